What follows belongs to an exercise in optimizing a design on an open flow for small area and a short achievable clock period; a production flow would make more cautious choices. Only simulation tests tie the RTL to the original design; equivalence was not proved. Order is by start time. A run may have started before the one above it ended, and the first run may already hold edits. The series may have gaps, and a smaller design here may also do less where the tests do not look. Power figures rest on the tool's default switching activity, not on a simulated workload.

<file path="run.sh">
#!/bin/bash
# synth_recipe.tcl (not shown) runs the flow's synth.tcl, then flattens the netlist and writes it again
# the make line also repeats each setting of config.mk as NAME=value (left out here)
make -C /OpenROAD-flow-scripts/flow DESIGN_CONFIG=/design/flow/config.mk WORK_HOME=/design/flow/orfs CLKGATE_MAP_FILE= SYNTH_SCRIPT=/design/flow/synth_recipe.tcl finish
</file>
<file path="design.v">
module ecc80_64 (
    input  wire        clk,
    input  wire [63:0] enc_data,
    output reg  [15:0] enc_check,     
    input  wire [79:0] dec_word,
    output reg  [63:0] dec_data,      
    output reg  [1:0]  dec_status,    
    output reg  [3:0]  dec_symbol     
);
    function automatic [7:0] gf_mul(input [7:0] a, input [7:0] b);
        reg [7:0] p;
        reg [7:0] x;
        integer n;
        begin
            p = 8'h00;
            x = a;
            for (n = 0; n < 8; n = n + 1) begin
                if (b[n]) p = p ^ x;
                x = {x[6:0], 1'b0} ^ (x[7] ? 8'h1D : 8'h00);
            end
            gf_mul = p;
        end
    endfunction
    function automatic [7:0] alpha_pow(input integer n);
        reg [7:0] x;
        integer k;
        begin
            x = 8'h01;
            for (k = 0; k < n; k = k + 1)
                x = gf_mul(x, 8'h02);
            alpha_pow = x;
        end
    endfunction
    function automatic [7:0] gf_log(input [7:0] a);
        begin
            case (a)
            8'd1: gf_log = 8'd0;
            8'd2: gf_log = 8'd1;
            8'd3: gf_log = 8'd25;
            8'd4: gf_log = 8'd2;
            8'd5: gf_log = 8'd50;
            8'd6: gf_log = 8'd26;
            8'd7: gf_log = 8'd198;
            8'd8: gf_log = 8'd3;
            8'd9: gf_log = 8'd223;
            8'd10: gf_log = 8'd51;
            8'd11: gf_log = 8'd238;
            8'd12: gf_log = 8'd27;
            8'd13: gf_log = 8'd104;
            8'd14: gf_log = 8'd199;
            8'd15: gf_log = 8'd75;
            8'd16: gf_log = 8'd4;
            8'd17: gf_log = 8'd100;
            8'd18: gf_log = 8'd224;
            8'd19: gf_log = 8'd14;
            8'd20: gf_log = 8'd52;
            8'd21: gf_log = 8'd141;
            8'd22: gf_log = 8'd239;
            8'd23: gf_log = 8'd129;
            8'd24: gf_log = 8'd28;
            8'd25: gf_log = 8'd193;
            8'd26: gf_log = 8'd105;
            8'd27: gf_log = 8'd248;
            8'd28: gf_log = 8'd200;
            8'd29: gf_log = 8'd8;
            8'd30: gf_log = 8'd76;
            8'd31: gf_log = 8'd113;
            8'd32: gf_log = 8'd5;
            8'd33: gf_log = 8'd138;
            8'd34: gf_log = 8'd101;
            8'd35: gf_log = 8'd47;
            8'd36: gf_log = 8'd225;
            8'd37: gf_log = 8'd36;
            8'd38: gf_log = 8'd15;
            8'd39: gf_log = 8'd33;
            8'd40: gf_log = 8'd53;
            8'd41: gf_log = 8'd147;
            8'd42: gf_log = 8'd142;
            8'd43: gf_log = 8'd218;
            8'd44: gf_log = 8'd240;
            8'd45: gf_log = 8'd18;
            8'd46: gf_log = 8'd130;
            8'd47: gf_log = 8'd69;
            8'd48: gf_log = 8'd29;
            8'd49: gf_log = 8'd181;
            8'd50: gf_log = 8'd194;
            8'd51: gf_log = 8'd125;
            8'd52: gf_log = 8'd106;
            8'd53: gf_log = 8'd39;
            8'd54: gf_log = 8'd249;
            8'd55: gf_log = 8'd185;
            8'd56: gf_log = 8'd201;
            8'd57: gf_log = 8'd154;
            8'd58: gf_log = 8'd9;
            8'd59: gf_log = 8'd120;
            8'd60: gf_log = 8'd77;
            8'd61: gf_log = 8'd228;
            8'd62: gf_log = 8'd114;
            8'd63: gf_log = 8'd166;
            8'd64: gf_log = 8'd6;
            8'd65: gf_log = 8'd191;
            8'd66: gf_log = 8'd139;
            8'd67: gf_log = 8'd98;
            8'd68: gf_log = 8'd102;
            8'd69: gf_log = 8'd221;
            8'd70: gf_log = 8'd48;
            8'd71: gf_log = 8'd253;
            8'd72: gf_log = 8'd226;
            8'd73: gf_log = 8'd152;
            8'd74: gf_log = 8'd37;
            8'd75: gf_log = 8'd179;
            8'd76: gf_log = 8'd16;
            8'd77: gf_log = 8'd145;
            8'd78: gf_log = 8'd34;
            8'd79: gf_log = 8'd136;
            8'd80: gf_log = 8'd54;
            8'd81: gf_log = 8'd208;
            8'd82: gf_log = 8'd148;
            8'd83: gf_log = 8'd206;
            8'd84: gf_log = 8'd143;
            8'd85: gf_log = 8'd150;
            8'd86: gf_log = 8'd219;
            8'd87: gf_log = 8'd189;
            8'd88: gf_log = 8'd241;
            8'd89: gf_log = 8'd210;
            8'd90: gf_log = 8'd19;
            8'd91: gf_log = 8'd92;
            8'd92: gf_log = 8'd131;
            8'd93: gf_log = 8'd56;
            8'd94: gf_log = 8'd70;
            8'd95: gf_log = 8'd64;
            8'd96: gf_log = 8'd30;
            8'd97: gf_log = 8'd66;
            8'd98: gf_log = 8'd182;
            8'd99: gf_log = 8'd163;
            8'd100: gf_log = 8'd195;
            8'd101: gf_log = 8'd72;
            8'd102: gf_log = 8'd126;
            8'd103: gf_log = 8'd110;
            8'd104: gf_log = 8'd107;
            8'd105: gf_log = 8'd58;
            8'd106: gf_log = 8'd40;
            8'd107: gf_log = 8'd84;
            8'd108: gf_log = 8'd250;
            8'd109: gf_log = 8'd133;
            8'd110: gf_log = 8'd186;
            8'd111: gf_log = 8'd61;
            8'd112: gf_log = 8'd202;
            8'd113: gf_log = 8'd94;
            8'd114: gf_log = 8'd155;
            8'd115: gf_log = 8'd159;
            8'd116: gf_log = 8'd10;
            8'd117: gf_log = 8'd21;
            8'd118: gf_log = 8'd121;
            8'd119: gf_log = 8'd43;
            8'd120: gf_log = 8'd78;
            8'd121: gf_log = 8'd212;
            8'd122: gf_log = 8'd229;
            8'd123: gf_log = 8'd172;
            8'd124: gf_log = 8'd115;
            8'd125: gf_log = 8'd243;
            8'd126: gf_log = 8'd167;
            8'd127: gf_log = 8'd87;
            8'd128: gf_log = 8'd7;
            8'd129: gf_log = 8'd112;
            8'd130: gf_log = 8'd192;
            8'd131: gf_log = 8'd247;
            8'd132: gf_log = 8'd140;
            8'd133: gf_log = 8'd128;
            8'd134: gf_log = 8'd99;
            8'd135: gf_log = 8'd13;
            8'd136: gf_log = 8'd103;
            8'd137: gf_log = 8'd74;
            8'd138: gf_log = 8'd222;
            8'd139: gf_log = 8'd237;
            8'd140: gf_log = 8'd49;
            8'd141: gf_log = 8'd197;
            8'd142: gf_log = 8'd254;
            8'd143: gf_log = 8'd24;
            8'd144: gf_log = 8'd227;
            8'd145: gf_log = 8'd165;
            8'd146: gf_log = 8'd153;
            8'd147: gf_log = 8'd119;
            8'd148: gf_log = 8'd38;
            8'd149: gf_log = 8'd184;
            8'd150: gf_log = 8'd180;
            8'd151: gf_log = 8'd124;
            8'd152: gf_log = 8'd17;
            8'd153: gf_log = 8'd68;
            8'd154: gf_log = 8'd146;
            8'd155: gf_log = 8'd217;
            8'd156: gf_log = 8'd35;
            8'd157: gf_log = 8'd32;
            8'd158: gf_log = 8'd137;
            8'd159: gf_log = 8'd46;
            8'd160: gf_log = 8'd55;
            8'd161: gf_log = 8'd63;
            8'd162: gf_log = 8'd209;
            8'd163: gf_log = 8'd91;
            8'd164: gf_log = 8'd149;
            8'd165: gf_log = 8'd188;
            8'd166: gf_log = 8'd207;
            8'd167: gf_log = 8'd205;
            8'd168: gf_log = 8'd144;
            8'd169: gf_log = 8'd135;
            8'd170: gf_log = 8'd151;
            8'd171: gf_log = 8'd178;
            8'd172: gf_log = 8'd220;
            8'd173: gf_log = 8'd252;
            8'd174: gf_log = 8'd190;
            8'd175: gf_log = 8'd97;
            8'd176: gf_log = 8'd242;
            8'd177: gf_log = 8'd86;
            8'd178: gf_log = 8'd211;
            8'd179: gf_log = 8'd171;
            8'd180: gf_log = 8'd20;
            8'd181: gf_log = 8'd42;
            8'd182: gf_log = 8'd93;
            8'd183: gf_log = 8'd158;
            8'd184: gf_log = 8'd132;
            8'd185: gf_log = 8'd60;
            8'd186: gf_log = 8'd57;
            8'd187: gf_log = 8'd83;
            8'd188: gf_log = 8'd71;
            8'd189: gf_log = 8'd109;
            8'd190: gf_log = 8'd65;
            8'd191: gf_log = 8'd162;
            8'd192: gf_log = 8'd31;
            8'd193: gf_log = 8'd45;
            8'd194: gf_log = 8'd67;
            8'd195: gf_log = 8'd216;
            8'd196: gf_log = 8'd183;
            8'd197: gf_log = 8'd123;
            8'd198: gf_log = 8'd164;
            8'd199: gf_log = 8'd118;
            8'd200: gf_log = 8'd196;
            8'd201: gf_log = 8'd23;
            8'd202: gf_log = 8'd73;
            8'd203: gf_log = 8'd236;
            8'd204: gf_log = 8'd127;
            8'd205: gf_log = 8'd12;
            8'd206: gf_log = 8'd111;
            8'd207: gf_log = 8'd246;
            8'd208: gf_log = 8'd108;
            8'd209: gf_log = 8'd161;
            8'd210: gf_log = 8'd59;
            8'd211: gf_log = 8'd82;
            8'd212: gf_log = 8'd41;
            8'd213: gf_log = 8'd157;
            8'd214: gf_log = 8'd85;
            8'd215: gf_log = 8'd170;
            8'd216: gf_log = 8'd251;
            8'd217: gf_log = 8'd96;
            8'd218: gf_log = 8'd134;
            8'd219: gf_log = 8'd177;
            8'd220: gf_log = 8'd187;
            8'd221: gf_log = 8'd204;
            8'd222: gf_log = 8'd62;
            8'd223: gf_log = 8'd90;
            8'd224: gf_log = 8'd203;
            8'd225: gf_log = 8'd89;
            8'd226: gf_log = 8'd95;
            8'd227: gf_log = 8'd176;
            8'd228: gf_log = 8'd156;
            8'd229: gf_log = 8'd169;
            8'd230: gf_log = 8'd160;
            8'd231: gf_log = 8'd81;
            8'd232: gf_log = 8'd11;
            8'd233: gf_log = 8'd245;
            8'd234: gf_log = 8'd22;
            8'd235: gf_log = 8'd235;
            8'd236: gf_log = 8'd122;
            8'd237: gf_log = 8'd117;
            8'd238: gf_log = 8'd44;
            8'd239: gf_log = 8'd215;
            8'd240: gf_log = 8'd79;
            8'd241: gf_log = 8'd174;
            8'd242: gf_log = 8'd213;
            8'd243: gf_log = 8'd233;
            8'd244: gf_log = 8'd230;
            8'd245: gf_log = 8'd231;
            8'd246: gf_log = 8'd173;
            8'd247: gf_log = 8'd232;
            8'd248: gf_log = 8'd116;
            8'd249: gf_log = 8'd214;
            8'd250: gf_log = 8'd244;
            8'd251: gf_log = 8'd234;
            8'd252: gf_log = 8'd168;
            8'd253: gf_log = 8'd80;
            8'd254: gf_log = 8'd88;
            8'd255: gf_log = 8'd175;
            default: gf_log = 8'd0;
            endcase
        end
    endfunction
    localparam [7:0] ALPHA9     = 8'h3A;
    localparam [7:0] INV_A8_A9  = 8'h8A;    
    reg [7:0] enc_a, enc_b, enc_c0, enc_c1;
    integer i;
    always @(*) begin
        enc_a = 8'h00;
        enc_b = 8'h00;
        for (i = 0; i < 8; i = i + 1) begin
            enc_a = enc_a ^ enc_data[8*i +: 8];
            enc_b = enc_b ^ gf_mul(enc_data[8*i +: 8], alpha_pow(i));
        end
        enc_c0 = gf_mul(enc_b ^ gf_mul(enc_a, ALPHA9), INV_A8_A9);
        enc_c1 = enc_a ^ enc_c0;
    end
    always @(posedge clk)
        enc_check <= {enc_c1, enc_c0};
    reg [7:0]  s0, s1;
    reg [8:0]  log_diff;      
    reg [63:0] fixed;
    reg [1:0]  status;
    reg [3:0]  symbol;
    always @(*) begin
        s0 = 8'h00;
        s1 = 8'h00;
        for (i = 0; i < 10; i = i + 1) begin
            s0 = s0 ^ dec_word[8*i +: 8];
            s1 = s1 ^ gf_mul(dec_word[8*i +: 8], alpha_pow(i));
        end
        log_diff = {1'b0, gf_log(s1)} + 9'd255 - {1'b0, gf_log(s0)};
        if (log_diff >= 9'd255)
            log_diff = log_diff - 9'd255;
        fixed = dec_word[63:0];
        if (s0 == 8'h00 && s1 == 8'h00) begin
            status = 2'd0;
            symbol = 4'd0;
        end else if (s0 != 8'h00 && s1 != 8'h00 && log_diff <= 9'd9) begin
            status = 2'd1;
            symbol = log_diff[3:0];
            for (i = 0; i < 8; i = i + 1)
                if (log_diff == i[8:0])
                    fixed[8*i +: 8] = dec_word[8*i +: 8] ^ s0;
        end else begin
            status = 2'd2;
            symbol = 4'hF;
        end
    end
    always @(posedge clk) begin
        dec_data   <= fixed;
        dec_status <= status;
        dec_symbol <= symbol;
    end
endmodule
</file>
<file path="config.mk">
export PLATFORM = sky130hd
export DESIGN_NAME = ecc80_64
export DESIGN_NICKNAME = ecc80_64
export VERILOG_FILES = /design/flow/design.v
export SDC_FILE = /design/flow/constraint.sdc
export NUM_CORES = 4
export LEC_CHECK = 0
export CAP_MARGIN = 20
export CORE_AREA = 10 10 250 250
export DIE_AREA = 0 0 260 260
export SLEW_MARGIN = 20
</file>
<file path="constraint.sdc">
create_clock -name core_clock -period 10.0 [get_ports {clk}]
set_input_delay 2.0000 -clock core_clock [delete_from_list [all_inputs] [get_ports {clk}]]
set_output_delay 2.0000 -clock core_clock [all_outputs]
set_load 0.01 [all_outputs]
</file>
==> out/qor.csv, run 1 <==
metric,value,unit
syn_to_final_growth,45.43,%
slowest_stage_cell_cp,sky130_fd_sc_hd__xnor2_4,
ys_dominant_reg_cell,sky130_fd_sc_hd__dfxtp_1,
drv_cap,0,
portbufs,230,
cp.required,10250,ps
finalSetupViolCount,0,
critical_path_class,in -> reg,
pin_count,231,
critical_path_arrival,9830,ps
drc,0,
worst_setup_hold_path_clk_slew,70,ps
setup.worst_path.start_class,input pin,
syn_area_per_cell,7.656,um^2
ys_types,90,
xor_and_xnor_fraction_of_the_mapped_netlist_area,0.3020,
grt_pass1_vias,16960,
finish.net_count,2392,
die_width,260,um
floorplan.rows,87,
post-route-util,0.3456,
gp_congestion,1.042,
dr_total_vias,16950,
end_kind,flop,
n_antenna_cell,0,
antenna_violations_before_repair,0,
synth-seq-area-share,0.1278,
syn_inst,1760,
grt_first_pass_wirelength,114.1,mm
core-area,0.05671,mm^2
most-common-layout-cells,"sky130_fd_sc_hd__buf_4, sky130_fd_sc_hd__xnor2_1, sky130_fd_sc_hd__clkdlybuf4s50_1, sky130_fd_sc_hd__nand2_1, sky130_fd_sc_hd__nor2_1",
crit_path_max_fanout,15,
synth_simple_gate_area_share,0.1606,
synth_fa_ha_area_frac,0.03120,
synth_compound_gate_area_share,0.2924,
grtUsageTotal,0.2229,
ys_warns,1,
initial_core_util,0.2376,
final_common_cell,sky130_fd_sc_hd__buf_4,
drv_slew,0,
clock_tree.htree_level_count,3,
final_hold_viol_count,0,
synth_area_leaders,"sky130_fd_sc_hd__xnor2_1, sky130_fd_sc_hd__dfxtp_1, sky130_fd_sc_hd__xor2_1",
buffer_depth_of_the_longest_clock_path,2,
worst_pin_slew,1062,ps
netlist.area_leader.share,0.1976,
cp-startpoint,dec_word[75],
post_synthesis_cell_area,0.01348,mm^2
detailedPlacementHpwl,61.36,mm
slew_headroom,0.2908,
synthMuxAreaShare,0.03045,
cp_common_cell,sky130_fd_sc_hd__buf_4,
cp_slowest_stage_delay,660,ps
drt-wirelength-per-cell,26.35,um
chipHeight,260,um
hp-class,in -> reg,
synth-edff-count,0,
finalCriticalPeriod,9576,ps
dominant_combinational_cell_family_by_area_after_synthesis,XOR/XNOR gates,
antenna_violating_nets_post_route,0,
wirelength,78.38,mm
design.die.area,0.06760,mm^2
drt_pass1_iterations,8,
tritoncts,done,
rsz_0062_raised_after_global_routing,true,
vias_per_cell,5.699,
max_freq,104.4,MHz
tritoncts_num_sinks,86,
result_of_the_run,"complete, no violations",
synth_top_cell_by_area,sky130_fd_sc_hd__xnor2_1,
layout.filler_cells,5903,
drt-initial-drc-count,2204,
largest_net_degree_at_the_start_of_global_routing,56,
drive_above_1_share,0.1993,
grt_remaining_overflow,0,
synthArstFlopShare,0,
worstSetupEndpoint,dec_data[53],
ys_seq_elements,86,
cts_inserted_buffers,9,
cts_root_buffer,sky130_fd_sc_hd__clkbuf_16,
postSynthNetCount,1938,
post_cts_hold_buffer_count,0,
layout_worst_path_cycle_share,0.9576,
## kinds of logic after synthesis
family / count (synthesis)
DFF: 86
xor gates and xnor gates: 410
and+or+nand+nor: 462
muxes: 33
buffers and inverters: 178
adders and majority gates: 33
AOI/OAI and AO/OA: 558
## synthesized netlist by cell type (8+ instances only)
master / n
sky130_fd_sc_hd__nand4_1: 28
sky130_fd_sc_hd__a21o_1: 13
sky130_fd_sc_hd__o211ai_1: 44
sky130_fd_sc_hd__a311o_1: 8
sky130_fd_sc_hd__o22ai_1: 9
sky130_fd_sc_hd__o31ai_1: 9
sky130_fd_sc_hd__clkbuf_1: 102
sky130_fd_sc_hd__mux2i_1: 23
sky130_fd_sc_hd__xnor3_1: 25
sky130_fd_sc_hd__o2111ai_1: 32
sky130_fd_sc_hd__nor4_1: 9
sky130_fd_sc_hd__o21ai_0: 99
sky130_fd_sc_hd__a21oi_1: 105
sky130_fd_sc_hd__o311ai_0: 24
sky130_fd_sc_hd__nand2_1: 141
sky130_fd_sc_hd__buf_2: 27
sky130_fd_sc_hd__dfxtp_1: 86
sky130_fd_sc_hd__xor2_1: 69
sky130_fd_sc_hd__nand3_1: 47
sky130_fd_sc_hd__nor2_1: 117
sky130_fd_sc_hd__ha_1: 32
sky130_fd_sc_hd__and2_1: 8
sky130_fd_sc_hd__a211oi_1: 34
sky130_fd_sc_hd__nand2b_1: 10
sky130_fd_sc_hd__a221oi_1: 13
sky130_fd_sc_hd__buf_1: 19
sky130_fd_sc_hd__nor3_1: 59
sky130_fd_sc_hd__o21a_1: 10
sky130_fd_sc_hd__inv_1: 18
sky130_fd_sc_hd__xnor2_1: 304
sky130_fd_sc_hd__a31oi_1: 27
sky130_fd_sc_hd__a311oi_1: 28
sky130_fd_sc_hd__o221ai_1: 14
## per-layer routing
layer / global-route usage / up-vias / wire (um)
met5: 0 / - / 0
met4: 0.1119 / 0 / 4223
met3: 0.06295 / 226 / 9081
met2: 0.3352 / 1234 / 32970
met1: 0.2863 / 8029 / 32100
li1: - / 7459 / -
## worst min-delay path by stage
stage / depth (start not counted) / from / end
detailed placement: 2 / dec_word[7] / dec_data[7]
global route: 2 / dec_word[7] / dec_data[7]
finish: 2 / dec_word[25] / dec_data[25]
global placement: 2 / dec_word[7] / dec_data[7]
floorplan: 1 / dec_word[22] / dec_data[22]
CTS: 2 / dec_word[7] / dec_data[7]
## metrics by stage
stage,setup slack [ps],std cells,area [um^2],TNS (ps),hold slack (ps)
detailed placement,-11.88,2955,19240,-16.52,2645
global placement,26.04,2955,19240,0,2649
global route,1.049,2974,19600,0,2273
floorplan,265.1,1760,13480,0,2097
CTS,375.9,2970,19540,0,2253
finish,424.1,2974,19600,0,2264
## final cells by class
type | count | area (um^2) | area share
inverters | 21 | 78.83 | 0.004022
repair buffers | 600 | 5368 | 0.2739
multi-input cells | 1496 | 11190 | 0.5708
clock buffers | 9 | 225.2 | 0.01149
clock inverters | 6 | 71.32 | 0.003639
flip-flops and latches | 86 | 1722 | 0.08785
well taps | 756 | 945.9 | 0.04827
## critical path: cells and delay by family
kind	cells	cell delay, ps
buffers and inverters	6	1490
AO/OA/AOI/OAI	8	1780
adder cells (fa/ha/maj)	2	520
XOR/XNOR	6	2470
AND/OR/NAND/NOR	7	1520
## state kept, by name, summed over array words and instances (netlist names)
name        flops
dec_data       64
enc_check      16
dec_symbol      4
dec_status      2
## what timing repair did
action,CTS,global route
endpoints found under the setup margin,0,48
setup buffers,0,4
gates resized for setup,0,3
Power of run 1 is left out: the tool's default activity adds up to more than one toggle a clock period on the data nets, which glitch-free logic cannot reach.
==> run 2: changes to the inputs <==
==> design.v (replaced) <==
module ecc_x2 (input wire a, input wire b, output wire y);
    assign y = a ^ b;
endmodule
module ecc_eq8 (input wire [7:0] a, input wire [7:0] b, output wire y);
    assign y = (a == b);
endmodule
module ecc_fix (input wire v, input wire s, input wire z, output wire y);
    assign y = v ^ (s & z);
endmodule
module ecc80_64 (
    input  wire        clk,
    input  wire [63:0] enc_data,
    output reg  [15:0] enc_check,     
    input  wire [79:0] dec_word,
    output reg  [63:0] dec_data,      
    output reg  [1:0]  dec_status,    
    output reg  [3:0]  dec_symbol     
);
    wire xe0;
    ecc_x2 u_xe0 (.a(enc_data[15]), .b(enc_data[22]), .y(xe0));
    wire xe1;
    ecc_x2 u_xe1 (.a(enc_data[0]), .b(enc_data[23]), .y(xe1));
    wire xe2;
    ecc_x2 u_xe2 (.a(enc_data[1]), .b(enc_data[8]), .y(xe2));
    wire xe3;
    ecc_x2 u_xe3 (.a(enc_data[18]), .b(enc_data[25]), .y(xe3));
    wire xe4;
    ecc_x2 u_xe4 (.a(enc_data[3]), .b(enc_data[10]), .y(xe4));
    wire xe5;
    ecc_x2 u_xe5 (.a(xe0), .b(xe1), .y(xe5));
    wire xe6;
    ecc_x2 u_xe6 (.a(enc_data[31]), .b(xe2), .y(xe6));
    wire xe7;
    ecc_x2 u_xe7 (.a(enc_data[30]), .b(xe5), .y(xe7));
    wire xe8;
    ecc_x2 u_xe8 (.a(enc_data[6]), .b(enc_data[13]), .y(xe8));
    wire xe9;
    ecc_x2 u_xe9 (.a(enc_data[5]), .b(enc_data[12]), .y(xe9));
    wire xe10;
    ecc_x2 u_xe10 (.a(enc_data[9]), .b(enc_data[16]), .y(xe10));
    wire xe11;
    ecc_x2 u_xe11 (.a(enc_data[32]), .b(xe3), .y(xe11));
    wire xe12;
    ecc_x2 u_xe12 (.a(enc_data[29]), .b(enc_data[36]), .y(xe12));
    wire xe13;
    ecc_x2 u_xe13 (.a(enc_data[4]), .b(enc_data[11]), .y(xe13));
    wire xe14;
    ecc_x2 u_xe14 (.a(enc_data[17]), .b(xe4), .y(xe14));
    wire xe15;
    ecc_x2 u_xe15 (.a(enc_data[38]), .b(xe6), .y(xe15));
    wire xe16;
    ecc_x2 u_xe16 (.a(xe7), .b(xe15), .y(xe16));
    wire xe17;
    ecc_x2 u_xe17 (.a(enc_data[49]), .b(enc_data[56]), .y(xe17));
    wire xe18;
    ecc_x2 u_xe18 (.a(enc_data[20]), .b(enc_data[27]), .y(xe18));
    wire xe19;
    ecc_x2 u_xe19 (.a(enc_data[26]), .b(enc_data[33]), .y(xe19));
    wire xe20;
    ecc_x2 u_xe20 (.a(enc_data[7]), .b(enc_data[14]), .y(xe20));
    wire xe21;
    ecc_x2 u_xe21 (.a(enc_data[2]), .b(xe10), .y(xe21));
    wire xe22;
    ecc_x2 u_xe22 (.a(enc_data[19]), .b(xe9), .y(xe22));
    wire xe23;
    ecc_x2 u_xe23 (.a(enc_data[34]), .b(enc_data[41]), .y(xe23));
    wire xe24;
    ecc_x2 u_xe24 (.a(enc_data[37]), .b(enc_data[44]), .y(xe24));
    wire xe25;
    ecc_x2 u_xe25 (.a(enc_data[39]), .b(enc_data[47]), .y(xe25));
    wire xe26;
    ecc_x2 u_xe26 (.a(xe8), .b(xe18), .y(xe26));
    wire xe27;
    ecc_x2 u_xe27 (.a(xe12), .b(xe24), .y(xe27));
    wire xe28;
    ecc_x2 u_xe28 (.a(enc_data[24]), .b(xe14), .y(xe28));
    wire xe29;
    ecc_x2 u_xe29 (.a(enc_data[45]), .b(xe16), .y(xe29));
    wire xe30;
    ecc_x2 u_xe30 (.a(enc_data[21]), .b(xe13), .y(xe30));
    wire xe31;
    ecc_x2 u_xe31 (.a(enc_data[48]), .b(xe23), .y(xe31));
    wire xe32;
    ecc_x2 u_xe32 (.a(enc_data[42]), .b(xe17), .y(xe32));
    wire xe33;
    ecc_x2 u_xe33 (.a(enc_data[40]), .b(xe19), .y(xe33));
    wire xe34;
    ecc_x2 u_xe34 (.a(xe11), .b(xe32), .y(xe34));
    wire xe35;
    ecc_x2 u_xe35 (.a(xe21), .b(xe33), .y(xe35));
    wire xe36;
    ecc_x2 u_xe36 (.a(enc_data[46]), .b(enc_data[53]), .y(xe36));
    wire xe37;
    ecc_x2 u_xe37 (.a(enc_data[43]), .b(enc_data[50]), .y(xe37));
    wire xe38;
    ecc_x2 u_xe38 (.a(enc_data[54]), .b(xe20), .y(xe38));
    wire xe39;
    ecc_x2 u_xe39 (.a(enc_data[55]), .b(xe25), .y(xe39));
    wire xe40;
    ecc_x2 u_xe40 (.a(enc_data[51]), .b(xe27), .y(xe40));
    wire xe41;
    ecc_x2 u_xe41 (.a(enc_data[52]), .b(xe29), .y(xe41));
    wire xe42;
    ecc_x2 u_xe42 (.a(enc_data[28]), .b(enc_data[35]), .y(xe42));
    wire xe43;
    ecc_x2 u_xe43 (.a(xe30), .b(xe42), .y(xe43));
    wire xe44;
    ecc_x2 u_xe44 (.a(xe11), .b(xe38), .y(xe44));
    wire xe45;
    ecc_x2 u_xe45 (.a(xe22), .b(xe37), .y(xe45));
    wire xe46;
    ecc_x2 u_xe46 (.a(xe35), .b(xe39), .y(xe46));
    wire xe47;
    ecc_x2 u_xe47 (.a(xe28), .b(xe31), .y(xe47));
    wire xe48;
    ecc_x2 u_xe48 (.a(xe26), .b(xe40), .y(xe48));
    wire xe49;
    ecc_x2 u_xe49 (.a(xe8), .b(xe36), .y(xe49));
    wire xe50;
    ecc_x2 u_xe50 (.a(enc_data[61]), .b(xe49), .y(xe50));
    wire xe51;
    ecc_x2 u_xe51 (.a(xe20), .b(xe43), .y(xe51));
    wire xe52;
    ecc_x2 u_xe52 (.a(xe44), .b(xe50), .y(xe52));
    wire xe53;
    ecc_x2 u_xe53 (.a(enc_data[57]), .b(xe45), .y(xe53));
    wire xe54;
    ecc_x2 u_xe54 (.a(enc_data[63]), .b(xe47), .y(xe54));
    wire xe55;
    ecc_x2 u_xe55 (.a(enc_data[58]), .b(xe48), .y(xe55));
    wire xe56;
    ecc_x2 u_xe56 (.a(xe22), .b(xe46), .y(xe56));
    wire xe57;
    ecc_x2 u_xe57 (.a(enc_data[60]), .b(xe41), .y(xe57));
    wire xe58;
    ecc_x2 u_xe58 (.a(enc_data[43]), .b(enc_data[59]), .y(xe58));
    wire xe59;
    ecc_x2 u_xe59 (.a(enc_data[29]), .b(enc_data[37]), .y(xe59));
    wire xe60;
    ecc_x2 u_xe60 (.a(enc_data[46]), .b(enc_data[62]), .y(xe60));
    wire xe61;
    ecc_x2 u_xe61 (.a(enc_data[34]), .b(xe10), .y(xe61));
    wire xe62;
    ecc_x2 u_xe62 (.a(enc_data[39]), .b(xe36), .y(xe62));
    wire xe63;
    ecc_x2 u_xe63 (.a(xe0), .b(xe12), .y(xe63));
    wire xe64;
    ecc_x2 u_xe64 (.a(enc_data[3]), .b(xe58), .y(xe64));
    wire xe65;
    ecc_x2 u_xe65 (.a(xe3), .b(xe19), .y(xe65));
    wire xe66;
    ecc_x2 u_xe66 (.a(enc_data[11]), .b(xe9), .y(xe66));
    wire xe67;
    ecc_x2 u_xe67 (.a(xe4), .b(xe17), .y(xe67));
    wire xe68;
    ecc_x2 u_xe68 (.a(xe30), .b(xe59), .y(xe68));
    wire xe69;
    ecc_x2 u_xe69 (.a(xe31), .b(xe62), .y(xe69));
    wire xe70;
    ecc_x2 u_xe70 (.a(xe61), .b(xe67), .y(xe70));
    wire xe71;
    ecc_x2 u_xe71 (.a(xe21), .b(xe26), .y(xe71));
    wire xe72;
    ecc_x2 u_xe72 (.a(xe14), .b(xe65), .y(xe72));
    wire xe73;
    ecc_x2 u_xe73 (.a(xe27), .b(xe66), .y(xe73));
    wire xe74;
    ecc_x2 u_xe74 (.a(enc_data[15]), .b(xe6), .y(xe74));
    wire xe75;
    ecc_x2 u_xe75 (.a(xe34), .b(xe64), .y(xe75));
    wire xe76;
    ecc_x2 u_xe76 (.a(xe34), .b(xe71), .y(xe76));
    wire xe77;
    ecc_x2 u_xe77 (.a(xe25), .b(xe28), .y(xe77));
    wire xe78;
    ecc_x2 u_xe78 (.a(xe7), .b(xe13), .y(xe78));
    wire xe79;
    ecc_x2 u_xe79 (.a(xe52), .b(xe77), .y(xe79));
    wire xe80;
    ecc_x2 u_xe80 (.a(xe51), .b(xe53), .y(xe80));
    wire xe81;
    ecc_x2 u_xe81 (.a(xe16), .b(xe60), .y(xe81));
    wire xe82;
    ecc_x2 u_xe82 (.a(xe63), .b(xe80), .y(xe82));
    wire xe83;
    ecc_x2 u_xe83 (.a(xe54), .b(xe56), .y(xe83));
    wire xe84;
    ecc_x2 u_xe84 (.a(xe55), .b(xe78), .y(xe84));
    wire xe85;
    ecc_x2 u_xe85 (.a(xe29), .b(xe68), .y(xe85));
    wire xe86;
    ecc_x2 u_xe86 (.a(xe57), .b(xe73), .y(xe86));
    wire xe87;
    ecc_x2 u_xe87 (.a(enc_data[1]), .b(enc_data[16]), .y(xe87));
    wire xe88;
    ecc_x2 u_xe88 (.a(enc_data[12]), .b(enc_data[62]), .y(xe88));
    wire xe89;
    ecc_x2 u_xe89 (.a(enc_data[20]), .b(enc_data[28]), .y(xe89));
    wire xe90;
    ecc_x2 u_xe90 (.a(enc_data[8]), .b(enc_data[49]), .y(xe90));
    wire xe91;
    ecc_x2 u_xe91 (.a(enc_data[25]), .b(enc_data[40]), .y(xe91));
    wire xe92;
    ecc_x2 u_xe92 (.a(enc_data[32]), .b(enc_data[33]), .y(xe92));
    wire xe93;
    ecc_x2 u_xe93 (.a(enc_data[2]), .b(enc_data[9]), .y(xe93));
    wire xe94;
    ecc_x2 u_xe94 (.a(enc_data[27]), .b(enc_data[35]), .y(xe94));
    wire xe95;
    ecc_x2 u_xe95 (.a(enc_data[18]), .b(enc_data[26]), .y(xe95));
    wire xe96;
    ecc_x2 u_xe96 (.a(enc_data[14]), .b(enc_data[23]), .y(xe96));
    wire xe97;
    ecc_x2 u_xe97 (.a(enc_data[42]), .b(enc_data[48]), .y(xe97));
    wire xe98;
    ecc_x2 u_xe98 (.a(xe90), .b(xe93), .y(xe98));
    wire xe99;
    ecc_x2 u_xe99 (.a(enc_data[13]), .b(xe18), .y(xe99));
    wire xe100;
    ecc_x2 u_xe100 (.a(enc_data[59]), .b(xe91), .y(xe100));
    wire xe101;
    ecc_x2 u_xe101 (.a(enc_data[56]), .b(xe87), .y(xe101));
    wire xe102;
    ecc_x2 u_xe102 (.a(enc_data[21]), .b(xe89), .y(xe102));
    wire xe103;
    ecc_x2 u_xe103 (.a(enc_data[7]), .b(xe1), .y(xe103));
    wire xe104;
    ecc_x2 u_xe104 (.a(enc_data[6]), .b(xe13), .y(xe104));
    wire xe105;
    ecc_x2 u_xe105 (.a(xe37), .b(xe92), .y(xe105));
    wire xe106;
    ecc_x2 u_xe106 (.a(enc_data[19]), .b(xe88), .y(xe106));
    wire xe107;
    ecc_x2 u_xe107 (.a(xe38), .b(xe99), .y(xe107));
    wire xe108;
    ecc_x2 u_xe108 (.a(xe39), .b(xe96), .y(xe108));
    wire xe109;
    ecc_x2 u_xe109 (.a(xe100), .b(xe105), .y(xe109));
    wire xe110;
    ecc_x2 u_xe110 (.a(xe26), .b(xe103), .y(xe110));
    wire xe111;
    ecc_x2 u_xe111 (.a(xe23), .b(xe101), .y(xe111));
    wire xe112;
    ecc_x2 u_xe112 (.a(xe97), .b(xe98), .y(xe112));
    wire xe113;
    ecc_x2 u_xe113 (.a(enc_data[0]), .b(xe28), .y(xe113));
    wire xe114;
    ecc_x2 u_xe114 (.a(xe43), .b(xe74), .y(xe114));
    wire xe115;
    ecc_x2 u_xe115 (.a(xe45), .b(xe95), .y(xe115));
    wire xe116;
    ecc_x2 u_xe116 (.a(xe40), .b(xe69), .y(xe116));
    wire xe117;
    ecc_x2 u_xe117 (.a(xe72), .b(xe112), .y(xe117));
    wire xe118;
    ecc_x2 u_xe118 (.a(xe34), .b(xe69), .y(xe118));
    wire xe119;
    ecc_x2 u_xe119 (.a(xe34), .b(xe35), .y(xe119));
    wire xe120;
    ecc_x2 u_xe120 (.a(xe70), .b(xe109), .y(xe120));
    wire xe121;
    ecc_x2 u_xe121 (.a(xe72), .b(xe111), .y(xe121));
    wire xe122;
    ecc_x2 u_xe122 (.a(xe44), .b(xe104), .y(xe122));
    wire xe123;
    ecc_x2 u_xe123 (.a(xe74), .b(xe110), .y(xe123));
    wire xe124;
    ecc_x2 u_xe124 (.a(xe2), .b(xe76), .y(xe124));
    wire xe125;
    ecc_x2 u_xe125 (.a(xe48), .b(xe75), .y(xe125));
    wire xe126;
    ecc_x2 u_xe126 (.a(xe22), .b(xe116), .y(xe126));
    wire xe127;
    ecc_x2 u_xe127 (.a(xe46), .b(xe52), .y(xe127));
    wire xe128;
    ecc_x2 u_xe128 (.a(xe53), .b(xe121), .y(xe128));
    wire xe129;
    ecc_x2 u_xe129 (.a(xe108), .b(xe114), .y(xe129));
    wire xe130;
    ecc_x2 u_xe130 (.a(xe47), .b(xe51), .y(xe130));
    wire xe131;
    ecc_x2 u_xe131 (.a(xe113), .b(xe119), .y(xe131));
    wire xe132;
    ecc_x2 u_xe132 (.a(xe70), .b(xe115), .y(xe132));
    wire xe133;
    ecc_x2 u_xe133 (.a(xe94), .b(xe118), .y(xe133));
    wire xe134;
    ecc_x2 u_xe134 (.a(xe81), .b(xe107), .y(xe134));
    wire xe135;
    ecc_x2 u_xe135 (.a(xe106), .b(xe127), .y(xe135));
    wire xe136;
    ecc_x2 u_xe136 (.a(xe124), .b(xe130), .y(xe136));
    wire xe137;
    ecc_x2 u_xe137 (.a(xe55), .b(xe120), .y(xe137));
    wire xe138;
    ecc_x2 u_xe138 (.a(xe56), .b(xe122), .y(xe138));
    wire xe139;
    ecc_x2 u_xe139 (.a(xe76), .b(xe129), .y(xe139));
    wire xe140;
    ecc_x2 u_xe140 (.a(xe79), .b(xe102), .y(xe140));
    wire xe141;
    ecc_x2 u_xe141 (.a(xe75), .b(xe126), .y(xe141));
    wire xe142;
    ecc_x2 u_xe142 (.a(enc_data[5]), .b(xe79), .y(xe142));
    wire xe143;
    ecc_x2 u_xe143 (.a(xe35), .b(xe125), .y(xe143));
    wire xe144;
    ecc_x2 u_xe144 (.a(xe84), .b(xe132), .y(xe144));
    wire xe145;
    ecc_x2 u_xe145 (.a(xe81), .b(xe138), .y(xe145));
    wire xe146;
    ecc_x2 u_xe146 (.a(xe85), .b(xe142), .y(xe146));
    wire xe147;
    ecc_x2 u_xe147 (.a(xe83), .b(xe123), .y(xe147));
    wire xe148;
    ecc_x2 u_xe148 (.a(xe82), .b(xe131), .y(xe148));
    wire xe149;
    ecc_x2 u_xe149 (.a(xe83), .b(xe134), .y(xe149));
    wire xe150;
    ecc_x2 u_xe150 (.a(xe85), .b(xe135), .y(xe150));
    wire xe151;
    ecc_x2 u_xe151 (.a(xe54), .b(xe139), .y(xe151));
    wire xe152;
    ecc_x2 u_xe152 (.a(xe84), .b(xe128), .y(xe152));
    wire xe153;
    ecc_x2 u_xe153 (.a(xe41), .b(xe143), .y(xe153));
    wire xe154;
    ecc_x2 u_xe154 (.a(xe82), .b(xe117), .y(xe154));
    wire xe155;
    ecc_x2 u_xe155 (.a(xe41), .b(xe137), .y(xe155));
    wire xe156;
    ecc_x2 u_xe156 (.a(xe57), .b(xe141), .y(xe156));
    wire xe157;
    ecc_x2 u_xe157 (.a(xe86), .b(xe140), .y(xe157));
    wire xe158;
    ecc_x2 u_xe158 (.a(xe86), .b(xe133), .y(xe158));
    wire [15:0] enc_c = {xe136, xe147, xe145, xe146, xe158, xe153, xe144, xe154, xe151, xe149, xe150, xe157, xe156, xe155, xe152, xe148};
    always @(posedge clk)
        enc_check <= enc_c;
    wire xs0;
    ecc_x2 u_xs0 (.a(dec_word[47]), .b(dec_word[75]), .y(xs0));
    wire xs1;
    ecc_x2 u_xs1 (.a(dec_word[54]), .b(dec_word[68]), .y(xs1));
    wire xs2;
    ecc_x2 u_xs2 (.a(dec_word[61]), .b(xs0), .y(xs2));
    wire xs3;
    ecc_x2 u_xs3 (.a(xs1), .b(xs2), .y(xs3));
    wire xs4;
    ecc_x2 u_xs4 (.a(dec_word[52]), .b(dec_word[73]), .y(xs4));
    wire xs5;
    ecc_x2 u_xs5 (.a(dec_word[15]), .b(dec_word[22]), .y(xs5));
    wire xs6;
    ecc_x2 u_xs6 (.a(dec_word[36]), .b(dec_word[50]), .y(xs6));
    wire xs7;
    ecc_x2 u_xs7 (.a(dec_word[44]), .b(dec_word[65]), .y(xs7));
    wire xs8;
    ecc_x2 u_xs8 (.a(dec_word[37]), .b(dec_word[58]), .y(xs8));
    wire xs9;
    ecc_x2 u_xs9 (.a(dec_word[29]), .b(dec_word[57]), .y(xs9));
    wire xs10;
    ecc_x2 u_xs10 (.a(dec_word[46]), .b(dec_word[67]), .y(xs10));
    wire xs11;
    ecc_x2 u_xs11 (.a(dec_word[31]), .b(dec_word[66]), .y(xs11));
    wire xs12;
    ecc_x2 u_xs12 (.a(dec_word[39]), .b(dec_word[60]), .y(xs12));
    wire xs13;
    ecc_x2 u_xs13 (.a(dec_word[55]), .b(dec_word[69]), .y(xs13));
    wire xs14;
    ecc_x2 u_xs14 (.a(dec_word[43]), .b(dec_word[64]), .y(xs14));
    wire xs15;
    ecc_x2 u_xs15 (.a(dec_word[30]), .b(dec_word[72]), .y(xs15));
    wire xs16;
    ecc_x2 u_xs16 (.a(dec_word[62]), .b(dec_word[76]), .y(xs16));
    wire xs17;
    ecc_x2 u_xs17 (.a(dec_word[45]), .b(dec_word[59]), .y(xs17));
    wire xs18;
    ecc_x2 u_xs18 (.a(dec_word[53]), .b(dec_word[74]), .y(xs18));
    wire xs19;
    ecc_x2 u_xs19 (.a(dec_word[23]), .b(dec_word[51]), .y(xs19));
    wire xs20;
    ecc_x2 u_xs20 (.a(xs7), .b(xs19), .y(xs20));
    wire xs21;
    ecc_x2 u_xs21 (.a(xs4), .b(xs17), .y(xs21));
    wire xs22;
    ecc_x2 u_xs22 (.a(xs5), .b(xs9), .y(xs22));
    wire xs23;
    ecc_x2 u_xs23 (.a(xs12), .b(xs18), .y(xs23));
    wire xs24;
    ecc_x2 u_xs24 (.a(dec_word[38]), .b(xs11), .y(xs24));
    wire xs25;
    ecc_x2 u_xs25 (.a(xs6), .b(xs14), .y(xs25));
    wire xs26;
    ecc_x2 u_xs26 (.a(xs8), .b(xs15), .y(xs26));
    wire xs27;
    ecc_x2 u_xs27 (.a(xs13), .b(xs16), .y(xs27));
    wire xs28;
    ecc_x2 u_xs28 (.a(xs21), .b(xs24), .y(xs28));
    wire xs29;
    ecc_x2 u_xs29 (.a(xs22), .b(xs25), .y(xs29));
    wire xs30;
    ecc_x2 u_xs30 (.a(xs10), .b(xs23), .y(xs30));
    wire xs31;
    ecc_x2 u_xs31 (.a(xs20), .b(xs26), .y(xs31));
    wire xs32;
    ecc_x2 u_xs32 (.a(dec_word[63]), .b(dec_word[70]), .y(xs32));
    wire xs33;
    ecc_x2 u_xs33 (.a(dec_word[71]), .b(dec_word[78]), .y(xs33));
    wire xs34;
    ecc_x2 u_xs34 (.a(dec_word[77]), .b(xs32), .y(xs34));
    wire xs35;
    ecc_x2 u_xs35 (.a(dec_word[79]), .b(xs3), .y(xs35));
    wire xs36;
    ecc_x2 u_xs36 (.a(xs27), .b(xs33), .y(xs36));
    wire xs37;
    ecc_x2 u_xs37 (.a(xs28), .b(xs31), .y(xs37));
    wire xs38;
    ecc_x2 u_xs38 (.a(xs3), .b(xs27), .y(xs38));
    wire xs39;
    ecc_x2 u_xs39 (.a(xs29), .b(xs34), .y(xs39));
    wire xs40;
    ecc_x2 u_xs40 (.a(xs30), .b(xs35), .y(xs40));
    wire xs41;
    ecc_x2 u_xs41 (.a(dec_word[19]), .b(dec_word[27]), .y(xs41));
    wire xs42;
    ecc_x2 u_xs42 (.a(dec_word[36]), .b(dec_word[76]), .y(xs42));
    wire xs43;
    ecc_x2 u_xs43 (.a(dec_word[47]), .b(dec_word[71]), .y(xs43));
    wire xs44;
    ecc_x2 u_xs44 (.a(dec_word[33]), .b(dec_word[65]), .y(xs44));
    wire xs45;
    ecc_x2 u_xs45 (.a(dec_word[11]), .b(dec_word[59]), .y(xs45));
    wire xs46;
    ecc_x2 u_xs46 (.a(dec_word[40]), .b(dec_word[64]), .y(xs46));
    wire xs47;
    ecc_x2 u_xs47 (.a(dec_word[10]), .b(dec_word[74]), .y(xs47));
    wire xs48;
    ecc_x2 u_xs48 (.a(dec_word[18]), .b(dec_word[26]), .y(xs48));
    wire xs49;
    ecc_x2 u_xs49 (.a(dec_word[21]), .b(dec_word[56]), .y(xs49));
    wire xs50;
    ecc_x2 u_xs50 (.a(dec_word[7]), .b(dec_word[28]), .y(xs50));
    wire xs51;
    ecc_x2 u_xs51 (.a(dec_word[13]), .b(dec_word[37]), .y(xs51));
    wire xs52;
    ecc_x2 u_xs52 (.a(dec_word[8]), .b(dec_word[24]), .y(xs52));
    wire xs53;
    ecc_x2 u_xs53 (.a(dec_word[69]), .b(dec_word[77]), .y(xs53));
    wire xs54;
    ecc_x2 u_xs54 (.a(dec_word[29]), .b(dec_word[61]), .y(xs54));
    wire xs55;
    ecc_x2 u_xs55 (.a(dec_word[20]), .b(dec_word[60]), .y(xs55));
    wire xs56;
    ecc_x2 u_xs56 (.a(dec_word[32]), .b(dec_word[48]), .y(xs56));
    wire xs57;
    ecc_x2 u_xs57 (.a(dec_word[57]), .b(dec_word[73]), .y(xs57));
    wire xs58;
    ecc_x2 u_xs58 (.a(dec_word[6]), .b(dec_word[38]), .y(xs58));
    wire xs59;
    ecc_x2 u_xs59 (.a(dec_word[34]), .b(dec_word[58]), .y(xs59));
    wire xs60;
    ecc_x2 u_xs60 (.a(dec_word[16]), .b(dec_word[56]), .y(xs60));
    wire xs61;
    ecc_x2 u_xs61 (.a(dec_word[34]), .b(dec_word[48]), .y(xs61));
    wire xs62;
    ecc_x2 u_xs62 (.a(dec_word[12]), .b(dec_word[44]), .y(xs62));
    wire xs63;
    ecc_x2 u_xs63 (.a(dec_word[14]), .b(dec_word[46]), .y(xs63));
    wire xs64;
    ecc_x2 u_xs64 (.a(dec_word[10]), .b(dec_word[24]), .y(xs64));
    wire xs65;
    ecc_x2 u_xs65 (.a(dec_word[1]), .b(dec_word[25]), .y(xs65));
    wire xs66;
    ecc_x2 u_xs66 (.a(dec_word[4]), .b(dec_word[52]), .y(xs66));
    wire xs67;
    ecc_x2 u_xs67 (.a(dec_word[51]), .b(dec_word[75]), .y(xs67));
    wire xs68;
    ecc_x2 u_xs68 (.a(dec_word[55]), .b(dec_word[79]), .y(xs68));
    wire xs69;
    ecc_x2 u_xs69 (.a(dec_word[20]), .b(dec_word[27]), .y(xs69));
    wire xs70;
    ecc_x2 u_xs70 (.a(dec_word[19]), .b(dec_word[40]), .y(xs70));
    wire xs71;
    ecc_x2 u_xs71 (.a(dec_word[12]), .b(dec_word[26]), .y(xs71));
    wire xs72;
    ecc_x2 u_xs72 (.a(dec_word[62]), .b(dec_word[70]), .y(xs72));
    wire xs73;
    ecc_x2 u_xs73 (.a(dec_word[15]), .b(dec_word[31]), .y(xs73));
    wire xs74;
    ecc_x2 u_xs74 (.a(dec_word[14]), .b(dec_word[49]), .y(xs74));
    wire xs75;
    ecc_x2 u_xs75 (.a(dec_word[22]), .b(dec_word[54]), .y(xs75));
    wire xs76;
    ecc_x2 u_xs76 (.a(dec_word[4]), .b(dec_word[25]), .y(xs76));
    wire xs77;
    ecc_x2 u_xs77 (.a(dec_word[35]), .b(dec_word[42]), .y(xs77));
    wire xs78;
    ecc_x2 u_xs78 (.a(dec_word[2]), .b(dec_word[42]), .y(xs78));
    wire xs79;
    ecc_x2 u_xs79 (.a(dec_word[11]), .b(dec_word[32]), .y(xs79));
    wire xs80;
    ecc_x2 u_xs80 (.a(dec_word[43]), .b(dec_word[67]), .y(xs80));
    wire xs81;
    ecc_x2 u_xs81 (.a(dec_word[3]), .b(dec_word[17]), .y(xs81));
    wire xs82;
    ecc_x2 u_xs82 (.a(dec_word[39]), .b(dec_word[63]), .y(xs82));
    wire xs83;
    ecc_x2 u_xs83 (.a(dec_word[1]), .b(dec_word[8]), .y(xs83));
    wire xs84;
    ecc_x2 u_xs84 (.a(dec_word[30]), .b(dec_word[78]), .y(xs84));
    wire xs85;
    ecc_x2 u_xs85 (.a(dec_word[9]), .b(dec_word[49]), .y(xs85));
    wire xs86;
    ecc_x2 u_xs86 (.a(dec_word[50]), .b(dec_word[66]), .y(xs86));
    wire xs87;
    ecc_x2 u_xs87 (.a(dec_word[45]), .b(dec_word[53]), .y(xs87));
    wire xs88;
    ecc_x2 u_xs88 (.a(dec_word[0]), .b(dec_word[72]), .y(xs88));
    wire xs89;
    ecc_x2 u_xs89 (.a(dec_word[5]), .b(dec_word[21]), .y(xs89));
    wire xs90;
    ecc_x2 u_xs90 (.a(dec_word[7]), .b(dec_word[23]), .y(xs90));
    wire xs91;
    ecc_x2 u_xs91 (.a(dec_word[6]), .b(dec_word[41]), .y(xs91));
    wire xs92;
    ecc_x2 u_xs92 (.a(dec_word[5]), .b(dec_word[33]), .y(xs92));
    wire xs93;
    ecc_x2 u_xs93 (.a(dec_word[2]), .b(dec_word[9]), .y(xs93));
    wire xs94;
    ecc_x2 u_xs94 (.a(dec_word[3]), .b(dec_word[35]), .y(xs94));
    wire xs95;
    ecc_x2 u_xs95 (.a(dec_word[28]), .b(dec_word[68]), .y(xs95));
    wire xs96;
    ecc_x2 u_xs96 (.a(dec_word[17]), .b(dec_word[41]), .y(xs96));
    wire xs97;
    ecc_x2 u_xs97 (.a(xs44), .b(xs85), .y(xs97));
    wire xs98;
    ecc_x2 u_xs98 (.a(xs76), .b(xs79), .y(xs98));
    wire xs99;
    ecc_x2 u_xs99 (.a(xs59), .b(xs78), .y(xs99));
    wire xs100;
    ecc_x2 u_xs100 (.a(xs63), .b(xs75), .y(xs100));
    wire xs101;
    ecc_x2 u_xs101 (.a(xs70), .b(xs71), .y(xs101));
    wire xs102;
    ecc_x2 u_xs102 (.a(xs57), .b(xs65), .y(xs102));
    wire xs103;
    ecc_x2 u_xs103 (.a(xs43), .b(xs90), .y(xs103));
    wire xs104;
    ecc_x2 u_xs104 (.a(xs61), .b(xs91), .y(xs104));
    wire xs105;
    ecc_x2 u_xs105 (.a(xs52), .b(xs56), .y(xs105));
    wire xs106;
    ecc_x2 u_xs106 (.a(xs42), .b(xs55), .y(xs106));
    wire xs107;
    ecc_x2 u_xs107 (.a(xs74), .b(xs77), .y(xs107));
    wire xs108;
    ecc_x2 u_xs108 (.a(xs68), .b(xs73), .y(xs108));
    wire xs109;
    ecc_x2 u_xs109 (.a(xs51), .b(xs54), .y(xs109));
    wire xs110;
    ecc_x2 u_xs110 (.a(dec_word[13]), .b(xs69), .y(xs110));
    wire xs111;
    ecc_x2 u_xs111 (.a(xs47), .b(xs86), .y(xs111));
    wire xs112;
    ecc_x2 u_xs112 (.a(xs58), .b(xs84), .y(xs112));
    wire xs113;
    ecc_x2 u_xs113 (.a(xs53), .b(xs89), .y(xs113));
    wire xs114;
    ecc_x2 u_xs114 (.a(xs46), .b(xs60), .y(xs114));
    wire xs115;
    ecc_x2 u_xs115 (.a(xs45), .b(xs94), .y(xs115));
    wire xs116;
    ecc_x2 u_xs116 (.a(dec_word[16]), .b(xs93), .y(xs116));
    wire xs117;
    ecc_x2 u_xs117 (.a(xs33), .b(xs92), .y(xs117));
    wire xs118;
    ecc_x2 u_xs118 (.a(xs41), .b(xs80), .y(xs118));
    wire xs119;
    ecc_x2 u_xs119 (.a(xs64), .b(xs81), .y(xs119));
    wire xs120;
    ecc_x2 u_xs120 (.a(xs66), .b(xs95), .y(xs120));
    wire xs121;
    ecc_x2 u_xs121 (.a(xs49), .b(xs50), .y(xs121));
    wire xs122;
    ecc_x2 u_xs122 (.a(xs48), .b(xs99), .y(xs122));
    wire xs123;
    ecc_x2 u_xs123 (.a(xs109), .b(xs113), .y(xs123));
    wire xs124;
    ecc_x2 u_xs124 (.a(xs82), .b(xs103), .y(xs124));
    wire xs125;
    ecc_x2 u_xs125 (.a(xs88), .b(xs114), .y(xs125));
    wire xs126;
    ecc_x2 u_xs126 (.a(xs100), .b(xs112), .y(xs126));
    wire xs127;
    ecc_x2 u_xs127 (.a(xs107), .b(xs121), .y(xs127));
    wire xs128;
    ecc_x2 u_xs128 (.a(dec_word[18]), .b(xs98), .y(xs128));
    wire xs129;
    ecc_x2 u_xs129 (.a(xs67), .b(xs115), .y(xs129));
    wire xs130;
    ecc_x2 u_xs130 (.a(xs104), .b(xs110), .y(xs130));
    wire xs131;
    ecc_x2 u_xs131 (.a(xs106), .b(xs120), .y(xs131));
    wire xs132;
    ecc_x2 u_xs132 (.a(xs34), .b(xs83), .y(xs132));
    wire xs133;
    ecc_x2 u_xs133 (.a(xs97), .b(xs102), .y(xs133));
    wire xs134;
    ecc_x2 u_xs134 (.a(xs101), .b(xs117), .y(xs134));
    wire xs135;
    ecc_x2 u_xs135 (.a(xs31), .b(xs36), .y(xs135));
    wire xs136;
    ecc_x2 u_xs136 (.a(xs28), .b(xs116), .y(xs136));
    wire xs137;
    ecc_x2 u_xs137 (.a(xs31), .b(xs119), .y(xs137));
    wire xs138;
    ecc_x2 u_xs138 (.a(xs118), .b(xs129), .y(xs138));
    wire xs139;
    ecc_x2 u_xs139 (.a(xs87), .b(xs123), .y(xs139));
    wire xs140;
    ecc_x2 u_xs140 (.a(xs108), .b(xs124), .y(xs140));
    wire xs141;
    ecc_x2 u_xs141 (.a(xs30), .b(xs134), .y(xs141));
    wire xs142;
    ecc_x2 u_xs142 (.a(xs105), .b(xs125), .y(xs142));
    wire xs143;
    ecc_x2 u_xs143 (.a(xs72), .b(xs126), .y(xs143));
    wire xs144;
    ecc_x2 u_xs144 (.a(xs29), .b(xs36), .y(xs144));
    wire xs145;
    ecc_x2 u_xs145 (.a(xs96), .b(xs133), .y(xs145));
    wire xs146;
    ecc_x2 u_xs146 (.a(xs28), .b(xs130), .y(xs146));
    wire xs147;
    ecc_x2 u_xs147 (.a(xs30), .b(xs127), .y(xs147));
    wire xs148;
    ecc_x2 u_xs148 (.a(xs62), .b(xs131), .y(xs148));
    wire xs149;
    ecc_x2 u_xs149 (.a(xs111), .b(xs122), .y(xs149));
    wire xs150;
    ecc_x2 u_xs150 (.a(xs37), .b(xs39), .y(xs150));
    wire xs151;
    ecc_x2 u_xs151 (.a(xs37), .b(xs141), .y(xs151));
    wire xs152;
    ecc_x2 u_xs152 (.a(xs132), .b(xs135), .y(xs152));
    wire xs153;
    ecc_x2 u_xs153 (.a(xs35), .b(xs136), .y(xs153));
    wire xs154;
    ecc_x2 u_xs154 (.a(xs38), .b(xs147), .y(xs154));
    wire xs155;
    ecc_x2 u_xs155 (.a(xs29), .b(xs137), .y(xs155));
    wire xs156;
    ecc_x2 u_xs156 (.a(dec_word[0]), .b(xs39), .y(xs156));
    wire xs157;
    ecc_x2 u_xs157 (.a(xs144), .b(xs153), .y(xs157));
    wire xs158;
    ecc_x2 u_xs158 (.a(xs38), .b(xs156), .y(xs158));
    wire xs159;
    ecc_x2 u_xs159 (.a(xs40), .b(xs146), .y(xs159));
    wire xs160;
    ecc_x2 u_xs160 (.a(xs128), .b(xs150), .y(xs160));
    wire xs161;
    ecc_x2 u_xs161 (.a(xs40), .b(xs155), .y(xs161));
    wire [7:0] s0 = {xs140, xs143, xs139, xs148, xs138, xs149, xs145, xs142};
    wire [7:0] s1 = {xs154, xs159, xs151, xs160, xs161, xs157, xs152, xs158};
    wire xp0;
    ecc_x2 u_xp0 (.a(s0[6]), .b(s0[7]), .y(xp0));
    wire xp1;
    ecc_x2 u_xp1 (.a(s0[4]), .b(s0[5]), .y(xp1));
    wire xp2;
    ecc_x2 u_xp2 (.a(s0[3]), .b(s0[7]), .y(xp2));
    wire xp3;
    ecc_x2 u_xp3 (.a(s0[0]), .b(s0[6]), .y(xp3));
    wire xp4;
    ecc_x2 u_xp4 (.a(s0[1]), .b(s0[5]), .y(xp4));
    wire xp5;
    ecc_x2 u_xp5 (.a(s0[3]), .b(s0[4]), .y(xp5));
    wire xp6;
    ecc_x2 u_xp6 (.a(s0[2]), .b(xp0), .y(xp6));
    wire xp7;
    ecc_x2 u_xp7 (.a(s0[1]), .b(s0[2]), .y(xp7));
    wire xp8;
    ecc_x2 u_xp8 (.a(xp1), .b(xp3), .y(xp8));
    wire xp9;
    ecc_x2 u_xp9 (.a(xp0), .b(xp4), .y(xp9));
    wire xp10;
    ecc_x2 u_xp10 (.a(s0[3]), .b(xp1), .y(xp10));
    wire xp11;
    ecc_x2 u_xp11 (.a(s0[2]), .b(xp5), .y(xp11));
    wire xp12;
    ecc_x2 u_xp12 (.a(xp2), .b(xp7), .y(xp12));
    wire xp13;
    ecc_x2 u_xp13 (.a(s0[0]), .b(s0[2]), .y(xp13));
    wire xp14;
    ecc_x2 u_xp14 (.a(s0[3]), .b(s0[6]), .y(xp14));
    wire xp15;
    ecc_x2 u_xp15 (.a(xp3), .b(xp7), .y(xp15));
    wire xp16;
    ecc_x2 u_xp16 (.a(s0[1]), .b(xp0), .y(xp16));
    wire xp17;
    ecc_x2 u_xp17 (.a(s0[7]), .b(xp1), .y(xp17));
    wire xp18;
    ecc_x2 u_xp18 (.a(s0[5]), .b(s0[7]), .y(xp18));
    wire xp19;
    ecc_x2 u_xp19 (.a(s0[4]), .b(s0[6]), .y(xp19));
    wire xp20;
    ecc_x2 u_xp20 (.a(s0[1]), .b(s0[7]), .y(xp20));
    wire xp21;
    ecc_x2 u_xp21 (.a(s0[0]), .b(s0[1]), .y(xp21));
    wire xp22;
    ecc_x2 u_xp22 (.a(s0[2]), .b(s0[5]), .y(xp22));
    wire xp23;
    ecc_x2 u_xp23 (.a(s0[2]), .b(s0[7]), .y(xp23));
    wire xp24;
    ecc_x2 u_xp24 (.a(xp5), .b(xp21), .y(xp24));
    wire xp25;
    ecc_x2 u_xp25 (.a(xp14), .b(xp22), .y(xp25));
    wire xp26;
    ecc_x2 u_xp26 (.a(xp1), .b(xp7), .y(xp26));
    wire xp27;
    ecc_x2 u_xp27 (.a(s0[5]), .b(xp2), .y(xp27));
    wire xp28;
    ecc_x2 u_xp28 (.a(s0[5]), .b(xp3), .y(xp28));
    wire xp29;
    ecc_x2 u_xp29 (.a(xp0), .b(xp5), .y(xp29));
    wire xp30;
    ecc_x2 u_xp30 (.a(s0[0]), .b(xp4), .y(xp30));
    wire xp31;
    ecc_x2 u_xp31 (.a(xp2), .b(xp13), .y(xp31));
    wire xp32;
    ecc_x2 u_xp32 (.a(xp4), .b(xp14), .y(xp32));
    wire xp33;
    ecc_x2 u_xp33 (.a(xp13), .b(xp17), .y(xp33));
    wire xp34;
    ecc_x2 u_xp34 (.a(xp5), .b(xp16), .y(xp34));
    wire xp35;
    ecc_x2 u_xp35 (.a(s0[4]), .b(xp6), .y(xp35));
    wire [7:0] p0 = s0;
    wire [7:0] p1 = {s0[6], s0[5], s0[4], xp2, xp23, xp20, s0[0], s0[7]};
    wire [7:0] p2 = {s0[5], s0[4], xp2, xp6, xp16, xp3, s0[7], s0[6]};
    wire [7:0] p3 = {s0[4], xp2, xp6, xp9, xp28, xp18, s0[6], s0[5]};
    wire [7:0] p4 = {xp2, xp6, xp9, xp8, xp17, xp19, s0[5], s0[4]};
    wire [7:0] p5 = {xp6, xp9, xp8, xp10, xp29, xp27, s0[4], xp2};
    wire [7:0] p6 = {xp9, xp8, xp10, xp11, xp25, xp35, xp2, xp6};
    wire [7:0] p7 = {xp8, xp10, xp11, xp12, xp26, xp32, xp6, xp9};
    wire [7:0] p8 = {xp10, xp11, xp12, xp15, xp24, xp33, xp9, xp8};
    wire [7:0] p9 = {xp11, xp12, xp15, xp30, xp31, xp34, xp8, xp10};
    wire [9:0] z;
    ecc_eq8 u_eq0 (.a(s1), .b(p0), .y(z[0]));
    ecc_eq8 u_eq1 (.a(s1), .b(p1), .y(z[1]));
    ecc_eq8 u_eq2 (.a(s1), .b(p2), .y(z[2]));
    ecc_eq8 u_eq3 (.a(s1), .b(p3), .y(z[3]));
    ecc_eq8 u_eq4 (.a(s1), .b(p4), .y(z[4]));
    ecc_eq8 u_eq5 (.a(s1), .b(p5), .y(z[5]));
    ecc_eq8 u_eq6 (.a(s1), .b(p6), .y(z[6]));
    ecc_eq8 u_eq7 (.a(s1), .b(p7), .y(z[7]));
    ecc_eq8 u_eq8 (.a(s1), .b(p8), .y(z[8]));
    ecc_eq8 u_eq9 (.a(s1), .b(p9), .y(z[9]));
    wire noerr = z[0] & z[1];
    wire anyz  = |z;
    wire unc   = ~anyz;
    wire [63:0] fixed;
    genvar g;
    generate
        for (g = 0; g < 64; g = g + 1) begin : g_fix
            ecc_fix u_fix (.v(dec_word[g]), .s(s0[g % 8]), .z(z[g / 8]), .y(fixed[g]));
        end
    endgenerate
    reg [3:0] symbol;
    always @(*) begin
        symbol[0] = unc | (~z[0] & (z[1] | z[3] | z[5] | z[7] | z[9]));
        symbol[1] = unc | (~z[0] & (z[2] | z[3] | z[6] | z[7]));
        symbol[2] = unc | (~z[0] & (z[4] | z[5] | z[6] | z[7]));
        symbol[3] = unc | (~z[0] & (z[8] | z[9]));
    end
    always @(posedge clk) begin
        dec_data   <= fixed;
        dec_status <= {unc, anyz & ~noerr};
        dec_symbol <= symbol;
    end
endmodule
--- a/config.mk
+++ b/config.mk
@@ -7,5 +7,8 @@
 export LEC_CHECK = 0
 export CAP_MARGIN = 20
-export CORE_AREA = 10 10 250 250
-export DIE_AREA = 0 0 260 260
+export CORE_MARGIN = 2
+export CORE_UTILIZATION = 50
+export GPL_TIMING_DRIVEN = 0
 export SLEW_MARGIN = 20
+export SYNTH_HIERARCHICAL = 1
+export SYNTH_MINIMUM_KEEP_SIZE = 0
==> run 2 against run 1 <==
Still clean on timing, DRC and antenna. Final cell count shrank 62%. Via count is 68% lower. Synthesized cell count is 61% lower. Non-clock buffer count down 366. Sequential cell count stayed put. Global-route usage up 6.7 points. Synthesized area fell by 51%. Final area decreased by 51%. Critical path depth down 16. Die area fell by 79%. Sequential share of layout area grew 9.1 points. Maximum frequency grew 39%. Critical path type unchanged. Highest routed layer unchanged.
==> out/qor.csv, run 2 <==
metric,value,unit,change
largest_net_degree_at_the_start_of_global_routing,20,,-64%
detailedPlacementHpwl,16.40,mm,-73%
die_width,118.8,um,-54%
postSynthNetCount,840,,-57%
cts_inserted_buffers,9,,unchanged
drc,0,,unchanged
finish.instance_area,0.009643,mm^2,-51%
crit_path_max_fanout,18,,+3
most-common-layout-cells,"sky130_fd_sc_hd__xor2_1, sky130_fd_sc_hd__clkdlybuf4s50_1, sky130_fd_sc_hd__xnor2_1, sky130_fd_sc_hd__dfxtp_1, sky130_fd_sc_hd__nand2_1",,
grtUsageTotal,0.2902,,+0.06731
report.power.total,0.003231,W,
power_density,335.0,mW/mm^2,
static-leakage-power,3.768,nW,
grt_remaining_overflow,0,,unchanged
layout_worst_path_cycle_share,0.6875,,-0.2700
initial_core_util,0.5181,,+0.2805
dr_total_vias,5462,,-68%
post_synthesis_cell_area,0.006591,mm^2,-51%
synth_top_cell_by_area,sky130_fd_sc_hd__xor2_1,,
drv_slew,0,,unchanged
drt_pass1_iterations,4,,-4
antenna_violations_before_repair,0,,unchanged
result_of_the_run,"complete, no violations",,
syn_area_per_cell,9.484,um^2,+24%
core-area,0.01272,mm^2,-78%
drt-initial-drc-count,332,,-85%
design.die.area,0.01412,mm^2,-79%
final_hold_viol_count,0,,unchanged
largestRegisters,"dec_data: 64 flops, enc_check: 16 flops, dec_symbol: 4 flops",,
critical_path_class,in -> reg,,
syn_inst,695,,-61%
grt_util_met2,0.5198,,+0.1846
cp-startpoint,dec_word[52],,
wirelength,20.32,mm,-74%
top_register_by_number_of_flip_flops,dec_data,,
instances_no_fill,1117,,-62%
cts_root_buffer,sky130_fd_sc_hd__clkbuf_16,,
synth_cell_count_leaders,"sky130_fd_sc_hd__xor2_1, sky130_fd_sc_hd__xnor2_1, sky130_fd_sc_hd__dfxtp_1",,
ys_dominant_reg_cell,sky130_fd_sc_hd__dfxtp_1,,
holdPathStages,2,,unchanged
critical_path_arrival,7140,ps,-2690 ps
grt_pass1_vias,5844,,-66%
synth-edff-count,0,,unchanged
finalSetupViolCount,0,,unchanged
portbufs,230,,unchanged
floorplan.rows,41,,-53%
final_common_cell,sky130_fd_sc_hd__xor2_1,,
gp_congestion,0.8810,,-15%
buffer_depth_of_the_longest_clock_path,2,,unchanged
post_cts_hold_buffer_count,0,,unchanged
synth-seq-area-share,0.2612,,+0.1334
setup_tns,0,ps,unchanged
end_kind,flop,,
ys_seq_elements,86,,unchanged
cp.required,10270,ps,+20 ps
ys_types,13,,-86%
grt_first_pass_wirelength,31.58,mm,-72%
largest_register_ff_count,64,,unchanged
post_cts.repair.setup_buffers,0,,unchanged
max_freq,145.4,MHz,+39%
tritoncts,done,,
hold_end,dec_data[40],,
finish.net_count,1085,,-55%
worst_setup_hold_path_clk_slew,70,ps,about the same
chipHeight,118.8,um,-54%
rsz_0062_raised_after_global_routing,false,,
tritoncts_num_sinks,86,,unchanged
layout.filler_cells,990,,-83%
worst_pin_slew,1287,ps,+224.6 ps
power.ir.vdd_worst,0.1842,mV,
met1_usage,0.3207,,+0.03438
global_route.peak_usage_layer,met2,,
cts_repair_resize_count,0,,unchanged
hold_start,dec_word[40],,
most_used_standard_cell_by_instance_count_after_synthesis,sky130_fd_sc_hd__xor2_1,,
antenna_violating_nets_post_route,0,,unchanged
globalRouteMet3Util,0.06418,,+0.001228
finalCriticalPeriod,6875,ps,-2700 ps
drv_cap,0,,unchanged
synthArstFlopShare,0,,unchanged
slew_headroom,0.1390,,-0.1518
syn_to_final_growth,46.30,%,
pin_count,231,,unchanged
clock_tree.htree_level_count,3,,unchanged
drive_above_1_share,0.03915,,-0.1601
place.detailed.instances,1100,,-63%
post-route-util,0.7580,,+0.4124
hp-class,in -> reg,,
setup.worst_path.start_class,input pin,,
synth_area_leaders,"sky130_fd_sc_hd__xor2_1, sky130_fd_sc_hd__dfxtp_1, sky130_fd_sc_hd__xnor2_1",,
ys_warns,7,,+6
drt-wirelength-per-cell,18.19,um,-31%
vias_per_cell,4.890,,-14%
netlist.area_leader.share,0.4744,,+0.2768
dpl_cell_area,0.009289,mm^2,-52%
n_antenna_cell,0,,unchanged
run 2: metal layers:
| metal | wire length (um) | share of wire |
|---|---|---|
| met1 | 7595 | 0.37 |
| met2 | 10330 | 0.51 |
| met3 | 1517 | 0.075 |
| met4 | 873 | 0.043 |
| met5 | 0 | 0 |
run 2: how the worst max path moves through the flow:
| stage | to | slack, ps | cells after the start |
|---|---|---|---|
| 6_report | dec_status[0] | 3120 | 13 |
| 5_1_grt | dec_status[0] | 2910 | 15 |
| 4_1_cts | dec_symbol[3] | 3170 | 15 |
| 3_5_place_dp | dec_symbol[3] | 2860 | 15 |
| 3_3_place_gp | dec_symbol[3] | 2160 | 14 |
| 2_1_floorplan | dec_status[0] | 4240 | 13 |
run 2: cell type report:
class,count,area [um^2],area share
sequential,86,1722,0.1785
tap,172,215.2,0.02232
multi-input combinational,608,5009,0.5194
clock inverter,6,100.1,0.01038
timing repair buffer,234,2355,0.2442
inverter,1,3.754,0.0003893
clock buffer,10,239.0,0.02478
run 2: per-stage QoR:
stage	worst slack, ps	hold WS, ps
finish	3125	2329
global route	2907	2326
CTS	3170	2321
detailed placement	2857	2684
global placement	2156	2676
floorplan	4243	2097
run 2: cell families after synthesis:
family | count (synthesis) | synth area share
XOR/XNOR | 501 | 0.6657
buffers and inverters | 1 | 0.0005689
flip-flops | 86 | 0.2612
AND/OR/NAND/NOR | 102 | 0.06834
AO/OA/AOI/OAI | 5 | 0.004175
run 2: worst max-delay path: stages:
cell and delay (ps):
sky130_fd_sc_hd__clkdlybuf4s50_1 570, sky130_fd_sc_hd__xor2_1 350, sky130_fd_sc_hd__xor2_1 230, sky130_fd_sc_hd__xor2_1 370, sky130_fd_sc_hd__xor2_4 650, sky130_fd_sc_hd__xor2_1 420
sky130_fd_sc_hd__xor2_1 670, sky130_fd_sc_hd__xnor2_1 190, sky130_fd_sc_hd__nand4_1 110, sky130_fd_sc_hd__nor2_1 990, sky130_fd_sc_hd__nor4_2 140, sky130_fd_sc_hd__nand4_1 240
sky130_fd_sc_hd__a21boi_0 190
run 2: per-module statistics from Yosys, one instance, submodules excluded:
module	cells inside	flops+latches
ecc_fix	2	0
ecc_x2	1	0
ecc80_64	100	86
ecc_eq8	11	0
run 2: where the power goes:
group          switching (W)  leakage, nW  internal [W]
clock               0.000150        0.168      0.000231
sequential         0.0000242        0.724      0.000428
combinational        0.00131         2.88       0.00109
==> run 3: changes to the inputs <==
--- a/config.mk
+++ b/config.mk
@@ -8,5 +8,5 @@
 export CAP_MARGIN = 20
 export CORE_MARGIN = 2
-export CORE_UTILIZATION = 50
+export CORE_UTILIZATION = 65
 export GPL_TIMING_DRIVEN = 0
 export SLEW_MARGIN = 20
==> run 3 against run 2 <==
The run now fails in global placement. Synthesized area stayed put. Synthesized cell count is the same.
==> out/qor.csv, run 3 <==
metric,value,unit,change
syn_inst,695,,unchanged
synth_top_cell_by_area,sky130_fd_sc_hd__xor2_1,,
chipHeight,104.7,um,-12%
pin_count,231,,unchanged
tool_error_message,[ERROR GPL-0301] Utilization 100.370 % exceeds 100%.,,
die_width,104.7,um,-12%
synth-seq-area-share,0.2612,,unchanged
ys_dominant_reg_cell,sky130_fd_sc_hd__dfxtp_1,,
most_used_standard_cell_by_instance_count_after_synthesis,sky130_fd_sc_hd__xor2_1,,
ys_types,13,,unchanged
synth_area_leaders,"sky130_fd_sc_hd__xor2_1, sky130_fd_sc_hd__dfxtp_1, sky130_fd_sc_hd__xnor2_1",,
ys_seq_elements,86,,unchanged
floorplan.rows,36,,-12%
result_of_the_run,aborted with a tool error,,
failing_step,global placement,,
initial_core_util,0.6713,,+0.1532
post_synthesis_cell_area,0.006591,mm^2,unchanged
synthArstFlopShare,0,,unchanged
netlist.area_leader.share,0.4744,,unchanged
synth-edff-count,0,,unchanged
synth_cell_count_leaders,"sky130_fd_sc_hd__xor2_1, sky130_fd_sc_hd__xnor2_1, sky130_fd_sc_hd__dfxtp_1",,
portbufs,230,,unchanged
postSynthNetCount,840,,unchanged
syn_area_per_cell,9.484,um^2,unchanged
ys_warns,7,,unchanged
## run 3: cell counts after synthesis
No cell type changed its count.
## run 3: cell families after synthesis
group | after synthesis | synth area share
xor+xnor | 501 | 0.6657
buf+inv | 1 | 0.0005689
simple gates | 102 | 0.06834
compound gates | 5 | 0.004175
flops | 86 | 0.2612
## run 3: Yosys stat by module, one instance, submodules excluded
module	cell area [um^2]	times used	cells inside	flip-flops and latches
ecc_eq8	86.33	10	11	0
ecc_fix	12.51	64	2	0
ecc_x2	8.758	357	1	0
ecc80_64	1800	1	100	86
==> run 4: changes to the inputs <==
==> design.v (replaced) <==
module ecc_x2 (input wire a, input wire b, output wire y);
    assign y = a ^ b;
endmodule
module ecc80_64 (
    input  wire        clk,
    input  wire [63:0] enc_data,
    output reg  [15:0] enc_check,     
    input  wire [79:0] dec_word,
    output reg  [63:0] dec_data,      
    output reg  [1:0]  dec_status,    
    output reg  [3:0]  dec_symbol     
);
    wire xe0;
    ecc_x2 u_xe0 (.a(enc_data[15]), .b(enc_data[23]), .y(xe0));
    wire xe1;
    ecc_x2 u_xe1 (.a(enc_data[0]), .b(enc_data[22]), .y(xe1));
    wire xe2;
    ecc_x2 u_xe2 (.a(enc_data[1]), .b(enc_data[8]), .y(xe2));
    wire xe3;
    ecc_x2 u_xe3 (.a(enc_data[18]), .b(enc_data[25]), .y(xe3));
    wire xe4;
    ecc_x2 u_xe4 (.a(enc_data[3]), .b(enc_data[10]), .y(xe4));
    wire xe5;
    ecc_x2 u_xe5 (.a(enc_data[31]), .b(xe0), .y(xe5));
    wire xe6;
    ecc_x2 u_xe6 (.a(enc_data[30]), .b(xe1), .y(xe6));
    wire xe7;
    ecc_x2 u_xe7 (.a(xe2), .b(xe5), .y(xe7));
    wire xe8;
    ecc_x2 u_xe8 (.a(enc_data[9]), .b(enc_data[16]), .y(xe8));
    wire xe9;
    ecc_x2 u_xe9 (.a(enc_data[6]), .b(enc_data[13]), .y(xe9));
    wire xe10;
    ecc_x2 u_xe10 (.a(enc_data[5]), .b(enc_data[12]), .y(xe10));
    wire xe11;
    ecc_x2 u_xe11 (.a(enc_data[32]), .b(xe3), .y(xe11));
    wire xe12;
    ecc_x2 u_xe12 (.a(enc_data[29]), .b(enc_data[36]), .y(xe12));
    wire xe13;
    ecc_x2 u_xe13 (.a(enc_data[4]), .b(enc_data[11]), .y(xe13));
    wire xe14;
    ecc_x2 u_xe14 (.a(enc_data[17]), .b(xe4), .y(xe14));
    wire xe15;
    ecc_x2 u_xe15 (.a(enc_data[37]), .b(xe6), .y(xe15));
    wire xe16;
    ecc_x2 u_xe16 (.a(enc_data[39]), .b(xe7), .y(xe16));
    wire xe17;
    ecc_x2 u_xe17 (.a(enc_data[20]), .b(enc_data[27]), .y(xe17));
    wire xe18;
    ecc_x2 u_xe18 (.a(enc_data[7]), .b(enc_data[14]), .y(xe18));
    wire xe19;
    ecc_x2 u_xe19 (.a(enc_data[49]), .b(enc_data[56]), .y(xe19));
    wire xe20;
    ecc_x2 u_xe20 (.a(enc_data[19]), .b(enc_data[26]), .y(xe20));
    wire xe21;
    ecc_x2 u_xe21 (.a(enc_data[2]), .b(xe8), .y(xe21));
    wire xe22;
    ecc_x2 u_xe22 (.a(enc_data[34]), .b(enc_data[41]), .y(xe22));
    wire xe23;
    ecc_x2 u_xe23 (.a(enc_data[33]), .b(enc_data[40]), .y(xe23));
    wire xe24;
    ecc_x2 u_xe24 (.a(enc_data[38]), .b(enc_data[46]), .y(xe24));
    wire xe25;
    ecc_x2 u_xe25 (.a(xe10), .b(xe12), .y(xe25));
    wire xe26;
    ecc_x2 u_xe26 (.a(xe9), .b(xe17), .y(xe26));
    wire xe27;
    ecc_x2 u_xe27 (.a(enc_data[24]), .b(xe14), .y(xe27));
    wire xe28;
    ecc_x2 u_xe28 (.a(enc_data[45]), .b(xe15), .y(xe28));
    wire xe29;
    ecc_x2 u_xe29 (.a(enc_data[47]), .b(xe16), .y(xe29));
    wire xe30;
    ecc_x2 u_xe30 (.a(enc_data[21]), .b(xe13), .y(xe30));
    wire xe31;
    ecc_x2 u_xe31 (.a(enc_data[48]), .b(xe22), .y(xe31));
    wire xe32;
    ecc_x2 u_xe32 (.a(enc_data[42]), .b(xe19), .y(xe32));
    wire xe33;
    ecc_x2 u_xe33 (.a(xe11), .b(xe32), .y(xe33));
    wire xe34;
    ecc_x2 u_xe34 (.a(xe21), .b(xe23), .y(xe34));
    wire xe35;
    ecc_x2 u_xe35 (.a(enc_data[44]), .b(enc_data[52]), .y(xe35));
    wire xe36;
    ecc_x2 u_xe36 (.a(enc_data[43]), .b(enc_data[50]), .y(xe36));
    wire xe37;
    ecc_x2 u_xe37 (.a(xe18), .b(xe20), .y(xe37));
    wire xe38;
    ecc_x2 u_xe38 (.a(enc_data[53]), .b(xe24), .y(xe38));
    wire xe39;
    ecc_x2 u_xe39 (.a(xe28), .b(xe35), .y(xe39));
    wire xe40;
    ecc_x2 u_xe40 (.a(enc_data[54]), .b(xe29), .y(xe40));
    wire xe41;
    ecc_x2 u_xe41 (.a(enc_data[28]), .b(enc_data[35]), .y(xe41));
    wire xe42;
    ecc_x2 u_xe42 (.a(enc_data[51]), .b(xe26), .y(xe42));
    wire xe43;
    ecc_x2 u_xe43 (.a(xe25), .b(xe36), .y(xe43));
    wire xe44;
    ecc_x2 u_xe44 (.a(xe30), .b(xe41), .y(xe44));
    wire xe45;
    ecc_x2 u_xe45 (.a(xe34), .b(xe37), .y(xe45));
    wire xe46;
    ecc_x2 u_xe46 (.a(xe27), .b(xe31), .y(xe46));
    wire xe47;
    ecc_x2 u_xe47 (.a(xe11), .b(xe40), .y(xe47));
    wire xe48;
    ecc_x2 u_xe48 (.a(enc_data[55]), .b(enc_data[62]), .y(xe48));
    wire xe49;
    ecc_x2 u_xe49 (.a(enc_data[61]), .b(xe9), .y(xe49));
    wire xe50;
    ecc_x2 u_xe50 (.a(xe38), .b(xe49), .y(xe50));
    wire xe51;
    ecc_x2 u_xe51 (.a(enc_data[60]), .b(xe25), .y(xe51));
    wire xe52;
    ecc_x2 u_xe52 (.a(xe33), .b(xe44), .y(xe52));
    wire xe53;
    ecc_x2 u_xe53 (.a(enc_data[58]), .b(xe42), .y(xe53));
    wire xe54;
    ecc_x2 u_xe54 (.a(enc_data[57]), .b(xe43), .y(xe54));
    wire xe55;
    ecc_x2 u_xe55 (.a(xe26), .b(xe46), .y(xe55));
    wire xe56;
    ecc_x2 u_xe56 (.a(xe45), .b(xe48), .y(xe56));
    wire xe57;
    ecc_x2 u_xe57 (.a(xe39), .b(xe51), .y(xe57));
    wire xe58;
    ecc_x2 u_xe58 (.a(enc_data[3]), .b(enc_data[59]), .y(xe58));
    wire xe59;
    ecc_x2 u_xe59 (.a(enc_data[55]), .b(enc_data[63]), .y(xe59));
    wire xe60;
    ecc_x2 u_xe60 (.a(enc_data[44]), .b(xe13), .y(xe60));
    wire xe61;
    ecc_x2 u_xe61 (.a(enc_data[34]), .b(xe4), .y(xe61));
    wire xe62;
    ecc_x2 u_xe62 (.a(enc_data[33]), .b(xe3), .y(xe62));
    wire xe63;
    ecc_x2 u_xe63 (.a(xe8), .b(xe19), .y(xe63));
    wire xe64;
    ecc_x2 u_xe64 (.a(xe10), .b(xe24), .y(xe64));
    wire xe65;
    ecc_x2 u_xe65 (.a(enc_data[43]), .b(xe58), .y(xe65));
    wire xe66;
    ecc_x2 u_xe66 (.a(enc_data[38]), .b(xe12), .y(xe66));
    wire xe67;
    ecc_x2 u_xe67 (.a(xe0), .b(xe20), .y(xe67));
    wire xe68;
    ecc_x2 u_xe68 (.a(xe6), .b(xe64), .y(xe68));
    wire xe69;
    ecc_x2 u_xe69 (.a(xe60), .b(xe67), .y(xe69));
    wire xe70;
    ecc_x2 u_xe70 (.a(xe31), .b(xe38), .y(xe70));
    wire xe71;
    ecc_x2 u_xe71 (.a(xe14), .b(xe62), .y(xe71));
    wire xe72;
    ecc_x2 u_xe72 (.a(xe61), .b(xe63), .y(xe72));
    wire xe73;
    ecc_x2 u_xe73 (.a(enc_data[29]), .b(xe30), .y(xe73));
    wire xe74;
    ecc_x2 u_xe74 (.a(xe18), .b(xe27), .y(xe74));
    wire xe75;
    ecc_x2 u_xe75 (.a(xe33), .b(xe70), .y(xe75));
    wire xe76;
    ecc_x2 u_xe76 (.a(xe15), .b(xe69), .y(xe76));
    wire xe77;
    ecc_x2 u_xe77 (.a(xe50), .b(xe73), .y(xe77));
    wire xe78;
    ecc_x2 u_xe78 (.a(xe7), .b(xe66), .y(xe78));
    wire xe79;
    ecc_x2 u_xe79 (.a(xe53), .b(xe76), .y(xe79));
    wire xe80;
    ecc_x2 u_xe80 (.a(enc_data[15]), .b(xe54), .y(xe80));
    wire xe81;
    ecc_x2 u_xe81 (.a(xe16), .b(xe75), .y(xe81));
    wire xe82;
    ecc_x2 u_xe82 (.a(xe21), .b(xe52), .y(xe82));
    wire xe83;
    ecc_x2 u_xe83 (.a(xe28), .b(xe77), .y(xe83));
    wire xe84;
    ecc_x2 u_xe84 (.a(xe56), .b(xe68), .y(xe84));
    wire xe85;
    ecc_x2 u_xe85 (.a(xe55), .b(xe59), .y(xe85));
    wire xe86;
    ecc_x2 u_xe86 (.a(xe39), .b(xe78), .y(xe86));
    wire xe87;
    ecc_x2 u_xe87 (.a(xe57), .b(xe81), .y(xe87));
    wire xe88;
    ecc_x2 u_xe88 (.a(xe29), .b(xe85), .y(xe88));
    wire xe89;
    ecc_x2 u_xe89 (.a(enc_data[22]), .b(enc_data[42]), .y(xe89));
    wire xe90;
    ecc_x2 u_xe90 (.a(enc_data[11]), .b(enc_data[35]), .y(xe90));
    wire xe91;
    ecc_x2 u_xe91 (.a(enc_data[11]), .b(enc_data[28]), .y(xe91));
    wire xe92;
    ecc_x2 u_xe92 (.a(enc_data[0]), .b(enc_data[7]), .y(xe92));
    wire xe93;
    ecc_x2 u_xe93 (.a(enc_data[2]), .b(enc_data[49]), .y(xe93));
    wire xe94;
    ecc_x2 u_xe94 (.a(enc_data[16]), .b(enc_data[56]), .y(xe94));
    wire xe95;
    ecc_x2 u_xe95 (.a(enc_data[19]), .b(enc_data[51]), .y(xe95));
    wire xe96;
    ecc_x2 u_xe96 (.a(enc_data[8]), .b(enc_data[48]), .y(xe96));
    wire xe97;
    ecc_x2 u_xe97 (.a(enc_data[13]), .b(enc_data[63]), .y(xe97));
    wire xe98;
    ecc_x2 u_xe98 (.a(enc_data[25]), .b(enc_data[32]), .y(xe98));
    wire xe99;
    ecc_x2 u_xe99 (.a(enc_data[20]), .b(enc_data[21]), .y(xe99));
    wire xe100;
    ecc_x2 u_xe100 (.a(xe17), .b(xe97), .y(xe100));
    wire xe101;
    ecc_x2 u_xe101 (.a(enc_data[59]), .b(xe98), .y(xe101));
    wire xe102;
    ecc_x2 u_xe102 (.a(xe89), .b(xe96), .y(xe102));
    wire xe103;
    ecc_x2 u_xe103 (.a(enc_data[1]), .b(xe94), .y(xe103));
    wire xe104;
    ecc_x2 u_xe104 (.a(xe2), .b(xe18), .y(xe104));
    wire xe105;
    ecc_x2 u_xe105 (.a(xe91), .b(xe99), .y(xe105));
    wire xe106;
    ecc_x2 u_xe106 (.a(xe20), .b(xe92), .y(xe106));
    wire xe107;
    ecc_x2 u_xe107 (.a(enc_data[6]), .b(xe13), .y(xe107));
    wire xe108;
    ecc_x2 u_xe108 (.a(enc_data[27]), .b(xe90), .y(xe108));
    wire xe109;
    ecc_x2 u_xe109 (.a(enc_data[9]), .b(xe93), .y(xe109));
    wire xe110;
    ecc_x2 u_xe110 (.a(xe23), .b(xe36), .y(xe110));
    wire xe111;
    ecc_x2 u_xe111 (.a(xe101), .b(xe110), .y(xe111));
    wire xe112;
    ecc_x2 u_xe112 (.a(xe37), .b(xe109), .y(xe112));
    wire xe113;
    ecc_x2 u_xe113 (.a(xe22), .b(xe103), .y(xe113));
    wire xe114;
    ecc_x2 u_xe114 (.a(xe65), .b(xe95), .y(xe114));
    wire xe115;
    ecc_x2 u_xe115 (.a(enc_data[26]), .b(xe65), .y(xe115));
    wire xe116;
    ecc_x2 u_xe116 (.a(xe10), .b(xe106), .y(xe116));
    wire xe117;
    ecc_x2 u_xe117 (.a(xe34), .b(xe116), .y(xe117));
    wire xe118;
    ecc_x2 u_xe118 (.a(xe34), .b(xe42), .y(xe118));
    wire xe119;
    ecc_x2 u_xe119 (.a(xe43), .b(xe72), .y(xe119));
    wire xe120;
    ecc_x2 u_xe120 (.a(xe71), .b(xe113), .y(xe120));
    wire xe121;
    ecc_x2 u_xe121 (.a(xe50), .b(xe105), .y(xe121));
    wire xe122;
    ecc_x2 u_xe122 (.a(xe1), .b(xe27), .y(xe122));
    wire xe123;
    ecc_x2 u_xe123 (.a(xe33), .b(xe115), .y(xe123));
    wire xe124;
    ecc_x2 u_xe124 (.a(xe102), .b(xe112), .y(xe124));
    wire xe125;
    ecc_x2 u_xe125 (.a(xe72), .b(xe111), .y(xe125));
    wire xe126;
    ecc_x2 u_xe126 (.a(xe44), .b(xe71), .y(xe126));
    wire xe127;
    ecc_x2 u_xe127 (.a(enc_data[18]), .b(xe119), .y(xe127));
    wire xe128;
    ecc_x2 u_xe128 (.a(xe46), .b(xe100), .y(xe128));
    wire xe129;
    ecc_x2 u_xe129 (.a(xe53), .b(xe125), .y(xe129));
    wire xe130;
    ecc_x2 u_xe130 (.a(xe124), .b(xe126), .y(xe130));
    wire xe131;
    ecc_x2 u_xe131 (.a(xe118), .b(xe123), .y(xe131));
    wire xe132;
    ecc_x2 u_xe132 (.a(xe54), .b(xe120), .y(xe132));
    wire xe133;
    ecc_x2 u_xe133 (.a(xe45), .b(xe52), .y(xe133));
    wire xe134;
    ecc_x2 u_xe134 (.a(xe74), .b(xe121), .y(xe134));
    wire xe135;
    ecc_x2 u_xe135 (.a(enc_data[5]), .b(xe74), .y(xe135));
    wire xe136;
    ecc_x2 u_xe136 (.a(xe80), .b(xe122), .y(xe136));
    wire xe137;
    ecc_x2 u_xe137 (.a(xe55), .b(xe104), .y(xe137));
    wire xe138;
    ecc_x2 u_xe138 (.a(xe79), .b(xe127), .y(xe138));
    wire xe139;
    ecc_x2 u_xe139 (.a(xe80), .b(xe130), .y(xe139));
    wire xe140;
    ecc_x2 u_xe140 (.a(xe79), .b(xe132), .y(xe140));
    wire xe141;
    ecc_x2 u_xe141 (.a(xe83), .b(xe135), .y(xe141));
    wire xe142;
    ecc_x2 u_xe142 (.a(xe56), .b(xe83), .y(xe142));
    wire xe143;
    ecc_x2 u_xe143 (.a(enc_data[14]), .b(xe82), .y(xe143));
    wire xe144;
    ecc_x2 u_xe144 (.a(enc_data[12]), .b(xe142), .y(xe144));
    wire xe145;
    ecc_x2 u_xe145 (.a(xe82), .b(xe137), .y(xe145));
    wire xe146;
    ecc_x2 u_xe146 (.a(xe57), .b(xe134), .y(xe146));
    wire xe147;
    ecc_x2 u_xe147 (.a(xe40), .b(xe84), .y(xe147));
    wire xe148;
    ecc_x2 u_xe148 (.a(xe133), .b(xe136), .y(xe148));
    wire xe149;
    ecc_x2 u_xe149 (.a(xe84), .b(xe107), .y(xe149));
    wire xe150;
    ecc_x2 u_xe150 (.a(xe86), .b(xe129), .y(xe150));
    wire xe151;
    ecc_x2 u_xe151 (.a(xe86), .b(xe131), .y(xe151));
    wire xe152;
    ecc_x2 u_xe152 (.a(xe88), .b(xe143), .y(xe152));
    wire xe153;
    ecc_x2 u_xe153 (.a(xe88), .b(xe117), .y(xe153));
    wire xe154;
    ecc_x2 u_xe154 (.a(xe87), .b(xe114), .y(xe154));
    wire xe155;
    ecc_x2 u_xe155 (.a(xe47), .b(xe146), .y(xe155));
    wire xe156;
    ecc_x2 u_xe156 (.a(xe47), .b(xe149), .y(xe156));
    wire xe157;
    ecc_x2 u_xe157 (.a(xe87), .b(xe108), .y(xe157));
    wire xe158;
    ecc_x2 u_xe158 (.a(xe47), .b(xe141), .y(xe158));
    wire xe159;
    ecc_x2 u_xe159 (.a(xe128), .b(xe147), .y(xe159));
    wire xe160;
    ecc_x2 u_xe160 (.a(xe47), .b(xe144), .y(xe160));
    wire [15:0] enc_c = {xe145, xe153, xe156, xe158, xe157, xe151, xe138, xe139, xe152, xe159, xe160, xe155, xe154, xe150, xe140, xe148};
    always @(posedge clk)
        enc_check <= enc_c;
    wire xs0;
    ecc_x2 u_xs0 (.a(dec_word[47]), .b(dec_word[75]), .y(xs0));
    wire xs1;
    ecc_x2 u_xs1 (.a(dec_word[54]), .b(dec_word[68]), .y(xs1));
    wire xs2;
    ecc_x2 u_xs2 (.a(dec_word[61]), .b(xs0), .y(xs2));
    wire xs3;
    ecc_x2 u_xs3 (.a(xs1), .b(xs2), .y(xs3));
    wire xs4;
    ecc_x2 u_xs4 (.a(dec_word[44]), .b(dec_word[65]), .y(xs4));
    wire xs5;
    ecc_x2 u_xs5 (.a(dec_word[29]), .b(dec_word[43]), .y(xs5));
    wire xs6;
    ecc_x2 u_xs6 (.a(dec_word[23]), .b(dec_word[51]), .y(xs6));
    wire xs7;
    ecc_x2 u_xs7 (.a(dec_word[15]), .b(dec_word[64]), .y(xs7));
    wire xs8;
    ecc_x2 u_xs8 (.a(dec_word[22]), .b(dec_word[50]), .y(xs8));
    wire xs9;
    ecc_x2 u_xs9 (.a(dec_word[45]), .b(dec_word[73]), .y(xs9));
    wire xs10;
    ecc_x2 u_xs10 (.a(dec_word[62]), .b(dec_word[76]), .y(xs10));
    wire xs11;
    ecc_x2 u_xs11 (.a(dec_word[46]), .b(dec_word[53]), .y(xs11));
    wire xs12;
    ecc_x2 u_xs12 (.a(dec_word[30]), .b(dec_word[58]), .y(xs12));
    wire xs13;
    ecc_x2 u_xs13 (.a(dec_word[38]), .b(dec_word[59]), .y(xs13));
    wire xs14;
    ecc_x2 u_xs14 (.a(dec_word[55]), .b(dec_word[69]), .y(xs14));
    wire xs15;
    ecc_x2 u_xs15 (.a(dec_word[60]), .b(dec_word[67]), .y(xs15));
    wire xs16;
    ecc_x2 u_xs16 (.a(dec_word[36]), .b(dec_word[57]), .y(xs16));
    wire xs17;
    ecc_x2 u_xs17 (.a(dec_word[37]), .b(dec_word[72]), .y(xs17));
    wire xs18;
    ecc_x2 u_xs18 (.a(dec_word[31]), .b(dec_word[66]), .y(xs18));
    wire xs19;
    ecc_x2 u_xs19 (.a(dec_word[39]), .b(dec_word[74]), .y(xs19));
    wire xs20;
    ecc_x2 u_xs20 (.a(xs5), .b(xs16), .y(xs20));
    wire xs21;
    ecc_x2 u_xs21 (.a(xs6), .b(xs12), .y(xs21));
    wire xs22;
    ecc_x2 u_xs22 (.a(dec_word[52]), .b(xs9), .y(xs22));
    wire xs23;
    ecc_x2 u_xs23 (.a(xs15), .b(xs19), .y(xs23));
    wire xs24;
    ecc_x2 u_xs24 (.a(xs10), .b(xs14), .y(xs24));
    wire xs25;
    ecc_x2 u_xs25 (.a(xs7), .b(xs8), .y(xs25));
    wire xs26;
    ecc_x2 u_xs26 (.a(xs4), .b(xs17), .y(xs26));
    wire xs27;
    ecc_x2 u_xs27 (.a(xs13), .b(xs18), .y(xs27));
    wire xs28;
    ecc_x2 u_xs28 (.a(xs21), .b(xs26), .y(xs28));
    wire xs29;
    ecc_x2 u_xs29 (.a(xs20), .b(xs25), .y(xs29));
    wire xs30;
    ecc_x2 u_xs30 (.a(xs22), .b(xs27), .y(xs30));
    wire xs31;
    ecc_x2 u_xs31 (.a(xs11), .b(xs23), .y(xs31));
    wire xs32;
    ecc_x2 u_xs32 (.a(dec_word[70]), .b(dec_word[77]), .y(xs32));
    wire xs33;
    ecc_x2 u_xs33 (.a(dec_word[71]), .b(dec_word[78]), .y(xs33));
    wire xs34;
    ecc_x2 u_xs34 (.a(dec_word[63]), .b(xs32), .y(xs34));
    wire xs35;
    ecc_x2 u_xs35 (.a(xs3), .b(xs24), .y(xs35));
    wire xs36;
    ecc_x2 u_xs36 (.a(dec_word[79]), .b(xs31), .y(xs36));
    wire xs37;
    ecc_x2 u_xs37 (.a(xs28), .b(xs34), .y(xs37));
    wire xs38;
    ecc_x2 u_xs38 (.a(xs30), .b(xs33), .y(xs38));
    wire xs39;
    ecc_x2 u_xs39 (.a(xs3), .b(xs36), .y(xs39));
    wire xs40;
    ecc_x2 u_xs40 (.a(xs29), .b(xs35), .y(xs40));
    wire xs41;
    ecc_x2 u_xs41 (.a(dec_word[0]), .b(dec_word[32]), .y(xs41));
    wire xs42;
    ecc_x2 u_xs42 (.a(dec_word[13]), .b(dec_word[45]), .y(xs42));
    wire xs43;
    ecc_x2 u_xs43 (.a(dec_word[33]), .b(dec_word[40]), .y(xs43));
    wire xs44;
    ecc_x2 u_xs44 (.a(dec_word[49]), .b(dec_word[65]), .y(xs44));
    wire xs45;
    ecc_x2 u_xs45 (.a(dec_word[16]), .b(dec_word[24]), .y(xs45));
    wire xs46;
    ecc_x2 u_xs46 (.a(dec_word[31]), .b(dec_word[55]), .y(xs46));
    wire xs47;
    ecc_x2 u_xs47 (.a(dec_word[10]), .b(dec_word[24]), .y(xs47));
    wire xs48;
    ecc_x2 u_xs48 (.a(dec_word[26]), .b(dec_word[34]), .y(xs48));
    wire xs49;
    ecc_x2 u_xs49 (.a(dec_word[28]), .b(dec_word[42]), .y(xs49));
    wire xs50;
    ecc_x2 u_xs50 (.a(dec_word[59]), .b(dec_word[75]), .y(xs50));
    wire xs51;
    ecc_x2 u_xs51 (.a(dec_word[18]), .b(dec_word[58]), .y(xs51));
    wire xs52;
    ecc_x2 u_xs52 (.a(dec_word[36]), .b(dec_word[60]), .y(xs52));
    wire xs53;
    ecc_x2 u_xs53 (.a(dec_word[42]), .b(dec_word[66]), .y(xs53));
    wire xs54;
    ecc_x2 u_xs54 (.a(dec_word[9]), .b(dec_word[79]), .y(xs54));
    wire xs55;
    ecc_x2 u_xs55 (.a(dec_word[15]), .b(dec_word[71]), .y(xs55));
    wire xs56;
    ecc_x2 u_xs56 (.a(dec_word[10]), .b(dec_word[74]), .y(xs56));
    wire xs57;
    ecc_x2 u_xs57 (.a(dec_word[8]), .b(dec_word[56]), .y(xs57));
    wire xs58;
    ecc_x2 u_xs58 (.a(dec_word[46]), .b(dec_word[70]), .y(xs58));
    wire xs59;
    ecc_x2 u_xs59 (.a(dec_word[53]), .b(dec_word[61]), .y(xs59));
    wire xs60;
    ecc_x2 u_xs60 (.a(dec_word[3]), .b(dec_word[17]), .y(xs60));
    wire xs61;
    ecc_x2 u_xs61 (.a(dec_word[4]), .b(dec_word[20]), .y(xs61));
    wire xs62;
    ecc_x2 u_xs62 (.a(dec_word[3]), .b(dec_word[19]), .y(xs62));
    wire xs63;
    ecc_x2 u_xs63 (.a(dec_word[27]), .b(dec_word[48]), .y(xs63));
    wire xs64;
    ecc_x2 u_xs64 (.a(dec_word[57]), .b(dec_word[73]), .y(xs64));
    wire xs65;
    ecc_x2 u_xs65 (.a(dec_word[14]), .b(dec_word[62]), .y(xs65));
    wire xs66;
    ecc_x2 u_xs66 (.a(dec_word[51]), .b(dec_word[67]), .y(xs66));
    wire xs67;
    ecc_x2 u_xs67 (.a(dec_word[47]), .b(dec_word[79]), .y(xs67));
    wire xs68;
    ecc_x2 u_xs68 (.a(dec_word[28]), .b(dec_word[68]), .y(xs68));
    wire xs69;
    ecc_x2 u_xs69 (.a(dec_word[11]), .b(dec_word[27]), .y(xs69));
    wire xs70;
    ecc_x2 u_xs70 (.a(dec_word[5]), .b(dec_word[69]), .y(xs70));
    wire xs71;
    ecc_x2 u_xs71 (.a(dec_word[38]), .b(dec_word[78]), .y(xs71));
    wire xs72;
    ecc_x2 u_xs72 (.a(dec_word[7]), .b(dec_word[35]), .y(xs72));
    wire xs73;
    ecc_x2 u_xs73 (.a(dec_word[4]), .b(dec_word[11]), .y(xs73));
    wire xs74;
    ecc_x2 u_xs74 (.a(dec_word[23]), .b(dec_word[63]), .y(xs74));
    wire xs75;
    ecc_x2 u_xs75 (.a(dec_word[12]), .b(dec_word[44]), .y(xs75));
    wire xs76;
    ecc_x2 u_xs76 (.a(dec_word[40]), .b(dec_word[48]), .y(xs76));
    wire xs77;
    ecc_x2 u_xs77 (.a(dec_word[6]), .b(dec_word[54]), .y(xs77));
    wire xs78;
    ecc_x2 u_xs78 (.a(dec_word[6]), .b(dec_word[13]), .y(xs78));
    wire xs79;
    ecc_x2 u_xs79 (.a(dec_word[17]), .b(dec_word[33]), .y(xs79));
    wire xs80;
    ecc_x2 u_xs80 (.a(dec_word[22]), .b(dec_word[30]), .y(xs80));
    wire xs81;
    ecc_x2 u_xs81 (.a(dec_word[20]), .b(dec_word[34]), .y(xs81));
    wire xs82;
    ecc_x2 u_xs82 (.a(dec_word[12]), .b(dec_word[19]), .y(xs82));
    wire xs83;
    ecc_x2 u_xs83 (.a(dec_word[64]), .b(dec_word[72]), .y(xs83));
    wire xs84;
    ecc_x2 u_xs84 (.a(dec_word[14]), .b(dec_word[21]), .y(xs84));
    wire xs85;
    ecc_x2 u_xs85 (.a(dec_word[1]), .b(dec_word[41]), .y(xs85));
    wire xs86;
    ecc_x2 u_xs86 (.a(dec_word[2]), .b(dec_word[16]), .y(xs86));
    wire xs87;
    ecc_x2 u_xs87 (.a(dec_word[21]), .b(dec_word[29]), .y(xs87));
    wire xs88;
    ecc_x2 u_xs88 (.a(dec_word[9]), .b(dec_word[25]), .y(xs88));
    wire xs89;
    ecc_x2 u_xs89 (.a(dec_word[49]), .b(dec_word[56]), .y(xs89));
    wire xs90;
    ecc_x2 u_xs90 (.a(dec_word[52]), .b(dec_word[76]), .y(xs90));
    wire xs91;
    ecc_x2 u_xs91 (.a(dec_word[7]), .b(dec_word[39]), .y(xs91));
    wire xs92;
    ecc_x2 u_xs92 (.a(dec_word[2]), .b(dec_word[50]), .y(xs92));
    wire xs93;
    ecc_x2 u_xs93 (.a(dec_word[18]), .b(dec_word[25]), .y(xs93));
    wire xs94;
    ecc_x2 u_xs94 (.a(dec_word[5]), .b(dec_word[26]), .y(xs94));
    wire xs95;
    ecc_x2 u_xs95 (.a(dec_word[35]), .b(dec_word[43]), .y(xs95));
    wire xs96;
    ecc_x2 u_xs96 (.a(dec_word[37]), .b(dec_word[77]), .y(xs96));
    wire xs97;
    ecc_x2 u_xs97 (.a(dec_word[1]), .b(dec_word[8]), .y(xs97));
    wire xs98;
    ecc_x2 u_xs98 (.a(xs33), .b(xs97), .y(xs98));
    wire xs99;
    ecc_x2 u_xs99 (.a(xs53), .b(xs56), .y(xs99));
    wire xs100;
    ecc_x2 u_xs100 (.a(xs82), .b(xs94), .y(xs100));
    wire xs101;
    ecc_x2 u_xs101 (.a(xs42), .b(xs70), .y(xs101));
    wire xs102;
    ecc_x2 u_xs102 (.a(xs55), .b(xs67), .y(xs102));
    wire xs103;
    ecc_x2 u_xs103 (.a(xs59), .b(xs96), .y(xs103));
    wire xs104;
    ecc_x2 u_xs104 (.a(dec_word[41]), .b(xs63), .y(xs104));
    wire xs105;
    ecc_x2 u_xs105 (.a(xs62), .b(xs69), .y(xs105));
    wire xs106;
    ecc_x2 u_xs106 (.a(xs49), .b(xs72), .y(xs106));
    wire xs107;
    ecc_x2 u_xs107 (.a(xs51), .b(xs92), .y(xs107));
    wire xs108;
    ecc_x2 u_xs108 (.a(xs44), .b(xs88), .y(xs108));
    wire xs109;
    ecc_x2 u_xs109 (.a(xs76), .b(xs83), .y(xs109));
    wire xs110;
    ecc_x2 u_xs110 (.a(xs65), .b(xs80), .y(xs110));
    wire xs111;
    ecc_x2 u_xs111 (.a(xs45), .b(xs57), .y(xs111));
    wire xs112;
    ecc_x2 u_xs112 (.a(xs52), .b(xs75), .y(xs112));
    wire xs113;
    ecc_x2 u_xs113 (.a(xs78), .b(xs81), .y(xs113));
    wire xs114;
    ecc_x2 u_xs114 (.a(xs50), .b(xs95), .y(xs114));
    wire xs115;
    ecc_x2 u_xs115 (.a(xs73), .b(xs93), .y(xs115));
    wire xs116;
    ecc_x2 u_xs116 (.a(xs58), .b(xs71), .y(xs116));
    wire xs117;
    ecc_x2 u_xs117 (.a(xs47), .b(xs60), .y(xs117));
    wire xs118;
    ecc_x2 u_xs118 (.a(xs61), .b(xs90), .y(xs118));
    wire xs119;
    ecc_x2 u_xs119 (.a(xs79), .b(xs85), .y(xs119));
    wire xs120;
    ecc_x2 u_xs120 (.a(xs84), .b(xs89), .y(xs120));
    wire xs121;
    ecc_x2 u_xs121 (.a(xs46), .b(xs91), .y(xs121));
    wire xs122;
    ecc_x2 u_xs122 (.a(xs54), .b(xs86), .y(xs122));
    wire xs123;
    ecc_x2 u_xs123 (.a(xs87), .b(xs101), .y(xs123));
    wire xs124;
    ecc_x2 u_xs124 (.a(dec_word[0]), .b(xs34), .y(xs124));
    wire xs125;
    ecc_x2 u_xs125 (.a(xs68), .b(xs112), .y(xs125));
    wire xs126;
    ecc_x2 u_xs126 (.a(xs24), .b(xs98), .y(xs126));
    wire xs127;
    ecc_x2 u_xs127 (.a(xs99), .b(xs107), .y(xs127));
    wire xs128;
    ecc_x2 u_xs128 (.a(xs64), .b(xs119), .y(xs128));
    wire xs129;
    ecc_x2 u_xs129 (.a(xs104), .b(xs113), .y(xs129));
    wire xs130;
    ecc_x2 u_xs130 (.a(xs106), .b(xs120), .y(xs130));
    wire xs131;
    ecc_x2 u_xs131 (.a(xs109), .b(xs111), .y(xs131));
    wire xs132;
    ecc_x2 u_xs132 (.a(xs74), .b(xs121), .y(xs132));
    wire xs133;
    ecc_x2 u_xs133 (.a(xs77), .b(xs110), .y(xs133));
    wire xs134;
    ecc_x2 u_xs134 (.a(xs105), .b(xs114), .y(xs134));
    wire xs135;
    ecc_x2 u_xs135 (.a(dec_word[32]), .b(xs115), .y(xs135));
    wire xs136;
    ecc_x2 u_xs136 (.a(xs43), .b(xs100), .y(xs136));
    wire xs137;
    ecc_x2 u_xs137 (.a(xs29), .b(xs135), .y(xs137));
    wire xs138;
    ecc_x2 u_xs138 (.a(xs108), .b(xs128), .y(xs138));
    wire xs139;
    ecc_x2 u_xs139 (.a(xs118), .b(xs125), .y(xs139));
    wire xs140;
    ecc_x2 u_xs140 (.a(xs28), .b(xs136), .y(xs140));
    wire xs141;
    ecc_x2 u_xs141 (.a(xs28), .b(xs117), .y(xs141));
    wire xs142;
    ecc_x2 u_xs142 (.a(xs30), .b(xs129), .y(xs142));
    wire xs143;
    ecc_x2 u_xs143 (.a(xs31), .b(xs130), .y(xs143));
    wire xs144;
    ecc_x2 u_xs144 (.a(xs41), .b(xs131), .y(xs144));
    wire xs145;
    ecc_x2 u_xs145 (.a(xs66), .b(xs134), .y(xs145));
    wire xs146;
    ecc_x2 u_xs146 (.a(xs102), .b(xs132), .y(xs146));
    wire xs147;
    ecc_x2 u_xs147 (.a(xs116), .b(xs133), .y(xs147));
    wire xs148;
    ecc_x2 u_xs148 (.a(xs48), .b(xs127), .y(xs148));
    wire xs149;
    ecc_x2 u_xs149 (.a(xs103), .b(xs123), .y(xs149));
    wire xs150;
    ecc_x2 u_xs150 (.a(xs38), .b(xs140), .y(xs150));
    wire xs151;
    ecc_x2 u_xs151 (.a(xs30), .b(xs37), .y(xs151));
    wire xs152;
    ecc_x2 u_xs152 (.a(xs37), .b(xs126), .y(xs152));
    wire xs153;
    ecc_x2 u_xs153 (.a(xs29), .b(xs141), .y(xs153));
    wire xs154;
    ecc_x2 u_xs154 (.a(xs35), .b(xs143), .y(xs154));
    wire xs155;
    ecc_x2 u_xs155 (.a(xs38), .b(xs122), .y(xs155));
    wire xs156;
    ecc_x2 u_xs156 (.a(xs40), .b(xs124), .y(xs156));
    wire xs157;
    ecc_x2 u_xs157 (.a(xs39), .b(xs142), .y(xs157));
    wire xs158;
    ecc_x2 u_xs158 (.a(xs137), .b(xs151), .y(xs158));
    wire xs159;
    ecc_x2 u_xs159 (.a(xs31), .b(xs150), .y(xs159));
    wire xs160;
    ecc_x2 u_xs160 (.a(xs39), .b(xs153), .y(xs160));
    wire xs161;
    ecc_x2 u_xs161 (.a(xs40), .b(xs155), .y(xs161));
    wire [7:0] s0 = {xs146, xs147, xs149, xs139, xs145, xs148, xs138, xs144};
    wire [7:0] s1 = {xs154, xs157, xs159, xs158, xs160, xs161, xs152, xs156};
    wire xp0;
    ecc_x2 u_xp0 (.a(s0[6]), .b(s0[7]), .y(xp0));
    wire xp1;
    ecc_x2 u_xp1 (.a(s0[4]), .b(s0[5]), .y(xp1));
    wire xp2;
    ecc_x2 u_xp2 (.a(s0[3]), .b(s0[7]), .y(xp2));
    wire xp3;
    ecc_x2 u_xp3 (.a(s0[0]), .b(s0[6]), .y(xp3));
    wire xp4;
    ecc_x2 u_xp4 (.a(s0[1]), .b(s0[5]), .y(xp4));
    wire xp5;
    ecc_x2 u_xp5 (.a(s0[3]), .b(s0[4]), .y(xp5));
    wire xp6;
    ecc_x2 u_xp6 (.a(s0[2]), .b(xp0), .y(xp6));
    wire xp7;
    ecc_x2 u_xp7 (.a(s0[1]), .b(s0[2]), .y(xp7));
    wire xp8;
    ecc_x2 u_xp8 (.a(xp1), .b(xp3), .y(xp8));
    wire xp9;
    ecc_x2 u_xp9 (.a(xp0), .b(xp4), .y(xp9));
    wire xp10;
    ecc_x2 u_xp10 (.a(s0[3]), .b(xp1), .y(xp10));
    wire xp11;
    ecc_x2 u_xp11 (.a(s0[2]), .b(xp5), .y(xp11));
    wire xp12;
    ecc_x2 u_xp12 (.a(xp2), .b(xp7), .y(xp12));
    wire xp13;
    ecc_x2 u_xp13 (.a(s0[0]), .b(s0[2]), .y(xp13));
    wire xp14;
    ecc_x2 u_xp14 (.a(s0[3]), .b(s0[6]), .y(xp14));
    wire xp15;
    ecc_x2 u_xp15 (.a(xp3), .b(xp7), .y(xp15));
    wire xp16;
    ecc_x2 u_xp16 (.a(s0[1]), .b(xp5), .y(xp16));
    wire xp17;
    ecc_x2 u_xp17 (.a(s0[7]), .b(xp1), .y(xp17));
    wire xp18;
    ecc_x2 u_xp18 (.a(s0[1]), .b(s0[7]), .y(xp18));
    wire xp19;
    ecc_x2 u_xp19 (.a(s0[2]), .b(s0[5]), .y(xp19));
    wire xp20;
    ecc_x2 u_xp20 (.a(s0[5]), .b(s0[7]), .y(xp20));
    wire xp21;
    ecc_x2 u_xp21 (.a(s0[4]), .b(s0[6]), .y(xp21));
    wire xp22;
    ecc_x2 u_xp22 (.a(s0[2]), .b(s0[7]), .y(xp22));
    wire xp23;
    ecc_x2 u_xp23 (.a(xp14), .b(xp19), .y(xp23));
    wire xp24;
    ecc_x2 u_xp24 (.a(s0[1]), .b(xp0), .y(xp24));
    wire xp25;
    ecc_x2 u_xp25 (.a(s0[5]), .b(xp3), .y(xp25));
    wire xp26;
    ecc_x2 u_xp26 (.a(xp1), .b(xp7), .y(xp26));
    wire xp27;
    ecc_x2 u_xp27 (.a(xp0), .b(xp5), .y(xp27));
    wire xp28;
    ecc_x2 u_xp28 (.a(s0[5]), .b(xp2), .y(xp28));
    wire xp29;
    ecc_x2 u_xp29 (.a(xp4), .b(xp14), .y(xp29));
    wire xp30;
    ecc_x2 u_xp30 (.a(xp2), .b(xp13), .y(xp30));
    wire xp31;
    ecc_x2 u_xp31 (.a(s0[0]), .b(xp4), .y(xp31));
    wire xp32;
    ecc_x2 u_xp32 (.a(xp0), .b(xp16), .y(xp32));
    wire xp33;
    ecc_x2 u_xp33 (.a(s0[0]), .b(xp16), .y(xp33));
    wire xp34;
    ecc_x2 u_xp34 (.a(s0[4]), .b(xp6), .y(xp34));
    wire xp35;
    ecc_x2 u_xp35 (.a(xp13), .b(xp17), .y(xp35));
    wire [7:0] p0 = s0;
    wire [7:0] p1 = {s0[6], s0[5], s0[4], xp2, xp22, xp18, s0[0], s0[7]};
    wire [7:0] p2 = {s0[5], s0[4], xp2, xp6, xp24, xp3, s0[7], s0[6]};
    wire [7:0] p3 = {s0[4], xp2, xp6, xp9, xp25, xp20, s0[6], s0[5]};
    wire [7:0] p4 = {xp2, xp6, xp9, xp8, xp17, xp21, s0[5], s0[4]};
    wire [7:0] p5 = {xp6, xp9, xp8, xp10, xp27, xp28, s0[4], xp2};
    wire [7:0] p6 = {xp9, xp8, xp10, xp11, xp23, xp34, xp2, xp6};
    wire [7:0] p7 = {xp8, xp10, xp11, xp12, xp26, xp29, xp6, xp9};
    wire [7:0] p8 = {xp10, xp11, xp12, xp15, xp33, xp35, xp9, xp8};
    wire [7:0] p9 = {xp11, xp12, xp15, xp31, xp30, xp32, xp8, xp10};
    wire [9:0] z = {s1 == p9, s1 == p8, s1 == p7, s1 == p6, s1 == p5,
                    s1 == p4, s1 == p3, s1 == p2, s1 == p1, s1 == p0};
    wire s0nz = |s0;
    wire anyz = |z;
    reg [63:0] fixed;
    reg [3:0]  symbol;
    integer i;
    always @(*) begin
        for (i = 0; i < 8; i = i + 1)
            fixed[8*i +: 8] = dec_word[8*i +: 8] ^ (s0 & {8{z[i]}});
        symbol[0] = ~anyz | (s0nz & (z[1] | z[3] | z[5] | z[7] | z[9]));
        symbol[1] = ~anyz | (s0nz & (z[2] | z[3] | z[6] | z[7]));
        symbol[2] = ~anyz | (s0nz & (z[4] | z[5] | z[6] | z[7]));
        symbol[3] = ~anyz | (s0nz & (z[8] | z[9]));
    end
    always @(posedge clk) begin
        dec_data   <= fixed;
        dec_status <= {~anyz, s0nz & anyz};
        dec_symbol <= symbol;
    end
endmodule
==> flow/run.sh (new file) <==
#!/bin/bash
# The standard layout (standard.sh), with two changes: the port buffers are
# sky130_fd_sc_hd__buf_1 instead of the delay-buffer cell buffer_ports picks by
# default, and timing repair aims for 5.5 ns of setup slack at the design's
# 10 ns clock (a shorter achieved period). Make's output goes to flow_make.log,
# each ORFS step's to orfs/logs/.
set -euo pipefail
bash standard.sh "BUFFER_PORTS_ARGS=-buffer_cell sky130_fd_sc_hd__buf_1" \
    SETUP_SLACK_MARGIN=5.5 finish > flow_make.log 2>&1
==> standard.sh (new file) <==
#!/bin/bash
# synth_recipe.tcl (not shown) runs the flow's synth.tcl, then flattens the netlist and writes it again
# the make line also repeats each setting of config.mk as NAME=value (left out here)
make -C /OpenROAD-flow-scripts/flow DESIGN_CONFIG=/design/flow/config.mk WORK_HOME=/design/flow/orfs CLKGATE_MAP_FILE= SYNTH_SCRIPT=/design/flow/synth_recipe.tcl "${@:-finish}"
--- a/config.mk
+++ b/config.mk
@@ -8,5 +8,5 @@
 export CAP_MARGIN = 20
 export CORE_MARGIN = 2
-export CORE_UTILIZATION = 65
+export CORE_UTILIZATION = 50
 export GPL_TIMING_DRIVEN = 0
 export SLEW_MARGIN = 20
removed: run.sh
==> run 4 against run 3 <==
Now clean on timing, DRC and antenna. Synthesized area up 4.6%. Synthesized cell count up 4.0%.
==> out/qor.csv, run 4 <==
metric,value,unit,change
result_of_the_run,"complete, no violations",,
critical_path_arrival,4940,ps,
die_width,121.4,um,+16%
synthArstFlopShare,0,,unchanged
synth_fa_ha_area_frac,0,,unchanged
floorplan.rows,42,,+17%
final_common_cell,sky130_fd_sc_hd__xor2_1,,
ys_warns,7,,unchanged
grt_first_pass_wirelength,31.81,mm,
final_hold_viol_count,0,,
cts_root_buffer,sky130_fd_sc_hd__clkbuf_16,,
finalSetupViolCount,0,,
holdPathStages,2,,
most_used_standard_cell_by_instance_count_after_synthesis,sky130_fd_sc_hd__xor2_1,,
setup.worst_path.start_class,input pin,,
hp-class,in -> reg,,
buffer_depth_of_the_longest_clock_path,2,,
syn_to_final_growth,47.57,%,
wirelength,22.61,mm,
antenna_violations_before_repair,0,,
hold_end,dec_data[22],,
chipHeight,121.4,um,+16%
critical_path_class,in -> reg,,
synth-edff-count,0,,unchanged
portbufs,230,,unchanged
post_synthesis_cell_area,0.006894,mm^2,+4.6%
drv_cap,0,,
xor_and_xnor_fraction_of_the_mapped_netlist_area,0.6390,,-0.02670
synth-seq-area-share,0.2497,,-0.01147
cts_inserted_buffers,9,,
layout_worst_path_cycle_share,0.4714,,
end_kind,flop,,
n_antenna_cell,0,,
top_register_by_number_of_flip_flops,dec_data,,
tritoncts,done,,
largestRegisters,"dec_data: 64 flops, enc_check: 16 flops, dec_symbol: 4 flops",,
hold_start,dec_word[22],,
netlist.area_leader.share,0.4662,,-0.008130
crit_path_max_fanout,10,,
synth_cell_count_leaders,"sky130_fd_sc_hd__xor2_1, sky130_fd_sc_hd__xnor2_1, sky130_fd_sc_hd__dfxtp_1",,
postSynthNetCount,868,,+3.3%
detailedPlacementHpwl,15.74,mm,
cp_common_cell,sky130_fd_sc_hd__xor2_1,,
dominant_combinational_cell_family_by_area_after_synthesis,XOR/XNOR gates,,
drc,0,,
pin_count,231,,unchanged
gp_congestion,0.8795,,
antenna_violating_nets_post_route,0,,
finalCriticalPeriod,4714,ps,
clock_tree.htree_level_count,3,,
cp_slowest_stage_delay,450,ps,
setup_tns,0,ps,
synth_compound_gate_area_share,0.002904,,-0.001272
slew_headroom,0.6506,,
drt-initial-drc-count,322,,
crit_chain,"buf_2, xor2_1, xor2_1, xor2_1, xor2_4, buf_12, xor2_4, buf_4, xor2_1, xnor2_1, nand4_1, nor2_4, buf_8, nor4_1, o21ai_1",,
vias_per_cell,4.816,,
worst_pin_slew,522.3,ps,
tritoncts_num_sinks,86,,
synth_top_cell_by_area,sky130_fd_sc_hd__xor2_1,,
finish.net_count,1201,,
slowest_stage_cell_cp,sky130_fd_sc_hd__nor4_1,,
initial_core_util,0.5165,,-0.1548
grt_pass1_vias,6068,,
syn_inst,723,,+4.0%
synthMuxAreaShare,0.001452,,+0.001452
drt_pass1_iterations,4,,
syn_area_per_cell,9.535,um^2,+0.54%
design.die.area,0.01474,mm^2,
dr_total_vias,5953,,
synth_simple_gate_area_share,0.07840,,+0.01007
core-area,0.01335,mm^2,
drt-wirelength-per-cell,18.29,um,
grtUsageTotal,0.2857,,
largest_net_degree_at_the_start_of_global_routing,16,,
ys_types,23,,+10
drv_slew,0,,
most-common-layout-cells,"sky130_fd_sc_hd__xor2_1, sky130_fd_sc_hd__buf_1, sky130_fd_sc_hd__xnor2_1, sky130_fd_sc_hd__dfxtp_1, sky130_fd_sc_hd__buf_4",,
drive_above_1_share,0.2594,,
max_freq,212.1,MHz,
worst_setup_hold_path_clk_slew,70,ps,
rsz_0062_raised_after_global_routing,true,,
ys_dominant_reg_cell,sky130_fd_sc_hd__dfxtp_1,,
largest_register_ff_count,64,,
synth_area_leaders,"sky130_fd_sc_hd__xor2_1, sky130_fd_sc_hd__dfxtp_1, sky130_fd_sc_hd__xnor2_1",,
ys_seq_elements,86,,unchanged
grt_remaining_overflow,0,,
cp.required,10220,ps,
run 4: logic make-up after synthesis:
| kind of cell | after synthesis |
|---|---|
| compound gates | 4 |
| xor+xnor | 503 |
| buf+inv | 25 |
| flops | 86 |
| mux | 1 |
| simple gates | 104 |
run 4: how the worst max path moves through the flow:
| stage | from | end | slack, ps | depth (start not counted) |
|---|---|---|---|---|
| after CTS | dec_word[39] | dec_symbol[2] | 5500 | 16 |
| after detailed placement | dec_word[12] | dec_symbol[3] | 4510 | 13 |
| after global placement | dec_word[44] | dec_symbol[3] | 4560 | 13 |
| after global routing | dec_word[29] | dec_status[0] | 5210 | 16 |
| final | dec_word[1] | dec_symbol[1] | 5290 | 15 |
| after floorplan | dec_word[62] | dec_status[0] | 5370 | 14 |
run 4: area by class of cell:
type / instances / area [um^2]
clock inverters: 5 / 66.31
plain buffers: 24 / 217.7
repair buffers: 322 / 1952
multi-input cells: 612 / 5753
well taps: 176 / 220.2
clock buffers: 10 / 239.0
flip-flops and latches: 86 / 1722
inverters: 1 / 3.754
fillers: 962 / 3174
run 4: per-module statistics from Yosys, one instance, submodules excluded:
| module | copies in the design | cells | cell area [um^2] |
|---|---|---|---|
| ecc_x2 | 359 | 1 | 8.758 |
| ecc80_64 | 1 | 364 | 3750 |
run 4: per-stage QoR:
step	utilization	cell area, um^2	setup WS [ps]	hold slack (ps)	cells
2_1_floorplan	-	7015	5365	2097	723
3_3_place_gp	0.6068	8099	4556	2315	1129
6_report	0.7622	10170	5286	1841	1236
5_1_grt	0.7622	10170	5215	1850	1236
3_5_place_dp	0.6068	8099	4513	2320	1129
4_1_cts	0.6961	9291	5497	1838	1195
run 4: worst max-delay path: cells and delay by family:
family          cells  cell delay (ps)
compound gates      1              110
xor+xnor            7             1490
buf+inv             4              640
simple gates        3              700
run 4: routing by layer:
layer,global-route usage,vias to the layer above,wire [um]
met4,0.1114,0,864
met2,0.4856,250,10980
met1,0.3576,2804,9171
li1,-,2842,-
met5,0,-,0
met3,0.05263,57,1595
run 4: what timing repair did:
action | CTS | global route
hold buffers | 0 | 0
setup buffers | 51 | 39
pin swaps | 57 | 65
endpoints found under the setup margin | 70 | 71
cloned | 0 | 2
resized for setup | 96 | 106
Power of run 4 is not shown: the default activity estimate is doubtful for this run.
==> run 5: changes to the inputs <==
==> design.v (replaced) <==
module ecc_x2 (input wire a, input wire b, output wire y);
    assign y = a ^ b;
endmodule
module ecc_xn2 (input wire a, input wire b, output wire y);
    assign y = ~(a ^ b);
endmodule
module ecc_nand4 (input wire [3:0] a, output wire y);
    assign y = ~&a;
endmodule
module ecc_o22ai (input wire a1, input wire a2, input wire b1, input wire b2, output wire y);
    assign y = ~((a1 | a2) & (b1 | b2));
endmodule
module ecc_nor2 (input wire a, input wire b, output wire y);
    assign y = ~(a | b);
endmodule
module ecc_nor3 (input wire a, input wire b, input wire c, output wire y);
    assign y = ~(a | b | c);
endmodule
module ecc_nor4 (input wire a, input wire b, input wire c, input wire d, output wire y);
    assign y = ~(a | b | c | d);
endmodule
module ecc_and2 (input wire a, input wire b, output wire y);
    assign y = a & b;
endmodule
module ecc_a21oi (input wire a1, input wire a2, input wire b, output wire y);
    assign y = ~((a1 & a2) | b);
endmodule
module ecc_fix (input wire v, input wire s0, input wire z, output wire y);
    assign y = v ^ (s0 & z);
endmodule
module ecc80_64 (
    input  wire        clk,
    input  wire [63:0] enc_data,
    output reg  [15:0] enc_check,     
    input  wire [79:0] dec_word,
    output reg  [63:0] dec_data,      
    output reg  [1:0]  dec_status,    
    output reg  [3:0]  dec_symbol     
);
    wire xe0;
    ecc_x2  u_xe0 (.a(enc_data[15]), .b(enc_data[23]), .y(xe0));
    wire xe1;
    ecc_x2  u_xe1 (.a(enc_data[1]), .b(enc_data[8]), .y(xe1));
    wire xe2;
    ecc_x2  u_xe2 (.a(enc_data[18]), .b(enc_data[25]), .y(xe2));
    wire xe3;
    ecc_x2  u_xe3 (.a(enc_data[0]), .b(enc_data[22]), .y(xe3));
    wire xe4;
    ecc_x2  u_xe4 (.a(enc_data[3]), .b(enc_data[10]), .y(xe4));
    wire xe5;
    ecc_x2  u_xe5 (.a(enc_data[30]), .b(xe3), .y(xe5));
    wire xe6;
    ecc_x2  u_xe6 (.a(xe0), .b(xe1), .y(xe6));
    wire xe7;
    ecc_x2  u_xe7 (.a(enc_data[31]), .b(xe6), .y(xe7));
    wire xe8;
    ecc_x2  u_xe8 (.a(enc_data[5]), .b(enc_data[12]), .y(xe8));
    wire xe9;
    ecc_x2  u_xe9 (.a(enc_data[6]), .b(enc_data[13]), .y(xe9));
    wire xe10;
    ecc_x2  u_xe10 (.a(enc_data[9]), .b(enc_data[16]), .y(xe10));
    wire xe11;
    ecc_x2  u_xe11 (.a(enc_data[32]), .b(xe2), .y(xe11));
    wire xe12;
    ecc_x2  u_xe12 (.a(enc_data[29]), .b(enc_data[37]), .y(xe12));
    wire xe13;
    ecc_x2  u_xe13 (.a(enc_data[4]), .b(enc_data[11]), .y(xe13));
    wire xe14;
    ecc_x2  u_xe14 (.a(enc_data[17]), .b(xe4), .y(xe14));
    wire xe15;
    ecc_x2  u_xe15 (.a(xe5), .b(xe12), .y(xe15));
    wire xe16;
    ecc_x2  u_xe16 (.a(enc_data[39]), .b(xe7), .y(xe16));
    wire xe17;
    ecc_x2  u_xe17 (.a(enc_data[19]), .b(enc_data[26]), .y(xe17));
    wire xe18;
    ecc_x2  u_xe18 (.a(enc_data[7]), .b(enc_data[14]), .y(xe18));
    wire xe19;
    ecc_x2  u_xe19 (.a(enc_data[20]), .b(enc_data[27]), .y(xe19));
    wire xe20;
    ecc_x2  u_xe20 (.a(enc_data[49]), .b(enc_data[56]), .y(xe20));
    wire xe21;
    ecc_x2  u_xe21 (.a(enc_data[2]), .b(xe10), .y(xe21));
    wire xe22;
    ecc_x2  u_xe22 (.a(enc_data[38]), .b(enc_data[46]), .y(xe22));
    wire xe23;
    ecc_x2  u_xe23 (.a(enc_data[34]), .b(enc_data[41]), .y(xe23));
    wire xe24;
    ecc_x2  u_xe24 (.a(enc_data[36]), .b(enc_data[43]), .y(xe24));
    wire xe25;
    ecc_x2  u_xe25 (.a(enc_data[33]), .b(enc_data[40]), .y(xe25));
    wire xe26;
    ecc_x2  u_xe26 (.a(xe8), .b(xe17), .y(xe26));
    wire xe27;
    ecc_x2  u_xe27 (.a(xe9), .b(xe19), .y(xe27));
    wire xe28;
    ecc_x2  u_xe28 (.a(enc_data[24]), .b(xe14), .y(xe28));
    wire xe29;
    ecc_x2  u_xe29 (.a(enc_data[44]), .b(xe15), .y(xe29));
    wire xe30;
    ecc_x2  u_xe30 (.a(xe16), .b(xe22), .y(xe30));
    wire xe31;
    ecc_x2  u_xe31 (.a(enc_data[48]), .b(xe23), .y(xe31));
    wire xe32;
    ecc_x2  u_xe32 (.a(enc_data[21]), .b(xe18), .y(xe32));
    wire xe33;
    ecc_x2  u_xe33 (.a(enc_data[42]), .b(xe20), .y(xe33));
    wire xe34;
    ecc_x2  u_xe34 (.a(xe21), .b(xe25), .y(xe34));
    wire xe35;
    ecc_x2  u_xe35 (.a(xe11), .b(xe13), .y(xe35));
    wire xe36;
    ecc_x2  u_xe36 (.a(enc_data[45]), .b(enc_data[52]), .y(xe36));
    wire xe37;
    ecc_x2  u_xe37 (.a(enc_data[47]), .b(enc_data[55]), .y(xe37));
    wire xe38;
    ecc_x2  u_xe38 (.a(enc_data[51]), .b(xe24), .y(xe38));
    wire xe39;
    ecc_x2  u_xe39 (.a(xe29), .b(xe36), .y(xe39));
    wire xe40;
    ecc_x2  u_xe40 (.a(enc_data[54]), .b(xe30), .y(xe40));
    wire xe41;
    ecc_x2  u_xe41 (.a(enc_data[28]), .b(enc_data[35]), .y(xe41));
    wire xe42;
    ecc_x2  u_xe42 (.a(xe27), .b(xe38), .y(xe42));
    wire xe43;
    ecc_x2  u_xe43 (.a(xe31), .b(xe33), .y(xe43));
    wire xe44;
    ecc_x2  u_xe44 (.a(enc_data[50]), .b(xe26), .y(xe44));
    wire xe45;
    ecc_x2  u_xe45 (.a(xe34), .b(xe37), .y(xe45));
    wire xe46;
    ecc_x2  u_xe46 (.a(xe28), .b(xe32), .y(xe46));
    wire xe47;
    ecc_x2  u_xe47 (.a(xe11), .b(xe39), .y(xe47));
    wire xe48;
    ecc_x2  u_xe48 (.a(enc_data[53]), .b(enc_data[60]), .y(xe48));
    wire xe49;
    ecc_x2  u_xe49 (.a(enc_data[61]), .b(xe9), .y(xe49));
    wire xe50;
    ecc_x2  u_xe50 (.a(xe8), .b(xe48), .y(xe50));
    wire xe51;
    ecc_x2  u_xe51 (.a(enc_data[57]), .b(xe44), .y(xe51));
    wire xe52;
    ecc_x2  u_xe52 (.a(enc_data[63]), .b(xe28), .y(xe52));
    wire xe53;
    ecc_x2  u_xe53 (.a(enc_data[58]), .b(xe42), .y(xe53));
    wire xe54;
    ecc_x2  u_xe54 (.a(xe35), .b(xe41), .y(xe54));
    wire xe55;
    ecc_x2  u_xe55 (.a(enc_data[62]), .b(xe45), .y(xe55));
    wire xe56;
    ecc_x2  u_xe56 (.a(xe40), .b(xe49), .y(xe56));
    wire xe57;
    ecc_x2  u_xe57 (.a(xe47), .b(xe50), .y(xe57));
    wire xe58;
    ecc_x2  u_xe58 (.a(enc_data[15]), .b(enc_data[29]), .y(xe58));
    wire xe59;
    ecc_x2  u_xe59 (.a(enc_data[38]), .b(enc_data[59]), .y(xe59));
    wire xe60;
    ecc_x2  u_xe60 (.a(enc_data[45]), .b(enc_data[53]), .y(xe60));
    wire xe61;
    ecc_x2  u_xe61 (.a(enc_data[11]), .b(enc_data[36]), .y(xe61));
    wire xe62;
    ecc_x2  u_xe62 (.a(xe0), .b(xe13), .y(xe62));
    wire xe63;
    ecc_x2  u_xe63 (.a(enc_data[34]), .b(xe4), .y(xe63));
    wire xe64;
    ecc_x2  u_xe64 (.a(xe24), .b(xe58), .y(xe64));
    wire xe65;
    ecc_x2  u_xe65 (.a(xe10), .b(xe20), .y(xe65));
    wire xe66;
    ecc_x2  u_xe66 (.a(enc_data[33]), .b(xe2), .y(xe66));
    wire xe67;
    ecc_x2  u_xe67 (.a(xe5), .b(xe18), .y(xe67));
    wire xe68;
    ecc_x2  u_xe68 (.a(xe14), .b(xe66), .y(xe68));
    wire xe69;
    ecc_x2  u_xe69 (.a(xe26), .b(xe31), .y(xe69));
    wire xe70;
    ecc_x2  u_xe70 (.a(xe21), .b(xe27), .y(xe70));
    wire xe71;
    ecc_x2  u_xe71 (.a(xe63), .b(xe65), .y(xe71));
    wire xe72;
    ecc_x2  u_xe72 (.a(xe43), .b(xe70), .y(xe72));
    wire xe73;
    ecc_x2  u_xe73 (.a(xe15), .b(xe60), .y(xe73));
    wire xe74;
    ecc_x2  u_xe74 (.a(xe33), .b(xe34), .y(xe74));
    wire xe75;
    ecc_x2  u_xe75 (.a(xe7), .b(xe59), .y(xe75));
    wire xe76;
    ecc_x2  u_xe76 (.a(xe54), .b(xe72), .y(xe76));
    wire xe77;
    ecc_x2  u_xe77 (.a(xe29), .b(xe62), .y(xe77));
    wire xe78;
    ecc_x2  u_xe78 (.a(xe35), .b(xe73), .y(xe78));
    wire xe79;
    ecc_x2  u_xe79 (.a(xe51), .b(xe64), .y(xe79));
    wire xe80;
    ecc_x2  u_xe80 (.a(enc_data[47]), .b(xe46), .y(xe80));
    wire xe81;
    ecc_x2  u_xe81 (.a(xe53), .b(xe71), .y(xe81));
    wire xe82;
    ecc_x2  u_xe82 (.a(xe52), .b(xe69), .y(xe82));
    wire xe83;
    ecc_x2  u_xe83 (.a(xe30), .b(xe43), .y(xe83));
    wire xe84;
    ecc_x2  u_xe84 (.a(xe55), .b(xe67), .y(xe84));
    wire xe85;
    ecc_x2  u_xe85 (.a(xe40), .b(xe84), .y(xe85));
    wire xe86;
    ecc_x2  u_xe86 (.a(xe57), .b(xe83), .y(xe86));
    wire xe87;
    ecc_x2  u_xe87 (.a(xe56), .b(xe80), .y(xe87));
    wire xe88;
    ecc_x2  u_xe88 (.a(enc_data[3]), .b(enc_data[59]), .y(xe88));
    wire xe89;
    ecc_x2  u_xe89 (.a(enc_data[8]), .b(enc_data[42]), .y(xe89));
    wire xe90;
    ecc_x2  u_xe90 (.a(enc_data[9]), .b(enc_data[22]), .y(xe90));
    wire xe91;
    ecc_x2  u_xe91 (.a(enc_data[1]), .b(enc_data[56]), .y(xe91));
    wire xe92;
    ecc_x2  u_xe92 (.a(enc_data[48]), .b(enc_data[49]), .y(xe92));
    wire xe93;
    ecc_x2  u_xe93 (.a(enc_data[3]), .b(enc_data[26]), .y(xe93));
    wire xe94;
    ecc_x2  u_xe94 (.a(enc_data[14]), .b(enc_data[21]), .y(xe94));
    wire xe95;
    ecc_x2  u_xe95 (.a(enc_data[0]), .b(enc_data[7]), .y(xe95));
    wire xe96;
    ecc_x2  u_xe96 (.a(enc_data[32]), .b(enc_data[50]), .y(xe96));
    wire xe97;
    ecc_x2  u_xe97 (.a(enc_data[27]), .b(enc_data[35]), .y(xe97));
    wire xe98;
    ecc_x2  u_xe98 (.a(enc_data[20]), .b(enc_data[28]), .y(xe98));
    wire xe99;
    ecc_x2  u_xe99 (.a(xe89), .b(xe92), .y(xe99));
    wire xe100;
    ecc_x2  u_xe100 (.a(xe13), .b(xe41), .y(xe100));
    wire xe101;
    ecc_x2  u_xe101 (.a(enc_data[2]), .b(xe90), .y(xe101));
    wire xe102;
    ecc_x2  u_xe102 (.a(enc_data[16]), .b(xe23), .y(xe102));
    wire xe103;
    ecc_x2  u_xe103 (.a(xe37), .b(xe94), .y(xe103));
    wire xe104;
    ecc_x2  u_xe104 (.a(enc_data[13]), .b(xe19), .y(xe104));
    wire xe105;
    ecc_x2  u_xe105 (.a(xe61), .b(xe97), .y(xe105));
    wire xe106;
    ecc_x2  u_xe106 (.a(enc_data[25]), .b(xe25), .y(xe106));
    wire xe107;
    ecc_x2  u_xe107 (.a(enc_data[19]), .b(xe88), .y(xe107));
    wire xe108;
    ecc_x2  u_xe108 (.a(xe61), .b(xe98), .y(xe108));
    wire xe109;
    ecc_x2  u_xe109 (.a(enc_data[12]), .b(xe17), .y(xe109));
    wire xe110;
    ecc_x2  u_xe110 (.a(xe27), .b(xe95), .y(xe110));
    wire xe111;
    ecc_x2  u_xe111 (.a(xe99), .b(xe100), .y(xe111));
    wire xe112;
    ecc_x2  u_xe112 (.a(enc_data[6]), .b(xe26), .y(xe112));
    wire xe113;
    ecc_x2  u_xe113 (.a(xe96), .b(xe106), .y(xe113));
    wire xe114;
    ecc_x2  u_xe114 (.a(xe32), .b(xe109), .y(xe114));
    wire xe115;
    ecc_x2  u_xe115 (.a(xe32), .b(xe101), .y(xe115));
    wire xe116;
    ecc_x2  u_xe116 (.a(xe91), .b(xe102), .y(xe116));
    wire xe117;
    ecc_x2  u_xe117 (.a(xe38), .b(xe107), .y(xe117));
    wire xe118;
    ecc_x2  u_xe118 (.a(xe111), .b(xe115), .y(xe118));
    wire xe119;
    ecc_x2  u_xe119 (.a(xe42), .b(xe93), .y(xe119));
    wire xe120;
    ecc_x2  u_xe120 (.a(enc_data[18]), .b(xe44), .y(xe120));
    wire xe121;
    ecc_x2  u_xe121 (.a(xe68), .b(xe116), .y(xe121));
    wire xe122;
    ecc_x2  u_xe122 (.a(xe35), .b(xe112), .y(xe122));
    wire xe123;
    ecc_x2  u_xe123 (.a(xe54), .b(xe74), .y(xe123));
    wire xe124;
    ecc_x2  u_xe124 (.a(xe51), .b(xe53), .y(xe124));
    wire xe125;
    ecc_x2  u_xe125 (.a(xe68), .b(xe118), .y(xe125));
    wire xe126;
    ecc_x2  u_xe126 (.a(xe45), .b(xe110), .y(xe126));
    wire xe127;
    ecc_x2  u_xe127 (.a(xe75), .b(xe119), .y(xe127));
    wire xe128;
    ecc_x2  u_xe128 (.a(xe75), .b(xe113), .y(xe128));
    wire xe129;
    ecc_x2  u_xe129 (.a(xe16), .b(xe103), .y(xe129));
    wire xe130;
    ecc_x2  u_xe130 (.a(xe1), .b(xe46), .y(xe130));
    wire xe131;
    ecc_x2  u_xe131 (.a(xe3), .b(xe46), .y(xe131));
    wire xe132;
    ecc_x2  u_xe132 (.a(xe121), .b(xe124), .y(xe132));
    wire xe133;
    ecc_x2  u_xe133 (.a(xe52), .b(xe129), .y(xe133));
    wire xe134;
    ecc_x2  u_xe134 (.a(xe74), .b(xe127), .y(xe134));
    wire xe135;
    ecc_x2  u_xe135 (.a(xe81), .b(xe128), .y(xe135));
    wire xe136;
    ecc_x2  u_xe136 (.a(xe79), .b(xe125), .y(xe136));
    wire xe137;
    ecc_x2  u_xe137 (.a(xe82), .b(xe126), .y(xe137));
    wire xe138;
    ecc_x2  u_xe138 (.a(xe76), .b(xe130), .y(xe138));
    wire xe139;
    ecc_x2  u_xe139 (.a(xe78), .b(xe114), .y(xe139));
    wire xe140;
    ecc_x2  u_xe140 (.a(enc_data[5]), .b(xe78), .y(xe140));
    wire xe141;
    ecc_x2  u_xe141 (.a(xe82), .b(xe104), .y(xe141));
    wire xe142;
    ecc_x2  u_xe142 (.a(xe81), .b(xe120), .y(xe142));
    wire xe143;
    ecc_x2  u_xe143 (.a(xe123), .b(xe131), .y(xe143));
    wire xe144;
    ecc_x2  u_xe144 (.a(xe77), .b(xe142), .y(xe144));
    wire xe145;
    ecc_x2  u_xe145 (.a(xe16), .b(xe137), .y(xe145));
    wire xe146;
    ecc_x2  u_xe146 (.a(xe55), .b(xe139), .y(xe146));
    wire xe147;
    ecc_x2  u_xe147 (.a(xe79), .b(xe143), .y(xe147));
    wire xe148;
    ecc_x2  u_xe148 (.a(xe47), .b(xe134), .y(xe148));
    wire xe149;
    ecc_x2  u_xe149 (.a(xe77), .b(xe132), .y(xe149));
    wire xe150;
    ecc_x2  u_xe150 (.a(xe39), .b(xe135), .y(xe150));
    wire xe151;
    ecc_x2  u_xe151 (.a(xe76), .b(xe133), .y(xe151));
    wire xe152;
    ecc_x2  u_xe152 (.a(xe85), .b(xe122), .y(xe152));
    wire xe153;
    ecc_x2  u_xe153 (.a(xe56), .b(xe146), .y(xe153));
    wire xe154;
    ecc_x2  u_xe154 (.a(xe57), .b(xe108), .y(xe154));
    wire xe155;
    ecc_x2  u_xe155 (.a(xe85), .b(xe141), .y(xe155));
    wire xe156;
    ecc_x2  u_xe156 (.a(xe87), .b(xe154), .y(xe156));
    wire xe157;
    ecc_x2  u_xe157 (.a(xe86), .b(xe117), .y(xe157));
    wire xe158;
    ecc_x2  u_xe158 (.a(xe87), .b(xe140), .y(xe158));
    wire xe159;
    ecc_x2  u_xe159 (.a(xe86), .b(xe105), .y(xe159));
    wire [15:0] enc_c = {xe138, xe145, xe152, xe158, xe159, xe148, xe144, xe136, xe151, xe155, xe153, xe156, xe157, xe150, xe149, xe147};
    always @(posedge clk)
        enc_check <= enc_c;
    wire xs0;
    ecc_x2  u_xs0 (.a(dec_word[54]), .b(dec_word[75]), .y(xs0));
    wire xs1;
    ecc_x2  u_xs1 (.a(dec_word[47]), .b(dec_word[68]), .y(xs1));
    wire xs2;
    ecc_x2  u_xs2 (.a(xs0), .b(xs1), .y(xs2));
    wire xs3;
    ecc_x2  u_xs3 (.a(dec_word[31]), .b(dec_word[45]), .y(xs3));
    wire xs4;
    ecc_x2  u_xs4 (.a(dec_word[51]), .b(dec_word[72]), .y(xs4));
    wire xs5;
    ecc_x2  u_xs5 (.a(dec_word[55]), .b(dec_word[62]), .y(xs5));
    wire xs6;
    ecc_x2  u_xs6 (.a(dec_word[46]), .b(dec_word[67]), .y(xs6));
    wire xs7;
    ecc_x2  u_xs7 (.a(dec_word[59]), .b(dec_word[73]), .y(xs7));
    wire xs8;
    ecc_x2  u_xs8 (.a(dec_word[53]), .b(dec_word[74]), .y(xs8));
    wire xs9;
    ecc_x2  u_xs9 (.a(dec_word[29]), .b(dec_word[43]), .y(xs9));
    wire xs10;
    ecc_x2  u_xs10 (.a(dec_word[50]), .b(dec_word[64]), .y(xs10));
    wire xs11;
    ecc_x2  u_xs11 (.a(dec_word[30]), .b(dec_word[44]), .y(xs11));
    wire xs12;
    ecc_x2  u_xs12 (.a(dec_word[23]), .b(dec_word[58]), .y(xs12));
    wire xs13;
    ecc_x2  u_xs13 (.a(dec_word[38]), .b(dec_word[66]), .y(xs13));
    wire xs14;
    ecc_x2  u_xs14 (.a(dec_word[15]), .b(dec_word[57]), .y(xs14));
    wire xs15;
    ecc_x2  u_xs15 (.a(dec_word[39]), .b(dec_word[60]), .y(xs15));
    wire xs16;
    ecc_x2  u_xs16 (.a(dec_word[37]), .b(dec_word[65]), .y(xs16));
    wire xs17;
    ecc_x2  u_xs17 (.a(dec_word[22]), .b(dec_word[36]), .y(xs17));
    wire xs18;
    ecc_x2  u_xs18 (.a(dec_word[69]), .b(dec_word[76]), .y(xs18));
    wire xs19;
    ecc_x2  u_xs19 (.a(xs10), .b(xs17), .y(xs19));
    wire xs20;
    ecc_x2  u_xs20 (.a(xs3), .b(xs13), .y(xs20));
    wire xs21;
    ecc_x2  u_xs21 (.a(xs5), .b(xs18), .y(xs21));
    wire xs22;
    ecc_x2  u_xs22 (.a(xs4), .b(xs11), .y(xs22));
    wire xs23;
    ecc_x2  u_xs23 (.a(xs12), .b(xs16), .y(xs23));
    wire xs24;
    ecc_x2  u_xs24 (.a(dec_word[52]), .b(xs7), .y(xs24));
    wire xs25;
    ecc_x2  u_xs25 (.a(xs8), .b(xs15), .y(xs25));
    wire xs26;
    ecc_x2  u_xs26 (.a(xs9), .b(xs14), .y(xs26));
    wire xs27;
    ecc_x2  u_xs27 (.a(xs22), .b(xs23), .y(xs27));
    wire xs28;
    ecc_x2  u_xs28 (.a(xs19), .b(xs26), .y(xs28));
    wire xs29;
    ecc_x2  u_xs29 (.a(xs20), .b(xs24), .y(xs29));
    wire xs30;
    ecc_x2  u_xs30 (.a(dec_word[70]), .b(dec_word[77]), .y(xs30));
    wire xs31;
    ecc_x2  u_xs31 (.a(dec_word[71]), .b(dec_word[78]), .y(xs31));
    wire xs32;
    ecc_x2  u_xs32 (.a(dec_word[61]), .b(dec_word[79]), .y(xs32));
    wire xs33;
    ecc_x2  u_xs33 (.a(xs6), .b(xs25), .y(xs33));
    wire xs34;
    ecc_x2  u_xs34 (.a(xs2), .b(xs21), .y(xs34));
    wire xs35;
    ecc_x2  u_xs35 (.a(dec_word[21]), .b(dec_word[61]), .y(xs35));
    wire xs36;
    ecc_x2  u_xs36 (.a(dec_word[63]), .b(xs30), .y(xs36));
    wire xs37;
    ecc_x2  u_xs37 (.a(xs27), .b(xs28), .y(xs37));
    wire xs38;
    ecc_x2  u_xs38 (.a(xs28), .b(xs34), .y(xs38));
    wire xs39;
    ecc_x2  u_xs39 (.a(xs29), .b(xs33), .y(xs39));
    wire xs40;
    ecc_x2  u_xs40 (.a(dec_word[44]), .b(dec_word[76]), .y(xs40));
    wire xs41;
    ecc_x2  u_xs41 (.a(dec_word[19]), .b(dec_word[27]), .y(xs41));
    wire xs42;
    ecc_x2  u_xs42 (.a(dec_word[52]), .b(dec_word[68]), .y(xs42));
    wire xs43;
    ecc_x2  u_xs43 (.a(dec_word[49]), .b(dec_word[56]), .y(xs43));
    wire xs44;
    ecc_x2  u_xs44 (.a(dec_word[45]), .b(dec_word[77]), .y(xs44));
    wire xs45;
    ecc_x2  u_xs45 (.a(dec_word[0]), .b(dec_word[8]), .y(xs45));
    wire xs46;
    ecc_x2  u_xs46 (.a(dec_word[53]), .b(dec_word[69]), .y(xs46));
    wire xs47;
    ecc_x2  u_xs47 (.a(dec_word[35]), .b(dec_word[43]), .y(xs47));
    wire xs48;
    ecc_x2  u_xs48 (.a(dec_word[20]), .b(dec_word[48]), .y(xs48));
    wire xs49;
    ecc_x2  u_xs49 (.a(dec_word[14]), .b(dec_word[78]), .y(xs49));
    wire xs50;
    ecc_x2  u_xs50 (.a(dec_word[23]), .b(dec_word[79]), .y(xs50));
    wire xs51;
    ecc_x2  u_xs51 (.a(dec_word[4]), .b(dec_word[18]), .y(xs51));
    wire xs52;
    ecc_x2  u_xs52 (.a(dec_word[12]), .b(dec_word[40]), .y(xs52));
    wire xs53;
    ecc_x2  u_xs53 (.a(dec_word[51]), .b(dec_word[75]), .y(xs53));
    wire xs54;
    ecc_x2  u_xs54 (.a(dec_word[25]), .b(dec_word[49]), .y(xs54));
    wire xs55;
    ecc_x2  u_xs55 (.a(dec_word[7]), .b(dec_word[55]), .y(xs55));
    wire xs56;
    ecc_x2  u_xs56 (.a(dec_word[10]), .b(dec_word[24]), .y(xs56));
    wire xs57;
    ecc_x2  u_xs57 (.a(dec_word[63]), .b(dec_word[71]), .y(xs57));
    wire xs58;
    ecc_x2  u_xs58 (.a(dec_word[6]), .b(dec_word[22]), .y(xs58));
    wire xs59;
    ecc_x2  u_xs59 (.a(dec_word[33]), .b(dec_word[65]), .y(xs59));
    wire xs60;
    ecc_x2  u_xs60 (.a(dec_word[28]), .b(dec_word[36]), .y(xs60));
    wire xs61;
    ecc_x2  u_xs61 (.a(dec_word[4]), .b(dec_word[20]), .y(xs61));
    wire xs62;
    ecc_x2  u_xs62 (.a(dec_word[3]), .b(dec_word[59]), .y(xs62));
    wire xs63;
    ecc_x2  u_xs63 (.a(dec_word[24]), .b(dec_word[32]), .y(xs63));
    wire xs64;
    ecc_x2  u_xs64 (.a(dec_word[50]), .b(dec_word[66]), .y(xs64));
    wire xs65;
    ecc_x2  u_xs65 (.a(dec_word[56]), .b(dec_word[64]), .y(xs65));
    wire xs66;
    ecc_x2  u_xs66 (.a(dec_word[17]), .b(dec_word[57]), .y(xs66));
    wire xs67;
    ecc_x2  u_xs67 (.a(dec_word[2]), .b(dec_word[74]), .y(xs67));
    wire xs68;
    ecc_x2  u_xs68 (.a(dec_word[13]), .b(dec_word[37]), .y(xs68));
    wire xs69;
    ecc_x2  u_xs69 (.a(dec_word[34]), .b(dec_word[42]), .y(xs69));
    wire xs70;
    ecc_x2  u_xs70 (.a(dec_word[15]), .b(dec_word[31]), .y(xs70));
    wire xs71;
    ecc_x2  u_xs71 (.a(dec_word[6]), .b(dec_word[41]), .y(xs71));
    wire xs72;
    ecc_x2  u_xs72 (.a(dec_word[26]), .b(dec_word[58]), .y(xs72));
    wire xs73;
    ecc_x2  u_xs73 (.a(dec_word[39]), .b(dec_word[47]), .y(xs73));
    wire xs74;
    ecc_x2  u_xs74 (.a(dec_word[54]), .b(dec_word[62]), .y(xs74));
    wire xs75;
    ecc_x2  u_xs75 (.a(dec_word[19]), .b(dec_word[33]), .y(xs75));
    wire xs76;
    ecc_x2  u_xs76 (.a(dec_word[7]), .b(dec_word[42]), .y(xs76));
    wire xs77;
    ecc_x2  u_xs77 (.a(dec_word[41]), .b(dec_word[73]), .y(xs77));
    wire xs78;
    ecc_x2  u_xs78 (.a(dec_word[48]), .b(dec_word[72]), .y(xs78));
    wire xs79;
    ecc_x2  u_xs79 (.a(dec_word[14]), .b(dec_word[35]), .y(xs79));
    wire xs80;
    ecc_x2  u_xs80 (.a(dec_word[10]), .b(dec_word[18]), .y(xs80));
    wire xs81;
    ecc_x2  u_xs81 (.a(dec_word[13]), .b(dec_word[27]), .y(xs81));
    wire xs82;
    ecc_x2  u_xs82 (.a(dec_word[1]), .b(dec_word[9]), .y(xs82));
    wire xs83;
    ecc_x2  u_xs83 (.a(dec_word[32]), .b(dec_word[63]), .y(xs83));
    wire xs84;
    ecc_x2  u_xs84 (.a(dec_word[30]), .b(dec_word[38]), .y(xs84));
    wire xs85;
    ecc_x2  u_xs85 (.a(dec_word[5]), .b(dec_word[26]), .y(xs85));
    wire xs86;
    ecc_x2  u_xs86 (.a(dec_word[12]), .b(dec_word[60]), .y(xs86));
    wire xs87;
    ecc_x2  u_xs87 (.a(dec_word[2]), .b(dec_word[16]), .y(xs87));
    wire xs88;
    ecc_x2  u_xs88 (.a(dec_word[11]), .b(dec_word[25]), .y(xs88));
    wire xs89;
    ecc_x2  u_xs89 (.a(dec_word[1]), .b(dec_word[8]), .y(xs89));
    wire xs90;
    ecc_x2  u_xs90 (.a(dec_word[3]), .b(dec_word[17]), .y(xs90));
    wire xs91;
    ecc_x2  u_xs91 (.a(dec_word[5]), .b(dec_word[29]), .y(xs91));
    wire xs92;
    ecc_x2  u_xs92 (.a(dec_word[0]), .b(dec_word[61]), .y(xs92));
    wire xs93;
    ecc_x2  u_xs93 (.a(dec_word[46]), .b(dec_word[70]), .y(xs93));
    wire xs94;
    ecc_x2  u_xs94 (.a(dec_word[16]), .b(dec_word[40]), .y(xs94));
    wire xs95;
    ecc_x2  u_xs95 (.a(dec_word[11]), .b(dec_word[67]), .y(xs95));
    wire xs96;
    ecc_x2  u_xs96 (.a(dec_word[34]), .b(xs48), .y(xs96));
    wire xs97;
    ecc_x2  u_xs97 (.a(xs30), .b(xs83), .y(xs97));
    wire xs98;
    ecc_x2  u_xs98 (.a(xs63), .b(xs65), .y(xs98));
    wire xs99;
    ecc_x2  u_xs99 (.a(xs70), .b(xs73), .y(xs99));
    wire xs100;
    ecc_x2  u_xs100 (.a(xs32), .b(xs56), .y(xs100));
    wire xs101;
    ecc_x2  u_xs101 (.a(xs35), .b(xs46), .y(xs101));
    wire xs102;
    ecc_x2  u_xs102 (.a(dec_word[28]), .b(xs43), .y(xs102));
    wire xs103;
    ecc_x2  u_xs103 (.a(xs32), .b(xs71), .y(xs103));
    wire xs104;
    ecc_x2  u_xs104 (.a(xs72), .b(xs80), .y(xs104));
    wire xs105;
    ecc_x2  u_xs105 (.a(xs59), .b(xs66), .y(xs105));
    wire xs106;
    ecc_x2  u_xs106 (.a(xs64), .b(xs69), .y(xs106));
    wire xs107;
    ecc_x2  u_xs107 (.a(xs58), .b(xs74), .y(xs107));
    wire xs108;
    ecc_x2  u_xs108 (.a(xs50), .b(xs55), .y(xs108));
    wire xs109;
    ecc_x2  u_xs109 (.a(xs41), .b(xs47), .y(xs109));
    wire xs110;
    ecc_x2  u_xs110 (.a(xs60), .b(xs61), .y(xs110));
    wire xs111;
    ecc_x2  u_xs111 (.a(xs42), .b(xs86), .y(xs111));
    wire xs112;
    ecc_x2  u_xs112 (.a(xs44), .b(xs68), .y(xs112));
    wire xs113;
    ecc_x2  u_xs113 (.a(xs78), .b(xs94), .y(xs113));
    wire xs114;
    ecc_x2  u_xs114 (.a(xs54), .b(xs82), .y(xs114));
    wire xs115;
    ecc_x2  u_xs115 (.a(xs53), .b(xs62), .y(xs115));
    wire xs116;
    ecc_x2  u_xs116 (.a(xs49), .b(xs84), .y(xs116));
    wire xs117;
    ecc_x2  u_xs117 (.a(xs31), .b(xs87), .y(xs117));
    wire xs118;
    ecc_x2  u_xs118 (.a(xs35), .b(xs79), .y(xs118));
    wire xs119;
    ecc_x2  u_xs119 (.a(xs52), .b(xs75), .y(xs119));
    wire xs120;
    ecc_x2  u_xs120 (.a(xs31), .b(xs85), .y(xs120));
    wire xs121;
    ecc_x2  u_xs121 (.a(dec_word[9]), .b(xs32), .y(xs121));
    wire xs122;
    ecc_x2  u_xs122 (.a(xs31), .b(xs89), .y(xs122));
    wire xs123;
    ecc_x2  u_xs123 (.a(xs6), .b(xs90), .y(xs123));
    wire xs124;
    ecc_x2  u_xs124 (.a(xs51), .b(xs88), .y(xs124));
    wire xs125;
    ecc_x2  u_xs125 (.a(xs101), .b(xs112), .y(xs125));
    wire xs126;
    ecc_x2  u_xs126 (.a(xs110), .b(xs111), .y(xs126));
    wire xs127;
    ecc_x2  u_xs127 (.a(xs77), .b(xs114), .y(xs127));
    wire xs128;
    ecc_x2  u_xs128 (.a(xs45), .b(xs98), .y(xs128));
    wire xs129;
    ecc_x2  u_xs129 (.a(xs67), .b(xs106), .y(xs129));
    wire xs130;
    ecc_x2  u_xs130 (.a(xs2), .b(xs25), .y(xs130));
    wire xs131;
    ecc_x2  u_xs131 (.a(xs109), .b(xs115), .y(xs131));
    wire xs132;
    ecc_x2  u_xs132 (.a(xs57), .b(xs108), .y(xs132));
    wire xs133;
    ecc_x2  u_xs133 (.a(xs21), .b(xs36), .y(xs133));
    wire xs134;
    ecc_x2  u_xs134 (.a(xs81), .b(xs103), .y(xs134));
    wire xs135;
    ecc_x2  u_xs135 (.a(xs93), .b(xs116), .y(xs135));
    wire xs136;
    ecc_x2  u_xs136 (.a(xs76), .b(xs102), .y(xs136));
    wire xs137;
    ecc_x2  u_xs137 (.a(xs97), .b(xs124), .y(xs137));
    wire xs138;
    ecc_x2  u_xs138 (.a(xs117), .b(xs121), .y(xs138));
    wire xs139;
    ecc_x2  u_xs139 (.a(xs2), .b(xs96), .y(xs139));
    wire xs140;
    ecc_x2  u_xs140 (.a(xs36), .b(xs92), .y(xs140));
    wire xs141;
    ecc_x2  u_xs141 (.a(xs100), .b(xs123), .y(xs141));
    wire xs142;
    ecc_x2  u_xs142 (.a(xs119), .b(xs120), .y(xs142));
    wire xs143;
    ecc_x2  u_xs143 (.a(xs27), .b(xs133), .y(xs143));
    wire xs144;
    ecc_x2  u_xs144 (.a(xs134), .b(xs139), .y(xs144));
    wire xs145;
    ecc_x2  u_xs145 (.a(xs130), .b(xs141), .y(xs145));
    wire xs146;
    ecc_x2  u_xs146 (.a(xs29), .b(xs138), .y(xs146));
    wire xs147;
    ecc_x2  u_xs147 (.a(xs27), .b(xs142), .y(xs147));
    wire xs148;
    ecc_x2  u_xs148 (.a(xs33), .b(xs34), .y(xs148));
    wire xs149;
    ecc_x2  u_xs149 (.a(xs95), .b(xs131), .y(xs149));
    wire xs150;
    ecc_x2  u_xs150 (.a(xs40), .b(xs126), .y(xs150));
    wire xs151;
    ecc_x2  u_xs151 (.a(xs113), .b(xs128), .y(xs151));
    wire xs152;
    ecc_x2  u_xs152 (.a(xs29), .b(xs137), .y(xs152));
    wire xs153;
    ecc_x2  u_xs153 (.a(xs104), .b(xs129), .y(xs153));
    wire xs154;
    ecc_x2  u_xs154 (.a(xs91), .b(xs125), .y(xs154));
    wire xs155;
    ecc_x2  u_xs155 (.a(xs99), .b(xs132), .y(xs155));
    wire xs156;
    ecc_x2  u_xs156 (.a(xs118), .b(xs136), .y(xs156));
    wire xs157;
    ecc_x2  u_xs157 (.a(xs105), .b(xs127), .y(xs157));
    wire xs158;
    ecc_x2  u_xs158 (.a(xs107), .b(xs135), .y(xs158));
    wire xs159;
    ecc_x2  u_xs159 (.a(xs38), .b(xs140), .y(xs159));
    wire xs160;
    ecc_x2  u_xs160 (.a(xs122), .b(xs143), .y(xs160));
    wire xs161;
    ecc_x2  u_xs161 (.a(xs37), .b(xs145), .y(xs161));
    wire xs162;
    ecc_x2  u_xs162 (.a(xs39), .b(xs147), .y(xs162));
    wire xs163;
    ecc_x2  u_xs163 (.a(xs38), .b(xs146), .y(xs163));
    wire xs164;
    ecc_x2  u_xs164 (.a(xs148), .b(xs156), .y(xs164));
    wire xs165;
    ecc_x2  u_xs165 (.a(xs37), .b(xs152), .y(xs165));
    wire xs166;
    ecc_x2  u_xs166 (.a(xs39), .b(xs144), .y(xs166));
    wire [7:0] s0 = {xs155, xs158, xs154, xs150, xs149, xs153, xs157, xs151};
    wire [7:0] s1 = {xs164, xs166, xs162, xs165, xs161, xs163, xs160, xs159};
    wire xt0;
    ecc_x2  u_xt0 (.a(s0[6]), .b(s0[7]), .y(xt0));
    wire xt1;
    ecc_x2  u_xt1 (.a(s0[4]), .b(s0[5]), .y(xt1));
    wire xt2;
    ecc_x2  u_xt2 (.a(s0[3]), .b(s0[7]), .y(xt2));
    wire xt3;
    ecc_x2  u_xt3 (.a(s0[0]), .b(s0[6]), .y(xt3));
    wire xt4;
    ecc_x2  u_xt4 (.a(s0[1]), .b(s0[5]), .y(xt4));
    wire xt5;
    ecc_x2  u_xt5 (.a(s0[3]), .b(s0[4]), .y(xt5));
    wire xt6;
    ecc_x2  u_xt6 (.a(s0[2]), .b(xt0), .y(xt6));
    wire xt7;
    ecc_x2  u_xt7 (.a(s0[1]), .b(s0[2]), .y(xt7));
    wire xt8;
    ecc_x2  u_xt8 (.a(xt1), .b(xt3), .y(xt8));
    wire xt9;
    ecc_x2  u_xt9 (.a(xt0), .b(xt4), .y(xt9));
    wire xt10;
    ecc_x2  u_xt10 (.a(s0[3]), .b(xt1), .y(xt10));
    wire xt11;
    ecc_x2  u_xt11 (.a(s0[2]), .b(xt5), .y(xt11));
    wire xt12;
    ecc_x2  u_xt12 (.a(s0[2]), .b(s1[3]), .y(xt12));
    wire xt13;
    ecc_x2  u_xt13 (.a(s0[7]), .b(s1[2]), .y(xt13));
    wire xt14;
    ecc_x2  u_xt14 (.a(xt2), .b(xt7), .y(xt14));
    wire xt15;
    ecc_x2  u_xt15 (.a(s0[3]), .b(s0[6]), .y(xt15));
    wire xt16;
    ecc_x2  u_xt16 (.a(s1[3]), .b(xt0), .y(xt16));
    wire xt17;
    ecc_x2  u_xt17 (.a(s0[1]), .b(xt5), .y(xt17));
    wire xt18;
    ecc_x2  u_xt18 (.a(xt3), .b(xt7), .y(xt18));
    wire xt19;
    ecc_x2  u_xt19 (.a(s0[4]), .b(s1[2]), .y(xt19));
    wire xt20;
    ecc_x2  u_xt20 (.a(s1[3]), .b(xt1), .y(xt20));
    wire xt21;
    ecc_x2  u_xt21 (.a(s0[0]), .b(s0[2]), .y(xt21));
    wire xt22;
    ecc_x2  u_xt22 (.a(s1[2]), .b(xt2), .y(xt22));
    wire xt23;
    ecc_xn2 u_xt23 (.a(s0[1]), .b(s1[1]), .y(xt23));
    wire xt24;
    ecc_xn2 u_xt24 (.a(s0[6]), .b(s1[0]), .y(xt24));
    wire xt25;
    ecc_xn2 u_xt25 (.a(s0[7]), .b(s1[7]), .y(xt25));
    wire xt26;
    ecc_x2  u_xt26 (.a(s0[5]), .b(xt3), .y(xt26));
    wire xt27;
    ecc_xn2 u_xt27 (.a(s0[4]), .b(s1[7]), .y(xt27));
    wire xt28;
    ecc_x2  u_xt28 (.a(xt1), .b(xt21), .y(xt28));
    wire xt29;
    ecc_xn2 u_xt29 (.a(s1[4]), .b(xt2), .y(xt29));
    wire xt30;
    ecc_x2  u_xt30 (.a(s1[2]), .b(xt4), .y(xt30));
    wire xt31;
    ecc_xn2 u_xt31 (.a(s0[5]), .b(s1[6]), .y(xt31));
    wire xt32;
    ecc_xn2 u_xt32 (.a(s0[0]), .b(s1[1]), .y(xt32));
    wire xt33;
    ecc_xn2 u_xt33 (.a(s1[2]), .b(xt3), .y(xt33));
    wire xt34;
    ecc_xn2 u_xt34 (.a(s0[6]), .b(s1[1]), .y(xt34));
    wire xt35;
    ecc_xn2 u_xt35 (.a(s0[0]), .b(s1[0]), .y(xt35));
    wire xt36;
    ecc_x2  u_xt36 (.a(s0[0]), .b(xt2), .y(xt36));
    wire xt37;
    ecc_xn2 u_xt37 (.a(s1[5]), .b(xt2), .y(xt37));
    wire xt38;
    ecc_xn2 u_xt38 (.a(s0[5]), .b(s1[5]), .y(xt38));
    wire xt39;
    ecc_xn2 u_xt39 (.a(s1[6]), .b(xt2), .y(xt39));
    wire xt40;
    ecc_x2  u_xt40 (.a(s1[4]), .b(xt4), .y(xt40));
    wire xt41;
    ecc_x2  u_xt41 (.a(s0[0]), .b(s1[3]), .y(xt41));
    wire xt42;
    ecc_xn2 u_xt42 (.a(s1[0]), .b(xt2), .y(xt42));
    wire xt43;
    ecc_x2  u_xt43 (.a(s0[5]), .b(xt15), .y(xt43));
    wire xt44;
    ecc_xn2 u_xt44 (.a(s0[5]), .b(s1[0]), .y(xt44));
    wire xt45;
    ecc_xn2 u_xt45 (.a(s0[6]), .b(s1[7]), .y(xt45));
    wire xt46;
    ecc_xn2 u_xt46 (.a(s0[7]), .b(s1[1]), .y(xt46));
    wire xt47;
    ecc_xn2 u_xt47 (.a(s1[7]), .b(xt2), .y(xt47));
    wire xt48;
    ecc_xn2 u_xt48 (.a(s0[3]), .b(s1[3]), .y(xt48));
    wire xt49;
    ecc_xn2 u_xt49 (.a(s0[4]), .b(s1[4]), .y(xt49));
    wire xt50;
    ecc_xn2 u_xt50 (.a(s1[1]), .b(xt2), .y(xt50));
    wire xt51;
    ecc_xn2 u_xt51 (.a(s0[4]), .b(s1[5]), .y(xt51));
    wire xt52;
    ecc_xn2 u_xt52 (.a(s0[4]), .b(s1[6]), .y(xt52));
    wire xt53;
    ecc_xn2 u_xt53 (.a(s0[4]), .b(s1[1]), .y(xt53));
    wire xt54;
    ecc_x2  u_xt54 (.a(s1[2]), .b(xt0), .y(xt54));
    wire xt55;
    ecc_xn2 u_xt55 (.a(s0[6]), .b(s1[6]), .y(xt55));
    wire xt56;
    ecc_xn2 u_xt56 (.a(s0[5]), .b(s1[7]), .y(xt56));
    wire xt57;
    ecc_xn2 u_xt57 (.a(s0[2]), .b(s1[2]), .y(xt57));
    wire xt58;
    ecc_xn2 u_xt58 (.a(s0[4]), .b(s1[0]), .y(xt58));
    wire xt59;
    ecc_xn2 u_xt59 (.a(s0[7]), .b(s1[0]), .y(xt59));
    wire xt60;
    ecc_xn2 u_xt60 (.a(s0[5]), .b(s1[1]), .y(xt60));
    wire xt61;
    ecc_xn2 u_xt61 (.a(s0[7]), .b(xt12), .y(xt61));
    wire xt62;
    ecc_xn2 u_xt62 (.a(s1[4]), .b(xt11), .y(xt62));
    wire xt63;
    ecc_xn2 u_xt63 (.a(s1[7]), .b(xt8), .y(xt63));
    wire xt64;
    ecc_xn2 u_xt64 (.a(s1[4]), .b(xt10), .y(xt64));
    wire xt65;
    ecc_xn2 u_xt65 (.a(xt17), .b(xt54), .y(xt65));
    wire xt66;
    ecc_xn2 u_xt66 (.a(s1[0]), .b(xt6), .y(xt66));
    wire xt67;
    ecc_xn2 u_xt67 (.a(s1[7]), .b(xt11), .y(xt67));
    wire xt68;
    ecc_xn2 u_xt68 (.a(s1[5]), .b(xt9), .y(xt68));
    wire xt69;
    ecc_xn2 u_xt69 (.a(xt5), .b(xt16), .y(xt69));
    wire xt70;
    ecc_xn2 u_xt70 (.a(s1[3]), .b(xt26), .y(xt70));
    wire xt71;
    ecc_xn2 u_xt71 (.a(xt15), .b(xt30), .y(xt71));
    wire xt72;
    ecc_xn2 u_xt72 (.a(xt12), .b(xt36), .y(xt72));
    wire xt73;
    ecc_xn2 u_xt73 (.a(xt17), .b(xt41), .y(xt73));
    wire xt74;
    ecc_xn2 u_xt74 (.a(s1[5]), .b(xt6), .y(xt74));
    wire xt75;
    ecc_xn2 u_xt75 (.a(s1[6]), .b(xt14), .y(xt75));
    wire xt76;
    ecc_xn2 u_xt76 (.a(s0[6]), .b(xt19), .y(xt76));
    wire xt77;
    ecc_xn2 u_xt77 (.a(s1[6]), .b(xt9), .y(xt77));
    wire xt78;
    ecc_xn2 u_xt78 (.a(s1[5]), .b(xt14), .y(xt78));
    wire xt79;
    ecc_xn2 u_xt79 (.a(s1[4]), .b(xt14), .y(xt79));
    wire xt80;
    ecc_xn2 u_xt80 (.a(s1[1]), .b(xt6), .y(xt80));
    wire xt81;
    ecc_xn2 u_xt81 (.a(s0[7]), .b(xt20), .y(xt81));
    wire xt82;
    ecc_xn2 u_xt82 (.a(s1[0]), .b(xt9), .y(xt82));
    wire xt83;
    ecc_xn2 u_xt83 (.a(xt12), .b(xt43), .y(xt83));
    wire xt84;
    ecc_xn2 u_xt84 (.a(s1[0]), .b(xt8), .y(xt84));
    wire xt85;
    ecc_xn2 u_xt85 (.a(s0[1]), .b(xt13), .y(xt85));
    wire xt86;
    ecc_xn2 u_xt86 (.a(s1[7]), .b(xt6), .y(xt86));
    wire xt87;
    ecc_xn2 u_xt87 (.a(xt6), .b(xt19), .y(xt87));
    wire xt88;
    ecc_xn2 u_xt88 (.a(s1[4]), .b(xt8), .y(xt88));
    wire xt89;
    ecc_xn2 u_xt89 (.a(s1[6]), .b(xt8), .y(xt89));
    wire xt90;
    ecc_xn2 u_xt90 (.a(s0[5]), .b(xt13), .y(xt90));
    wire xt91;
    ecc_xn2 u_xt91 (.a(s0[5]), .b(xt22), .y(xt91));
    wire xt92;
    ecc_xn2 u_xt92 (.a(s1[1]), .b(xt9), .y(xt92));
    wire xt93;
    ecc_xn2 u_xt93 (.a(s1[4]), .b(xt6), .y(xt93));
    wire xt94;
    ecc_xn2 u_xt94 (.a(s0[1]), .b(xt16), .y(xt94));
    wire xt95;
    ecc_xn2 u_xt95 (.a(s1[1]), .b(xt8), .y(xt95));
    wire xt96;
    ecc_xn2 u_xt96 (.a(xt13), .b(xt28), .y(xt96));
    wire xt97;
    ecc_xn2 u_xt97 (.a(s1[7]), .b(xt9), .y(xt97));
    wire xt98;
    ecc_xn2 u_xt98 (.a(s1[6]), .b(xt6), .y(xt98));
    wire xt99;
    ecc_xn2 u_xt99 (.a(s1[7]), .b(xt10), .y(xt99));
    wire xt100;
    ecc_xn2 u_xt100 (.a(s1[5]), .b(xt11), .y(xt100));
    wire xt101;
    ecc_xn2 u_xt101 (.a(s1[6]), .b(xt11), .y(xt101));
    wire xt102;
    ecc_xn2 u_xt102 (.a(s1[5]), .b(xt8), .y(xt102));
    wire xt103;
    ecc_xn2 u_xt103 (.a(s1[4]), .b(xt18), .y(xt103));
    wire xt104;
    ecc_xn2 u_xt104 (.a(xt7), .b(xt20), .y(xt104));
    wire xt105;
    ecc_xn2 u_xt105 (.a(s1[0]), .b(xt10), .y(xt105));
    wire xt106;
    ecc_xn2 u_xt106 (.a(s1[6]), .b(xt10), .y(xt106));
    wire xt107;
    ecc_xn2 u_xt107 (.a(s1[5]), .b(xt18), .y(xt107));
    wire xt108;
    ecc_xn2 u_xt108 (.a(s1[5]), .b(xt10), .y(xt108));
    wire xt109;
    ecc_xn2 u_xt109 (.a(s1[4]), .b(xt9), .y(xt109));
    wire xt110;
    ecc_xn2 u_xt110 (.a(s0[0]), .b(xt40), .y(xt110));
    wire [7:0] tn0 = {xt25, xt55, xt38, xt49, xt48, xt57, xt23, xt35};
    wire [7:0] tn1 = {xt45, xt31, xt51, xt29, xt61, xt85, xt32, xt59};
    wire [7:0] tn2 = {xt56, xt52, xt37, xt93, xt94, xt33, xt46, xt24};
    wire [7:0] tn3 = {xt27, xt39, xt74, xt109, xt70, xt90, xt34, xt44};
    wire [7:0] tn4 = {xt47, xt98, xt68, xt88, xt81, xt76, xt60, xt58};
    wire [7:0] tn5 = {xt86, xt77, xt102, xt64, xt69, xt91, xt53, xt42};
    wire [7:0] tn6 = {xt97, xt89, xt108, xt62, xt83, xt87, xt50, xt66};
    wire [7:0] tn7 = {xt63, xt106, xt100, xt79, xt104, xt71, xt80, xt82};
    wire [7:0] tn8 = {xt99, xt101, xt78, xt103, xt73, xt96, xt92, xt84};
    wire [7:0] tn9 = {xt67, xt75, xt107, xt110, xt72, xt65, xt95, xt105};
    wire [79:0] tn = {tn9, tn8, tn7, tn6, tn5, tn4, tn3, tn2, tn1, tn0};
    wire [9:0] na, nb;
    genvar g;
    generate
        for (g = 0; g < 10; g = g + 1) begin : g_z
            ecc_nand4 u_na (.a(tn[8*g +: 4]), .y(na[g]));
            ecc_nand4 u_nb (.a(tn[8*g+4 +: 4]), .y(nb[g]));
        end
    endgenerate
    wire [9:0] z;
    generate
        for (g = 0; g < 10; g = g + 1) begin : g_zz
            ecc_nor2 u_z (.a(na[g]), .b(nb[g]), .y(z[g]));
        end
    endgenerate
    wire [63:0] fixed;
    generate
        for (g = 0; g < 64; g = g + 1) begin : g_fix
            ecc_fix u_fix (.v(dec_word[g]), .s0(s0[g % 8]), .z(z[g / 8]), .y(fixed[g]));
        end
    endgenerate
    wire w01, w23, w45, w67, w89, w02, w46;
    ecc_o22ai u_w01 (.a1(na[0]), .a2(nb[0]), .b1(na[1]), .b2(nb[1]), .y(w01));
    ecc_o22ai u_w23 (.a1(na[2]), .a2(nb[2]), .b1(na[3]), .b2(nb[3]), .y(w23));
    ecc_o22ai u_w45 (.a1(na[4]), .a2(nb[4]), .b1(na[5]), .b2(nb[5]), .y(w45));
    ecc_o22ai u_w67 (.a1(na[6]), .a2(nb[6]), .b1(na[7]), .b2(nb[7]), .y(w67));
    ecc_o22ai u_w89 (.a1(na[8]), .a2(nb[8]), .b1(na[9]), .b2(nb[9]), .y(w89));
    ecc_o22ai u_w02 (.a1(na[0]), .a2(nb[0]), .b1(na[2]), .b2(nb[2]), .y(w02));
    ecc_o22ai u_w46 (.a1(na[4]), .a2(nb[4]), .b1(na[6]), .b2(nb[6]), .y(w46));
    wire [3:0] symbol;
    wire       w4567n, unc, s0z, corr;
    ecc_nor3 u_sy0 (.a(w02), .b(w46), .c(z[8]), .y(symbol[0]));
    ecc_nor3 u_sy1 (.a(w01), .b(w45), .c(w89), .y(symbol[1]));
    ecc_nor3 u_sy2 (.a(w01), .b(w23), .c(w89), .y(symbol[2]));
    ecc_nor4 u_sy3 (.a(w01), .b(w23), .c(w45), .d(w67), .y(symbol[3]));
    ecc_nor2 u_w4567n (.a(w45), .b(w67), .y(w4567n));
    ecc_and2 u_unc (.a(symbol[2]), .b(w4567n), .y(unc));
    assign s0z = ~|s0;
    ecc_a21oi u_corr (.a1(symbol[2]), .a2(w4567n), .b(s0z), .y(corr));
    always @(posedge clk) begin
        dec_data   <= fixed;
        dec_status <= {unc, corr};
        dec_symbol <= symbol;
    end
endmodule
==> run 5 against run 4 <==
Still clean on timing, DRC and antenna. Critical path depth shrank 1. Global-route usage grew 3.0 points. Worst setup slack lost 260 ps. Die area shrank 3.5%. Critical path type unchanged.
==> out/qor.csv, run 5 <==
metric,value,unit,change
result_of_the_run,"complete, no violations",,
grt_remaining_overflow,0,,unchanged
n_antenna_cell,0,,unchanged
ff_latch_area,0.001722,mm^2,unchanged
cp.required,10250,ps,+30 ps
ys_types,12,,-48%
portbufs,230,,unchanged
tritoncts_num_sinks,86,,unchanged
syn_inst,698,,-3.5%
largestRegisters,"dec_data: 64 flops, enc_check: 16 flops, dec_symbol: 4 flops",,
global_route.peak_usage_layer,met2,,
critical_path_arrival,5230,ps,+290 ps
largest_register_ff_count,64,,unchanged
post_synthesis_cell_area,0.006641,mm^2,-3.7%
drt-initial-drc-count,454,,+41%
top_register_by_number_of_flip_flops,dec_data,,
setup_tns,0,ps,unchanged
layout_worst_path_cycle_share,0.4977,,+0.02631
design.die.area,0.01422,mm^2,-3.5%
antenna_violations_before_repair,0,,unchanged
worst_pin_slew,826.2,ps,+303.9 ps
most_used_standard_cell_by_instance_count_after_synthesis,sky130_fd_sc_hd__xor2_1,,
floorplan.rows,42,,unchanged
dr_total_vias,6539,,+9.8%
end_kind,flop,,
tritoncts,done,,
clock_tree.htree_level_count,3,,unchanged
crit_path_max_fanout,3,,-7
synth-seq-area-share,0.2592,,+0.009504
crit_chain,"buf_1, xor2_1, xor2_1, xor2_2, buf_4, xor2_4, xor2_4, buf_4, xnor2_1, nand4_1, buf_4, o22ai_4, nor3_4, and2_1",,
ys_warns,7,,unchanged
globalRouteMet3Util,0.06944,,+0.01681
synth_area_leaders,"sky130_fd_sc_hd__xor2_1, sky130_fd_sc_hd__dfxtp_1, sky130_fd_sc_hd__xnor2_1",,
drt_pass1_iterations,7,,+3
drv_slew,0,,unchanged
netlist.area_leader.share,0.4721,,+0.005874
cts_inserted_buffers,9,,unchanged
synth_top_cell_by_area,sky130_fd_sc_hd__xor2_1,,
antenna_violating_nets_post_route,0,,unchanged
wirelength,27.48,mm,+22%
slowest_stage_cell_cp,sky130_fd_sc_hd__xor2_1,,
cp_common_cell,sky130_fd_sc_hd__buf_4,,
finish.net_count,1193,,-0.67%
pin_count,231,,unchanged
synthArstFlopShare,0,,unchanged
grt_first_pass_wirelength,33.67,mm,+5.8%
critical_path_class,in -> reg,,
die_width,119.3,um,-1.8%
post_cts_hold_buffer_count,0,,unchanged
vias_per_cell,5.321,,+10%
multi_input_area,0.006793,mm^2,+18%
buffer_depth_of_the_longest_clock_path,2,,unchanged
syn_to_final_growth,69.97,%,
grt_pass1_vias,6071,,+0.049%
finalSetupViolCount,0,,unchanged
syn_area_per_cell,9.515,um^2,-0.22%
final_common_cell,sky130_fd_sc_hd__xor2_1,,
grtUsageTotal,0.3153,,+0.02964
ys_dominant_reg_cell,sky130_fd_sc_hd__dfxtp_1,,
max_freq,200.9,MHz,-5.3%
core-area,0.01309,mm^2,-2.0%
most-common-layout-cells,"sky130_fd_sc_hd__xor2_1, sky130_fd_sc_hd__buf_1, sky130_fd_sc_hd__xnor2_1, sky130_fd_sc_hd__dfxtp_1",,
final_hold_viol_count,0,,unchanged
slew_headroom,0.4487,,-0.2019
synth-edff-count,0,,unchanged
setup.worst_path.start_class,input pin,,
drv_cap,0,,unchanged
grt_util_met2,0.5524,,+0.06684
hp-class,in -> reg,,
initial_core_util,0.5076,,-0.008944
drive_above_1_share,0.3533,,+0.09384
met1_usage,0.3817,,+0.02409
finalCriticalPeriod,4977,ps,+263.1 ps
ys_seq_elements,86,,unchanged
layout.filler_cells,653,,-32%
drt-wirelength-per-cell,22.36,um,+22%
largest_net_degree_at_the_start_of_global_routing,16,,unchanged
detailedPlacementHpwl,15.58,mm,-1.1%
post-route-util,0.8627,,+0.1005
postSynthNetCount,843,,-2.9%
rsz_0062_raised_after_global_routing,true,,
cp_slowest_stage_delay,390,ps,-60 ps
drc,0,,unchanged
gp_congestion,0.8870,,+0.85%
chipHeight,119.3,um,-1.8%
cts_root_buffer,sky130_fd_sc_hd__clkbuf_16,,
worst_setup_hold_path_clk_slew,70,ps,about the same
synth_cell_count_leaders,"sky130_fd_sc_hd__xor2_1, sky130_fd_sc_hd__xnor2_1, sky130_fd_sc_hd__dfxtp_1",,
==> run 5: changes by cell type after synthesis, sizes merged, moves of 3 or more <==
cell	change
nor4	-3
xor2	-9
buf	-22
xnor2	+8
o22ai	+7
nor3	+3
o21ai	-3
==> run 5: logic make-up after synthesis <==
kind of cell,Yosys count,share of synthesized area
and+or+nand+nor,102,0.07084
AOI/OAI and AO/OA,8,0.007913
DFF,86,0.2592
xor gates and xnor gates,502,0.6620
==> run 5: Yosys stat by module, one instance, submodules excluded, excerpt <==
| module | copies in the design | cells inside |
|---|---|---|
| ecc80_64 | 1 | 89 |
| ecc_fix | 64 | 2 |
| ecc_nor4 | 1 | 1 |
| ecc_nor3 | 3 | 1 |
| ecc_a21oi | 1 | 1 |
| ecc_xn2 | 80 | 1 |
| ecc_o22ai | 7 | 1 |
| ecc_and2 | 1 | 1 |
| ecc_nor2 | 10 | 1 |
==> run 5: stage by stage <==
| step | worst slack, ps | instances | hold WS [ps] | area (um^2) |
|---|---|---|---|---|
| after floorplan | 5228 | 698 | 2097 | 7074 |
| after global placement | 4094 | 1104 | 2301 | 8158 |
| after detailed placement | 4044 | 1104 | 2316 | 8158 |
| after CTS | 5499 | 1192 | 1879 | 9887 |
| after global routing | 5003 | 1229 | 1842 | 11290 |
| final | 5023 | 1229 | 1843 | 11290 |
==> run 5: worst paths after layout <==
path | end | slack, ps | cells past startpoint | start
min | dec_data[38] | 1840 | 2 | dec_word[38]
max | dec_status[1] | 5020 | 14 | dec_word[73]
==> run 5: worst max-delay path, delay by kind of cell <==
kind / cells / cell delay [ps]
simple gates: 3 / 500
xor+xnor: 6 / 1720
buf+inv: 4 / 770
compound gates: 1 / 220
==> run 5: per-layer routing <==
metal / vias to the layer above / part of all wire
met5: - / 0
met4: 0 / 0.057
met3: 129 / 0.083
met2: 448 / 0.50
met1: 3180 / 0.36
li1: 2782 / -
==> run 5: cell type report <==
type,instances,share of cell area
Timing Repair Buffer,338,0.2020
Tap cell,176,0.01951
Multi-Input combinational cell,613,0.6018
Clock buffer,10,0.02028
Clock inverter,6,0.003990
Sequential cell,86,0.1525
==> run 5: timing repair <==
item                                    in CTS  in global routing
endpoints found under the setup margin      70                 74
resized for setup                          117                228
setup buffers                               71                 37
pin swaps                                   69                114
gates cloned                                 1                  0
Power of run 5 is not shown: the default activity estimate is doubtful for this run.
==> run 6: changes to the inputs <==
--- a/design.v
+++ b/design.v
@@ -39,324 +39,310 @@
 );
     wire xe0;
-    ecc_x2  u_xe0 (.a(enc_data[15]), .b(enc_data[23]), .y(xe0));
+    ecc_x2  u_xe0 (.a(enc_data[1]), .b(enc_data[8]), .y(xe0));
     wire xe1;
-    ecc_x2  u_xe1 (.a(enc_data[1]), .b(enc_data[8]), .y(xe1));
+    ecc_x2  u_xe1 (.a(enc_data[2]), .b(enc_data[9]), .y(xe1));
     wire xe2;
-    ecc_x2  u_xe2 (.a(enc_data[18]), .b(enc_data[25]), .y(xe2));
+    ecc_x2  u_xe2 (.a(xe1), .b(enc_data[16]), .y(xe2));
     wire xe3;
-    ecc_x2  u_xe3 (.a(enc_data[0]), .b(enc_data[22]), .y(xe3));
+    ecc_x2  u_xe3 (.a(enc_data[3]), .b(enc_data[10]), .y(xe3));
     wire xe4;
-    ecc_x2  u_xe4 (.a(enc_data[3]), .b(enc_data[10]), .y(xe4));
+    ecc_x2  u_xe4 (.a(enc_data[17]), .b(enc_data[24]), .y(xe4));
     wire xe5;
-    ecc_x2  u_xe5 (.a(enc_data[30]), .b(xe3), .y(xe5));
+    ecc_x2  u_xe5 (.a(xe3), .b(xe4), .y(xe5));
     wire xe6;
-    ecc_x2  u_xe6 (.a(xe0), .b(xe1), .y(xe6));
+    ecc_x2  u_xe6 (.a(enc_data[4]), .b(enc_data[11]), .y(xe6));
     wire xe7;
-    ecc_x2  u_xe7 (.a(enc_data[31]), .b(xe6), .y(xe7));
+    ecc_x2  u_xe7 (.a(enc_data[18]), .b(enc_data[25]), .y(xe7));
     wire xe8;
-    ecc_x2  u_xe8 (.a(enc_data[5]), .b(enc_data[12]), .y(xe8));
+    ecc_x2  u_xe8 (.a(xe6), .b(xe7), .y(xe8));
     wire xe9;
-    ecc_x2  u_xe9 (.a(enc_data[6]), .b(enc_data[13]), .y(xe9));
+    ecc_x2  u_xe9 (.a(xe8), .b(enc_data[32]), .y(xe9));
     wire xe10;
-    ecc_x2  u_xe10 (.a(enc_data[9]), .b(enc_data[16]), .y(xe10));
+    ecc_x2  u_xe10 (.a(enc_data[5]), .b(enc_data[12]), .y(xe10));
     wire xe11;
-    ecc_x2  u_xe11 (.a(enc_data[32]), .b(xe2), .y(xe11));
+    ecc_x2  u_xe11 (.a(enc_data[19]), .b(enc_data[26]), .y(xe11));
     wire xe12;
-    ecc_x2  u_xe12 (.a(enc_data[29]), .b(enc_data[37]), .y(xe12));
+    ecc_x2  u_xe12 (.a(enc_data[33]), .b(enc_data[40]), .y(xe12));
     wire xe13;
-    ecc_x2  u_xe13 (.a(enc_data[4]), .b(enc_data[11]), .y(xe13));
+    ecc_x2  u_xe13 (.a(xe10), .b(xe11), .y(xe13));
     wire xe14;
-    ecc_x2  u_xe14 (.a(enc_data[17]), .b(xe4), .y(xe14));
+    ecc_x2  u_xe14 (.a(xe13), .b(xe12), .y(xe14));
     wire xe15;
-    ecc_x2  u_xe15 (.a(xe5), .b(xe12), .y(xe15));
+    ecc_x2  u_xe15 (.a(enc_data[6]), .b(enc_data[13]), .y(xe15));
     wire xe16;
-    ecc_x2  u_xe16 (.a(enc_data[39]), .b(xe7), .y(xe16));
+    ecc_x2  u_xe16 (.a(enc_data[20]), .b(enc_data[27]), .y(xe16));
     wire xe17;
-    ecc_x2  u_xe17 (.a(enc_data[19]), .b(enc_data[26]), .y(xe17));
+    ecc_x2  u_xe17 (.a(enc_data[34]), .b(enc_data[41]), .y(xe17));
     wire xe18;
-    ecc_x2  u_xe18 (.a(enc_data[7]), .b(enc_data[14]), .y(xe18));
+    ecc_x2  u_xe18 (.a(xe15), .b(xe16), .y(xe18));
     wire xe19;
-    ecc_x2  u_xe19 (.a(enc_data[20]), .b(enc_data[27]), .y(xe19));
+    ecc_x2  u_xe19 (.a(xe17), .b(enc_data[48]), .y(xe19));
     wire xe20;
-    ecc_x2  u_xe20 (.a(enc_data[49]), .b(enc_data[56]), .y(xe20));
+    ecc_x2  u_xe20 (.a(xe18), .b(xe19), .y(xe20));
     wire xe21;
-    ecc_x2  u_xe21 (.a(enc_data[2]), .b(xe10), .y(xe21));
+    ecc_x2  u_xe21 (.a(enc_data[7]), .b(enc_data[14]), .y(xe21));
     wire xe22;
-    ecc_x2  u_xe22 (.a(enc_data[38]), .b(enc_data[46]), .y(xe22));
+    ecc_x2  u_xe22 (.a(enc_data[21]), .b(enc_data[28]), .y(xe22));
     wire xe23;
-    ecc_x2  u_xe23 (.a(enc_data[34]), .b(enc_data[41]), .y(xe23));
+    ecc_x2  u_xe23 (.a(enc_data[35]), .b(enc_data[42]), .y(xe23));
     wire xe24;
-    ecc_x2  u_xe24 (.a(enc_data[36]), .b(enc_data[43]), .y(xe24));
+    ecc_x2  u_xe24 (.a(enc_data[49]), .b(enc_data[56]), .y(xe24));
     wire xe25;
-    ecc_x2  u_xe25 (.a(enc_data[33]), .b(enc_data[40]), .y(xe25));
+    ecc_x2  u_xe25 (.a(xe21), .b(xe22), .y(xe25));
     wire xe26;
-    ecc_x2  u_xe26 (.a(xe8), .b(xe17), .y(xe26));
+    ecc_x2  u_xe26 (.a(xe23), .b(xe24), .y(xe26));
     wire xe27;
-    ecc_x2  u_xe27 (.a(xe9), .b(xe19), .y(xe27));
+    ecc_x2  u_xe27 (.a(xe25), .b(xe26), .y(xe27));
     wire xe28;
-    ecc_x2  u_xe28 (.a(enc_data[24]), .b(xe14), .y(xe28));
+    ecc_x2  u_xe28 (.a(enc_data[15]), .b(enc_data[22]), .y(xe28));
     wire xe29;
-    ecc_x2  u_xe29 (.a(enc_data[44]), .b(xe15), .y(xe29));
+    ecc_x2  u_xe29 (.a(enc_data[29]), .b(enc_data[36]), .y(xe29));
     wire xe30;
-    ecc_x2  u_xe30 (.a(xe16), .b(xe22), .y(xe30));
+    ecc_x2  u_xe30 (.a(enc_data[43]), .b(enc_data[50]), .y(xe30));
     wire xe31;
-    ecc_x2  u_xe31 (.a(enc_data[48]), .b(xe23), .y(xe31));
+    ecc_x2  u_xe31 (.a(xe28), .b(xe29), .y(xe31));
     wire xe32;
-    ecc_x2  u_xe32 (.a(enc_data[21]), .b(xe18), .y(xe32));
+    ecc_x2  u_xe32 (.a(xe30), .b(enc_data[57]), .y(xe32));
     wire xe33;
-    ecc_x2  u_xe33 (.a(enc_data[42]), .b(xe20), .y(xe33));
+    ecc_x2  u_xe33 (.a(xe31), .b(xe32), .y(xe33));
     wire xe34;
-    ecc_x2  u_xe34 (.a(xe21), .b(xe25), .y(xe34));
+    ecc_x2  u_xe34 (.a(enc_data[23]), .b(enc_data[30]), .y(xe34));
     wire xe35;
-    ecc_x2  u_xe35 (.a(xe11), .b(xe13), .y(xe35));
+    ecc_x2  u_xe35 (.a(enc_data[37]), .b(enc_data[44]), .y(xe35));
     wire xe36;
-    ecc_x2  u_xe36 (.a(enc_data[45]), .b(enc_data[52]), .y(xe36));
+    ecc_x2  u_xe36 (.a(enc_data[51]), .b(enc_data[58]), .y(xe36));
     wire xe37;
-    ecc_x2  u_xe37 (.a(enc_data[47]), .b(enc_data[55]), .y(xe37));
+    ecc_x2  u_xe37 (.a(xe34), .b(xe35), .y(xe37));
     wire xe38;
-    ecc_x2  u_xe38 (.a(enc_data[51]), .b(xe24), .y(xe38));
+    ecc_x2  u_xe38 (.a(xe37), .b(xe36), .y(xe38));
     wire xe39;
-    ecc_x2  u_xe39 (.a(xe29), .b(xe36), .y(xe39));
+    ecc_x2  u_xe39 (.a(enc_data[31]), .b(enc_data[38]), .y(xe39));
     wire xe40;
-    ecc_x2  u_xe40 (.a(enc_data[54]), .b(xe30), .y(xe40));
+    ecc_x2  u_xe40 (.a(enc_data[45]), .b(enc_data[52]), .y(xe40));
     wire xe41;
-    ecc_x2  u_xe41 (.a(enc_data[28]), .b(enc_data[35]), .y(xe41));
+    ecc_x2  u_xe41 (.a(xe39), .b(xe40), .y(xe41));
     wire xe42;
-    ecc_x2  u_xe42 (.a(xe27), .b(xe38), .y(xe42));
+    ecc_x2  u_xe42 (.a(xe41), .b(enc_data[59]), .y(xe42));
     wire xe43;
-    ecc_x2  u_xe43 (.a(xe31), .b(xe33), .y(xe43));
+    ecc_x2  u_xe43 (.a(enc_data[39]), .b(enc_data[46]), .y(xe43));
     wire xe44;
-    ecc_x2  u_xe44 (.a(enc_data[50]), .b(xe26), .y(xe44));
+    ecc_x2  u_xe44 (.a(enc_data[53]), .b(enc_data[60]), .y(xe44));
     wire xe45;
-    ecc_x2  u_xe45 (.a(xe34), .b(xe37), .y(xe45));
+    ecc_x2  u_xe45 (.a(xe43), .b(xe44), .y(xe45));
     wire xe46;
-    ecc_x2  u_xe46 (.a(xe28), .b(xe32), .y(xe46));
+    ecc_x2  u_xe46 (.a(enc_data[47]), .b(enc_data[54]), .y(xe46));
     wire xe47;
-    ecc_x2  u_xe47 (.a(xe11), .b(xe39), .y(xe47));
+    ecc_x2  u_xe47 (.a(xe46), .b(enc_data[61]), .y(xe47));
     wire xe48;
-    ecc_x2  u_xe48 (.a(enc_data[53]), .b(enc_data[60]), .y(xe48));
+    ecc_x2  u_xe48 (.a(enc_data[55]), .b(enc_data[62]), .y(xe48));
     wire xe49;
-    ecc_x2  u_xe49 (.a(enc_data[61]), .b(xe9), .y(xe49));
+    ecc_x2  u_xe49 (.a(enc_data[0]), .b(enc_data[8]), .y(xe49));
     wire xe50;
-    ecc_x2  u_xe50 (.a(xe8), .b(xe48), .y(xe50));
+    ecc_x2  u_xe50 (.a(enc_data[16]), .b(enc_data[24]), .y(xe50));
     wire xe51;
-    ecc_x2  u_xe51 (.a(enc_data[57]), .b(xe44), .y(xe51));
+    ecc_x2  u_xe51 (.a(enc_data[32]), .b(enc_data[40]), .y(xe51));
     wire xe52;
-    ecc_x2  u_xe52 (.a(enc_data[63]), .b(xe28), .y(xe52));
+    ecc_x2  u_xe52 (.a(enc_data[48]), .b(enc_data[56]), .y(xe52));
     wire xe53;
-    ecc_x2  u_xe53 (.a(enc_data[58]), .b(xe42), .y(xe53));
+    ecc_x2  u_xe53 (.a(xe49), .b(xe50), .y(xe53));
     wire xe54;
-    ecc_x2  u_xe54 (.a(xe35), .b(xe41), .y(xe54));
+    ecc_x2  u_xe54 (.a(xe51), .b(xe52), .y(xe54));
     wire xe55;
-    ecc_x2  u_xe55 (.a(enc_data[62]), .b(xe45), .y(xe55));
+    ecc_x2  u_xe55 (.a(xe53), .b(xe54), .y(xe55));
     wire xe56;
-    ecc_x2  u_xe56 (.a(xe40), .b(xe49), .y(xe56));
+    ecc_x2  u_xe56 (.a(enc_data[1]), .b(enc_data[9]), .y(xe56));
     wire xe57;
-    ecc_x2  u_xe57 (.a(xe47), .b(xe50), .y(xe57));
+    ecc_x2  u_xe57 (.a(enc_data[17]), .b(enc_data[25]), .y(xe57));
     wire xe58;
-    ecc_x2  u_xe58 (.a(enc_data[15]), .b(enc_data[29]), .y(xe58));
+    ecc_x2  u_xe58 (.a(enc_data[33]), .b(enc_data[41]), .y(xe58));
     wire xe59;
-    ecc_x2  u_xe59 (.a(enc_data[38]), .b(enc_data[59]), .y(xe59));
+    ecc_x2  u_xe59 (.a(enc_data[49]), .b(enc_data[57]), .y(xe59));
     wire xe60;
-    ecc_x2  u_xe60 (.a(enc_data[45]), .b(enc_data[53]), .y(xe60));
+    ecc_x2  u_xe60 (.a(xe56), .b(xe57), .y(xe60));
     wire xe61;
-    ecc_x2  u_xe61 (.a(enc_data[11]), .b(enc_data[36]), .y(xe61));
+    ecc_x2  u_xe61 (.a(xe58), .b(xe59), .y(xe61));
     wire xe62;
-    ecc_x2  u_xe62 (.a(xe0), .b(xe13), .y(xe62));
+    ecc_x2  u_xe62 (.a(xe60), .b(xe61), .y(xe62));
     wire xe63;
-    ecc_x2  u_xe63 (.a(enc_data[34]), .b(xe4), .y(xe63));
+    ecc_x2  u_xe63 (.a(enc_data[2]), .b(enc_data[10]), .y(xe63));
     wire xe64;
-    ecc_x2  u_xe64 (.a(xe24), .b(xe58), .y(xe64));
+    ecc_x2  u_xe64 (.a(enc_data[18]), .b(enc_data[26]), .y(xe64));
     wire xe65;
-    ecc_x2  u_xe65 (.a(xe10), .b(xe20), .y(xe65));
+    ecc_x2  u_xe65 (.a(enc_data[34]), .b(enc_data[42]), .y(xe65));
     wire xe66;
-    ecc_x2  u_xe66 (.a(enc_data[33]), .b(xe2), .y(xe66));
+    ecc_x2  u_xe66 (.a(enc_data[50]), .b(enc_data[58]), .y(xe66));
     wire xe67;
-    ecc_x2  u_xe67 (.a(xe5), .b(xe18), .y(xe67));
+    ecc_x2  u_xe67 (.a(xe63), .b(xe64), .y(xe67));
     wire xe68;
-    ecc_x2  u_xe68 (.a(xe14), .b(xe66), .y(xe68));
+    ecc_x2  u_xe68 (.a(xe65), .b(xe66), .y(xe68));
     wire xe69;
-    ecc_x2  u_xe69 (.a(xe26), .b(xe31), .y(xe69));
+    ecc_x2  u_xe69 (.a(xe67), .b(xe68), .y(xe69));
     wire xe70;
-    ecc_x2  u_xe70 (.a(xe21), .b(xe27), .y(xe70));
+    ecc_x2  u_xe70 (.a(enc_data[3]), .b(enc_data[11]), .y(xe70));
     wire xe71;
-    ecc_x2  u_xe71 (.a(xe63), .b(xe65), .y(xe71));
+    ecc_x2  u_xe71 (.a(enc_data[19]), .b(enc_data[27]), .y(xe71));
     wire xe72;
-    ecc_x2  u_xe72 (.a(xe43), .b(xe70), .y(xe72));
+    ecc_x2  u_xe72 (.a(enc_data[35]), .b(enc_data[43]), .y(xe72));
     wire xe73;
-    ecc_x2  u_xe73 (.a(xe15), .b(xe60), .y(xe73));
+    ecc_x2  u_xe73 (.a(enc_data[51]), .b(enc_data[59]), .y(xe73));
     wire xe74;
-    ecc_x2  u_xe74 (.a(xe33), .b(xe34), .y(xe74));
+    ecc_x2  u_xe74 (.a(xe70), .b(xe71), .y(xe74));
     wire xe75;
-    ecc_x2  u_xe75 (.a(xe7), .b(xe59), .y(xe75));
+    ecc_x2  u_xe75 (.a(xe72), .b(xe73), .y(xe75));
     wire xe76;
-    ecc_x2  u_xe76 (.a(xe54), .b(xe72), .y(xe76));
+    ecc_x2  u_xe76 (.a(xe74), .b(xe75), .y(xe76));
     wire xe77;
-    ecc_x2  u_xe77 (.a(xe29), .b(xe62), .y(xe77));
+    ecc_x2  u_xe77 (.a(enc_data[4]), .b(enc_data[12]), .y(xe77));
     wire xe78;
-    ecc_x2  u_xe78 (.a(xe35), .b(xe73), .y(xe78));
+    ecc_x2  u_xe78 (.a(enc_data[20]), .b(enc_data[28]), .y(xe78));
     wire xe79;
-    ecc_x2  u_xe79 (.a(xe51), .b(xe64), .y(xe79));
+    ecc_x2  u_xe79 (.a(enc_data[36]), .b(enc_data[44]), .y(xe79));
     wire xe80;
-    ecc_x2  u_xe80 (.a(enc_data[47]), .b(xe46), .y(xe80));
+    ecc_x2  u_xe80 (.a(enc_data[52]), .b(enc_data[60]), .y(xe80));
     wire xe81;
-    ecc_x2  u_xe81 (.a(xe53), .b(xe71), .y(xe81));
+    ecc_x2  u_xe81 (.a(xe77), .b(xe78), .y(xe81));
     wire xe82;
-    ecc_x2  u_xe82 (.a(xe52), .b(xe69), .y(xe82));
+    ecc_x2  u_xe82 (.a(xe79), .b(xe80), .y(xe82));
     wire xe83;
-    ecc_x2  u_xe83 (.a(xe30), .b(xe43), .y(xe83));
+    ecc_x2  u_xe83 (.a(xe81), .b(xe82), .y(xe83));
     wire xe84;
-    ecc_x2  u_xe84 (.a(xe55), .b(xe67), .y(xe84));
+    ecc_x2  u_xe84 (.a(enc_data[5]), .b(enc_data[13]), .y(xe84));
     wire xe85;
-    ecc_x2  u_xe85 (.a(xe40), .b(xe84), .y(xe85));
+    ecc_x2  u_xe85 (.a(enc_data[21]), .b(enc_data[29]), .y(xe85));
     wire xe86;
-    ecc_x2  u_xe86 (.a(xe57), .b(xe83), .y(xe86));
+    ecc_x2  u_xe86 (.a(enc_data[37]), .b(enc_data[45]), .y(xe86));
     wire xe87;
-    ecc_x2  u_xe87 (.a(xe56), .b(xe80), .y(xe87));
+    ecc_x2  u_xe87 (.a(enc_data[53]), .b(enc_data[61]), .y(xe87));
     wire xe88;
-    ecc_x2  u_xe88 (.a(enc_data[3]), .b(enc_data[59]), .y(xe88));
+    ecc_x2  u_xe88 (.a(xe84), .b(xe85), .y(xe88));
     wire xe89;
-    ecc_x2  u_xe89 (.a(enc_data[8]), .b(enc_data[42]), .y(xe89));
+    ecc_x2  u_xe89 (.a(xe86), .b(xe87), .y(xe89));
     wire xe90;
-    ecc_x2  u_xe90 (.a(enc_data[9]), .b(enc_data[22]), .y(xe90));
+    ecc_x2  u_xe90 (.a(xe88), .b(xe89), .y(xe90));
     wire xe91;
-    ecc_x2  u_xe91 (.a(enc_data[1]), .b(enc_data[56]), .y(xe91));
+    ecc_x2  u_xe91 (.a(enc_data[6]), .b(enc_data[14]), .y(xe91));
     wire xe92;
-    ecc_x2  u_xe92 (.a(enc_data[48]), .b(enc_data[49]), .y(xe92));
+    ecc_x2  u_xe92 (.a(enc_data[22]), .b(enc_data[30]), .y(xe92));
     wire xe93;
-    ecc_x2  u_xe93 (.a(enc_data[3]), .b(enc_data[26]), .y(xe93));
+    ecc_x2  u_xe93 (.a(enc_data[38]), .b(enc_data[46]), .y(xe93));
     wire xe94;
-    ecc_x2  u_xe94 (.a(enc_data[14]), .b(enc_data[21]), .y(xe94));
+    ecc_x2  u_xe94 (.a(enc_data[54]), .b(enc_data[62]), .y(xe94));
     wire xe95;
-    ecc_x2  u_xe95 (.a(enc_data[0]), .b(enc_data[7]), .y(xe95));
+    ecc_x2  u_xe95 (.a(xe91), .b(xe92), .y(xe95));
     wire xe96;
-    ecc_x2  u_xe96 (.a(enc_data[32]), .b(enc_data[50]), .y(xe96));
+    ecc_x2  u_xe96 (.a(xe93), .b(xe94), .y(xe96));
     wire xe97;
-    ecc_x2  u_xe97 (.a(enc_data[27]), .b(enc_data[35]), .y(xe97));
+    ecc_x2  u_xe97 (.a(xe95), .b(xe96), .y(xe97));
     wire xe98;
-    ecc_x2  u_xe98 (.a(enc_data[20]), .b(enc_data[28]), .y(xe98));
+    ecc_x2  u_xe98 (.a(enc_data[7]), .b(enc_data[15]), .y(xe98));
     wire xe99;
-    ecc_x2  u_xe99 (.a(xe89), .b(xe92), .y(xe99));
+    ecc_x2  u_xe99 (.a(enc_data[23]), .b(enc_data[31]), .y(xe99));
     wire xe100;
-    ecc_x2  u_xe100 (.a(xe13), .b(xe41), .y(xe100));
+    ecc_x2  u_xe100 (.a(enc_data[39]), .b(enc_data[47]), .y(xe100));
     wire xe101;
-    ecc_x2  u_xe101 (.a(enc_data[2]), .b(xe90), .y(xe101));
+    ecc_x2  u_xe101 (.a(enc_data[55]), .b(enc_data[63]), .y(xe101));
     wire xe102;
-    ecc_x2  u_xe102 (.a(enc_data[16]), .b(xe23), .y(xe102));
+    ecc_x2  u_xe102 (.a(xe98), .b(xe99), .y(xe102));
     wire xe103;
-    ecc_x2  u_xe103 (.a(xe37), .b(xe94), .y(xe103));
+    ecc_x2  u_xe103 (.a(xe100), .b(xe101), .y(xe103));
     wire xe104;
-    ecc_x2  u_xe104 (.a(enc_data[13]), .b(xe19), .y(xe104));
+    ecc_x2  u_xe104 (.a(xe102), .b(xe103), .y(xe104));
     wire xe105;
-    ecc_x2  u_xe105 (.a(xe61), .b(xe97), .y(xe105));
+    ecc_x2  u_xe105 (.a(xe42), .b(xe69), .y(xe105));
     wire xe106;
-    ecc_x2  u_xe106 (.a(enc_data[25]), .b(xe25), .y(xe106));
+    ecc_x2  u_xe106 (.a(xe47), .b(xe76), .y(xe106));
     wire xe107;
-    ecc_x2  u_xe107 (.a(enc_data[19]), .b(xe88), .y(xe107));
+    ecc_x2  u_xe107 (.a(xe48), .b(xe83), .y(xe107));
     wire xe108;
-    ecc_x2  u_xe108 (.a(xe61), .b(xe98), .y(xe108));
+    ecc_x2  u_xe108 (.a(xe38), .b(xe62), .y(xe108));
     wire xe109;
-    ecc_x2  u_xe109 (.a(enc_data[12]), .b(xe17), .y(xe109));
+    ecc_x2  u_xe109 (.a(xe45), .b(xe106), .y(xe109));
     wire xe110;
-    ecc_x2  u_xe110 (.a(xe27), .b(xe95), .y(xe110));
+    ecc_x2  u_xe110 (.a(xe105), .b(xe109), .y(xe110));
     wire xe111;
-    ecc_x2  u_xe111 (.a(xe99), .b(xe100), .y(xe111));
+    ecc_x2  u_xe111 (.a(xe90), .b(xe107), .y(xe111));
     wire xe112;
-    ecc_x2  u_xe112 (.a(enc_data[6]), .b(xe26), .y(xe112));
+    ecc_x2  u_xe112 (.a(xe55), .b(xe108), .y(xe112));
     wire xe113;
-    ecc_x2  u_xe113 (.a(xe96), .b(xe106), .y(xe113));
+    ecc_x2  u_xe113 (.a(xe33), .b(xe112), .y(xe113));
     wire xe114;
-    ecc_x2  u_xe114 (.a(xe32), .b(xe109), .y(xe114));
+    ecc_x2  u_xe114 (.a(enc_data[63]), .b(xe111), .y(xe114));
     wire xe115;
-    ecc_x2  u_xe115 (.a(xe32), .b(xe101), .y(xe115));
+    ecc_x2  u_xe115 (.a(xe97), .b(xe114), .y(xe115));
     wire xe116;
-    ecc_x2  u_xe116 (.a(xe91), .b(xe102), .y(xe116));
+    ecc_x2  u_xe116 (.a(xe27), .b(xe110), .y(xe116));
     wire xe117;
-    ecc_x2  u_xe117 (.a(xe38), .b(xe107), .y(xe117));
+    ecc_x2  u_xe117 (.a(xe104), .b(xe115), .y(xe117));
     wire xe118;
-    ecc_x2  u_xe118 (.a(xe111), .b(xe115), .y(xe118));
+    ecc_x2  u_xe118 (.a(xe20), .b(xe113), .y(xe118));
     wire xe119;
-    ecc_x2  u_xe119 (.a(xe42), .b(xe93), .y(xe119));
+    ecc_x2  u_xe119 (.a(enc_data[0]), .b(xe117), .y(xe119));
     wire xe120;
-    ecc_x2  u_xe120 (.a(enc_data[18]), .b(xe44), .y(xe120));
+    ecc_x2  u_xe120 (.a(xe0), .b(xe20), .y(xe120));
     wire xe121;
-    ecc_x2  u_xe121 (.a(xe68), .b(xe116), .y(xe121));
+    ecc_x2  u_xe121 (.a(xe5), .b(xe118), .y(xe121));
     wire xe122;
-    ecc_x2  u_xe122 (.a(xe35), .b(xe112), .y(xe122));
+    ecc_x2  u_xe122 (.a(xe2), .b(xe116), .y(xe122));
     wire xe123;
-    ecc_x2  u_xe123 (.a(xe54), .b(xe74), .y(xe123));
+    ecc_x2  u_xe123 (.a(xe9), .b(xe27), .y(xe123));
     wire xe124;
-    ecc_x2  u_xe124 (.a(xe51), .b(xe53), .y(xe124));
+    ecc_x2  u_xe124 (.a(xe120), .b(xe123), .y(xe124));
     wire xe125;
-    ecc_x2  u_xe125 (.a(xe68), .b(xe118), .y(xe125));
+    ecc_x2  u_xe125 (.a(xe9), .b(xe113), .y(xe125));
     wire xe126;
-    ecc_x2  u_xe126 (.a(xe45), .b(xe110), .y(xe126));
+    ecc_x2  u_xe126 (.a(xe14), .b(xe110), .y(xe126));
     wire xe127;
-    ecc_x2  u_xe127 (.a(xe75), .b(xe119), .y(xe127));
+    ecc_x2  u_xe127 (.a(xe110), .b(xe120), .y(xe127));
     wire xe128;
-    ecc_x2  u_xe128 (.a(xe75), .b(xe113), .y(xe128));
+    ecc_x2  u_xe128 (.a(xe116), .b(xe125), .y(xe128));
     wire xe129;
-    ecc_x2  u_xe129 (.a(xe16), .b(xe103), .y(xe129));
+    ecc_x2  u_xe129 (.a(xe14), .b(xe118), .y(xe129));
     wire xe130;
-    ecc_x2  u_xe130 (.a(xe1), .b(xe46), .y(xe130));
+    ecc_x2  u_xe130 (.a(xe113), .b(xe126), .y(xe130));
     wire xe131;
-    ecc_x2  u_xe131 (.a(xe3), .b(xe46), .y(xe131));
+    ecc_x2  u_xe131 (.a(xe122), .b(xe129), .y(xe131));
     wire xe132;
-    ecc_x2  u_xe132 (.a(xe121), .b(xe124), .y(xe132));
+    ecc_x2  u_xe132 (.a(xe116), .b(xe121), .y(xe132));
     wire xe133;
-    ecc_x2  u_xe133 (.a(xe52), .b(xe129), .y(xe133));
+    ecc_x2  u_xe133 (.a(xe117), .b(xe127), .y(xe133));
     wire xe134;
-    ecc_x2  u_xe134 (.a(xe74), .b(xe127), .y(xe134));
+    ecc_x2  u_xe134 (.a(xe47), .b(xe124), .y(xe134));
     wire xe135;
-    ecc_x2  u_xe135 (.a(xe81), .b(xe128), .y(xe135));
+    ecc_x2  u_xe135 (.a(xe106), .b(xe124), .y(xe135));
     wire xe136;
-    ecc_x2  u_xe136 (.a(xe79), .b(xe125), .y(xe136));
+    ecc_x2  u_xe136 (.a(enc_data[0]), .b(xe115), .y(xe136));
     wire xe137;
-    ecc_x2  u_xe137 (.a(xe82), .b(xe126), .y(xe137));
+    ecc_x2  u_xe137 (.a(xe114), .b(xe128), .y(xe137));
     wire xe138;
-    ecc_x2  u_xe138 (.a(xe76), .b(xe130), .y(xe138));
+    ecc_x2  u_xe138 (.a(xe130), .b(xe136), .y(xe138));
     wire xe139;
-    ecc_x2  u_xe139 (.a(xe78), .b(xe114), .y(xe139));
+    ecc_x2  u_xe139 (.a(xe62), .b(xe122), .y(xe139));
     wire xe140;
-    ecc_x2  u_xe140 (.a(enc_data[5]), .b(xe78), .y(xe140));
+    ecc_x2  u_xe140 (.a(xe105), .b(xe121), .y(xe140));
     wire xe141;
-    ecc_x2  u_xe141 (.a(xe82), .b(xe104), .y(xe141));
+    ecc_x2  u_xe141 (.a(xe42), .b(xe121), .y(xe141));
     wire xe142;
-    ecc_x2  u_xe142 (.a(xe81), .b(xe120), .y(xe142));
+    ecc_x2  u_xe142 (.a(xe115), .b(xe128), .y(xe142));
     wire xe143;
-    ecc_x2  u_xe143 (.a(xe123), .b(xe131), .y(xe143));
+    ecc_x2  u_xe143 (.a(xe119), .b(xe134), .y(xe143));
     wire xe144;
-    ecc_x2  u_xe144 (.a(xe77), .b(xe142), .y(xe144));
+    ecc_x2  u_xe144 (.a(xe112), .b(xe133), .y(xe144));
     wire xe145;
-    ecc_x2  u_xe145 (.a(xe16), .b(xe137), .y(xe145));
+    ecc_x2  u_xe145 (.a(xe83), .b(xe131), .y(xe145));
     wire xe146;
-    ecc_x2  u_xe146 (.a(xe55), .b(xe139), .y(xe146));
+    ecc_x2  u_xe146 (.a(xe119), .b(xe122), .y(xe146));
     wire xe147;
-    ecc_x2  u_xe147 (.a(xe79), .b(xe143), .y(xe147));
+    ecc_x2  u_xe147 (.a(xe119), .b(xe135), .y(xe147));
     wire xe148;
-    ecc_x2  u_xe148 (.a(xe47), .b(xe134), .y(xe148));
+    ecc_x2  u_xe148 (.a(xe107), .b(xe132), .y(xe148));
     wire xe149;
-    ecc_x2  u_xe149 (.a(xe77), .b(xe132), .y(xe149));
+    ecc_x2  u_xe149 (.a(xe111), .b(xe132), .y(xe149));
     wire xe150;
-    ecc_x2  u_xe150 (.a(xe39), .b(xe135), .y(xe150));
+    ecc_x2  u_xe150 (.a(xe119), .b(xe139), .y(xe150));
     wire xe151;
-    ecc_x2  u_xe151 (.a(xe76), .b(xe133), .y(xe151));
+    ecc_x2  u_xe151 (.a(xe119), .b(xe130), .y(xe151));
     wire xe152;
-    ecc_x2  u_xe152 (.a(xe85), .b(xe122), .y(xe152));
-    wire xe153;
-    ecc_x2  u_xe153 (.a(xe56), .b(xe146), .y(xe153));
-    wire xe154;
-    ecc_x2  u_xe154 (.a(xe57), .b(xe108), .y(xe154));
-    wire xe155;
-    ecc_x2  u_xe155 (.a(xe85), .b(xe141), .y(xe155));
-    wire xe156;
-    ecc_x2  u_xe156 (.a(xe87), .b(xe154), .y(xe156));
-    wire xe157;
-    ecc_x2  u_xe157 (.a(xe86), .b(xe117), .y(xe157));
-    wire xe158;
-    ecc_x2  u_xe158 (.a(xe87), .b(xe140), .y(xe158));
-    wire xe159;
-    ecc_x2  u_xe159 (.a(xe86), .b(xe105), .y(xe159));
-    wire [15:0] enc_c = {xe138, xe145, xe152, xe158, xe159, xe148, xe144, xe136, xe151, xe155, xe153, xe156, xe157, xe150, xe149, xe147};
+    ecc_x2  u_xe152 (.a(xe108), .b(xe133), .y(xe152));
+    wire [15:0] enc_c = {xe151, xe142, xe149, xe145, xe143, xe140, xe146, xe152, xe138, xe137, xe148, xe131, xe147, xe141, xe150, xe144};
     always @(posedge clk)
         enc_check <= enc_c;
==> flow/run.sh (replaced) <==
#!/bin/bash
# The standard layout (standard.sh), with these changes:
#  - the port buffers are sky130_fd_sc_hd__buf_1 instead of the delay-buffer
#    cell buffer_ports picks by default;
#  - timing repair after CTS aims for 5 ns of setup slack at the design's
#    10 ns clock (a shorter achieved period);
#  - no further timing repair after global routing.
# Make's output goes to flow_cts.log and flow_finish.log, each ORFS step's
# to orfs/logs/.
set -euo pipefail
BP="BUFFER_PORTS_ARGS=-buffer_cell sky130_fd_sc_hd__buf_1"
bash standard.sh "$BP" SETUP_SLACK_MARGIN=5 cts > flow_cts.log 2>&1
bash standard.sh "$BP" SKIP_INCREMENTAL_REPAIR=1 finish > flow_finish.log 2>&1
--- a/config.mk
+++ b/config.mk
@@ -8,5 +8,5 @@
 export CAP_MARGIN = 20
 export CORE_MARGIN = 2
-export CORE_UTILIZATION = 50
+export CORE_UTILIZATION = 60
 export GPL_TIMING_DRIVEN = 0
 export SLEW_MARGIN = 20
==> run 6 against run 5 <==
Sequential share of layout area grew 5.4 points. Non-clock buffer count is 90 lower. Worst setup slack lost 260 ps. Critical path type unchanged. Critical path depth down 2.
==> out/qor.csv, run 6 <==
metric,value,unit,change
vias_per_cell,5.062,,-4.9%
synthArstFlopShare,0,,unchanged
grt_pass1_vias,5677,,-6.5%
worst_setup_hold_path_clk_slew,90,ps,+20 ps
hp-class,in -> reg,,
n_antenna_cell,0,,unchanged
cp.required,10270,ps,+20 ps
chipHeight,108.7,um,-8.8%
drv_slew,0,,unchanged
setup.worst_path.start_class,input pin,,
hold_ws,1882,ps,+39.90 ps
tritoncts_num_sinks,86,,unchanged
drc,0,,unchanged
grtUsageTotal,0.3322,,+0.01686
post_synthesis_cell_area,0.006580,mm^2,-0.92%
cp-startpoint,dec_word[54],,
largestRegisters,"dec_data: 64 flops, enc_check: 16 flops, dec_symbol: 4 flops",,
drive_above_1_share,0.07636,,-0.2769
syn_to_final_growth,26.55,%,
postSynthNetCount,836,,-0.83%
buffer_depth_of_the_longest_clock_path,2,,unchanged
ys_seq_elements,86,,unchanged
slowest_stage_cell_cp,sky130_fd_sc_hd__xor2_1,,
cts_repair_resize_count,27,,-77%
crit_path_max_fanout,3,,unchanged
top_signal_layer_used,met4,,
grt_first_pass_wirelength,29.11,mm,-14%
setup_slack,4760,ps,-263.0 ps
final_hold_viol_count,0,,unchanged
synth_top_cell_by_area,sky130_fd_sc_hd__xor2_1,,
initial_core_util,0.6097,,+0.1021
synth-edff-count,0,,unchanged
core-area,0.01079,mm^2,-18%
finalCriticalPeriod,5240,ps,+263.0 ps
portbufs,230,,unchanged
ys_warns,7,,unchanged
result_of_the_run,"complete, no violations",,
antenna_violating_nets_post_route,0,,unchanged
drv_cap,0,,unchanged
post_cts_hold_buffer_count,0,,unchanged
antenna_violations_before_repair,0,,unchanged
instances_no_fill,1096,,-11%
detailroute.wirelength.met3,1.638,mm,-29%
drt-wirelength-per-cell,17.52,um,-22%
setup_tns,0,ps,unchanged
most_used_standard_cell_by_instance_count_after_synthesis,sky130_fd_sc_hd__xor2_1,,
multi_input_area,0.005236,mm^2,-23%
critical_path_arrival,5510,ps,+280 ps
layout_worst_path_cycle_share,0.5240,,+0.02630
die_width,108.7,um,-8.8%
grt_remaining_overflow,0,,unchanged
slew_headroom,0.4517,,+0.002987
tritoncts,done,,
floorplan.rows,38,,-9.5%
cts_inserted_buffers,9,,unchanged
worst_pin_slew,821.7,ps,-4.476 ps
cp_slowest_stage_delay,490,ps,+100 ps
finish.net_count,1096,,-8.1%
drt_pass1_iterations,5,,-2
netlist.area_leader.share,0.4672,,-0.004918
gp_congestion,0.8894,,+0.27%
wl_met1,7.408,mm,-26%
detailedPlacementHpwl,15.01,mm,-3.6%
cts_root_buffer,sky130_fd_sc_hd__clkbuf_8,,
hold_start,dec_word[21],,
syn_inst,691,,-1.0%
wirelength,19.20,mm,-30%
cp_common_cell,sky130_fd_sc_hd__xor2_1,,
synth_cell_count_leaders,"sky130_fd_sc_hd__xor2_1, sky130_fd_sc_hd__xnor2_1, sky130_fd_sc_hd__dfxtp_1",,
ys_types,12,,unchanged
max_freq,190.8,MHz,-5.0%
final_common_cell,sky130_fd_sc_hd__xor2_1,,
design.die.area,0.01182,mm^2,-17%
top_register_by_number_of_flip_flops,dec_data,,
ff_latch_area,0.001722,mm^2,unchanged
clock_tree.htree_level_count,3,,unchanged
crit_chain,"buf_1, xor2_1, xor2_1, xor2_1, xor2_1, xor2_2, xor2_1, xnor2_1, nand4_1, o22ai_1, nor3_2, and2_1",,
synth-seq-area-share,0.2616,,+0.002415
synth_area_leaders,"sky130_fd_sc_hd__xor2_1, sky130_fd_sc_hd__dfxtp_1, sky130_fd_sc_hd__xnor2_1",,
pre_cts_ws,3622,ps,-422.2 ps
ys_dominant_reg_cell,sky130_fd_sc_hd__dfxtp_1,,
critical_path_class,in -> reg,,
pin_count,231,,unchanged
syn_area_per_cell,9.523,um^2,about the same
layout.filler_cells,804,,+23%
end_kind,flop,,
place.detailed.instances,1062,,-3.8%
post_cts.repair.setup_buffers,17,,-76%
drt-initial-drc-count,303,,-33%
most-common-layout-cells,"sky130_fd_sc_hd__xor2_1, sky130_fd_sc_hd__buf_1, sky130_fd_sc_hd__xnor2_1, sky130_fd_sc_hd__dfxtp_1, sky130_fd_sc_hd__nand2_1",,
largest_net_degree_at_the_start_of_global_routing,18,,+2
finalSetupViolCount,0,,unchanged
dr_total_vias,5548,,-15%
largest_register_ff_count,64,,unchanged
detailroute.wirelength.met2,9.297,mm,-32%
-- run 6: Yosys stat by module (local to each module, per instance) --
module	area [um^2]	cells inside	flip-flops and latches
ecc_o22ai	6.256	1	0
ecc_nor2	3.754	1	0
ecc_nor3	10.01	1	0
ecc_and2	6.256	1	0
ecc_x2	8.758	1	0
ecc_a21oi	8.758	1	0
ecc_nand4	6.256	1	0
ecc_xn2	8.758	1	0
ecc_nor4	12.51	1	0
ecc80_64	1740	89	86
ecc_fix	12.51	2	0
-- run 6: worst paths after layout --
path	end	slack (ps)	depth (start not counted)
min	dec_data[21]	1880	2
max	dec_status[1]	4760	12
-- run 6: routing by layer --
layer / track usage / up-vias
li1: - / 2652
met1: 0.3956 / 2562
met2: 0.5594 / 275
met3: 0.07890 / 59
met4: 0.1648 / 0
met5: 0 / -
-- run 6: critical path: cells and delay by family --
kind / cells / cell delay [ps]
XOR/XNOR: 7 / 2240
AND/OR/NAND/NOR: 3 / 570
AO/OA/AOI/OAI: 1 / 480
buffers and inverters: 1 / 200
-- run 6: through the flow --
step                area, um^2    util
floorplan                 6719       -
global placement          7757  0.7188
detailed placement        7814  0.7240
CTS                       8327  0.7715
global route              8327  0.7715
finish                    8327  0.7715
-- run 6: layout make-up --
cell class	count	share of cell area
Multi-Input combinational cell	606	0.6288
Sequential cell	86	0.2068
Timing Repair Buffer	248	0.1204
Tap cell	140	0.02104
Clock buffer	9	0.01488
Clock inverter	7	0.008114
-- run 6: kinds of logic after synthesis --
logic type | count (synthesis) | share of synthesized area
compound gates | 8 | 0.007986
xor+xnor | 495 | 0.6589
flops | 86 | 0.2616
simple gates | 102 | 0.07150
Power of run 6 is not shown: the default activity estimate is doubtful for this run.
==> run 7: changes to the inputs <==
--- a/design.v
+++ b/design.v
@@ -8,7 +8,4 @@
     assign y = ~&a;
 endmodule
-module ecc_o22ai (input wire a1, input wire a2, input wire b1, input wire b2, output wire y);
-    assign y = ~((a1 | a2) & (b1 | b2));
-endmodule
 module ecc_nor2 (input wire a, input wire b, output wire y);
     assign y = ~(a | b);
@@ -23,6 +20,9 @@
     assign y = a & b;
 endmodule
-module ecc_a21oi (input wire a1, input wire a2, input wire b, output wire y);
-    assign y = ~((a1 & a2) | b);
+module ecc_and3 (input wire a, input wire b, input wire c, output wire y);
+    assign y = a & b & c;
+endmodule
+module ecc_a31oi (input wire a1, input wire a2, input wire a3, input wire b, output wire y);
+    assign y = ~((a1 & a2 & a3) | b);
 endmodule
 module ecc_fix (input wire v, input wire s0, input wire z, output wire y);
@@ -682,4 +682,5 @@
     ecc_x2  u_xs166 (.a(xs39), .b(xs144), .y(xs166));
     wire [7:0] s0 = {xs155, xs158, xs154, xs150, xs149, xs153, xs157, xs151};
+    wire [7:0] s0f = s0;
     wire [7:0] s1 = {xs164, xs166, xs162, xs165, xs161, xs163, xs160, xs159};
     wire xt0;
@@ -933,25 +934,30 @@
     generate
         for (g = 0; g < 64; g = g + 1) begin : g_fix
-            ecc_fix u_fix (.v(dec_word[g]), .s0(s0[g % 8]), .z(z[g / 8]), .y(fixed[g]));
+            ecc_fix u_fix (.v(dec_word[g]), .s0(s0f[g % 8]), .z(z[g / 8]), .y(fixed[g]));
+        end
+    endgenerate
+    wire [9:0] zs;
+    generate
+        for (g = 0; g < 10; g = g + 1) begin : g_zs
+            ecc_nor2 u_zs (.a(na[g]), .b(nb[g]), .y(zs[g]));
         end
     endgenerate
-    wire w01, w23, w45, w67, w89, w02, w46;
-    ecc_o22ai u_w01 (.a1(na[0]), .a2(nb[0]), .b1(na[1]), .b2(nb[1]), .y(w01));
-    ecc_o22ai u_w23 (.a1(na[2]), .a2(nb[2]), .b1(na[3]), .b2(nb[3]), .y(w23));
-    ecc_o22ai u_w45 (.a1(na[4]), .a2(nb[4]), .b1(na[5]), .b2(nb[5]), .y(w45));
-    ecc_o22ai u_w67 (.a1(na[6]), .a2(nb[6]), .b1(na[7]), .b2(nb[7]), .y(w67));
-    ecc_o22ai u_w89 (.a1(na[8]), .a2(nb[8]), .b1(na[9]), .b2(nb[9]), .y(w89));
-    ecc_o22ai u_w02 (.a1(na[0]), .a2(nb[0]), .b1(na[2]), .b2(nb[2]), .y(w02));
-    ecc_o22ai u_w46 (.a1(na[4]), .a2(nb[4]), .b1(na[6]), .b2(nb[6]), .y(w46));
+    wire n0123, n4567, n89, n024, n68, n015, n489, n0123b;
+    ecc_nor4 u_n0123 (.a(zs[0]), .b(zs[1]), .c(zs[2]), .d(zs[3]), .y(n0123));
+    ecc_nor4 u_n4567 (.a(zs[4]), .b(zs[5]), .c(zs[6]), .d(zs[7]), .y(n4567));
+    ecc_nor2 u_n89   (.a(zs[8]), .b(zs[9]), .y(n89));
+    ecc_nor3 u_n024  (.a(zs[0]), .b(zs[2]), .c(zs[4]), .y(n024));
+    ecc_nor2 u_n68   (.a(zs[6]), .b(zs[8]), .y(n68));
+    ecc_nor3 u_n015  (.a(zs[0]), .b(zs[1]), .c(zs[5]), .y(n015));
+    ecc_nor3 u_n489  (.a(zs[4]), .b(zs[8]), .c(zs[9]), .y(n489));
     wire [3:0] symbol;
-    wire       w4567n, unc, s0z, corr;
-    ecc_nor3 u_sy0 (.a(w02), .b(w46), .c(z[8]), .y(symbol[0]));
-    ecc_nor3 u_sy1 (.a(w01), .b(w45), .c(w89), .y(symbol[1]));
-    ecc_nor3 u_sy2 (.a(w01), .b(w23), .c(w89), .y(symbol[2]));
-    ecc_nor4 u_sy3 (.a(w01), .b(w23), .c(w45), .d(w67), .y(symbol[3]));
-    ecc_nor2 u_w4567n (.a(w45), .b(w67), .y(w4567n));
-    ecc_and2 u_unc (.a(symbol[2]), .b(w4567n), .y(unc));
-    assign s0z = ~|s0;
-    ecc_a21oi u_corr (.a1(symbol[2]), .a2(w4567n), .b(s0z), .y(corr));
+    wire       unc, s0z, corr;
+    ecc_and2 u_sy0 (.a(n024),  .b(n68),   .y(symbol[0]));
+    ecc_and2 u_sy1 (.a(n015),  .b(n489),  .y(symbol[1]));
+    ecc_and2 u_sy2 (.a(n0123), .b(n89),   .y(symbol[2]));
+    ecc_and2 u_sy3 (.a(n0123), .b(n4567), .y(symbol[3]));
+    ecc_and3 u_unc (.a(n0123), .b(n4567), .c(n89), .y(unc));
+    assign s0z = ~|s0f;
+    ecc_a31oi u_corr (.a1(n0123), .a2(n4567), .a3(n89), .b(s0z), .y(corr));
     always @(posedge clk) begin
         dec_data   <= fixed;
==> run 7 against run 6 <==
Critical endpoint is now dec_data[49]. Clock-buffer cell count is the same. Highest routed layer unchanged. First-iteration DRC count is 0.33% lower. Hold slack better by 15 ps.
==> out/qor.csv, run 7 <==
metric,value,unit,change
finalCriticalPeriod,5092,ps,-148.7 ps
design.die.area,0.01187,mm^2,+0.42%
core-area,0.01079,mm^2,unchanged
drive_above_1_share,0.07580,,-0.0005551
synth_top_cell_by_area,sky130_fd_sc_hd__xor2_1,,
tritoncts_num_sinks,86,,unchanged
netlist.area_leader.share,0.4652,,-0.002034
die_width,109.0,um,+0.21%
top_register_by_number_of_flip_flops,dec_data,,
final_common_cell,sky130_fd_sc_hd__xor2_1,,
vias_per_cell,4.999,,-1.2%
slew_headroom,0.4774,,+0.02565
setup_tns,0,ps,unchanged
largest_register_ff_count,64,,unchanged
syn_to_final_growth,26.13,%,
clock_tree.htree_level_count,3,,unchanged
critical_path_arrival,5360,ps,-150 ps
grtUsageTotal,0.3307,,-0.001427
syn_area_per_cell,9.455,um^2,-0.71%
portbufs,230,,unchanged
worst_pin_slew,783.3,ps,-38.44 ps
worst_setup_hold_path_clk_slew,90,ps,about the same
ys_warns,7,,unchanged
synth-edff-count,0,,unchanged
post_synthesis_cell_area,0.006609,mm^2,+0.44%
most-common-layout-cells,"sky130_fd_sc_hd__xor2_1, sky130_fd_sc_hd__buf_1, sky130_fd_sc_hd__xnor2_1, sky130_fd_sc_hd__dfxtp_1, sky130_fd_sc_hd__nand2_1",,
dominant_combinational_cell_family_by_area_after_synthesis,XOR/XNOR gates,,
detailedPlacementHpwl,15.14,mm,+0.88%
post_cts_hold_buffer_count,0,,unchanged
postSynthNetCount,844,,+0.96%
grt_remaining_overflow,0,,unchanged
drv_cap,0,,unchanged
layout.filler_cells,809,,+0.62%
drv_slew,0,,unchanged
layout_worst_path_cycle_share,0.5092,,-0.01487
post_cts.repair.setup_buffers,15,,-2
ff_latch_area,0.001722,mm^2,unchanged
synth_compound_gate_area_share,0.0009466,,-0.007040
pin_count,231,,unchanged
cts_repair_resize_count,27,,unchanged
ys_seq_elements,86,,unchanged
max_freq,196.4,MHz,+2.9%
setup.worst_path.start_class,input pin,,
synthMuxAreaShare,0,,unchanged
gp_congestion,0.9407,,+5.8%
synth_area_leaders,"sky130_fd_sc_hd__xor2_1, sky130_fd_sc_hd__dfxtp_1, sky130_fd_sc_hd__xnor2_1",,
grt_pass1_vias,5605,,-1.3%
synth_fa_ha_area_frac,0,,unchanged
result_of_the_run,"complete, no violations",,
chipHeight,109.0,um,+0.21%
multi_input_area,0.005250,mm^2,+0.26%
floorplan.rows,38,,unchanged
tritoncts,done,,
cts_root_buffer,sky130_fd_sc_hd__clkbuf_8,,
ys_dominant_reg_cell,sky130_fd_sc_hd__dfxtp_1,,
finalSetupViolCount,0,,unchanged
wirelength,19.24,mm,+0.22%
largest_net_degree_at_the_start_of_global_routing,17,,-1
hp-class,in -> reg,,
cp.required,10260,ps,about the same
n_antenna_cell,0,,unchanged
drc,0,,unchanged
drt-wirelength-per-cell,17.45,um,-0.42%
most_used_standard_cell_by_instance_count_after_synthesis,sky130_fd_sc_hd__xor2_1,,
antenna_violating_nets_post_route,0,,unchanged
initial_core_util,0.6123,,+0.002666
syn_inst,699,,+1.2%
synth_cell_count_leaders,"sky130_fd_sc_hd__xor2_1, sky130_fd_sc_hd__xnor2_1, sky130_fd_sc_hd__dfxtp_1",,
grt_first_pass_wirelength,28.79,mm,-1.1%
xor_and_xnor_fraction_of_the_mapped_netlist_area,0.6560,,-0.002869
final_hold_viol_count,0,,unchanged
buffer_depth_of_the_longest_clock_path,2,,unchanged
drt_pass1_iterations,5,,unchanged
ys_types,12,,unchanged
dr_total_vias,5514,,-0.61%
end_kind,flop,,
finish.net_count,1103,,+0.64%
drt-initial-drc-count,302,,-0.33%
critical_path_class,in -> reg,,
synthArstFlopShare,0,,unchanged
crit_path_max_fanout,8,,+5
synth-seq-area-share,0.2605,,-0.001139
synth_simple_gate_area_share,0.08254,,+0.01105
antenna_violations_before_repair,0,,unchanged
cts_inserted_buffers,9,,unchanged
largestRegisters,"dec_data: 64 flops, enc_check: 16 flops, dec_symbol: 4 flops",,
==> run 7: final timing paths <==
| kind | to | slack, ps | from | cells after the start |
|---|---|---|---|---|
| worst max-delay path | dec_data[49] | 4910 | dec_word[27] | 12 |
| worst min-delay path | dec_data[21] | 1900 | dec_word[21] | 2 |
==> run 7: stage by stage <==
| step | area (um^2) | util | setup WS [ps] | std cells | hold slack [ps] |
|---|---|---|---|---|---|
| 2_1_floorplan | 6748 | - | 5036 | 699 | 2097 |
| 3_3_place_gp | 7786 | 0.7214 | 3686 | 1069 | 2293 |
| 3_5_place_dp | 7843 | 0.7266 | 3659 | 1071 | 2306 |
| 4_1_cts | 8335 | 0.7723 | 5021 | 1103 | 1887 |
| 5_1_grt | 8335 | 0.7723 | 4688 | 1103 | 1901 |
| 6_report | 8335 | 0.7723 | 4908 | 1103 | 1898 |
==> run 7: metal layers <==
| metal | GRT usage | vias to the layer above | routed length (um) |
|---|---|---|---|
| met5 | 0 | - | 0 |
| met4 | 0.1410 | 0 | 551 |
| met3 | 0.06993 | 35 | 1549 |
| met2 | 0.5710 | 259 | 9680 |
| met1 | 0.3960 | 2557 | 7461 |
| li1 | - | 2663 | - |
==> run 7: cell type report <==
class                           instances  area share
Clock buffer                            9     0.01486
Multi-Input combinational cell        614      0.6298
Clock inverter                          7    0.006905
Sequential cell                        86      0.2065
Tap cell                              140     0.02101
Timing Repair Buffer                  247      0.1208
==> run 7: per-module statistics from Yosys (local to each module, per instance) <==
module     flip-flops and latches  area [um^2]  cells inside
ecc_and3                        0        6.256             1
ecc_nor3                        0        10.01             1
ecc_fix                         0        12.51             2
ecc_nor4                        0        12.51             1
ecc_and2                        0        6.256             1
ecc_a31oi                       0        6.256             1
ecc_nand4                       0        6.256             1
ecc_x2                          0        8.758             1
ecc_xn2                         0        8.758             1
ecc_nor2                        0        3.754             1
ecc80_64                       86         1740            89
==> run 7: cells by family after synthesis <==
family,Yosys count
flip-flops,86
AO/OA/AOI/OAI,1
XOR/XNOR,495
AND/OR/NAND/NOR,117
==> run 7: worst max-delay path: stages <==
cell and delay [ps]:
sky130_fd_sc_hd__buf_1 180, sky130_fd_sc_hd__xor2_1 270, sky130_fd_sc_hd__xor2_1 320, sky130_fd_sc_hd__xor2_1 370
sky130_fd_sc_hd__xor2_4 310, sky130_fd_sc_hd__xor2_1 360, sky130_fd_sc_hd__xor2_1 490, sky130_fd_sc_hd__xnor2_1 170
sky130_fd_sc_hd__nand4_1 250, sky130_fd_sc_hd__nor2_4 370, sky130_fd_sc_hd__nand2_1 110, sky130_fd_sc_hd__xnor2_1 140
Power of run 7 is not shown: the default activity estimate is doubtful for this run.

## separate check: timing with driven ports
The flow's constraints put no driver on any port. The routed layouts listed below were extracted and timed again, unchanged, in two steps. Step 1 (the two cells are an assumption about what drives the block):
set clk [get_ports {clk}]
set_driving_cell -lib_cell sky130_fd_sc_hd__clkbuf_16 $clk
set_driving_cell -lib_cell sky130_fd_sc_hd__buf_2 [delete_from_list [all_inputs] $clk]
Step 2 adds t to the input delays and takes it off the output delays; t is the mean of the earliest and latest rising clock arrival at the registers after step 1. Input paths then give back, and output paths get back, about the clock's delay inside the block. a / b / c = ideal ports / drivers / drivers and shift; a / b = the first two.
run	t, ns	slack for setup (ns)	worst hold slack (ns)	worst setup path after step 2
run 1	0.444	0.424 / 0.443 / -0.001	2.264 / 2.243 / 2.687	input to register
run 2	0.383	3.125 / 3.122 / 2.739	2.329 / 2.322 / 2.705	input to register
run 4	0.390	5.286 / 5.310 / 4.920	1.841 / 1.853 / 2.243	input to register
run 5	0.396	5.023 / 5.030 / 4.634	1.843 / 1.849 / 2.245	input to register
run 6	0.409	4.760 / 4.760 / 4.351	1.882 / 1.879 / 2.288	input to register
run 7	0.419	4.908 / 4.922 / 4.502	1.898 / 1.887 / 2.306	input to register
With both steps, setup timing fails in run 1, where it was met with ideal ports. The setup slack of run 1, which loses most, moves by +0.019 ns with the drivers and by -0.425 ns with both steps.
